Source: an optimization exercise on an open RTL-to-GDS flow (aim: small area, a short achievable clock period and few clock cycles per item). Production flows keep margins and buffers that such runs may drop.
In this exercise RTL edits were held to simulation tests only and were not proved equivalent to the original.
The runs stand in the order in which they began. Some may have run side by side, so a run need not build on the results above it, and the first need not be the original design.
Some runs may be left out. An edit can pass the tests and still lose a function that they never use.
Power is estimated from default activity; no workload was simulated.

===== flow/config.mk =====
export PLATFORM = sky130hd
export DESIGN_NAME = loop_engine
export DESIGN_NICKNAME = loop_engine
export VERILOG_FILES = /design/flow/design.v
export SDC_FILE = /design/flow/constraint.sdc
export NUM_CORES = 4
export LEC_CHECK = 0
export CAP_MARGIN = 20
export CORE_MARGIN = 2
export CORE_UTILIZATION = 25
export SLEW_MARGIN = 20

===== flow/constraint.sdc =====
create_clock -name core_clock -period 22.0 [get_ports {clk}]
set_input_delay 4.4000 -clock core_clock [delete_from_list [all_inputs] [get_ports {clk}]]
set_output_delay 4.4000 -clock core_clock [all_outputs]
set_load 0.01 [all_outputs]

===== flow/design.v =====
module loop_engine (
    input  wire               clk,
    input  wire               rst,         
    input  wire               start,       
    input  wire               init,        
    input  wire               pbsafe,      
    input  wire               run,         
    input  wire               stopping,    
    input  wire               llen,
    input  wire               tren,
    input  wire               trexm,
    input  wire               trlohz,
    input  wire signed [11:0] code,        
    input  wire signed [17:0] isum,        
    input  wire        [15:0] rll,         
    input  wire        [9:0]  linband,
    input  wire        [5:0]  trhyst,
    input  wire        [9:0]  trmaxs,
    input  wire        [15:0] dtrhi,       
    input  wire        [15:0] dtrlo,
    input  wire        [15:0] dmax,
    input  wire        [15:0] dmin,
    input  wire        [15:0] dhwmax,
    input  wire        [15:0] kcl,         
    input  wire        [15:0] ilimt,
    input  wire        [15:0] ilim,        
    input  wire signed [23:0] b0,          
    input  wire signed [23:0] b1,
    input  wire signed [23:0] b2,
    input  wire signed [23:0] a1,          
    input  wire signed [23:0] a2,
    input  wire signed [23:0] a3,
    input  wire signed [23:0] ki,          
    input  wire        [3:0]  bsh,
    input  wire        [4:0]  ish,
    input  wire signed [15:0] imin,        
    input  wire signed [15:0] imax,
    output wire               ready,
    output reg                done,
    output reg         [19:0] word,        
    output reg         [1:0]  tag,
    output reg  signed [15:0] eeff_o,
    output reg         [1:0]  trstate,
    output reg                clamphi,
    output reg                clamplo,
    output reg                windup,
    output reg                ilimact,
    output wire        [39:0] integ,       
    output wire        [31:0] yout,        
    output reg                evt_trf,
    output reg                evt_trtof,
    output reg                evt_windf,
    output reg                evt_ilimf,
    output reg                fault_ilim
);
    localparam [3:0] S_IDLE  = 4'd0,
                     S_LLMUL = 4'd1,
                     S_LLDIV = 4'd2,
                     S_EEFF  = 4'd3,
                     S_MAC   = 4'd4,
                     S_YRND  = 4'd5,
                     S_KI    = 4'd6,
                     S_KCL   = 4'd7,
                     S_INTG  = 4'd8,
                     S_DUTY  = 4'd9;
    localparam [1:0] TAG_LIN = 2'd0, TAG_TRHI = 2'd1, TAG_TRLO = 2'd2, TAG_NOSINK = 2'd3;
    reg signed [39:0] i_q;          
    reg signed [15:0] e1, e2;       
    reg signed [31:0] y1, y2, y3;   
    reg        [19:0] d_prev;       
    reg        [1:0]  tr_q;         
    reg        [9:0]  trn;          
    reg               block_q;      
    reg               clipped_q;
    reg               nosink_q;
    reg        [15:0] ilimn;        
    assign integ = i_q;
    assign yout  = y1;
    reg [3:0]  st;
    reg [5:0]  cnt;
    assign ready = (st == S_IDLE);
    reg signed [37:0] prod_q;       
    reg        [33:0] dividend;     
    reg        [12:0] rem;
    reg        [33:0] quot;
    reg               ll_neg;
    reg signed [15:0] eeff;
    reg signed [15:0] ef;
    reg        [1:0]  tr_n;         
    reg               entry_n, forced_n, exit_n, block_n;
    reg signed [79:0] acc;
    reg signed [31:0] y;
    reg signed [39:0] it;           
    reg               clip_n;
    reg signed [31:0] u;            
    reg signed [39:0] hwcl;         
    reg               ilim_n;
    wire [9:0]  lb    = (linband < 10'd16) ? 10'd16 : linband;
    wire [9:0]  hyst  = ({4'd0, trhyst} >= lb) ? lb - 10'd1 : {4'd0, trhyst};
    wire [9:0]  tmax  = (trmaxs == 10'd0) ? 10'd1 : trmaxs;
    wire [15:0] ltmax = (ilimt == 16'd0) ? 16'd1 : ilimt;
    reg signed [24:0] ma;
    reg signed [32:0] mb;
    wire signed [57:0] mp = ma * mb;
    always @(*) begin
        ma = 25'sd0;
        mb = 33'sd0;
        case (st)
            S_LLMUL: begin ma = {9'd0, rll};         mb = {{15{isum[17]}}, isum}; end
            S_MAC: case (cnt)
                6'd0: begin ma = {b0[23], b0}; mb = {{17{ef[15]}}, ef}; end
                6'd1: begin ma = {b1[23], b1}; mb = {{17{e1[15]}}, e1}; end
                6'd2: begin ma = {b2[23], b2}; mb = {{17{e2[15]}}, e2}; end
                6'd3: begin ma = {a1[23], a1}; mb = {y1[31], y1}; end
                6'd4: begin ma = {a2[23], a2}; mb = {y2[31], y2}; end
                default: begin ma = {a3[23], a3}; mb = {y3[31], y3}; end
            endcase
            S_KI:    begin ma = {ki[23], ki};       mb = {{17{eeff[15]}}, eeff}; end
            S_KCL:   begin ma = {9'd0, kcl};
                           mb = {{15{isum[17]}}, isum} - {17'd0, ilim}; end
            default: ;
        endcase
    end
    wire [5:0]         shamt  = (st == S_KI) ? 6'd37 - {1'b0, ish} : 6'd37 - {2'b0, bsh};
    wire signed [79:0] mp80   = {{22{mp[57]}}, mp};
    wire signed [79:0] mp_sh  = mp80 <<< shamt;
    wire signed [79:0] mp_a   = mp80 <<< 9;
    wire [33:0] q_rnd   = ({rem, 1'b0} > 14'd4000 || ({rem, 1'b0} == 14'd4000 && quot[0]))
                          ? quot + 34'd1 : quot;
    wire signed [35:0] ll_full = ll_neg ? -$signed({2'b0, q_rnd}) : $signed({2'b0, q_rnd});
    wire signed [15:0] ll = !llen ? 16'sd0 :
                            (ll_full > 36'sd32767)  ? 16'sh7fff :
                            (ll_full < -36'sd32768) ? 16'sh8000 : ll_full[15:0];
    wire signed [16:0] ediff = {{5{code[11]}}, code} - {ll[15], ll};
    wire signed [15:0] eeff_c = (ediff > 17'sd32767)  ? 16'sh7fff :
                                (ediff < -17'sd32768) ? 16'sh8000 : ediff[15:0];
    wire        [16:0] eabs   = eeff_c[15] ? -{eeff_c[15], eeff_c} : {1'b0, eeff_c};
    wire signed [16:0] lbs    = {7'd0, lb};
    wire               outband = eabs > {7'd0, lb};
    wire signed [16:0] eeff17  = {eeff_c[15], eeff_c};
    wire signed [49:0] acc_q  = acc[79:30];
    wire        [29:0] acc_r  = acc[29:0];
    wire               acc_up = acc_r > 30'h2000_0000 || (acc_r == 30'h2000_0000 && acc_q[0]);
    wire signed [50:0] acc_rn = {acc_q[49], acc_q} + {50'd0, acc_up};
    wire signed [31:0] y_c    = (acc_rn > 51'sh7fff_ffff)   ? 32'sh7fff_ffff :
                                (acc_rn < -51'sh8000_0000)  ? 32'sh8000_0000 : acc_rn[31:0];
    wire signed [57:0] ai_q   = acc[79:22];
    wire        [21:0] ai_r   = acc[21:0];
    wire               ai_up  = ai_r > 22'h20_0000 || (ai_r == 22'h20_0000 && ai_q[0]);
    wire signed [58:0] ai_rn  = {ai_q[57], ai_q} + {58'd0, ai_up};
    wire signed [58:0] pre_v  = $signed({39'd0, d_prev} <<< 18) - ({{27{y[31]}}, y} <<< 8);
    wire               pre    = exit_n && trexm;
    wire signed [58:0] raw_w  = pre ? pre_v : ai_rn;
    wire signed [39:0] raw_c  = (raw_w > 59'sh7f_ffff_ffff)  ? 40'sh7f_ffff_ffff :
                                (raw_w < -59'sh80_0000_0000) ? 40'sh80_0000_0000 : raw_w[39:0];
    wire signed [39:0] ilo    = {{1{imin[15]}}, imin, 23'd0};
    wire signed [39:0] ihi    = {{1{imax[15]}}, imax, 23'd0};
    wire signed [39:0] it_lo  = (raw_c < ilo) ? ilo : raw_c;
    wire signed [39:0] it_c   = (it_lo > ihi) ? ihi : it_lo;    
    wire signed [41:0] us     = {{2{it_c[39]}}, it_c} + {{2{y[31]}}, y, 8'd0};
    wire signed [33:0] us_q   = us[41:8];
    wire               us_up  = us[7:0] > 8'h80 || (us[7:0] == 8'h80 && us_q[0]);
    wire signed [34:0] us_rn  = {us_q[33], us_q} + {34'd0, us_up};
    wire signed [31:0] u_c    = (us_rn > 35'sh7fff_ffff)  ? 32'sh7fff_ffff :
                                (us_rn < -35'sh8000_0000) ? 32'sh8000_0000 : us_rn[31:0];
    wire               ilim_c  = $signed({isum[17], isum}) > $signed({3'd0, ilim});
    wire signed [39:0] clim_v  = $signed({20'd0, d_prev} <<< 10) - (prod_q <<< 2);
    wire signed [39:0] dhw_v   = {10'd0, dhwmax, 14'd0};
    wire signed [39:0] hwcl_c  = (ilim_c && clim_v < dhw_v) ? clim_v : dhw_v;
    wire signed [39:0] dmax_v  = {10'd0, dmax, 14'd0};
    wire signed [39:0] dmin_v  = {10'd0, dmin, 14'd0};
    wire signed [39:0] ceil_v  = (hwcl < dmax_v) ? hwcl : dmax_v;
    wire signed [39:0] floor_v = (dmin_v < ceil_v) ? dmin_v : ceil_v;
    wire signed [39:0] dtr_v   = {10'd0, (tr_n == 2'd1) ? dtrhi : dtrlo, 14'd0};
    wire signed [39:0] u_v     = {{8{u[31]}}, u};
    reg  signed [39:0] d;
    reg                inhib;
    always @(*) begin
        inhib = 1'b0;
        if (tr_n != 2'd0)
            d = (dtr_v < hwcl) ? dtr_v : hwcl;
        else if (u_v >= ceil_v) begin
            d = ceil_v;
            inhib = !eeff[15] && eeff != 16'sd0;
        end else if (u_v <= floor_v) begin
            d = floor_v;
            inhib = eeff[15];
        end else
            d = u_v;
    end
    wire        [39:0] dpos    = d[39] ? 40'd0 : d;
    wire        [29:0] dq      = dpos[39:10];
    wire               d_up    = dpos[9:0] > 10'h200 || (dpos[9:0] == 10'h200 && dq[0]);
    wire        [30:0] dw      = {1'b0, dq} + {30'd0, d_up};
    wire        [19:0] word_c  = (dw > 31'hFFFFF) ? 20'hFFFFF : dw[19:0];
    wire               nosink_c = nosink_q && eeff[15] && !stopping;
    wire        [1:0]  tag_c   = (tr_n == 2'd1) ? TAG_TRHI :
                                 (tr_n == 2'd2) ? (trlohz ? TAG_NOSINK : TAG_TRLO) :
                                 nosink_c ? TAG_NOSINK : TAG_LIN;
    wire [1:0] tr_in = run ? tr_q : 2'd0;
    reg  [1:0] tr_c;
    reg        entry_c, forced_c, exit_c, block_c;
    always @(*) begin
        tr_c     = tr_in;
        entry_c  = 1'b0;
        forced_c = 1'b0;
        exit_c   = 1'b0;
        block_c  = block_q && outband;
        if (tr_in != 2'd0 && eabs <= {7'd0, lb - hyst}) begin
            tr_c   = 2'd0;
            exit_c = 1'b1;
        end else if (tr_in != 2'd0 && trn >= tmax) begin
            tr_c     = 2'd0;
            exit_c   = 1'b1;
            forced_c = 1'b1;
            block_c  = outband;
        end else if (tr_in != 2'd0 || (run && tren && !block_c)) begin
            if (eeff17 > lbs)
                tr_c = 2'd1;
            else if (eeff17 < -lbs)
                tr_c = 2'd2;
            entry_c = (tr_c != tr_in);
        end
    end
    wire signed [15:0] ef_c = (tr_c == 2'd0) ? eeff_c :
                              (eeff17 > lbs)  ? lbs[15:0] :
                              (eeff17 < -lbs) ? -lbs[15:0] : eeff_c;
    always @(posedge clk) begin
        done <= 1'b0;
        if (rst) begin
            st         <= S_IDLE;
            cnt        <= 6'd0;
            i_q        <= 40'sd0;
            e1         <= 16'sd0;
            e2         <= 16'sd0;
            y1         <= 32'sd0;
            y2         <= 32'sd0;
            y3         <= 32'sd0;
            d_prev     <= 20'd0;
            tr_q       <= 2'd0;
            trn        <= 10'd0;
            block_q    <= 1'b0;
            clipped_q  <= 1'b0;
            nosink_q   <= 1'b0;
            ilimn      <= 16'd0;
            word       <= 20'd0;
            tag        <= 2'd0;
            eeff_o     <= 16'sd0;
            trstate    <= 2'd0;
            clamphi    <= 1'b0;
            clamplo    <= 1'b0;
            windup     <= 1'b0;
            ilimact    <= 1'b0;
            evt_trf    <= 1'b0;
            evt_trtof  <= 1'b0;
            evt_windf  <= 1'b0;
            evt_ilimf  <= 1'b0;
            fault_ilim <= 1'b0;
        end else begin
            case (st)
                S_IDLE: begin
                    if (start) begin
                        quot   <= 34'd0;
                        rem    <= 13'd0;
                        st     <= llen ? S_LLMUL : S_EEFF;
                    end else if (init) begin
                        i_q       <= 40'sd0;
                        e1        <= 16'sd0;
                        e2        <= 16'sd0;
                        y1        <= 32'sd0;
                        y2        <= 32'sd0;
                        y3        <= 32'sd0;
                        d_prev    <= 20'd0;
                        tr_q      <= 2'd0;
                        trn       <= 10'd0;
                        block_q   <= 1'b0;
                        clipped_q <= 1'b0;
                        nosink_q  <= pbsafe;
                        ilimn     <= 16'd0;
                        clamphi   <= 1'b0;
                        clamplo   <= 1'b0;
                        windup    <= 1'b0;
                        ilimact   <= 1'b0;
                        trstate   <= 2'd0;
                    end
                end
                S_LLMUL: begin
                    ll_neg   <= mp[57];
                    dividend <= mp[57] ? -mp[33:0] : mp[33:0];
                    cnt      <= 6'd0;
                    st       <= S_LLDIV;
                end
                S_LLDIV: begin
                    if ({rem[11:0], dividend[33]} >= 13'd4000) begin
                        rem  <= {rem[11:0], dividend[33]} - 13'd4000;
                        quot <= {quot[32:0], 1'b1};
                    end else begin
                        rem  <= {rem[11:0], dividend[33]};
                        quot <= {quot[32:0], 1'b0};
                    end
                    dividend <= {dividend[32:0], 1'b0};
                    cnt      <= cnt + 6'd1;
                    if (cnt == 6'd33)
                        st <= S_EEFF;
                end
                S_EEFF: begin
                    eeff     <= eeff_c;
                    ef       <= ef_c;
                    tr_n     <= tr_c;
                    entry_n  <= entry_c;
                    forced_n <= forced_c;
                    exit_n   <= exit_c;
                    block_n  <= block_c;
                    acc      <= 80'sd0;
                    cnt      <= 6'd0;
                    st       <= S_MAC;
                end
                S_MAC: begin
                    if (cnt < 6'd3)
                        acc <= acc + mp_sh;
                    else
                        acc <= acc - mp_a;
                    cnt <= cnt + 6'd1;
                    if (cnt == 6'd5)
                        st <= S_YRND;
                end
                S_YRND: begin
                    y  <= y_c;
                    st <= S_KI;
                end
                S_KI: begin
                    acc <= {{18{i_q[39]}}, i_q, 22'd0} + mp_sh;
                    st  <= S_KCL;
                end
                S_KCL: begin
                    prod_q <= mp[37:0];
                    st     <= S_INTG;
                end
                S_INTG: begin
                    it     <= it_c;
                    clip_n <= (it_c != raw_c);
                    u      <= u_c;
                    hwcl   <= hwcl_c;
                    ilim_n <= ilim_c;
                    st     <= S_DUTY;
                end
                default: begin  
                    if (tr_n == 2'd0 && !(inhib && !pre))
                        i_q <= it;
                    e2        <= e1;
                    e1        <= ef;
                    y3        <= y2;
                    y2        <= y1;
                    y1        <= y;
                    d_prev    <= word_c;
                    trn       <= (tr_n == 2'd0) ? 10'd0 : (tr_q != 2'd0) ? trn + 10'd1 : 10'd1;
                    tr_q      <= tr_n;
                    block_q   <= block_n;
                    nosink_q  <= nosink_c;
                    clipped_q <= (tr_n == 2'd0) && clip_n;
                    ilimact   <= ilim_n;
                    if (ilim_n) begin
                        if (ilimn + 16'd1 >= ltmax) begin
                            ilimn      <= 16'd0;
                            fault_ilim <= 1'b1;
                        end else begin
                            ilimn      <= ilimn + 16'd1;
                            fault_ilim <= 1'b0;
                        end
                    end else begin
                        ilimn      <= 16'd0;
                        fault_ilim <= 1'b0;
                    end
                    word      <= word_c;
                    tag       <= tag_c;
                    eeff_o    <= eeff;
                    trstate   <= tr_n;
                    clamphi   <= (tr_n == 2'd0) && (d == ceil_v);
                    clamplo   <= (tr_n == 2'd0) && (d == floor_v);
                    windup    <= (tr_n == 2'd0) && (clip_n || inhib);
                    evt_trf   <= entry_n;
                    evt_trtof <= forced_n;
                    evt_windf <= (tr_n == 2'd0) && clip_n && !clipped_q;
                    evt_ilimf <= ilim_n && !ilimact;
                    done      <= 1'b1;
                    st        <= S_IDLE;
                end
            endcase
        end
    end
endmodule

===== flow/run.sh =====
#!/bin/bash
# synth_recipe.tcl (not shown) runs the flow's synth.tcl, then flattens the netlist and writes it again
# the make line also repeats each setting of config.mk as NAME=value (left out here)
make -C /OpenROAD-flow-scripts/flow DESIGN_CONFIG=/design/flow/config.mk WORK_HOME=/design/flow/orfs CLKGATE_MAP_FILE= SYNTH_SCRIPT=/design/flow/synth_recipe.tcl finish

==> impl_metrics.ini, run 1 <==
[logic_synthesis]
ys_warn_count = 1
syn_area_per_cell_sq_um = 8.15
synth_cells = 11400
synth_edf_count = 382
synth_top_cell_area_share_pct = 17.9
ys_seq_area_share_pct = 18.3
yosys.cell_types.count = 93
async_reset_ff_share_pct = 0
syn_area_sq_um = 93200
ys_ff_latch = 659
synth_ff_type = edfxtp_1
yosys.area.top_type = fa_1
synth.area.top_cells = fa_1 18%, edfxtp_1 12%, ha_1 10%

[detailed_routing]
routedWlPerCell_um = 24.5
wl_um = 411000
dr_total_vias = 88300
drt-vias-per-instance = 5.27
first_pass_iters = 9
ant_nets = 0
drt_iter0_markers = 9648
route.detailed.drc = 0

[placement]
port_buffers = 542
hpwl_um = 338000
pre_cts_ws_ps = 580
gp_congestion = 1.03
post_dp_cell_area_sq_um = 105000
placedCellCount = 16600

[worst_setup_path]
critPathTopFamily = compound AO/OA/AOI/OAI gates
crit_fanout = 28
cp_common_cell = a21oi_1
cp.required_ps = 22460
cp.arrival_ps = 21280
path_class = input pin to flop
end_kind = flop
slowest_delay_ps = 600
startpoint_type = input pin
path_buf_inv = 6
cp_slowest_cell = nand2_1

[clock_network]
clk_latency_ps = 740
clkTransAtPathRegs_ps = 70
htree_levels = 3
cts_tree = built
cts_made_buffers = 77
cts.sinks = 659
cts_root_buf = clkbuf_16
clock_path_buffers = 3

[timing]
finClkSkew_ps = 38.0
setup_ws_ps = 1190
fmax_mhz = 48.0
slew_headroom_pct = 19.0
fin_setup_tns_ps = 0
hold_viol_final = 0
fin_crit_ps = 20810
rsz0062_at_grt = no
max_slew.worst_pin.slew_ps = 1220
setup_viol = 0
drv_slew = 0
period_share_pct = 94.6

[pwr]
peakVddDrop_mv = 0.158
p_per_area_nw_per_um2 = 116
p_leak_nw = 45.3

[run]
maxCapViolations = 0

[grt]
grt_pass1_wl_um = 594000
grt_pass1_vias = 84400
grt_overflow_total = 0
antenna_found_initial = 43
gr-usage-all-layers_pct = 21.1
grt_max_degree = 167

[cells_and_area]
drive_gt1_share_pct = 4.97
layout_commonest_cell = nand2_1
most-common-layout-cells = 1305 x nand2_1, 1195 x inv_1, 992 x nor2_1, 834 x fa_1, 806 x a21oi_1
syn_to_final_growth_pct = 15.4
final_area_sq_um = 108000
final_core_util_pct = 28.9
fin_cells = 16800
nets = 13700

[floorplan]
die_w_um = 614
core_area_sq_um = 372000
io_pins = 543
fp-row-count = 224
dieArea_sq_um = 378000
initial_core_util_pct = 25.1
die_h_um = 614

[run_status]
status = timing/DRC/antenna clean

[worst_hold_path]
holdCritPathClass = flop to flop
-- synthesized netlist by cell type, drive strengths merged, types with 86 or more instances --
cell	number
nand2	1312
inv	1196
nor2	1002
fa	834
a21oi	813
ha	745
o21ai	618
clkbuf	498
xnor2	440
edfxtp	382
dfxtp	277
xor2	274
a21o	270
nand3	238
a22oi	210
nor3	175
nand2b	160
mux2i	148
nand4	137
and2	134
nor2b	116
o21a	95
and3	92
a211oi	88
a31oi	86
-- logic make-up (layout without fill, tap and decap cells) --
family	after synthesis	in the layout	share of synthesized area (%)
and+or+nand+nor	3676	3676	18.2
xor gates and xnor gates	714	714	6.71
other	1	22	0.00403
DFF	659	659	18.3
AOI/OAI and AO/OA	2825	2825	19.4
adders and majority gates	1581	1581	28.0
muxes	203	203	2.29
buffers and inverters	1772	2105	7.17
-- worst paths after layout --
path	from	end	slack (ps)	depth (start not counted)
worst max-delay path	ilim[0]	acc[77]	1190	67
worst min-delay path	word[17]	word[17]	450	2
worst max register to register	acc[1]	u[14]	4990	61
worst min register to register	word[17]	word[17]	450	2
-- worst reg2reg max path, delay by kind of cell, from the launching register on --
kind	cells	cell delay (ps)
XOR/XNOR	2	520
AND/OR/NAND/NOR	26	7150
buffers and inverters	4	1400
multiplexers	1	390
flip-flops	1	450
AO/OA/AOI/OAI	23	5200
adder cells (fa/ha/maj)	5	1590
-- stage by stage --
step	total power [mW]	hold WS (ps)
after CTS	12.3	451
after global placement	10.8	442
after detailed placement	10.8	440
after floorplan	7.76	443
after global routing	13.3	461
final	12.4	450
-- where the power goes --
group | switching, mW | total, mW | internal (mW)
Combinational | 6.08 | 9.30 | 3.22
Clock | 0.618 | 1.43 | 0.812
Sequential | 0.145 | 1.70 | 1.55
-- sequential cells by signal, summed over array words and instances (netlist names), 4 cells and up --
name / flops
it: 40
e2: 16
y: 32
i_q: 40
y1: 32
eeff: 16
eeff_o: 16
y2: 32
d_prev: 20
st: 4
prod_q: 38
quot: 34
hwcl: 38
dividend: 34
rem: 13
cnt: 6
ilimn: 16
trn: 10
word: 20
acc: 80
e1: 16
ef: 16
u: 32
y3: 32
-- what timing repair did --
item	4_1_cts	5_1_grt
endpoints found under the setup margin	0	2
hold buffers	0	0
gates resized for setup	0	7
hold endpoints to repair	0	0
setup buffers	0	0
-- final cells by class --
cell class	instances	area [sq um]
Antenna cell	15	37.5
Inverter	1202	4510
Tap cell	4972	6220
Multi-Input combinational cell	9006	70000
Sequential cell	659	17000
Clock inverter	45	546
Timing Repair Buffer	759	7090
Clock buffer	99	2160
Fill cell	40000	264000
-- routing by layer --
layer  vias to the layer above  GRT usage [%]  routed length, um
met2                      4202           31.9             177000
met1                     43200           27.2             166000
met3                       802           5.03              38700
met4                        22           12.8              30000
li1                      40100              -                  -
met5                         -              0                140
Testbench counts, summed over its fixed seeds: cycles 469,475, samples 20,000.
==> run 2: changes to the inputs <==
==> flow/design.v (replaced) <==
module loop_engine (
    input  wire               clk,
    input  wire               rst,         
    input  wire               start,       
    input  wire               init,        
    input  wire               pbsafe,      
    input  wire               run,         
    input  wire               stopping,    
    input  wire               llen,
    input  wire               tren,
    input  wire               trexm,
    input  wire               trlohz,
    input  wire signed [11:0] code,        
    input  wire signed [17:0] isum,        
    input  wire        [15:0] rll,         
    input  wire        [9:0]  linband,
    input  wire        [5:0]  trhyst,
    input  wire        [9:0]  trmaxs,
    input  wire        [15:0] dtrhi,       
    input  wire        [15:0] dtrlo,
    input  wire        [15:0] dmax,
    input  wire        [15:0] dmin,
    input  wire        [15:0] dhwmax,
    input  wire        [15:0] kcl,         
    input  wire        [15:0] ilimt,
    input  wire        [15:0] ilim,        
    input  wire signed [23:0] b0,          
    input  wire signed [23:0] b1,
    input  wire signed [23:0] b2,
    input  wire signed [23:0] a1,          
    input  wire signed [23:0] a2,
    input  wire signed [23:0] a3,
    input  wire signed [23:0] ki,          
    input  wire        [3:0]  bsh,
    input  wire        [4:0]  ish,
    input  wire signed [15:0] imin,        
    input  wire signed [15:0] imax,
    output wire               ready,
    output reg                done,
    output wire        [19:0] word,        
    output reg         [1:0]  tag,
    output wire signed [15:0] eeff_o,
    output wire        [1:0]  trstate,
    output reg                clamphi,
    output reg                clamplo,
    output reg                windup,
    output wire               ilimact,
    output wire        [39:0] integ,       
    output wire        [31:0] yout,        
    output reg                evt_trf,
    output reg                evt_trtof,
    output reg                evt_windf,
    output reg                evt_ilimf,
    output reg                fault_ilim
);
    localparam [1:0] TAG_LIN = 2'd0, TAG_TRHI = 2'd1, TAG_TRLO = 2'd2, TAG_NOSINK = 2'd3;
    reg signed [39:0] i_q;          
    reg signed [15:0] e1, e2;       
    reg signed [31:0] y1, y2, y3;   
    reg        [19:0] d_prev;       
    reg        [1:0]  tr_q;         
    reg        [9:0]  trn;          
    reg               block_q;      
    reg               clipped_q;
    reg               nosink_q;
    reg        [15:0] ilimn;        
    reg               ilim_q;       
    assign integ   = i_q;
    assign yout    = y1;
    assign word    = d_prev;
    assign trstate = tr_q;
    assign ilimact = ilim_q;
    reg        busy;
    reg [3:0]  ph;
    reg        mode;                
    assign ready = !busy;
    reg signed [23:0] opx;
    reg signed [18:0] opz;
    reg        [4:0]  sh;
    reg signed [71:0] acc;
    reg signed [15:0] eeff;
    reg        [1:0]  tr_n;
    reg               entry_n, forced_n, exit_n, block_n;
    reg signed [39:0] it;           
    reg               clip_n;
    reg signed [31:0] u;            
    reg signed [39:0] hwcl;         
    reg        [6:0]  rem;
    reg        [15:0] sr;           
    reg        [4:0]  low5;
    reg               ll_sat, ll_neg;
    assign eeff_o = eeff;
    wire [9:0]  lb    = (linband < 10'd16) ? 10'd16 : linband;
    wire [9:0]  hyst  = ({4'd0, trhyst} >= lb) ? lb - 10'd1 : {4'd0, trhyst};
    wire [9:0]  tmax  = (trmaxs == 10'd0) ? 10'd1 : trmaxs;
    wire [15:0] ltmax = (ilimt == 16'd0) ? 16'd1 : ilimt;
    wire signed [42:0] prod  = opx * opz;
    wire signed [71:0] prod72 = {{29{prod[42]}}, prod};
    wire signed [71:0] psh   = prod72 <<< sh;
    reg signed [71:0] base;
    always @(*) begin
        case (ph)
            4'd0:    base = 72'sd0;
            4'd1:    base = 72'sd1 <<< 20;
            4'd10:   base = {{16{i_q[39]}}, i_q, 16'h8000};
            4'd11:   base = {42'd0, d_prev, 10'd0};
            default: base = acc;
        endcase
    end
    wire signed [71:0] acc_n = base + psh;
    wire        [3:0]  np = busy ? ph + 4'd1 : (llen ? 4'd0 : 4'd1);
    wire        [4:0]  sh_b = 5'd28 - {1'b0, bsh};
    wire        [4:0]  sh_i = 5'd31 - ish;
    reg signed [23:0]  opx_n;
    reg signed [18:0]  opz_n;
    reg        [4:0]   sh_n;
    always @(*) begin
        opx_n = b1;
        opz_n = {{3{e1[15]}}, e1};
        sh_n  = sh_b;
        case (np)
            4'd0:  begin opx_n = {{6{isum[17]}}, isum}; opz_n = {3'd0, rll};  sh_n = 5'd0; end
            4'd1:  begin opx_n = b1; opz_n = {{3{e1[15]}}, e1}; sh_n = sh_b; end
            4'd2:  begin opx_n = b2; opz_n = {{3{e2[15]}}, e2}; sh_n = sh_b; end
            4'd3:  begin opx_n = a1; opz_n = -$signed({3'd0, y1[15:0]});            sh_n = 5'd0;  end
            4'd4:  begin opx_n = a1; opz_n = -$signed({{3{y1[31]}}, y1[31:16]});    sh_n = 5'd16; end
            4'd5:  begin opx_n = a2; opz_n = -$signed({3'd0, y2[15:0]});            sh_n = 5'd0;  end
            4'd6:  begin opx_n = a2; opz_n = -$signed({{3{y2[31]}}, y2[31:16]});    sh_n = 5'd16; end
            4'd7:  begin opx_n = a3; opz_n = -$signed({3'd0, y3[15:0]});            sh_n = 5'd0;  end
            4'd8:  begin opx_n = a3; opz_n = -$signed({{3{y3[31]}}, y3[31:16]});    sh_n = 5'd16; end
            4'd9:  begin opx_n = b0; opz_n = {{3{e1[15]}}, e1}; sh_n = sh_b; end
            4'd10: begin opx_n = ki; opz_n = {{3{eeff[15]}}, eeff}; sh_n = sh_i; end
            4'd11: begin opx_n = {8'd0, kcl};
                         opz_n = $signed({3'd0, ilim}) - $signed({isum[17], isum});
                         sh_n  = 5'd2; end
            default: ;
        endcase
    end
    wire signed [34:0] p_ll  = acc[34:0];
    wire        [33:0] p_abs = p_ll[34] ? -p_ll[33:0] : p_ll[33:0];
    wire        [28:0] x_ll  = p_abs[33:5];
    reg  [6:0] dr;
    reg  [3:0] dq;
    reg  [7:0] dt;
    integer k;
    always @(*) begin
        dr = rem;
        for (k = 0; k < 4; k = k + 1) begin
            dt = {dr, sr[15 - k]};
            if (dt >= 8'd125) begin
                dr = dt - 8'd125;
                dq[3 - k] = 1'b1;
            end else begin
                dr = dt[6:0];
                dq[3 - k] = 1'b0;
            end
        end
    end
    wire [11:0] ll_r    = {rem, low5};
    wire        ll_up   = (ll_r > 12'd2000) || (ll_r == 12'd2000 && sr[0]);
    wire [16:0] q_rnd   = {1'b0, sr} + {16'd0, ll_up};
    wire signed [15:0] ll = ll_neg ? ((ll_sat || q_rnd > 17'd32768) ? 16'sh8000 : -q_rnd[15:0])
                                   : ((ll_sat || q_rnd > 17'd32767) ? 16'sh7fff : q_rnd[15:0]);
    wire signed [16:0] ediff  = {{5{code[11]}}, code} - {ll[15], ll};
    wire signed [15:0] eeff_l = (ediff > 17'sd32767)  ? 16'sh7fff :
                                (ediff < -17'sd32768) ? 16'sh8000 : ediff[15:0];
    wire        [16:0] eabs   = eeff[15] ? -{eeff[15], eeff} : {1'b0, eeff};
    wire signed [16:0] lbs    = {7'd0, lb};
    wire               outband = eabs > {7'd0, lb};
    wire signed [16:0] eeff17 = {eeff[15], eeff};
    wire [1:0] tr_in = run ? tr_q : 2'd0;
    reg  [1:0] tr_c;
    reg        entry_c, forced_c, exit_c, block_c;
    always @(*) begin
        tr_c     = tr_in;
        entry_c  = 1'b0;
        forced_c = 1'b0;
        exit_c   = 1'b0;
        block_c  = block_q && outband;
        if (tr_in != 2'd0 && eabs <= {7'd0, lb - hyst}) begin
            tr_c   = 2'd0;
            exit_c = 1'b1;
        end else if (tr_in != 2'd0 && trn >= tmax) begin
            tr_c     = 2'd0;
            exit_c   = 1'b1;
            forced_c = 1'b1;
            block_c  = outband;
        end else if (tr_in != 2'd0 || (run && tren && !block_c)) begin
            if (eeff17 > lbs)
                tr_c = 2'd1;
            else if (eeff17 < -lbs)
                tr_c = 2'd2;
            entry_c = (tr_c != tr_in);
        end
    end
    wire signed [15:0] ef_c = (tr_c == 2'd0) ? eeff :
                              (eeff17 > lbs)  ? lbs[15:0] :
                              (eeff17 < -lbs) ? -lbs[15:0] : eeff;
    wire signed [50:0] y_t   = acc[71:21];
    wire               y_tie = (acc[20:0] == 21'd0);
    wire signed [31:0] y_c   = (y_t > 51'sh7fff_ffff)  ? 32'sh7fff_ffff :
                               (y_t < -51'sh8000_0000) ? 32'sh8000_0000 :
                               {y_t[31:1], y_t[0] & ~y_tie};
    wire signed [55:0] ai_t   = acc[71:16];
    wire               ai_tie = (acc[15:0] == 16'd0);
    wire signed [39:0] ai_c   = (ai_t > 56'sh7f_ffff_ffff)  ? 40'sh7f_ffff_ffff :
                                (ai_t < -56'sh80_0000_0000) ? 40'sh80_0000_0000 :
                                {ai_t[39:1], ai_t[0] & ~ai_tie};
    wire signed [41:0] pre_v  = $signed({2'b0, d_prev, 18'd0}) - $signed({{2{y1[31]}}, y1, 8'd0});
    wire signed [39:0] pre_c  = (pre_v > 42'sh7f_ffff_ffff) ? 40'sh7f_ffff_ffff :
                                (pre_v < -42'sh80_0000_0000) ? 40'sh80_0000_0000 : pre_v[39:0];
    wire               pre    = exit_n && trexm;
    wire signed [39:0] raw_c  = pre ? pre_c : ai_c;
    wire signed [39:0] ilo    = {{1{imin[15]}}, imin, 23'd0};
    wire signed [39:0] ihi    = {{1{imax[15]}}, imax, 23'd0};
    wire signed [39:0] it_lo  = (raw_c < ilo) ? ilo : raw_c;
    wire signed [39:0] it_c   = (it_lo > ihi) ? ihi : it_lo;
    wire signed [41:0] us     = {{2{it[39]}}, it} + {{2{y1[31]}}, y1, 8'h80};
    wire signed [33:0] us_t   = us[41:8];
    wire               us_tie = (us[7:0] == 8'd0);
    wire signed [31:0] u_c    = (us_t > 34'sh7fff_ffff)  ? 32'sh7fff_ffff :
                                (us_t < -34'sh8000_0000) ? 32'sh8000_0000 :
                                {us_t[31:1], us_t[0] & ~us_tie};
    wire               ilim_c  = $signed({isum[17], isum}) > $signed({3'd0, ilim});
    wire signed [39:0] clim_v  = acc[39:0];
    wire signed [39:0] dhw_v   = {10'd0, dhwmax, 14'd0};
    wire signed [39:0] hwcl_c  = (ilim_c && clim_v < dhw_v) ? clim_v : dhw_v;
    wire signed [39:0] dmax_v  = {10'd0, dmax, 14'd0};
    wire signed [39:0] dmin_v  = {10'd0, dmin, 14'd0};
    wire signed [39:0] ceil_v  = (hwcl < dmax_v) ? hwcl : dmax_v;
    wire signed [39:0] floor_v = (dmin_v < ceil_v) ? dmin_v : ceil_v;
    wire signed [39:0] dtr_v   = {10'd0, (tr_n == 2'd1) ? dtrhi : dtrlo, 14'd0};
    wire signed [39:0] u_v     = {{8{u[31]}}, u};
    reg  signed [39:0] d;
    reg                inhib;
    always @(*) begin
        inhib = 1'b0;
        if (tr_n != 2'd0)
            d = (dtr_v < hwcl) ? dtr_v : hwcl;
        else if (u_v >= ceil_v) begin
            d = ceil_v;
            inhib = !eeff[15] && eeff != 16'sd0;
        end else if (u_v <= floor_v) begin
            d = floor_v;
            inhib = eeff[15];
        end else
            d = u_v;
    end
    wire        [39:0] dpos    = d[39] ? 40'd0 : d;
    wire        [29:0] dq_w    = dpos[39:10];
    wire               d_up    = dpos[9:0] > 10'h200 || (dpos[9:0] == 10'h200 && dq_w[0]);
    wire        [30:0] dw      = {1'b0, dq_w} + {30'd0, d_up};
    wire        [19:0] word_c  = (dw > 31'hFFFFF) ? 20'hFFFFF : dw[19:0];
    wire               nosink_c = nosink_q && eeff[15] && !stopping;
    wire        [1:0]  tag_c   = (tr_n == 2'd1) ? TAG_TRHI :
                                 (tr_n == 2'd2) ? (trlohz ? TAG_NOSINK : TAG_TRLO) :
                                 nosink_c ? TAG_NOSINK : TAG_LIN;
    wire do_tr = busy && (mode ? (ph == 4'd7) : (ph == 4'd1));
    always @(posedge clk) begin
        opx <= opx_n;
        opz <= opz_n;
        sh  <= sh_n;
        if (busy && ph <= 4'd11)
            acc <= acc_n;
        if (!busy && start)
            eeff <= {{4{code[11]}}, code};
        else if (busy && mode && ph == 4'd6)
            eeff <= eeff_l;
        if (do_tr) begin
            tr_n     <= tr_c;
            entry_n  <= entry_c;
            forced_n <= forced_c;
            exit_n   <= exit_c;
            block_n  <= block_c;
        end
        if (busy && mode && ph == 4'd1) begin
            ll_neg <= p_ll[34];
            ll_sat <= x_ll >= 29'd4096125;
            low5   <= p_abs[4:0];
            rem    <= {1'b0, x_ll[21:16]};
            sr     <= x_ll[15:0];
        end else if (busy && mode && ph >= 4'd2 && ph <= 4'd5) begin
            rem <= dr;
            sr  <= {sr[11:0], dq};
        end
        if (busy && ph == 4'd11) begin
            it     <= it_c;
            clip_n <= (it_c != raw_c);
        end
        if (busy && ph == 4'd12) begin
            u    <= u_c;
            hwcl <= hwcl_c;
        end
    end
    always @(posedge clk) begin
        done <= 1'b0;
        if (rst) begin
            busy       <= 1'b0;
            ph         <= 4'd0;
            mode       <= 1'b0;
            i_q        <= 40'sd0;
            e1         <= 16'sd0;
            e2         <= 16'sd0;
            y1         <= 32'sd0;
            y2         <= 32'sd0;
            y3         <= 32'sd0;
            d_prev     <= 20'd0;
            tr_q       <= 2'd0;
            trn        <= 10'd0;
            block_q    <= 1'b0;
            clipped_q  <= 1'b0;
            nosink_q   <= 1'b0;
            ilimn      <= 16'd0;
            ilim_q     <= 1'b0;
        end else if (!busy) begin
            if (start) begin
                busy <= 1'b1;
                mode <= llen;
                ph   <= llen ? 4'd0 : 4'd1;
            end else if (init) begin
                i_q       <= 40'sd0;
                e1        <= 16'sd0;
                e2        <= 16'sd0;
                y1        <= 32'sd0;
                y2        <= 32'sd0;
                y3        <= 32'sd0;
                d_prev    <= 20'd0;
                tr_q      <= 2'd0;
                trn       <= 10'd0;
                block_q   <= 1'b0;
                clipped_q <= 1'b0;
                nosink_q  <= pbsafe;
                ilimn     <= 16'd0;
                ilim_q    <= 1'b0;
            end
        end else begin
            ph <= ph + 4'd1;
            if (do_tr) begin
                e2 <= e1;
                e1 <= ef_c;
            end
            if (ph == 4'd10) begin
                y3 <= y2;
                y2 <= y1;
                y1 <= y_c;
            end
            if (ph == 4'd13) begin
                if (tr_n == 2'd0 && !(inhib && !(exit_n && trexm)))
                    i_q <= it;
                d_prev    <= word_c;
                trn       <= (tr_n == 2'd0) ? 10'd0 : (tr_q != 2'd0) ? trn + 10'd1 : 10'd1;
                tr_q      <= tr_n;
                block_q   <= block_n;
                nosink_q  <= nosink_c;
                clipped_q <= (tr_n == 2'd0) && clip_n;
                ilim_q    <= ilim_c;
                if (ilim_c) begin
                    if (ilimn + 16'd1 >= ltmax)
                        ilimn <= 16'd0;
                    else
                        ilimn <= ilimn + 16'd1;
                end else
                    ilimn <= 16'd0;
                busy <= 1'b0;
                done <= 1'b1;
            end
        end
    end
    always @(posedge clk) begin
        if (busy && ph == 4'd13) begin
            fault_ilim <= ilim_c && (ilimn + 16'd1 >= ltmax);
            tag        <= tag_c;
            clamphi    <= (tr_n == 2'd0) && (d == ceil_v);
            clamplo    <= (tr_n == 2'd0) && (d == floor_v);
            windup     <= (tr_n == 2'd0) && (clip_n || inhib);
            evt_trf    <= entry_n;
            evt_trtof  <= forced_n;
            evt_windf  <= (tr_n == 2'd0) && clip_n && !clipped_q;
            evt_ilimf  <= ilim_c && !ilim_q;
        end
    end
endmodule
==> impl_metrics.ini, run 2 <==
[floorplan]
io_pins = 543
fp-row-count = 186
dieArea_sq_um = 263000
die_w_um = 513
core_area_sq_um = 257000
die_h_um = 513
initial_core_util_pct = 25.2

[logic_synthesis]
ys_seq_area_share_pct = 20.0
ys_warn_count = 1
synth.area.top_cells = fa_1 14%, edfxtp_1 11%, ha_1 11%
synth_top_cell_area_share_pct = 14.2
yosys.cell_types.count = 103
synth_ff_type = dfxtp_1
synth_edf_count = 246
synth_cells = 7876
ys_ff_latch = 522
yosys.area.top_type = fa_1
syn_area_per_cell_sq_um = 8.21
synth.most_common_cell = nand2_1
async_reset_ff_share_pct = 0
synth_top_cells_by_count = 887 x nand2_1, 738 x inv_1, 677 x a21oi_1
syn_area_sq_um = 64700

[cells_and_area]
syn_to_final_growth_pct = 18.2
nets = 9674
layout_commonest_cell = nand2_1
largest_register_ffs = 72
fillers = 27600
top_register = acc
drive_gt1_share_pct = 5.64
most-common-layout-cells = 886 x nand2_1, 737 x inv_1, 673 x a21oi_1, 570 x ha_1, 541 x clkdlybuf4s50_1

[worst_setup_path]
end_kind = flop
path_buf_inv = 6
r2r_end = acc[71]
crit_fanout = 45
r2r_cells = 41
slowest_delay_ps = 670
critPathTopFamily = compound AO/OA/AOI/OAI gates
startpoint_type = input pin
r2r_start = opz[6]
path_class = input pin to flop
cp.required_ps = 22550
cp_slowest_cell = ha_1
timing.reg2reg.setup_slack_ps = 9010
cp.arrival_ps = 17290

[run_status]
status = timing/DRC/antenna clean

[detailed_routing]
drt_iter0_markers = 6673
wl_um = 293000
dr_total_vias = 61600
first_pass_iters = 8
routedWlPerCell_um = 25.0
drt-vias-per-instance = 5.28
ant_nets = 0
route.detailed.drc = 0

[timing]
finClkSkew_ps = 41.5
fin_crit_ps = 16740
max_slew.worst_pin.slew_ps = 1190
fmax_mhz = 59.7
period_share_pct = 76.1
slew_headroom_pct = 20.9
hold_viol_final = 0
setup_viol = 0
rsz0062_at_grt = no
fin_setup_tns_ps = 0
drv_slew = 0

[grt]
grt_pass1_wl_um = 419000
antenna_found_initial = 49
grt_max_degree = 97
use_met3_pct = 6.29
busiest_layer = met2
grt_util_met1_pct = 28.1
gr-usage-all-layers_pct = 21.5
grt_pass1_vias = 58700
grt_overflow_total = 0
use_met2_pct = 32.2

[run]
maxCapViolations = 0

[placement]
hpwl_um = 240000
port_buffers = 542
gp_congestion = 0.990

[worst_hold_path]
holdPathStages = 0
worstHoldStart = entry_n
hold_end = evt_trf
holdCritPathClass = flop to flop

[clock_network]
cts_setup_buffers = 0
clock_path_buffers = 3
cts.sinks = 522
cts_resized = 0
cts_tree = built
cts_made_buffers = 67
hold_buffers = 0
clkTransAtPathRegs_ps = 60
htree_levels = 3
clk_latency_ps = 720
cts_root_buf = clkbuf_16
[run 2: cell types whose count changed in the layout (fill, tap and decap cells not counted), moves of 135 or more]
cell / delta
o21ai_0: -198
fa_1: -375
xnor2_1: -135
nand2_1: -419
inv_1: -458
nor2_1: -485
edfxtp_1: -136
ha_1: -174
[run 2: worst register-to-register path, delay by kind of cell, from the launching register on]
| family | cells | cell delay (ps) |
|---|---|---|
| compound gates | 17 | 5150 |
| simple gates | 5 | 930 |
| xor+xnor | 2 | 410 |
| mux | 3 | 690 |
| flops | 1 | 1100 |
| buf+inv | 5 | 290 |
| fa+ha+maj | 9 | 4170 |
[run 2: final cells by class]
cell class / instances / area, sq um / area share, %
multi-input cells: 6198 / 47600 / 62.2
flip-flops and latches: 522 / 12900 / 16.9
repair buffers: 690 / 6580 / 8.61
well taps: 3384 / 4230 / 5.54
inverters: 746 / 2800 / 3.66
clock buffers: 86 / 1870 / 2.45
clock inverters: 36 / 448 / 0.586
diodes: 24 / 60.1 / 0.0785
[run 2: metal layers]
metal  vias to the layer above  wire length, um
met4                        24            14800
met1                     30000           123000
met2                      2823           126000
li1                      28300                -
met5                         -              165
met3                       503            29400
[run 2: worst max-delay path by stage]
stage                  from         end  slack (ps)  cells past startpoint
CTS                 dmax[1]  d_prev[11]        5410                     57
global route        dmax[1]  d_prev[11]        4350                     57
finish              dmax[1]  d_prev[11]        5260                     57
global placement    dmax[1]   d_prev[2]        4820                     57
floorplan           dmax[1]  d_prev[17]        7040                     59
detailed placement  dmax[1]  d_prev[11]        4750                     57
[run 2: cell families after synthesis]
kind of cell,synth area share (%)
and+or+nand+nor,18.2
DFF,20.0
AOI/OAI and AO/OA,19.5
buffers and inverters,6.83
muxes,3.99
xor gates and xnor gates,6.15
adders and majority gates,25.4
other,0.00580
[run 2: metrics by stage]
stage	util [%]	area [sq um]	instances	setup WS (ps)	hold slack (ps)
3_3_place_gp	28.8	74000	11500	4820	404
4_1_cts	29.7	76300	11700	5410	421
2_1_floorplan	-	64700	7882	7040	400
6_report	29.7	76500	11700	5260	420
3_5_place_dp	28.8	74000	11500	4750	407
5_1_grt	29.7	76500	11700	4350	427
Testbench counts for the RTL of run 2, summed over its fixed seeds: cycles 285,985, samples 20,000.
Power of run 2 is left out: the tool's default activity adds up to more than one toggle a clock period on the data nets, which glitch-free logic cannot reach.
==> run 3: changes to the inputs <==
==> flow/design.v (replaced) <==
module loop_engine (
    input  wire               clk,
    input  wire               rst,         
    input  wire               start,       
    input  wire               init,        
    input  wire               pbsafe,      
    input  wire               run,         
    input  wire               stopping,    
    input  wire               llen,
    input  wire               tren,
    input  wire               trexm,
    input  wire               trlohz,
    input  wire signed [11:0] code,        
    input  wire signed [17:0] isum,        
    input  wire        [15:0] rll,         
    input  wire        [9:0]  linband,
    input  wire        [5:0]  trhyst,
    input  wire        [9:0]  trmaxs,
    input  wire        [15:0] dtrhi,       
    input  wire        [15:0] dtrlo,
    input  wire        [15:0] dmax,
    input  wire        [15:0] dmin,
    input  wire        [15:0] dhwmax,
    input  wire        [15:0] kcl,         
    input  wire        [15:0] ilimt,
    input  wire        [15:0] ilim,        
    input  wire signed [23:0] b0,          
    input  wire signed [23:0] b1,
    input  wire signed [23:0] b2,
    input  wire signed [23:0] a1,          
    input  wire signed [23:0] a2,
    input  wire signed [23:0] a3,
    input  wire signed [23:0] ki,          
    input  wire        [3:0]  bsh,
    input  wire        [4:0]  ish,
    input  wire signed [15:0] imin,        
    input  wire signed [15:0] imax,
    output wire               ready,
    output reg                done,
    output wire        [19:0] word,        
    output reg         [1:0]  tag,
    output wire signed [15:0] eeff_o,
    output wire        [1:0]  trstate,
    output reg                clamphi,
    output reg                clamplo,
    output reg                windup,
    output wire               ilimact,
    output wire        [39:0] integ,       
    output wire        [31:0] yout,        
    output reg                evt_trf,
    output reg                evt_trtof,
    output reg                evt_windf,
    output reg                evt_ilimf,
    output reg                fault_ilim
);
    localparam [1:0] TAG_LIN = 2'd0, TAG_TRHI = 2'd1, TAG_TRLO = 2'd2, TAG_NOSINK = 2'd3;
    localparam [3:0] P_B1 = 4'd0, P_B2 = 4'd1, P_A1 = 4'd2, P_A2 = 4'd3, P_A3 = 4'd4,
                     P_B0 = 4'd5, P_KI = 4'd6, P_KCL = 4'd7, P_LL = 4'd8, P_XM = 4'd9,
                     P_NONE = 4'd15;
    localparam [23:0] RCP125 = 24'd4294968;
    reg signed [39:0] i_q;          
    reg signed [15:0] e1, e2;       
    reg signed [31:0] y1, y2, y3;   
    reg        [19:0] d_prev;       
    reg        [1:0]  tr_q;         
    reg        [9:0]  trn;          
    reg               block_q;      
    reg               clipped_q;
    reg               nosink_q;
    reg        [15:0] ilimn;        
    reg               ilim_q;       
    assign integ   = i_q;
    assign yout    = y1;
    assign word    = d_prev;
    assign trstate = tr_q;
    assign ilimact = ilim_q;
    reg        busy;
    reg [3:0]  ph;
    reg        mode;                
    assign ready = !busy;
    wire [3:0] pt = mode ? ph - 4'd2 : ph;
    reg signed [31:0] opx;
    reg        [11:0] zb_one, zb_two, zb_neg;    
    reg        [4:0]  sh;
    reg        [55:0] pr;           
    reg        [4:0]  shp;          
    reg signed [71:0] acc;
    reg signed [15:0] eeff;
    reg               f_gt, f_lt, f_in;          
    reg        [1:0]  tr_n;
    reg               entry_n, forced_n, exit_n, block_n;
    reg signed [39:0] it;           
    reg               clip_n;
    reg        [6:0]  x7;           
    reg        [4:0]  low5;         
    reg               ll_sat, ll_neg;
    reg signed [10:0] d1_q;         
    reg signed [6:0]  d2_q;         
    reg               lmhit_q;      
    reg               trnge_q;      
    reg               c_inv;        
    reg               pre_q;        
    reg        [9:0]  lb_q;
    reg signed [18:0] dsub_q;       
    reg        [15:0] dmax_q, dmin_q, dhw_q, dtrhi_q, dtrlo_q;
    assign eeff_o = eeff;
    wire [9:0]  lb    = (linband < 10'd16) ? 10'd16 : linband;
    wire [32:0] bx1 = {opx[31], opx};
    wire [32:0] bx2 = {opx, 1'b0};
    localparam [55:0] BOOTH_C = -(56'h555555 << 32);
    reg  [55:0] prod;
    reg  [32:0] bm;
    integer bi;
    always @(*) begin
        prod = BOOTH_C;
        for (bi = 0; bi < 12; bi = bi + 1) begin
            bm = zb_one[bi] ? bx1 : zb_two[bi] ? bx2 : 33'd0;
            bm = bm ^ {33{zb_neg[bi]}};
            prod = prod + ({23'd0, ~bm[32], bm[31:0]} << (2 * bi)) + ({55'd0, zb_neg[bi]} << (2 * bi));
        end
    end
    wire signed [71:0] prod72 = {{16{pr[55]}}, pr};
    wire signed [71:0] psh    = prod72 <<< shp;
    wire acc_bias = busy && (mode ? ph == 4'd3 : ph == 4'd2);
    wire acc_we   = busy && (acc_bias || (pt >= 4'd3 && pt <= 4'd9 && !(mode && ph == 4'd4)));
    reg signed [71:0] base;
    always @(*) begin
        if (acc_bias)
            base = 72'sd1 <<< 20;
        else if (pt == 4'd8)
            base = {{16{i_q[39]}}, i_q, 16'h8000};
        else if (pt == 4'd9)
            base = {42'd0, d_prev, 10'd0};
        else
            base = acc;
    end
    wire signed [71:0] acc_n = base + psh;
    reg [3:0] pn;
    always @(*) begin
        pn = P_NONE;
        if (!busy)
            pn = llen ? P_LL : P_B1;
        else if (!mode)
            case (ph)
                4'd1: pn = P_B2;  4'd2: pn = P_A1;  4'd3: pn = P_A2;  4'd4: pn = P_A3;
                4'd5: pn = P_B0;  4'd6: pn = P_KI;  4'd7: pn = P_KCL;
                default: ;
            endcase
        else
            case (ph)
                4'd1: pn = P_B1;  4'd2: pn = P_XM;  4'd3: pn = P_B2;  4'd4: pn = P_A1;
                4'd5: pn = P_A2;  4'd6: pn = P_A3;  4'd7: pn = P_B0;  4'd8: pn = P_KI;
                4'd9: pn = P_KCL;
                default: ;
            endcase
    end
    wire        [4:0]  sh_b = 5'd28 - {1'b0, bsh};
    wire        [4:0]  sh_i = 5'd31 - ish;
    reg signed [31:0]  opx_n;
    reg signed [23:0]  opz_n;
    reg                ng_n;
    reg        [4:0]   sh_n;
    always @(*) begin
        opx_n = {{16{e1[15]}}, e1};
        opz_n = b1;
        ng_n  = 1'b0;
        sh_n  = sh_b;
        case (pn)
            P_B2:  begin opx_n = {{16{e2[15]}}, e2}; opz_n = b2; end
            P_A1:  begin opx_n = y1; opz_n = a1; ng_n = 1'b1; sh_n = 5'd0; end
            P_A2:  begin opx_n = y2; opz_n = a2; ng_n = 1'b1; sh_n = 5'd0; end
            P_A3:  begin opx_n = y3; opz_n = a3; ng_n = 1'b1; sh_n = 5'd0; end
            P_B0:  begin opz_n = b0; end
            P_KI:  begin opx_n = {{16{eeff[15]}}, eeff}; opz_n = ki; sh_n = sh_i; end
            P_KCL: begin opx_n = {{13{dsub_q[18]}}, dsub_q}; opz_n = {8'd0, kcl}; ng_n = 1'b1; sh_n = 5'd2; end
            P_LL:  begin opx_n = {{14{isum[17]}}, isum}; opz_n = {8'd0, rll}; ng_n = isum[17]; sh_n = 5'd0; end
            P_XM:  begin opx_n = {3'd0, pr[33:5]}; opz_n = RCP125; sh_n = 5'd0; end
            default: ;
        endcase
    end
    wire [25:0] zz = {opz_n[23], opz_n, 1'b0};
    reg  [11:0] zb_one_n, zb_two_n, zb_neg_n;
    integer ei;
    always @(*) begin
        for (ei = 0; ei < 12; ei = ei + 1) begin
            zb_one_n[ei] = zz[2*ei+1] ^ zz[2*ei];
            zb_two_n[ei] = (zz[2*ei+2] & ~zz[2*ei+1] & ~zz[2*ei]) | (~zz[2*ei+2] & zz[2*ei+1] & zz[2*ei]);
            zb_neg_n[ei] = (zz[2*ei+2] ^ ng_n) & (zb_one_n[ei] | zb_two_n[ei]);
        end
    end
    wire        [15:0] ll_q    = pr[44:29];                         
    wire        [6:0]  ll_rem  = x7 + {ll_q[5:0], 1'b0} + ll_q[6:0];    
    wire        [11:0] ll_r    = {ll_rem, low5};                    
    wire               ll_up   = (ll_r > 12'd2000) || (ll_r == 12'd2000 && ll_q[0]);
    wire               ll_over = ll_sat || (ll_neg ? (ll_q == 16'd32768 && ll_up)
                                                   : (ll_q[15] || (ll_q == 16'd32767 && ll_up)));
    wire        [15:0] ll_mag  = ll_over ? (ll_neg ? 16'd32768 : 16'd32767) : ll_q;
    wire               ll_cin  = ll_over ? 1'b0 : ll_up;
    wire        [17:0] ll_opnd = ll_neg ? {2'b0, ll_mag} : ~{2'b0, ll_mag};
    wire signed [17:0] ediff   = {{2{eeff[15]}}, eeff} + $signed(ll_opnd) + {17'd0, ll_neg ? ll_cin : !ll_cin};
    wire signed [15:0] eeff_l  = (ediff > 18'sd32767)  ? 16'sh7fff :
                                 (ediff < -18'sd32768) ? 16'sh8000 : ediff[15:0];
    wire signed [16:0] eabs   = eeff[15] ? -{eeff[15], eeff} : {1'b0, eeff};
    wire signed [16:0] eeff17 = {eeff[15], eeff};
    wire signed [16:0] enot17 = ~eeff17;                                    
    wire               f_gt_c = eeff17 > $signed({7'd0, linband}) && eeff17 > 17'sd16;
    wire               f_lt_c = enot17 >= $signed({7'd0, linband}) && enot17 >= 17'sd16;
    wire               f_in_c = eabs <= 17'sd1 || eabs <= $signed({{6{d1_q[10]}}, d1_q}) ||
                                eabs <= $signed({{10{d2_q[6]}}, d2_q});
    wire signed [16:0] lbs    = {7'd0, lb_q};
    wire               outband = f_gt || f_lt;
    wire [1:0] tr_in = run ? tr_q : 2'd0;
    reg  [1:0] tr_c;
    reg        entry_c, forced_c, exit_c, block_c;
    always @(*) begin
        tr_c     = tr_in;
        entry_c  = 1'b0;
        forced_c = 1'b0;
        exit_c   = 1'b0;
        block_c  = block_q && outband;
        if (tr_in != 2'd0 && f_in) begin
            tr_c   = 2'd0;
            exit_c = 1'b1;
        end else if (tr_in != 2'd0 && trnge_q) begin
            tr_c     = 2'd0;
            exit_c   = 1'b1;
            forced_c = 1'b1;
            block_c  = outband;
        end else if (tr_in != 2'd0 || (run && tren && !block_c)) begin
            if (f_gt)
                tr_c = 2'd1;
            else if (f_lt)
                tr_c = 2'd2;
            entry_c = (tr_c != tr_in);
        end
    end
    wire signed [15:0] ef_c = (tr_c == 2'd0) ? eeff :
                              f_gt ? lbs[15:0] :
                              f_lt ? -lbs[15:0] : eeff;
    wire signed [50:0] y_t   = acc[71:21];
    wire               y_tie = (acc[20:0] == 21'd0);
    wire signed [31:0] y_c   = (y_t > 51'sh7fff_ffff)  ? 32'sh7fff_ffff :
                               (y_t < -51'sh8000_0000) ? 32'sh8000_0000 :
                               {y_t[31:1], y_t[0] & ~y_tie};
    wire signed [55:0] ai_t   = acc[71:16];
    wire               ai_tie = (acc[15:0] == 16'd0);
    wire signed [39:0] ai_c   = (ai_t > 56'sh7f_ffff_ffff)  ? 40'sh7f_ffff_ffff :
                                (ai_t < -56'sh80_0000_0000) ? 40'sh80_0000_0000 :
                                {ai_t[39:1], ai_t[0] & ~ai_tie};
    wire signed [41:0] pre_v  = $signed({2'b0, d_prev, 18'd0}) - $signed({{2{y1[31]}}, y1, 8'd0});
    wire signed [39:0] pre_c  = (pre_v > 42'sh7f_ffff_ffff) ? 40'sh7f_ffff_ffff :
                                (pre_v < -42'sh80_0000_0000) ? 40'sh80_0000_0000 : pre_v[39:0];
    wire signed [39:0] raw_c  = pre_q ? pre_c : ai_c;
    wire signed [16:0] raw_h  = raw_c[39:23];
    wire               raw_lz = (raw_c[22:0] == 23'd0);
    wire               c_lo   = raw_h < $signed({imin[15], imin});                   
    wire               c_hi   = raw_h > $signed({imax[15], imax}) ||
                                (raw_h == $signed({imax[15], imax}) && !raw_lz);      
    wire               c_eqh  = raw_h == $signed({imax[15], imax}) && raw_lz;       
    wire signed [39:0] ilo    = {{1{imin[15]}}, imin, 23'd0};
    wire signed [39:0] ihi    = {{1{imax[15]}}, imax, 23'd0};
    wire signed [39:0] it_c   = (c_inv || (c_hi && !c_lo)) ? ihi : c_lo ? ilo : raw_c;
    wire               clip_c = c_inv ? !c_eqh : (c_lo || c_hi);
    wire signed [41:0] us     = {{2{it[39]}}, it} + {{2{y1[31]}}, y1, 8'h80};
    wire signed [33:0] us_t   = us[41:8];
    wire               us_tie = (us[7:0] == 8'd0);
    wire signed [31:0] u      = (us_t > 34'sh7fff_ffff)  ? 32'sh7fff_ffff :
                                (us_t < -34'sh8000_0000) ? 32'sh8000_0000 :
                                {us_t[31:1], us_t[0] & ~us_tie};
    wire               ilim_c  = !dsub_q[18] && dsub_q != 19'sd0;           
    wire signed [39:0] clim    = acc[39:0];
    wire signed [39:0] dhw_v   = {10'd0, dhw_q, 14'd0};
    wire signed [39:0] dmax_v  = {10'd0, dmax_q, 14'd0};
    wire signed [39:0] dmin_v  = {10'd0, dmin_q, 14'd0};
    wire        [15:0] dtr     = (tr_n == 2'd1) ? dtrhi_q : dtrlo_q;
    wire signed [39:0] dtr_v   = {10'd0, dtr, 14'd0};
    wire signed [39:0] u_v     = {{8{u[31]}}, u};
    wire               sel_cl  = ilim_c && (clim < dhw_v);                   
    wire               h_lt_M  = sel_cl ? (clim < dmax_v)  : (dhw_q < dmax_q);
    wire               m_lt_h  = sel_cl ? (dmin_v < clim)  : (dmin_q < dhw_q);
    wire               t_lt_h  = sel_cl ? (dtr_v < clim)   : (dtr < dhw_q);
    wire               u_ge_h  = sel_cl ? (u_v >= clim)    : (u_v >= dhw_v);
    wire               u_le_h  = sel_cl ? (u_v <= clim)    : (u_v <= dhw_v);
    wire               m_lt_M  = dmin_q < dmax_q;
    wire               f_is_m  = m_lt_h && m_lt_M;          
    wire               u_ge_M  = u_v >= dmax_v;
    wire               u_le_M  = u_v <= dmax_v;
    wire               u_le_m  = u_v <= dmin_v;
    wire               ge_ceil = h_lt_M ? u_ge_h : u_ge_M;
    wire               le_ceil = h_lt_M ? u_le_h : u_le_M;
    wire               le_floor = f_is_m ? u_le_m : le_ceil;
    wire               lin     = (tr_n == 2'd0);
    wire               sel_c   = ge_ceil;                   
    wire               sel_f   = !ge_ceil && le_floor;      
    wire               inhib   = sel_c ? (!eeff[15] && eeff != 16'sd0) : sel_f ? eeff[15] : 1'b0;
    wire        [20:0] wu_r    = {1'b0, u[29:10]} + {20'd0, (u[9:0] > 10'h200) || (u[9:0] == 10'h200 && u[10])};
    wire        [19:0] w_u     = u[31] ? 20'd0 : (u[30] || wu_r[20]) ? 20'hFFFFF : wu_r[19:0];
    wire        [20:0] wc_r    = {1'b0, clim[29:10]} + {20'd0, (clim[9:0] > 10'h200) || (clim[9:0] == 10'h200 && clim[10])};
    wire        [19:0] w_h     = !sel_cl ? {dhw_q, 4'd0} : clim[39] ? 20'd0 : wc_r[19:0];
    wire        [19:0] w_M     = {dmax_q, 4'd0};
    wire        [19:0] w_m     = {dmin_q, 4'd0};
    wire        [19:0] w_t     = {dtr, 4'd0};
    wire        [19:0] w_ceil  = h_lt_M ? w_h : w_M;
    wire        [19:0] w_floor = f_is_m ? w_m : w_ceil;
    wire        [19:0] word_c  = !lin ? (t_lt_h ? w_t : w_h) :
                                 sel_c ? w_ceil : sel_f ? w_floor : w_u;
    wire               nosink_c = nosink_q && eeff[15] && !stopping;
    wire        [1:0]  tag_c   = (tr_n == 2'd1) ? TAG_TRHI :
                                 (tr_n == 2'd2) ? (trlohz ? TAG_NOSINK : TAG_TRLO) :
                                 nosink_c ? TAG_NOSINK : TAG_LIN;
    wire do_flags = busy && (mode ? (ph == 4'd5) : (ph == 4'd1));
    wire do_tr    = busy && (mode ? (ph == 4'd6) : (ph == 4'd2));
    wire do_y     = busy && (pt == 4'd8);
    wire do_it    = busy && (pt == 4'd9);
    wire last     = busy && (pt == 4'd10);
    always @(posedge clk) begin
        opx    <= opx_n;
        zb_one <= zb_one_n;
        zb_two <= zb_two_n;
        zb_neg <= zb_neg_n;
        sh     <= sh_n;
        pr     <= prod;
        shp    <= sh;
        if (acc_we)
            acc <= acc_n;
        if (!busy && start) begin
            eeff    <= {{4{code[11]}}, code};
            d1_q    <= $signed({1'b0, linband}) - $signed({5'd0, trhyst});
            d2_q    <= 7'sd16 - $signed({1'b0, trhyst});
            lmhit_q <= {1'b0, ilimn} + 17'd1 >= {1'b0, ilimt};
            trnge_q <= trn >= trmaxs && trn != 10'd0;
            c_inv   <= imin > imax;
        end
        lb_q    <= lb;
        dsub_q  <= $signed({isum[17], isum}) - $signed({3'd0, ilim});
        dmax_q  <= dmax;
        dmin_q  <= dmin;
        dhw_q   <= dhwmax;
        dtrhi_q <= dtrhi;
        dtrlo_q <= dtrlo;
        if (busy && mode && ph == 4'd2) begin
            ll_neg <= isum[17];
            ll_sat <= pr[33:0] >= 34'd131076000;
            low5   <= pr[4:0];
            x7     <= pr[11:5];
        end
        if (busy && mode && ph == 4'd4)
            eeff <= eeff_l;
        if (do_flags) begin
            f_gt <= f_gt_c;
            f_lt <= f_lt_c;
            f_in <= f_in_c;
        end
        if (do_tr) begin
            tr_n     <= tr_c;
            entry_n  <= entry_c;
            forced_n <= forced_c;
            exit_n   <= exit_c;
            block_n  <= block_c;
            pre_q    <= exit_c && trexm;
        end
        if (do_it) begin
            it     <= it_c;
            clip_n <= clip_c;
        end
    end
    always @(posedge clk) begin
        done <= 1'b0;
        if (rst) begin
            busy       <= 1'b0;
            ph         <= 4'd0;
            mode       <= 1'b0;
            i_q        <= 40'sd0;
            e1         <= 16'sd0;
            e2         <= 16'sd0;
            y1         <= 32'sd0;
            y2         <= 32'sd0;
            y3         <= 32'sd0;
            d_prev     <= 20'd0;
            tr_q       <= 2'd0;
            trn        <= 10'd0;
            block_q    <= 1'b0;
            clipped_q  <= 1'b0;
            nosink_q   <= 1'b0;
            ilimn      <= 16'd0;
            ilim_q     <= 1'b0;
        end else if (!busy) begin
            if (start) begin
                busy <= 1'b1;
                mode <= llen;
                ph   <= 4'd1;
            end else if (init) begin
                i_q       <= 40'sd0;
                e1        <= 16'sd0;
                e2        <= 16'sd0;
                y1        <= 32'sd0;
                y2        <= 32'sd0;
                y3        <= 32'sd0;
                d_prev    <= 20'd0;
                tr_q      <= 2'd0;
                trn       <= 10'd0;
                block_q   <= 1'b0;
                clipped_q <= 1'b0;
                nosink_q  <= pbsafe;
                ilimn     <= 16'd0;
                ilim_q    <= 1'b0;
            end
        end else begin
            ph <= ph + 4'd1;
            if (do_tr) begin
                e2 <= e1;
                e1 <= ef_c;
            end
            if (do_y) begin
                y3 <= y2;
                y2 <= y1;
                y1 <= y_c;
            end
            if (last) begin
                if (lin && !(inhib && !pre_q))
                    i_q <= it;
                d_prev    <= word_c;
                trn       <= lin ? 10'd0 : (tr_q != 2'd0) ? trn + 10'd1 : 10'd1;
                tr_q      <= tr_n;
                block_q   <= block_n;
                nosink_q  <= nosink_c;
                clipped_q <= lin && clip_n;
                ilim_q    <= ilim_c;
                if (ilim_c) begin
                    if (lmhit_q)
                        ilimn <= 16'd0;
                    else
                        ilimn <= ilimn + 16'd1;
                end else
                    ilimn <= 16'd0;
                busy <= 1'b0;
                done <= 1'b1;
            end
        end
    end
    always @(posedge clk) begin
        if (last) begin
            fault_ilim <= ilim_c && lmhit_q;
            tag        <= tag_c;
            clamphi    <= lin && (sel_c || (sel_f && !f_is_m));
            clamplo    <= lin && ((sel_c && !f_is_m) || sel_f);
            windup     <= lin && (clip_n || inhib);
            evt_trf    <= entry_n;
            evt_trtof  <= forced_n;
            evt_windf  <= lin && clip_n && !clipped_q;
            evt_ilimf  <= ilim_c && !ilim_q;
        end
    end
endmodule
==> impl_metrics.ini, run 3 <==
[run_status]
status = timing/DRC/antenna clean

[worst_hold_path]
holdPathStages = 0
hold_end = shp[4]
worstHoldStart = sh[4]
holdCritPathClass = flop to flop

[clock_network]
clock_path_buffers = 3
cts_resized = 0
cts_setup_buffers = 0
clk_latency_ps = 750
cts_root_buf = clkbuf_16
htree_levels = 3
hold_buffers = 0
cts.sinks = 657
cts_made_buffers = 81
clkTransAtPathRegs_ps = 60
cts_tree = built

[worst_setup_path]
r2r_cells = 22
r2r_start = y1[23]
path_buf_inv = 1
cp_slowest_cell = o211ai_1
cp.required_ps = 22630
cp.arrival_ps = 8860
path_class = flop to flop
timing.reg2reg.setup_slack_ps = 13770
startpoint_type = flop
end_kind = flop
critPathTopFamily = compound AO/OA/AOI/OAI gates
crit_fanout = 40
slowest_delay_ps = 800
r2r_end = i_q[6]
cp_cell_sequence = ha_1 > nand4_1 > or2_2 > o221a_2 > o21ai_0 > a221oi_1 > nand3_1 > o21ai_0 > a21boi_1 > ha_1 > a21o_1 > a21o_1 > a21oi_1 > o221ai_1 > a31oi_1 > a31oi_1 > o211ai_1 > buf_4 > nand2_1 > mux2i_2 > a31o_4 > a22o_1

[placement]
port_buffers = 542
placedCellCount = 12200
gp_congestion = 0.977
hpwl_um = 234000

[cells_and_area]
top_regs = acc: 72 flops, pr: 56 flops
layout_commonest_cell = nand2_1
fin_cells = 12300
drive_gt1_share_pct = 6.70
top_register = acc
largest_register_ffs = 72
most-common-layout-cells = 746 x nand2_1, 697 x ha_1, 600 x a21oi_1, 592 x nor2_1, 570 x inv_1
syn_to_final_growth_pct = 18.0
nets = 9967

[floorplan]
initial_core_util_pct = 25.1
io_pins = 543
dieArea_sq_um = 281000
core_area_sq_um = 276000
die_w_um = 530
fp-row-count = 193
die_h_um = 530

[logic_synthesis]
synth_cells = 8251
ys_warn_count = 1
yosys.cell_types.count = 116
yosys.area.top_type = dfxtp_1
syn_area_per_cell_sq_um = 8.39
synth.most_common_cell = nand2_1
syn_area_sq_um = 69200
synth_top_cells_by_count = 748 x nand2_1, 697 x ha_1, 606 x a21oi_1
synth_top_cell_area_share_pct = 13.7
ys_ff_latch = 657
synth_edf_count = 183
ys_seq_area_share_pct = 21.7
synth.area.top_cells = dfxtp_1 14%, ha_1 13%, fa_1 9.0%
async_reset_ff_share_pct = 0
synth_ff_type = dfxtp_1

[timing]
rsz0062_at_grt = no
max_slew.worst_pin.slew_ps = 1170
fin_setup_tns_ps = 0
drv_slew = 0
finClkSkew_ps = 72.6
hold_viol_final = 0
whs_ps = 313
setup_viol = 0
period_share_pct = 37.4
slew_headroom_pct = 22.1
fmax_mhz = 122
fin_crit_ps = 8230

[grt]
antenna_found_initial = 25
grt_pass1_wl_um = 430000
gr-usage-all-layers_pct = 20.5
grt_overflow_total = 0
grt_pass1_vias = 62100
grt_max_degree = 77

[detailed_routing]
first_pass_iters = 6
route.detailed.drc = 0
ant_nets = 0
dr_total_vias = 65700
routedWlPerCell_um = 24.2
drt_iter0_markers = 6949
drt-vias-per-instance = 5.33
wl_um = 298000

[run]
maxCapViolations = 0
-- run 3: changes by cell type in the layout (fill, tap and decap cells not counted), sizes merged, moves of 109 or more --
cell	change
a22oi	+290
dfxtp	+198
inv	-164
fa	-149
nand2	-139
and2	-135
xnor2	+129
ha	+127
nand3	-112
xor2	+109
-- run 3: layout make-up --
cell class | instances | area [sq um]
Timing Repair Buffer | 736 | 6890
Tap cell | 3705 | 4640
Fill cell | 29300 | 194000
Antenna cell | 7 | 17.5
Clock buffer | 106 | 2270
Inverter | 574 | 2150
Clock inverter | 45 | 473
Sequential cell | 657 | 15000
Multi-Input combinational cell | 6490 | 50200
-- run 3: routing by layer --
| metal | up-vias | GRT usage, % | share of wire [%] |
|---|---|---|---|
| met5 | - | 0 | 0.11 |
| met4 | 22 | 10.8 | 5.8 |
| met3 | 655 | 4.10 | 9.2 |
| met2 | 3302 | 31.2 | 43 |
| met1 | 31600 | 27.2 | 42 |
| li1 | 30100 | - | - |
-- run 3: worst max-delay path by stage --
stage               cells after the start        end  slack [ps]      start
detailed placement                     12  zb_neg[1]       13330       llen
CTS                                    24     pr[55]       13870  zb_one[7]
floorplan                              27     pr[55]       14860  zb_two[6]
finish                                 22     i_q[6]       13770     y1[23]
global placement                       16     it[39]       13390   imin[10]
global route                           25    eeff[5]       13370     pr[30]
-- run 3: kinds of logic after synthesis --
group / after synthesis / share of synthesized area, %
xor+xnor: 692 / 8.78
buf+inv: 1105 / 6.14
fa+ha+maj: 1024 / 21.8
flops: 657 / 21.7
mux: 241 / 4.41
simple gates: 2123 / 14.2
other cells: 1 / 0.00542
compound gates: 2408 / 23.0
-- run 3: metrics by stage --
step	cell area, sq um	setup slack, ps	utilization [%]
final	81700	13770	29.6
after global placement	78900	13390	28.6
after CTS	81700	13870	29.6
after global routing	81700	13370	29.6
after detailed placement	78900	13330	28.6
after floorplan	69200	14860	-
-- run 3: worst register-to-register path: cells and delay by family (launching register included) --
kind,cells,cell delay [ps]
simple gates,4,1090
compound gates,14,4650
fa+ha+maj,2,850
mux,1,480
flops,1,750
buf+inv,1,310
Testbench counts for the RTL of run 3, summed over its fixed seeds: cycles 231,970, samples 20,000.
Power of run 3 is left out for the same reason.
==> run 4: changes to the inputs <==
--- a/flow/design.v
+++ b/flow/design.v
@@ -98,13 +98,15 @@
     reg signed [6:0]  d2_q;         
     reg               lmhit_q;      
     reg               trnge_q;      
-    reg               c_inv;        
     reg               pre_q;        
     reg        [9:0]  lb_q;
-    reg signed [18:0] dsub_q;       
+    reg signed [17:0] isum_q;
+    reg        [15:0] ilim_s;
+    reg signed [15:0] imin_q, imax_q;
     reg        [15:0] dmax_q, dmin_q, dhw_q, dtrhi_q, dtrlo_q;
     assign eeff_o = eeff;
     wire [9:0]  lb    = (linband < 10'd16) ? 10'd16 : linband;
+    wire signed [18:0] dsub_q = $signed({isum_q[17], isum_q}) - $signed({3'd0, ilim_s});    
     wire [32:0] bx1 = {opx[31], opx};
     wire [32:0] bx2 = {opx, 1'b0};
     localparam [55:0] BOOTH_C = -(56'h555555 << 32);
@@ -203,8 +205,8 @@
     wire signed [16:0] eabs   = eeff[15] ? -{eeff[15], eeff} : {1'b0, eeff};
     wire signed [16:0] eeff17 = {eeff[15], eeff};
     wire signed [16:0] enot17 = ~eeff17;                                    
-    wire               f_gt_c = eeff17 > $signed({7'd0, linband}) && eeff17 > 17'sd16;
-    wire               f_lt_c = enot17 >= $signed({7'd0, linband}) && enot17 >= 17'sd16;
+    wire               f_gt_c = eeff17 > $signed({7'd0, lb_q});
+    wire               f_lt_c = enot17 >= $signed({7'd0, lb_q});
     wire               f_in_c = eabs <= 17'sd1 || eabs <= $signed({{6{d1_q[10]}}, d1_q}) ||
                                 eabs <= $signed({{10{d2_q[6]}}, d2_q});
     wire signed [16:0] lbs    = {7'd0, lb_q};
@@ -253,12 +255,13 @@
     wire signed [39:0] raw_c  = pre_q ? pre_c : ai_c;
     wire signed [16:0] raw_h  = raw_c[39:23];
     wire               raw_lz = (raw_c[22:0] == 23'd0);
-    wire               c_lo   = raw_h < $signed({imin[15], imin});                   
-    wire               c_hi   = raw_h > $signed({imax[15], imax}) ||
-                                (raw_h == $signed({imax[15], imax}) && !raw_lz);      
-    wire               c_eqh  = raw_h == $signed({imax[15], imax}) && raw_lz;       
-    wire signed [39:0] ilo    = {{1{imin[15]}}, imin, 23'd0};
-    wire signed [39:0] ihi    = {{1{imax[15]}}, imax, 23'd0};
+    wire               c_inv  = imin_q > imax_q;                                      
+    wire               c_lo   = raw_h < $signed({imin_q[15], imin_q});               
+    wire               c_hi   = raw_h > $signed({imax_q[15], imax_q}) ||
+                                (raw_h == $signed({imax_q[15], imax_q}) && !raw_lz);  
+    wire               c_eqh  = raw_h == $signed({imax_q[15], imax_q}) && raw_lz;   
+    wire signed [39:0] ilo    = {{1{imin_q[15]}}, imin_q, 23'd0};
+    wire signed [39:0] ihi    = {{1{imax_q[15]}}, imax_q, 23'd0};
     wire signed [39:0] it_c   = (c_inv || (c_hi && !c_lo)) ? ihi : c_lo ? ilo : raw_c;
     wire               clip_c = c_inv ? !c_eqh : (c_lo || c_hi);
     wire signed [41:0] us     = {{2{it[39]}}, it} + {{2{y1[31]}}, y1, 8'h80};
@@ -276,11 +279,12 @@
     wire signed [39:0] dtr_v   = {10'd0, dtr, 14'd0};
     wire signed [39:0] u_v     = {{8{u[31]}}, u};
     wire               sel_cl  = ilim_c && (clim < dhw_v);                   
-    wire               h_lt_M  = sel_cl ? (clim < dmax_v)  : (dhw_q < dmax_q);
-    wire               m_lt_h  = sel_cl ? (dmin_v < clim)  : (dmin_q < dhw_q);
-    wire               t_lt_h  = sel_cl ? (dtr_v < clim)   : (dtr < dhw_q);
-    wire               u_ge_h  = sel_cl ? (u_v >= clim)    : (u_v >= dhw_v);
-    wire               u_le_h  = sel_cl ? (u_v <= clim)    : (u_v <= dhw_v);
+    wire signed [39:0] hwcl    = sel_cl ? clim : dhw_v;
+    wire               h_lt_M  = hwcl < dmax_v;
+    wire               m_lt_h  = dmin_v < hwcl;
+    wire               t_lt_h  = dtr_v < hwcl;
+    wire               u_ge_h  = u_v >= hwcl;
+    wire               u_le_h  = u_v <= hwcl;
     wire               m_lt_M  = dmin_q < dmax_q;
     wire               f_is_m  = m_lt_h && m_lt_M;          
     wire               u_ge_M  = u_v >= dmax_v;
@@ -295,8 +299,8 @@
     wire               inhib   = sel_c ? (!eeff[15] && eeff != 16'sd0) : sel_f ? eeff[15] : 1'b0;
     wire        [20:0] wu_r    = {1'b0, u[29:10]} + {20'd0, (u[9:0] > 10'h200) || (u[9:0] == 10'h200 && u[10])};
     wire        [19:0] w_u     = u[31] ? 20'd0 : (u[30] || wu_r[20]) ? 20'hFFFFF : wu_r[19:0];
-    wire        [20:0] wc_r    = {1'b0, clim[29:10]} + {20'd0, (clim[9:0] > 10'h200) || (clim[9:0] == 10'h200 && clim[10])};
-    wire        [19:0] w_h     = !sel_cl ? {dhw_q, 4'd0} : clim[39] ? 20'd0 : wc_r[19:0];
+    wire        [20:0] wc_r    = {1'b0, hwcl[29:10]} + {20'd0, (hwcl[9:0] > 10'h200) || (hwcl[9:0] == 10'h200 && hwcl[10])};
+    wire        [19:0] w_h     = hwcl[39] ? 20'd0 : wc_r[19:0];
     wire        [19:0] w_M     = {dmax_q, 4'd0};
     wire        [19:0] w_m     = {dmin_q, 4'd0};
     wire        [19:0] w_t     = {dtr, 4'd0};
@@ -329,10 +333,12 @@
             d2_q    <= 7'sd16 - $signed({1'b0, trhyst});
             lmhit_q <= {1'b0, ilimn} + 17'd1 >= {1'b0, ilimt};
             trnge_q <= trn >= trmaxs && trn != 10'd0;
-            c_inv   <= imin > imax;
         end
         lb_q    <= lb;
-        dsub_q  <= $signed({isum[17], isum}) - $signed({3'd0, ilim});
+        isum_q  <= isum;
+        ilim_s  <= ilim;
+        imin_q  <= imin;
+        imax_q  <= imax;
         dmax_q  <= dmax;
         dmin_q  <= dmin;
         dhw_q   <= dhwmax;
==> impl_metrics.ini, run 4 <==
[timing]
finClkSkew_ps = 66.2
fmax_mhz = 109
period_share_pct = 41.6
hold_viol_final = 0
fin_crit_ps = 9150
max_slew.worst_pin.slew_ps = 1140
fin_setup_tns_ps = 0
setup_viol = 0
rsz0062_at_grt = no
slew_headroom_pct = 23.7
drv_slew = 0

[worst_setup_path]
cp.required_ps = 22590
end_kind = flop
crit_fanout = 23
cp_slowest_cell = a2111oi_2
path_class = flop to flop
r2r_end = d_prev[1]
critPathTopFamily = compound AO/OA/AOI/OAI gates
slowest_delay_ps = 1040
cp.arrival_ps = 9740
r2r_cells = 27
r2r_start = isum_q[0]
cp_common_cell = inv_1
timing.reg2reg.setup_slack_ps = 12850
path_buf_inv = 4
startpoint_type = flop

[clock_network]
cts_root_buf = clkbuf_16
hold_buffers = 0
htree_levels = 3
clk_latency_ps = 750
clkTransAtPathRegs_ps = 70
cts_resized = 0
cts_made_buffers = 86
cts_setup_buffers = 0
cts.sinks = 703
clock_path_buffers = 3
cts_tree = built

[floorplan]
fp-row-count = 191
initial_core_util_pct = 25.2
core_area_sq_um = 271000
die_w_um = 526
die_h_um = 526
io_pins = 543
dieArea_sq_um = 277000

[cells_and_area]
top_register = acc
syn_to_final_growth_pct = 18.5
drive_gt1_share_pct = 6.65
most-common-layout-cells = 734 x nand2_1, 636 x ha_1, 575 x nor2_1, 565 x a21oi_1, 541 x clkdlybuf4s50_1
fillers = 28600
layout_commonest_cell = nand2_1
top_regs = acc: 72 flops, pr: 56 flops
largest_register_ffs = 72
nets = 9668

[logic_synthesis]
synth_edf_count = 182
synth_fa_ha_area_share_pct = 21.1
synth_ff_type = dfxtp_1
synth_simple_gate_area_share_pct = 14.1
yosys.cell_types.count = 98
synth_top_cell_area_share_pct = 15.3
synth_top_cells_by_count = 736 x nand2_1, 636 x ha_1, 586 x nor2_1
syn_area_per_cell_sq_um = 8.53
yosys.area.top_type = dfxtp_1
synthMuxAreaShare_pct = 5.26
async_reset_ff_share_pct = 0
syn_area_sq_um = 68100
ys_warn_count = 1
synth_xor_area_share_pct = 8.89
synth_compound_area_share_pct = 21.3
synth_cells = 7988
synth_comb_area_leader = compound AO/OA/AOI/OAI gates
ys_seq_area_share_pct = 23.3
synth.most_common_cell = nand2_1
ys_ff_latch = 703
synth.area.top_cells = dfxtp_1 15%, ha_1 12%, fa_1 9.1%

[grt]
grt_overflow_total = 0
grt_pass1_vias = 60900
antenna_found_initial = 33
grt_pass1_wl_um = 440000
grt_max_degree = 97
gr-usage-all-layers_pct = 21.5

[detailed_routing]
first_pass_iters = 6
drt_iter0_markers = 8232
dr_total_vias = 64600
drt-vias-per-instance = 5.40
wl_um = 310000
route.detailed.drc = 0
routedWlPerCell_um = 25.9
ant_nets = 0

[placement]
port_buffers = 542
hpwl_um = 244000
gp_congestion = 1.02

[worst_hold_path]
worstHoldStart = sh[2]
holdPathStages = 0
hold_end = shp[2]
holdCritPathClass = flop to flop

[run_status]
status = timing/DRC/antenna clean

[run]
maxCapViolations = 0
==> run 4: cell count changes in the layout (fill, tap and decap cells not counted), sizes merged, moves of 27 or more <==
cell,before,now
xnor2,433,396
ha,697,636
dfxtp,474,521
inv,582,555
a21oi,606,571
mux2i,140,169
a21o,221,167
o21ai,488,439
xor2,259,295
==> run 4: cell type report <==
type | count | area (sq um) | area share, %
diodes | 24 | 60.1 | 0.0744
clock buffers | 115 | 2410 | 2.99
clock inverters | 44 | 445 | 0.552
inverters | 547 | 2050 | 2.54
multi-input cells | 6227 | 48400 | 60.0
flip-flops and latches | 703 | 15900 | 19.7
well taps | 3570 | 4470 | 5.54
repair buffers | 737 | 6920 | 8.57
==> run 4: worst max path at each step <==
stage,from,endpoint,slack [ps],cells past startpoint
2_1_floorplan,zb_one[3],pr[55],14860,26
3_3_place_gp,llen,zb_neg[9],13150,14
3_5_place_dp,isum_q[0],d_prev[1],13100,27
4_1_cts,isum_q[0],d_prev[1],13060,27
5_1_grt,isum_q[0],d_prev[1],12500,27
6_report,isum_q[0],d_prev[1],12850,27
==> run 4: per-stage QoR <==
step                worst slack (ps)  area [sq um]  instances  hold slack, ps  utilization, %
CTS                            13060         80600      11900             324            29.8
floorplan                      14860         68100       7989             310               -
global placement               13150         77700      11800             310            28.7
detailed placement             13100         77700      11800             312            28.7
finish                         12850         80700      12000             324            29.8
global route                   12500         80700      12000             328            29.8
==> run 4: cells by family after synthesis <==
family	count (synthesis)
compound gates	2214
mux	281
buf+inv	1059
flops	703
fa+ha+maj	969
simple gates	2070
xor+xnor	691
other cells	1
==> run 4: layer usage <==
layer	vias to the layer above	track usage (%)	part of all wire [%]
li1	29200	-	-
met1	31300	27.4	40
met2	3415	32.9	43
met3	694	4.52	9.4
met4	18	13.3	7.2
met5	-	0	0.036
Testbench counts for the RTL of run 4, summed over its fixed seeds: cycles 231,970, samples 20,000.
Power of run 4 is left out for the same reason.
==> run 5: changes to the inputs <==
==> flow/flow/run.sh (new file) <==
#!/bin/bash
# Standard layout (standard synthesis included), with repair_timing aiming for more
# setup slack than the clock period strictly needs.
set -euo pipefail
bash standard.sh SETUP_SLACK_MARGIN=15.5 finish > run_make.log 2>&1
==> flow/standard.sh (new file) <==
#!/bin/bash
# synth_recipe.tcl (not shown) runs the flow's synth.tcl, then flattens the netlist and writes it again
# the make line also repeats each setting of config.mk as NAME=value (left out here)
make -C /OpenROAD-flow-scripts/flow DESIGN_CONFIG=/design/flow/config.mk WORK_HOME=/design/flow/orfs CLKGATE_MAP_FILE= SYNTH_SCRIPT=/design/flow/synth_recipe.tcl "${@:-finish}"
removed: flow/run.sh
==> impl_metrics.ini, run 5 <==
[logic_synthesis]
yosys.cell_types.count = 98
syn_area_per_cell_sq_um = 8.53
yosys.area.top_type = dfxtp_1
ys_seq_area_share_pct = 23.3
synth_top_cells_by_count = 736 x nand2_1, 636 x ha_1, 586 x nor2_1
async_reset_ff_share_pct = 0
synth.area.top_cells = dfxtp_1 15%, ha_1 12%, fa_1 9.1%
ys_ff_latch = 703
synth_edf_count = 182
synth.most_common_cell = nand2_1
synth_ff_type = dfxtp_1
synth_top_cell_area_share_pct = 15.3
syn_area_sq_um = 68100
synth_cells = 7988
ys_warn_count = 1

[floorplan]
io_pins = 543
die_h_um = 526
dieArea_sq_um = 277000
fp-row-count = 191
initial_core_util_pct = 25.2
die_w_um = 526
core_area_sq_um = 271000

[timing]
slew_headroom_pct = 20.9
finClkSkew_ps = 80.4
period_share_pct = 31.5
rsz0062_at_grt = yes
hold_viol_final = 0
setup_viol = 0
fmax_mhz = 144
fin_setup_tns_ps = 0
fin_crit_ps = 6930
max_slew.worst_pin.slew_ps = 1180
drv_slew = 0

[clock_network]
clock_path_buffers = 3
hold_buffers = 0
cts_tree = built
clk_latency_ps = 780
clkTransAtPathRegs_ps = 60
htree_levels = 3
cts.sinks = 703
cts_made_buffers = 84
cts_root_buf = clkbuf_16

[placement]
hpwl_um = 245000
port_buffers = 542
gp_congestion = 1.02

[cells_and_area]
layout_commonest_cell = nand2_1
most-common-layout-cells = 726 x nand2_1, 589 x ha_1, 562 x nor2_1, 528 x clkdlybuf4s50_1, 525 x inv_1
multi_input_area_sq_um = 51000
syn_to_final_growth_pct = 28.5
top_register = acc
top_regs = acc: 72 flops, pr: 56 flops
largest_register_ffs = 72
drive_gt1_share_pct = 14.9
fillers = 28000
seqCellArea_sq_um = 16100
nets = 9978

[detailed_routing]
routedWlPerCell_um = 27.0
wl_um = 332000
drt_iter0_markers = 8527
ant_nets = 0
route.detailed.drc = 0
dr_total_vias = 67400
first_pass_iters = 10
drt-vias-per-instance = 5.49

[worst_setup_path]
cp_common_cell = buf_12
crit_fanout = 6
slowest_delay_ps = 460
cp_slowest_cell = a2111oi_4
end_kind = flop
cp.arrival_ps = 7600
startpoint_type = flop
path_class = flop to flop
cp.required_ps = 22670

[grt]
grt_pass1_wl_um = 465000
antenna_found_initial = 35
grt_max_degree = 97
grt_overflow_total = 0
gr-usage-all-layers_pct = 22.9
grt_pass1_vias = 63100

[run]
maxCapViolations = 0

[worst_hold_path]
holdCritPathClass = flop to flop

[run_status]
status = timing/DRC/antenna clean
-- run 5: cell counts after synthesis --
No cell type changed its count.
-- run 5: repair_timing --
action,4_1_cts,5_1_grt
pin swaps,188,181
setup buffers,203,73
setup endpoints to repair,327,194
gates cloned,38,2
resized for setup,588,235
-- run 5: through the flow --
stage	instance area (sq um)	instances	hold WS (ps)	setup WS [ps]	util, %
floorplan	68300	7989	310	15400	-
global placement	77800	11800	311	13010	28.7
detailed placement	77800	11800	314	12950	28.7
CTS	85900	12200	326	15160	31.7
global route	87500	12300	322	14960	32.3
finish	87500	12300	312	15070	32.3
-- run 5: final timing paths --
kind	start	end	slack, ps	cells past startpoint
worst max-delay path	ilim_s[0]	i_q[0]	15070	31
worst min-delay path	sh[4]	shp[4]	310	0
worst max register to register	ilim_s[0]	i_q[0]	15070	31
worst min register to register	sh[4]	shp[4]	310	0
-- run 5: worst max-delay path: cells and delay by family, from the launching register on --
| kind | cells | cell delay (ps) |
|---|---|---|
| mux | 2 | 470 |
| fa+ha+maj | 3 | 700 |
| simple gates | 5 | 1310 |
| buf+inv | 7 | 920 |
| compound gates | 13 | 2900 |
| xor+xnor | 1 | 110 |
| flops | 1 | 360 |
-- run 5: cells by family (layout without fill, tap and decap cells) --
family	count (synthesis)	in the layout	synth area share, %
flops	703	703	23.3
simple gates	2070	2075	14.1
xor+xnor	691	691	8.89
mux	281	281	5.26
compound gates	2214	2217	21.3
buf+inv	1059	1746	5.94
other cells	1	31	0.00551
fa+ha+maj	969	969	21.1
-- run 5: per-layer routing --
metal | GRT usage (%) | part of all wire [%]
met5 | 0.312 | 0.069
met1 | 29.9 | 40
met4 | 14.8 | 7.8
met3 | 5.65 | 11
met2 | 33.4 | 41
-- run 5: final cells by class --
class                   count  area share (%)
flip-flops and latches    703            18.4
well taps                3570            5.10
clock buffers             113            2.74
clock inverters            45           0.673
inverters                 547            2.35
diodes                     29          0.0829
multi-input cells        6235            58.2
repair buffers           1041            12.5
Power of run 5 is left out for the same reason.
==> run 6: changes to the inputs <==
--- a/flow/design.v
+++ b/flow/design.v
@@ -81,9 +81,9 @@
     wire [3:0] pt = mode ? ph - 4'd2 : ph;
     reg signed [31:0] opx;
     reg        [11:0] zb_one, zb_two, zb_neg;    
-    reg        [4:0]  sh;
+    reg        [1:0]  sh;           
     reg        [55:0] pr;           
-    reg        [4:0]  shp;          
+    reg        [1:0]  shp;          
     reg signed [71:0] acc;
     reg signed [15:0] eeff;
     reg               f_gt, f_lt, f_in;          
@@ -103,6 +103,8 @@
     reg signed [17:0] isum_q;
     reg        [15:0] ilim_s;
     reg signed [15:0] imin_q, imax_q;
+    reg        [3:0]  bsh_q;
+    reg        [4:0]  ish_q;
     reg        [15:0] dmax_q, dmin_q, dhw_q, dtrhi_q, dtrlo_q;
     assign eeff_o = eeff;
     wire [9:0]  lb    = (linband < 10'd16) ? 10'd16 : linband;
@@ -122,7 +124,15 @@
         end
     end
     wire signed [71:0] prod72 = {{16{pr[55]}}, pr};
-    wire signed [71:0] psh    = prod72 <<< shp;
+    reg  signed [71:0] psh;
+    always @(*) begin
+        case (shp)
+            2'd0:    psh = prod72;
+            2'd1:    psh = prod72 <<< 2;
+            2'd2:    psh = prod72 <<< 13;
+            default: psh = prod72 <<< 16;
+        endcase
+    end
     wire acc_bias = busy && (mode ? ph == 4'd3 : ph == 4'd2);
     wire acc_we   = busy && (acc_bias || (pt >= 4'd3 && pt <= 4'd9 && !(mode && ph == 4'd4)));
     reg signed [71:0] base;
@@ -140,56 +150,65 @@
     reg [3:0] pn;
     always @(*) begin
         pn = P_NONE;
-        if (!busy)
-            pn = llen ? P_LL : P_B1;
-        else if (!mode)
+        if (!mode)
             case (ph)
-                4'd1: pn = P_B2;  4'd2: pn = P_A1;  4'd3: pn = P_A2;  4'd4: pn = P_A3;
+                4'd1: pn = P_B1;  4'd2: pn = P_B2;  4'd3: pn = P_A2;  4'd4: pn = P_A3;
                 4'd5: pn = P_B0;  4'd6: pn = P_KI;  4'd7: pn = P_KCL;
                 default: ;
             endcase
         else
             case (ph)
-                4'd1: pn = P_B1;  4'd2: pn = P_XM;  4'd3: pn = P_B2;  4'd4: pn = P_A1;
+                4'd1: pn = P_A1;  4'd2: pn = P_XM;  4'd3: pn = P_B1;  4'd4: pn = P_B2;
                 4'd5: pn = P_A2;  4'd6: pn = P_A3;  4'd7: pn = P_B0;  4'd8: pn = P_KI;
                 4'd9: pn = P_KCL;
                 default: ;
             endcase
     end
-    wire        [4:0]  sh_b = 5'd28 - {1'b0, bsh};
-    wire        [4:0]  sh_i = 5'd31 - ish;
-    reg signed [31:0]  opx_n;
+    wire signed [15:0] ev   = (pn == P_B2) ? e2 : (pn == P_KI) ? eeff : e1;
+    wire        [3:0]  xs   = 4'd15 - ((pn == P_KI) ? ish_q[3:0] : bsh_q);
+    wire signed [31:0] esh  = {{16{ev[15]}}, ev} <<< xs;
+    reg signed [31:0]  opx_b;
     reg signed [23:0]  opz_n;
     reg                ng_n;
-    reg        [4:0]   sh_n;
+    reg        [1:0]   sh_b;
     always @(*) begin
-        opx_n = {{16{e1[15]}}, e1};
+        opx_b = esh;
         opz_n = b1;
         ng_n  = 1'b0;
-        sh_n  = sh_b;
+        sh_b  = 2'd2;
         case (pn)
-            P_B2:  begin opx_n = {{16{e2[15]}}, e2}; opz_n = b2; end
-            P_A1:  begin opx_n = y1; opz_n = a1; ng_n = 1'b1; sh_n = 5'd0; end
-            P_A2:  begin opx_n = y2; opz_n = a2; ng_n = 1'b1; sh_n = 5'd0; end
-            P_A3:  begin opx_n = y3; opz_n = a3; ng_n = 1'b1; sh_n = 5'd0; end
+            P_B2:  begin opz_n = b2; end
+            P_A1:  begin opx_b = y1; opz_n = a1; ng_n = 1'b1; sh_b = 2'd0; end
+            P_A2:  begin opx_b = y2; opz_n = a2; ng_n = 1'b1; sh_b = 2'd0; end
+            P_A3:  begin opx_b = y3; opz_n = a3; ng_n = 1'b1; sh_b = 2'd0; end
             P_B0:  begin opz_n = b0; end
-            P_KI:  begin opx_n = {{16{eeff[15]}}, eeff}; opz_n = ki; sh_n = sh_i; end
-            P_KCL: begin opx_n = {{13{dsub_q[18]}}, dsub_q}; opz_n = {8'd0, kcl}; ng_n = 1'b1; sh_n = 5'd2; end
-            P_LL:  begin opx_n = {{14{isum[17]}}, isum}; opz_n = {8'd0, rll}; ng_n = isum[17]; sh_n = 5'd0; end
-            P_XM:  begin opx_n = {3'd0, pr[33:5]}; opz_n = RCP125; sh_n = 5'd0; end
+            P_KI:  begin opz_n = ki; sh_b = ish_q[4] ? 2'd0 : 2'd3; end
+            P_KCL: begin opx_b = {{13{dsub_q[18]}}, dsub_q}; opz_n = {8'd0, kcl}; ng_n = 1'b1; sh_b = 2'd1; end
+            P_XM:  begin opx_b = {10'd0, pr[26:5]}; opz_n = RCP125; sh_b = 2'd0; end
             default: ;
         endcase
     end
-    wire [25:0] zz = {opz_n[23], opz_n, 1'b0};
-    reg  [11:0] zb_one_n, zb_two_n, zb_neg_n;
-    integer ei;
-    always @(*) begin
-        for (ei = 0; ei < 12; ei = ei + 1) begin
-            zb_one_n[ei] = zz[2*ei+1] ^ zz[2*ei];
-            zb_two_n[ei] = (zz[2*ei+2] & ~zz[2*ei+1] & ~zz[2*ei]) | (~zz[2*ei+2] & zz[2*ei+1] & zz[2*ei]);
-            zb_neg_n[ei] = (zz[2*ei+2] ^ ng_n) & (zb_one_n[ei] | zb_two_n[ei]);
+    function [35:0] benc;
+        input [23:0] z;
+        input        ng;
+        reg   [25:0] zz;
+        reg   [11:0] o, t, n;
+        integer ei;
+        begin
+            zz = {z[23], z, 1'b0};
+            for (ei = 0; ei < 12; ei = ei + 1) begin
+                o[ei] = zz[2*ei+1] ^ zz[2*ei];
+                t[ei] = (zz[2*ei+2] & ~zz[2*ei+1] & ~zz[2*ei]) | (~zz[2*ei+2] & zz[2*ei+1] & zz[2*ei]);
+                n[ei] = (zz[2*ei+2] ^ ng) & (o[ei] | t[ei]);
+            end
+            benc = {o, t, n};
         end
-    end
+    endfunction
+    wire [35:0] zb_b  = benc(opz_n, ng_n);
+    wire [35:0] zb_s  = llen ? benc({8'd0, rll}, isum[17]) : benc(a1, 1'b1);
+    wire [35:0] zb_n  = busy ? zb_b : zb_s;
+    wire signed [31:0] opx_n = busy ? opx_b : llen ? {{14{isum[17]}}, isum} : y1;
+    wire        [1:0]  sh_n  = busy ? sh_b : 2'd0;
     wire        [15:0] ll_q    = pr[44:29];                         
     wire        [6:0]  ll_rem  = x7 + {ll_q[5:0], 1'b0} + ll_q[6:0];    
     wire        [11:0] ll_r    = {ll_rem, low5};                    
@@ -319,9 +338,9 @@
     wire last     = busy && (pt == 4'd10);
     always @(posedge clk) begin
         opx    <= opx_n;
-        zb_one <= zb_one_n;
-        zb_two <= zb_two_n;
-        zb_neg <= zb_neg_n;
+        zb_one <= zb_n[35:24];
+        zb_two <= zb_n[23:12];
+        zb_neg <= zb_n[11:0];
         sh     <= sh_n;
         pr     <= prod;
         shp    <= sh;
@@ -338,6 +357,8 @@
         isum_q  <= isum;
         ilim_s  <= ilim;
         imin_q  <= imin;
+        bsh_q   <= bsh;
+        ish_q   <= ish;
         imax_q  <= imax;
         dmax_q  <= dmax;
         dmin_q  <= dmin;
==> impl_metrics.ini, run 6 <==
[cells_and_area]
top_register = acc
nets = 10200
top_regs = acc: 72 flops, pr: 56 flops
layout_commonest_cell = nand2_1
most-common-layout-cells = 759 x nand2_1, 605 x nor2_1, 593 x ha_1, 568 x a21oi_1, 522 x inv_1
syn_to_final_growth_pct = 26.9
multi_input_area_sq_um = 52300
fillers = 28900
drive_gt1_share_pct = 13.5
seqCellArea_sq_um = 16100
largest_register_ffs = 72

[detailed_routing]
drt_iter0_markers = 8789
routedWlPerCell_um = 25.6
dr_total_vias = 69200
drt-vias-per-instance = 5.47
first_pass_iters = 7
route.detailed.drc = 0
ant_nets = 0
wl_um = 324000

[clock_network]
hold_buffers = 0
cts_root_buf = clkbuf_16
htree_levels = 3
clk_latency_ps = 750
cts_tree = built
clkTransAtPathRegs_ps = 70
cts.sinks = 706
cts_made_buffers = 88
clock_path_buffers = 3

[worst_setup_path]
timing.reg2reg.setup_slack_ps = 15260
cp.required_ps = 22650
critPathTopFamily = adder cells
path_class = flop to flop
slowest_delay_ps = 580
worst-path-stages = 26
end_kind = flop
cp_slowest_cell = fa_2
cp_common_cell = fa_1
startpoint_type = flop
path_buf_inv = 3
crit_fanout = 7
cp.arrival_ps = 7400
r2r_cells = 26

[logic_synthesis]
synth_top_cell_area_share_pct = 15.0
syn_area_per_cell_sq_um = 8.34
synth_top_cells_by_count = 769 x nand2_1, 636 x ha_1, 627 x nor2_1
async_reset_ff_share_pct = 0
ys_seq_area_share_pct = 22.9
syn_area_sq_um = 69800
yosys.area.top_type = dfxtp_1
synth.most_common_cell = nand2_1
synth_edf_count = 182
ys_ff_latch = 706
yosys.cell_types.count = 99
synth_cells = 8359
ys_warn_count = 1
synth_ff_type = dfxtp_1
synth.area.top_cells = dfxtp_1 15%, ha_1 11%, fa_1 8.9%

[timing]
fmax_mhz = 148
setup_viol = 0
drv_slew = 0
max_slew.worst_pin.slew_ps = 1120
rsz0062_at_grt = yes
finClkSkew_ps = 58.8
slew_headroom_pct = 24.7
period_share_pct = 30.7
fin_setup_tns_ps = 0
fin_crit_ps = 6740
hold_viol_final = 0

[floorplan]
die_w_um = 532
die_h_um = 532
io_pins = 543
core_area_sq_um = 277000
initial_core_util_pct = 25.2
dieArea_sq_um = 283000
fp-row-count = 193

[worst_hold_path]
holdCritPathClass = flop to flop
holdPathStages = 0

[grt]
grt_overflow_total = 0
grt_max_degree = 124
grt_pass1_wl_um = 454000
gr-usage-all-layers_pct = 21.4
grt_pass1_vias = 64800
antenna_found_initial = 31

[run]
maxCapViolations = 0

[placement]
gp_congestion = 1.01
hpwl_um = 235000
port_buffers = 542

[run_status]
status = timing/DRC/antenna clean
## run 6: path summary, 6_finish.rpt
path              startpoint     end
setup / recovery   zb_two[3]  pr[55]
hold / removal         sh[1]  shp[1]
setup reg to reg   zb_two[3]  pr[55]
hold reg to reg        sh[1]  shp[1]
## run 6: cell families (layout without fill, tap and decap cells)
kind of cell               Yosys count  after routing  share of synthesized area [%]
AOI/OAI and AO/OA                 2336           2339                           22.0
xor gates and xnor gates           712            712                           8.94
adders and majority gates          969            969                           20.6
buffers and inverters             1124           1678                           6.12
DFF                                706            706                           22.9
muxes                              259            260                           4.57
other                                1             16                        0.00538
and+or+nand+nor                   2252           2266                           14.9
## run 6: area by class of cell
class                           count  area share, %
Antenna cell                       14         0.0396
Clock buffer                      119           2.94
Clock inverter                     46          0.648
Inverter                          542           2.32
Multi-Input combinational cell   6548           59.1
Sequential cell                   706           18.2
Tap cell                         3705           5.24
Timing Repair Buffer              971           11.5
## run 6: routing by layer
layer	up-vias	wire length, um	global-route usage (%)
li1	30900	-	-
met4	24	21000	11.5
met5	-	153	0
met2	4236	138000	32.6
met1	33100	126000	27.3
met3	921	37500	6.00
## run 6: worst reg2reg max path: cells and delay by family, from the launching register on
kind / cells / cell delay (ps)
AO/OA/AOI/OAI: 14 / 2530
AND/OR/NAND/NOR: 1 / 290
adder cells (fa/ha/maj): 6 / 2800
buffers and inverters: 3 / 310
XOR/XNOR: 2 / 330
flip-flops: 1 / 420
## run 6: repair_timing
item | 4_1_cts | 5_1_grt
setup buffers | 142 | 62
resized for setup | 455 | 310
pin swaps | 190 | 173
cloned | 37 | 18
setup endpoints to repair | 281 | 156
## run 6: per-stage QoR
step	cells	worst slack, ps	instance area (sq um)	hold slack, ps	utilization [%]
2_1_floorplan	8360	15490	70000	310	-
5_1_grt	12600	15090	88500	338	31.9
3_3_place_gp	12200	13840	79400	310	28.7
4_1_cts	12600	15370	86400	335	31.2
6_report	12700	15260	88500	326	31.9
3_5_place_dp	12200	13760	79400	314	28.7
Testbench counts for the RTL of run 6, summed over its fixed seeds: cycles 231,970, samples 20,000.
Power of run 6 is left out for the same reason.
==> run 7: changes to the inputs <==
==> flow/design.v: back to that of run 4 <==
==> flow/flow/run.sh (replaced) <==
#!/bin/bash
# Standard layout (standard synthesis included), with repair_timing aiming for more
# setup slack than the clock period strictly needs.
set -euo pipefail
bash standard.sh SETUP_SLACK_MARGIN=15.5 TNS_END_PERCENT=10 finish > run_make.log 2>&1
==> impl_metrics.ini, run 7 <==
[floorplan]
die_w_um = 526
dieArea_sq_um = 277000
io_pins = 543
initial_core_util_pct = 25.2
die_h_um = 526
fp-row-count = 191
core_area_sq_um = 271000

[logic_synthesis]
ys_ff_latch = 703
synth.area.top_cells = dfxtp_1 15%, ha_1 12%, fa_1 9.1%
ys_seq_area_share_pct = 23.3
yosys.cell_types.count = 98
synth_edf_count = 182
synth_ff_type = dfxtp_1
synth_cells = 7988
yosys.area.top_type = dfxtp_1
async_reset_ff_share_pct = 0
synth.most_common_cell = nand2_1
syn_area_sq_um = 68100
synth_top_cell_area_share_pct = 15.3
ys_warn_count = 1
syn_area_per_cell_sq_um = 8.53
synth_top_cells_by_count = 736 x nand2_1, 636 x ha_1, 586 x nor2_1

[cells_and_area]
top_regs = acc: 72 flops, pr: 56 flops
top_register = acc
syn_to_final_growth_pct = 23.1
drive_gt1_share_pct = 10.5
largest_register_ffs = 72
nets = 9803
most-common-layout-cells = 729 x nand2_1, 619 x ha_1, 574 x nor2_1, 541 x clkdlybuf4s50_1, 538 x a21oi_1
layout_commonest_cell = nand2_1

[clock_network]
cts_root_buf = clkbuf_16
cts.sinks = 703
htree_levels = 3
cts_tree = built
clkTransAtPathRegs_ps = 60
hold_buffers = 0
clk_latency_ps = 760
clock_path_buffers = 3
cts_made_buffers = 85

[grt]
grt_overflow_total = 0
grt_pass1_vias = 62100
antenna_found_initial = 44
gr-usage-all-layers_pct = 22.3
grt_pass1_wl_um = 453000
grt_max_degree = 95

[placement]
gp_congestion = 1.04
port_buffers = 542
hpwl_um = 247000

[timing]
fin_setup_tns_ps = 0
fin_crit_ps = 7050
setup_viol = 0
finClkSkew_ps = 78.9
drv_slew = 7
hold_viol_final = 0
fmax_mhz = 142
max_slew.worst_pin.slew_ps = 2290
slew_headroom_pct = -54.6
period_share_pct = 32.0
rsz0062_at_grt = yes

[worst_setup_path]
cp_slowest_cell = maj3_1
end_kind = flop
startpoint_type = flop
path_class = flop to flop
cp.arrival_ps = 7700
cp.required_ps = 22650
crit_fanout = 30
timing.reg2reg.setup_slack_ps = 14950
r2r_end = i_q[9]
r2r_start = y1[1]
slowest_delay_ps = 440
r2r_cells = 30

[detailed_routing]
first_pass_iters = 8
routedWlPerCell_um = 26.7
drt_iter0_markers = 8373
ant_nets = 0
drt-vias-per-instance = 5.46
wl_um = 323000
dr_total_vias = 66100
route.detailed.drc = 0

[run]
maxCapViolations = 1

[worst_hold_path]
holdCritPathClass = flop to flop
worstHoldStart = sh[3]
hold_end = shp[3]
holdPathStages = 0

[run_status]
so_faults = capacitance limit, slew limit
status = failed layout checks
==> run 7: changes by cell type in the layout (fill, tap and decap cells not counted), moves of 31 or more <==
cell     before  now
fa_1        274  305
nand3_1     156  106
xnor2_1     337  394
buf_6        74   22
xor2_1      361  295
nor3_1      150  101
nor2_1      605  574
fa_2         36    5
a31oi_1     109   54
==> run 7: through the flow <==
stage	area [sq um]	utilization (%)	instances	setup WS [ps]	hold WS [ps]
floorplan	68300	-	7989	15400	310
global placement	77700	28.7	11800	12960	314
detailed placement	77800	28.7	11800	13150	315
CTS	82800	30.6	12000	15050	331
global route	83800	31.0	12100	14840	334
finish	83900	31.0	12100	14950	327
==> run 7: worst max-delay path by stage <==
stage / start / endpoint / slack [ps] / cells past startpoint
6_report: y1[1] / i_q[9] / 14950 / 30
3_3_place_gp: isum_q[0] / i_q[1] / 12960 / 29
3_5_place_dp: isum_q[0] / i_q[9] / 13150 / 30
2_1_floorplan: zb_one[7] / pr[55] / 15400 / 26
4_1_cts: isum_q[0] / i_q[15] / 15050 / 34
5_1_grt: zb_two[6] / pr[51] / 14840 / 25
==> run 7: cells by family (layout without fill, tap and decap cells) <==
kind of cell / Yosys count / count (layout) / synth area share (%)
DFF: 703 / 703 / 23.3
adders and majority gates: 969 / 969 / 21.1
buffers and inverters: 1059 / 1572 / 5.94
xor gates and xnor gates: 691 / 691 / 8.89
muxes: 281 / 281 / 5.26
and+or+nand+nor: 2070 / 2076 / 14.1
AOI/OAI and AO/OA: 2214 / 2214 / 21.3
other: 1 / 22 / 0.00551
==> run 7: cell type report <==
cell class	instances	area (sq um)
Antenna cell	20	50.0
Sequential cell	703	16000
Inverter	547	2060
Clock inverter	48	571
Tap cell	3570	4470
Clock buffer	110	2380
Fill cell	28400	187000
Timing Repair Buffer	867	8660
Multi-Input combinational cell	6233	49700
==> run 7: routing by layer <==
layer	wire length (um)	vias to the layer above	part of all wire (%)	global-route usage (%)
met5	204	-	0.063	0
met4	22800	32	7.1	13.7
met3	35200	790	11	5.42
met2	135000	3846	42	32.7
met1	130000	31900	40	29.1
li1	-	29500	-	-
==> run 7: repair_timing <==
| action | CTS | global route |
|---|---|---|
| gates resized for setup | 237 | 164 |
| cloned | 15 | 5 |
| pin swaps | 39 | 79 |
| setup buffers | 87 | 40 |
| setup endpoints to repair | 358 | 337 |
==> run 7: worst max-delay path, delay by kind of cell (launching register included) <==
family | cells | cell delay [ps]
simple gates | 5 | 800
buf+inv | 8 | 1630
compound gates | 13 | 2880
flops | 1 | 300
mux | 1 | 160
fa+ha+maj | 3 | 1080
Testbench counts for the RTL of run 7, summed over its fixed seeds: cycles 231,970, samples 20,000.
Power of run 7 is left out for the same reason.
==> run 8: changes to the inputs <==
--- a/flow/design.v
+++ b/flow/design.v
@@ -81,9 +81,9 @@
     wire [3:0] pt = mode ? ph - 4'd2 : ph;
     reg signed [31:0] opx;
     reg        [11:0] zb_one, zb_two, zb_neg;    
-    reg        [4:0]  sh;
+    reg        [1:0]  sh;           
     reg        [55:0] pr;           
-    reg        [4:0]  shp;          
+    reg        [1:0]  shp;          
     reg signed [71:0] acc;
     reg signed [15:0] eeff;
     reg               f_gt, f_lt, f_in;          
@@ -103,6 +103,9 @@
     reg signed [17:0] isum_q;
     reg        [15:0] ilim_s;
     reg signed [15:0] imin_q, imax_q;
+    reg        [3:0]  bsh_q;
+    reg               ilim_cq;      
+    reg        [4:0]  ish_q;
     reg        [15:0] dmax_q, dmin_q, dhw_q, dtrhi_q, dtrlo_q;
     assign eeff_o = eeff;
     wire [9:0]  lb    = (linband < 10'd16) ? 10'd16 : linband;
@@ -122,7 +125,15 @@
         end
     end
     wire signed [71:0] prod72 = {{16{pr[55]}}, pr};
-    wire signed [71:0] psh    = prod72 <<< shp;
+    reg  signed [71:0] psh;
+    always @(*) begin
+        case (shp)
+            2'd0:    psh = prod72;
+            2'd1:    psh = prod72 <<< 2;
+            2'd2:    psh = prod72 <<< 13;
+            default: psh = prod72 <<< 16;
+        endcase
+    end
     wire acc_bias = busy && (mode ? ph == 4'd3 : ph == 4'd2);
     wire acc_we   = busy && (acc_bias || (pt >= 4'd3 && pt <= 4'd9 && !(mode && ph == 4'd4)));
     reg signed [71:0] base;
@@ -140,56 +151,65 @@
     reg [3:0] pn;
     always @(*) begin
         pn = P_NONE;
-        if (!busy)
-            pn = llen ? P_LL : P_B1;
-        else if (!mode)
+        if (!mode)
             case (ph)
-                4'd1: pn = P_B2;  4'd2: pn = P_A1;  4'd3: pn = P_A2;  4'd4: pn = P_A3;
+                4'd1: pn = P_B1;  4'd2: pn = P_B2;  4'd3: pn = P_A2;  4'd4: pn = P_A3;
                 4'd5: pn = P_B0;  4'd6: pn = P_KI;  4'd7: pn = P_KCL;
                 default: ;
             endcase
         else
             case (ph)
-                4'd1: pn = P_B1;  4'd2: pn = P_XM;  4'd3: pn = P_B2;  4'd4: pn = P_A1;
+                4'd1: pn = P_A1;  4'd2: pn = P_XM;  4'd3: pn = P_B1;  4'd4: pn = P_B2;
                 4'd5: pn = P_A2;  4'd6: pn = P_A3;  4'd7: pn = P_B0;  4'd8: pn = P_KI;
                 4'd9: pn = P_KCL;
                 default: ;
             endcase
     end
-    wire        [4:0]  sh_b = 5'd28 - {1'b0, bsh};
-    wire        [4:0]  sh_i = 5'd31 - ish;
-    reg signed [31:0]  opx_n;
+    wire signed [15:0] ev   = (pn == P_B2) ? e2 : (pn == P_KI) ? eeff : e1;
+    wire        [3:0]  xs   = 4'd15 - ((pn == P_KI) ? ish_q[3:0] : bsh_q);
+    wire signed [31:0] esh  = {{16{ev[15]}}, ev} <<< xs;
+    reg signed [31:0]  opx_b;
     reg signed [23:0]  opz_n;
     reg                ng_n;
-    reg        [4:0]   sh_n;
+    reg        [1:0]   sh_b;
     always @(*) begin
-        opx_n = {{16{e1[15]}}, e1};
+        opx_b = esh;
         opz_n = b1;
         ng_n  = 1'b0;
-        sh_n  = sh_b;
+        sh_b  = 2'd2;
         case (pn)
-            P_B2:  begin opx_n = {{16{e2[15]}}, e2}; opz_n = b2; end
-            P_A1:  begin opx_n = y1; opz_n = a1; ng_n = 1'b1; sh_n = 5'd0; end
-            P_A2:  begin opx_n = y2; opz_n = a2; ng_n = 1'b1; sh_n = 5'd0; end
-            P_A3:  begin opx_n = y3; opz_n = a3; ng_n = 1'b1; sh_n = 5'd0; end
+            P_B2:  begin opz_n = b2; end
+            P_A1:  begin opx_b = y1; opz_n = a1; ng_n = 1'b1; sh_b = 2'd0; end
+            P_A2:  begin opx_b = y2; opz_n = a2; ng_n = 1'b1; sh_b = 2'd0; end
+            P_A3:  begin opx_b = y3; opz_n = a3; ng_n = 1'b1; sh_b = 2'd0; end
             P_B0:  begin opz_n = b0; end
-            P_KI:  begin opx_n = {{16{eeff[15]}}, eeff}; opz_n = ki; sh_n = sh_i; end
-            P_KCL: begin opx_n = {{13{dsub_q[18]}}, dsub_q}; opz_n = {8'd0, kcl}; ng_n = 1'b1; sh_n = 5'd2; end
-            P_LL:  begin opx_n = {{14{isum[17]}}, isum}; opz_n = {8'd0, rll}; ng_n = isum[17]; sh_n = 5'd0; end
-            P_XM:  begin opx_n = {3'd0, pr[33:5]}; opz_n = RCP125; sh_n = 5'd0; end
+            P_KI:  begin opz_n = ki; sh_b = ish_q[4] ? 2'd0 : 2'd3; end
+            P_KCL: begin opx_b = {{13{dsub_q[18]}}, dsub_q}; opz_n = {8'd0, kcl}; ng_n = 1'b1; sh_b = 2'd1; end
+            P_XM:  begin opx_b = {10'd0, pr[26:5]}; opz_n = RCP125; sh_b = 2'd0; end
             default: ;
         endcase
     end
-    wire [25:0] zz = {opz_n[23], opz_n, 1'b0};
-    reg  [11:0] zb_one_n, zb_two_n, zb_neg_n;
-    integer ei;
-    always @(*) begin
-        for (ei = 0; ei < 12; ei = ei + 1) begin
-            zb_one_n[ei] = zz[2*ei+1] ^ zz[2*ei];
-            zb_two_n[ei] = (zz[2*ei+2] & ~zz[2*ei+1] & ~zz[2*ei]) | (~zz[2*ei+2] & zz[2*ei+1] & zz[2*ei]);
-            zb_neg_n[ei] = (zz[2*ei+2] ^ ng_n) & (zb_one_n[ei] | zb_two_n[ei]);
+    function [35:0] benc;
+        input [23:0] z;
+        input        ng;
+        reg   [25:0] zz;
+        reg   [11:0] o, t, n;
+        integer ei;
+        begin
+            zz = {z[23], z, 1'b0};
+            for (ei = 0; ei < 12; ei = ei + 1) begin
+                o[ei] = zz[2*ei+1] ^ zz[2*ei];
+                t[ei] = (zz[2*ei+2] & ~zz[2*ei+1] & ~zz[2*ei]) | (~zz[2*ei+2] & zz[2*ei+1] & zz[2*ei]);
+                n[ei] = (zz[2*ei+2] ^ ng) & (o[ei] | t[ei]);
+            end
+            benc = {o, t, n};
         end
-    end
+    endfunction
+    wire [35:0] zb_b  = benc(opz_n, ng_n);
+    wire [35:0] zb_s  = llen ? benc({8'd0, rll}, isum[17]) : benc(a1, 1'b1);
+    wire [35:0] zb_n  = busy ? zb_b : zb_s;
+    wire signed [31:0] opx_n = busy ? opx_b : llen ? {{14{isum[17]}}, isum} : y1;
+    wire        [1:0]  sh_n  = busy ? sh_b : 2'd0;
     wire        [15:0] ll_q    = pr[44:29];                         
     wire        [6:0]  ll_rem  = x7 + {ll_q[5:0], 1'b0} + ll_q[6:0];    
     wire        [11:0] ll_r    = {ll_rem, low5};                    
@@ -270,7 +290,7 @@
     wire signed [31:0] u      = (us_t > 34'sh7fff_ffff)  ? 32'sh7fff_ffff :
                                 (us_t < -34'sh8000_0000) ? 32'sh8000_0000 :
                                 {us_t[31:1], us_t[0] & ~us_tie};
-    wire               ilim_c  = !dsub_q[18] && dsub_q != 19'sd0;           
+    wire               ilim_c  = ilim_cq;                                    
     wire signed [39:0] clim    = acc[39:0];
     wire signed [39:0] dhw_v   = {10'd0, dhw_q, 14'd0};
     wire signed [39:0] dmax_v  = {10'd0, dmax_q, 14'd0};
@@ -319,9 +339,9 @@
     wire last     = busy && (pt == 4'd10);
     always @(posedge clk) begin
         opx    <= opx_n;
-        zb_one <= zb_one_n;
-        zb_two <= zb_two_n;
-        zb_neg <= zb_neg_n;
+        zb_one <= zb_n[35:24];
+        zb_two <= zb_n[23:12];
+        zb_neg <= zb_n[11:0];
         sh     <= sh_n;
         pr     <= prod;
         shp    <= sh;
@@ -338,6 +358,9 @@
         isum_q  <= isum;
         ilim_s  <= ilim;
         imin_q  <= imin;
+        bsh_q   <= bsh;
+        ilim_cq <= !dsub_q[18] && dsub_q != 19'sd0;
+        ish_q   <= ish;
         imax_q  <= imax;
         dmax_q  <= dmax;
         dmin_q  <= dmin;
==> flow/flow/run.sh (replaced) <==
#!/bin/bash
# Standard layout (standard synthesis included), with repair_timing aiming for more
# setup slack than the clock period strictly needs.
set -euo pipefail
bash standard.sh SETUP_SLACK_MARGIN=15.5 finish > run_make.log 2>&1
==> impl_metrics.ini, run 8 <==
[clock_network]
cts_tree = built
clock_path_buffers = 3
cts_made_buffers = 87
clkTransAtPathRegs_ps = 60
htree_levels = 3
cts.sinks = 707
clk_latency_ps = 720
cts_root_buf = clkbuf_16

[worst_setup_path]
end_kind = flop
r2r_end = pr[55]
timing.reg2reg.setup_slack_ps = 15430
crit_fanout = 5
crit_start = zb_one[3]
r2r_cells = 24
crit_path_end = pr[55]
startpoint_type = flop
path_class = flop to flop
cp.arrival_ps = 7170
cp.required_ps = 22600
r2r_start = zb_one[3]

[floorplan]
fp-row-count = 193
die_w_um = 532
dieArea_sq_um = 283000
die_h_um = 532
io_pins = 543
core_area_sq_um = 277000
initial_core_util_pct = 25.2

[timing]
hold_viol_final = 0
setup_viol = 0
drv_slew = 0
fin_crit_ps = 6570
fmax_mhz = 152
setup_ws_ps = 15430
slew_headroom_pct = 24.5
rsz0062_at_grt = yes
finClkSkew_ps = 40.0
max_slew.worst_pin.slew_ps = 1130
period_share_pct = 29.8
fin_setup_tns_ps = 0

[logic_synthesis]
synth_edf_count = 182
synth_top_cell_area_share_pct = 15.1
synth.area.top_cells = dfxtp_1 15%, ha_1 11%, fa_1 8.9%
synth_ff_type = dfxtp_1
ys_warn_count = 1
async_reset_ff_share_pct = 0
synth.most_common_cell = nand2_1
synth_top_cells_by_count = 787 x nand2_1, 705 x a21oi_1, 641 x nor2_1
yosys.cell_types.count = 107
syn_area_sq_um = 69700
syn_area_per_cell_sq_um = 8.32
yosys.area.top_type = dfxtp_1
ys_ff_latch = 707
synth_cells = 8378
ys_seq_area_share_pct = 22.9

[cells_and_area]
nets = 10200
top_regs = acc: 72 flops, pr: 56 flops
most-common-layout-cells = 782 x nand2_1, 666 x a21oi_1, 627 x nor2_1, 602 x ha_1, 546 x inv_1
layout_commonest_cell = nand2_1
syn_to_final_growth_pct = 23.1
fillers = 29300
final_core_util_pct = 31.0
largest_register_ffs = 72
top_register = acc
drive_gt1_share_pct = 10.5

[detailed_routing]
routedWlPerCell_um = 24.6
wl_um = 309000
dr_total_vias = 67200
ant_nets = 0
first_pass_iters = 7
route.detailed.drc = 0
drt-vias-per-instance = 5.35
drt_iter0_markers = 7306

[worst_hold_path]
holdCritPathClass = flop to flop

[placement]
port_buffers = 542
gp_congestion = 0.988
pre_cts_ws_ps = 13620
hpwl_um = 234000

[run_status]
status = timing/DRC/antenna clean

[grt]
gr-usage-all-layers_pct = 20.6
grt_pass1_vias = 63100
grt_overflow_total = 0
antenna_found_initial = 28
grt_pass1_wl_um = 437000
grt_max_degree = 85

[run]
maxCapViolations = 0
[run 8: how the worst min path moves through the flow]
stage | from | endpoint | slack [ps] | cells after the start
final | sh[0] | shp[0] | 330 | 0
after global routing | sh[0] | shp[0] | 330 | 0
after CTS | sh[0] | shp[0] | 330 | 0
after detailed placement | sh[0] | shp[0] | 310 | 0
after global placement | sh[1] | shp[1] | 310 | 0
after floorplan | sh[0] | shp[0] | 310 | 0
[run 8: worst max-delay path, cell delays in order, from the launching register on]
cell	delay [ps]
dfxtp_4	350
buf_12	130
nor2b_4	200
buf_12	150
clkbuf_16	140
a22oi_1	70
xor2_1	190
fa_1	570
inv_1	50
fa_1	460
fa_1	600
fa_1	450
fa_1	500
ha_4	290
and3_4	180
and3_4	190
and3_4	190
a21oi_4	70
o41ai_4	360
a41oi_2	210
a311oi_2	410
a211o_1	240
nand3_1	90
a32oi_1	240
xnor2_1	90
[run 8: layout make-up]
class	count	area, sq um	share of cell area (%)
Inverter	555	2100	2.44
Clock buffer	109	2500	2.91
Multi-Input combinational cell	6573	51000	59.4
Tap cell	3705	4640	5.40
Clock inverter	54	629	0.733
Sequential cell	707	16100	18.8
Antenna cell	5	12.5	0.0146
Timing Repair Buffer	862	8850	10.3
[run 8: kinds of logic (layout without fill, tap and decap cells)]
| group | Yosys count | after routing | synth area share (%) |
|---|---|---|---|
| simple gates | 2243 | 2244 | 14.8 |
| compound gates | 2432 | 2434 | 22.8 |
| xor+xnor | 712 | 713 | 8.94 |
| buf+inv | 1103 | 1580 | 6.11 |
| fa+ha+maj | 962 | 962 | 20.5 |
| flops | 707 | 707 | 22.9 |
| other cells | 1 | 7 | 0.00538 |
| mux | 218 | 218 | 3.93 |
[run 8: metrics by stage]
step                instance area, sq um  hold WS, ps  instances
global placement                   79200          311      12200
floorplan                          69800          310       8379
CTS                                84000          327      12500
detailed placement                 79200          315      12200
finish                             85800          326      12600
global route                       85800          331      12600
[run 8: metal layers]
| metal | vias up | part of all wire, % | track usage, % | routed length (um) |
|---|---|---|---|---|
| li1 | 30700 | - | - | - |
| met1 | 32300 | 41 | 26.8 | 127000 |
| met2 | 3448 | 43 | 31.8 | 134000 |
| met3 | 692 | 9.7 | 4.52 | 30000 |
| met4 | 18 | 6.1 | 10.6 | 18900 |
| met5 | - | 0.032 | 0 | 100 |
[run 8: what timing repair did]
item,CTS,global route
hold buffers,0,0
resized for setup,246,217
setup endpoints to repair,216,152
pin swaps,51,95
setup buffers,53,69
cloned,15,16
Testbench counts for the RTL of run 8, summed over its fixed seeds: cycles 231,970, samples 20,000.
Power of run 8 is left out for the same reason.
==> run 9: changes to the inputs <==
--- a/flow/config.mk
+++ b/flow/config.mk
@@ -7,5 +7,5 @@
 export LEC_CHECK = 0
 export CAP_MARGIN = 20
 export CORE_MARGIN = 2
-export CORE_UTILIZATION = 25
+export CORE_UTILIZATION = 45
 export SLEW_MARGIN = 20
==> impl_metrics.ini, run 9 <==
[cells_and_area]
top_register = acc
syn_to_final_growth_pct = 19.4
top_regs = acc: 72 flops, pr: 56 flops
layout_commonest_cell = nand2_1
largest_register_ffs = 72
nets = 10100
fillers = 14400
most-common-layout-cells = 782 x nand2_1, 671 x a21oi_1, 624 x nor2_1, 606 x ha_1, 542 x inv_1
drive_gt1_share_pct = 10.3
final_core_util_pct = 54.1

[clock_network]
clk_latency_ps = 740
cts_root_buf = clkbuf_16
cts_tree = built
htree_levels = 3
cts.sinks = 707
cts_made_buffers = 87
clkTransAtPathRegs_ps = 60
clock_path_buffers = 3

[logic_synthesis]
syn_area_sq_um = 69700
synth_top_cell_area_share_pct = 15.1
async_reset_ff_share_pct = 0
synth_ff_type = dfxtp_1
synth_cells = 8378
synthMuxAreaShare_pct = 3.93
ys_ff_latch = 707
synth_xor_area_share_pct = 8.94
yosys.cell_types.count = 107
synth_simple_gate_area_share_pct = 14.8
ys_seq_area_share_pct = 22.9
synth.most_common_cell = nand2_1
ys_warn_count = 1
synth_fa_ha_area_share_pct = 20.5
syn_area_per_cell_sq_um = 8.32
synth_edf_count = 182
synth_comb_area_leader = compound AO/OA/AOI/OAI gates
synth_top_cells_by_count = 787 x nand2_1, 705 x a21oi_1, 641 x nor2_1
synth.area.top_cells = dfxtp_1 15%, ha_1 11%, fa_1 8.9%
synth_compound_area_share_pct = 22.8
yosys.area.top_type = dfxtp_1

[timing]
max_slew.worst_pin.slew_ps = 1210
rsz0062_at_grt = yes
drv_slew = 0
slew_headroom_pct = 19.1
fin_setup_tns_ps = 0
setup_viol = 0
fin_crit_ps = 6560
whs_ps = 336
hold_viol_final = 0
finClkSkew_ps = 38.2
period_share_pct = 29.8
fmax_mhz = 152

[floorplan]
dieArea_sq_um = 158000
die_w_um = 398
die_h_um = 398
fp-row-count = 144
core_area_sq_um = 154000
io_pins = 543
initial_core_util_pct = 45.3

[worst_hold_path]
hold_end = shp[0]
worstHoldStart = sh[0]
holdPathStages = 0
holdCritPathClass = flop to flop

[placement]
gp_congestion = 1.03
port_buffers = 542
hpwl_um = 237000

[worst_setup_path]
r2r_end = pr[55]
r2r_cells = 27
crit_fanout = 5
startpoint_type = flop
path_class = flop to flop
end_kind = flop
cp.arrival_ps = 7230
r2r_start = zb_one[7]
timing.reg2reg.setup_slack_ps = 15440
cp.required_ps = 22660

[detailed_routing]
drt_iter0_markers = 7853
drt-vias-per-instance = 6.30
route.detailed.drc = 0
ant_nets = 0
first_pass_iters = 6
wl_um = 309000
routedWlPerCell_um = 28.4
dr_total_vias = 68800

[grt]
grt_pass1_vias = 65600
gr-usage-all-layers_pct = 37.7
grt_overflow_total = 0
grt_pass1_wl_um = 444000
grt_max_degree = 85
antenna_found_initial = 41

[run_status]
status = timing/DRC/antenna clean

[run]
maxCapViolations = 0
==> run 9: worst max-delay path, stage by stage (launching register included) <==
cell and delay [ps]:
dfxtp_4 350, buf_12 120, nor2b_4 120, buf_6 120
buf_12 110, buf_16 120, a22oi_2 70, xnor2_2 160
fa_1 580, inv_2 40, fa_1 490, inv_2 40
fa_1 530, fa_1 440, fa_1 520, ha_4 300
and3_4 170, and3_4 190, and3_4 190, a21oi_4 80
o41ai_4 320, buf_4 200, a41oi_4 160, a311oi_4 350
a211o_1 250, nand3_2 90, a32oi_2 230, xnor2_1 130
==> run 9: cells by family (layout without fill, tap and decap cells) <==
family | Yosys count | count (layout)
AO/OA/AOI/OAI | 2432 | 2433
AND/OR/NAND/NOR | 2243 | 2244
buffers and inverters | 1103 | 1572
adder cells (fa/ha/maj) | 962 | 962
XOR/XNOR | 712 | 712
flip-flops | 707 | 707
multiplexers | 218 | 218
other | 1 | 18
==> run 9: layout make-up <==
class                      count  area [sq um]  area share (%)
clock inverter                44           423           0.508
inverter                     555          2100            2.52
sequential                   707         16100            19.3
tap                         2044          2560            3.07
timing repair buffer         857          8600            10.3
multi-input combinational   6571         51000            61.2
antenna                       16          40.0          0.0481
clock buffer                 116          2500            3.01
==> run 9: per-stage QoR <==
step	setup slack [ps]	area (sq um)	std cells
after global routing	15240	83300	10900
final	15440	83300	10900
after floorplan	15510	69800	8379
after CTS	15430	82000	10800
after global placement	14130	77000	10600
after detailed placement	13870	77100	10600
==> run 9: repair_timing <==
item | 4_1_cts | 5_1_grt
setup buffers | 86 | 46
gates cloned | 16 | 4
hold buffers | 0 | 0
endpoints found under the setup margin | 204 | 158
pin swaps | 54 | 83
resized for setup | 257 | 206
==> run 9: how the worst max path moves through the flow <==
stage               startpoint  slack [ps]  endpoint
finish               zb_one[7]       15440    pr[55]
global route         zb_one[7]       15240    pr[55]
CTS                  zb_one[7]       15430    pr[55]
detailed placement      pr[30]       13870  eeff[12]
global placement        pr[30]       14130  eeff[11]
floorplan            zb_one[9]       15510    pr[55]
==> run 9: per-layer routing <==
metal  wire length (um)  track usage (%)  vias to the layer above
li1                   -                -                    30700
met1             122000             49.0                    33400
met2             133000             57.0                     3869
met3              34600             9.77                      790
met4              19800             20.8                       48
met5                345                0                        -
Power of run 9 is left out for the same reason.
==> run 10: changes to the inputs <==
--- a/flow/design.v
+++ b/flow/design.v
@@ -335,7 +335,6 @@
     wire do_flags = busy && (mode ? (ph == 4'd5) : (ph == 4'd1));
     wire do_tr    = busy && (mode ? (ph == 4'd6) : (ph == 4'd2));
     wire do_y     = busy && (pt == 4'd8);
-    wire do_it    = busy && (pt == 4'd9);
     wire last     = busy && (pt == 4'd10);
     always @(posedge clk) begin
         opx    <= opx_n;
@@ -388,10 +387,8 @@
             block_n  <= block_c;
             pre_q    <= exit_c && trexm;
         end
-        if (do_it) begin
-            it     <= it_c;
-            clip_n <= clip_c;
-        end
+        it     <= it_c;
+        clip_n <= clip_c;
     end
     always @(posedge clk) begin
         done <= 1'b0;
@@ -468,7 +465,7 @@
         end
     end
     always @(posedge clk) begin
-        if (last) begin
+        begin
             fault_ilim <= ilim_c && lmhit_q;
             tag        <= tag_c;
             clamphi    <= lin && (sel_c || (sel_f && !f_is_m));
==> flow/flow/run.sh (replaced) <==
#!/bin/bash
# Standard layout (standard synthesis included), with repair_timing aiming for more
# setup slack than the clock period strictly needs, and plain buffers on the ports.
set -euo pipefail
bash standard.sh SETUP_SLACK_MARGIN=15.5 "BUFFER_PORTS_ARGS=-buffer_cell sky130_fd_sc_hd__buf_1" finish > run_make.log 2>&1
==> impl_metrics.ini, run 10 <==
[floorplan]
io_pins = 543
die_h_um = 394
initial_core_util_pct = 45.2
dieArea_sq_um = 155000
fp-row-count = 143
die_w_um = 394
core_area_sq_um = 152000

[worst_setup_path]
crit_fanout = 6
path_class = flop to flop
startpoint_type = flop
cp.required_ps = 22650
cp_common_cell = fa_1
end_kind = flop
cp.arrival_ps = 7330
slowest_delay_ps = 570
cp_slowest_cell = fa_1

[clock_network]
cts_tree = built
clk_latency_ps = 730
clkTransAtPathRegs_ps = 60
cts_made_buffers = 88
clock_path_buffers = 3
htree_levels = 3
hold_buffers = 0
cts.sinks = 707
cts_root_buf = clkbuf_16

[logic_synthesis]
ys_ff_latch = 707
synth.area.top_cells = dfxtp_1 17%, ha_1 12%, fa_1 9.1%
synth_cells = 8121
ys_seq_area_share_pct = 22.6
ys_warn_count = 1
synth.most_common_cell = nand2_1
synth_ff_type = dfxtp_1
yosys.cell_types.count = 118
syn_area_per_cell_sq_um = 8.44
synth_top_cells_by_count = 696 x nand2_1, 636 x ha_1, 579 x nor2_1
synth_top_cell_area_share_pct = 16.8
synth_edf_count = 131
yosys.area.top_type = dfxtp_1
syn_area_sq_um = 68600
async_reset_ff_share_pct = 0

[detailed_routing]
first_pass_iters = 9
route.detailed.drc = 0
drt-vias-per-instance = 6.31
wl_met2_um = 132000
routedWlPerCell_um = 28.2
dr_wl_met3_um = 32500
met1_length_um = 120000
route.top_layer_used = met5
drt_iter0_markers = 8016
dr_total_vias = 67500
ant_nets = 0
wl_um = 301000

[cells_and_area]
multi_input_area_sq_um = 50600
top_regs = acc: 72 flops, pr: 56 flops
drive_gt1_share_pct = 11.6
largest_register_ffs = 72
layout_commonest_cell = nand2_1
top_register = acc
fillers = 14300
syn_to_final_growth_pct = 16.8
most-common-layout-cells = 692 x nand2_1, 596 x ha_1, 559 x nor2_1, 550 x a21oi_1, 540 x buf_1
seqCellArea_sq_um = 15600
nets = 9944

[grt]
grt_max_degree = 92
antenna_found_initial = 32
gr-usage-all-layers_pct = 37.1
grt_overflow_total = 0
grt_pass1_wl_um = 433000
grt_pass1_vias = 64200

[timing]
fmax_mhz = 150
setup_viol = 0
whs_ps = 326
slew_headroom_pct = 22.5
rsz0062_at_grt = yes
hold_viol_final = 0
setup_ws_ps = 15320
fin_crit_ps = 6680
fin_setup_tns_ps = 0
drv_slew = 0
period_share_pct = 30.4
finClkSkew_ps = 78.3
max_slew.worst_pin.slew_ps = 1160

[run_status]
status = timing/DRC/antenna clean

[run]
maxCapViolations = 0

[placement]
gp_congestion = 1.03
hpwl_um = 223000
port_buffers = 542
pre_cts_ws_ps = 13850

[worst_hold_path]
holdCritPathClass = flop to flop
[run 10: cell types whose count changed in the layout (fill, tap and decap cells not counted), sizes merged, moves of 32 or more]
cell           previous run  this run
nand3                   183       151
clkdlybuf4s50           540         0
edfxtp                  182       131
o21a                     54        94
nor2                    642       586
a21oi                   707       581
a221oi                   39        72
buf                     306       873
dfxtp                   525       576
nand2                   788       697
[run 10: final timing paths]
kind / startpoint / endpoint / slack [ps] / cells past startpoint
hold / removal: sh[0] / shp[0] / 330 / 0
hold reg to reg: sh[0] / shp[0] / 330 / 0
setup reg to reg: zb_one[4] / pr[54] / 15320 / 26
setup / recovery: zb_one[4] / pr[54] / 15320 / 26
[run 10: area by class of cell]
type	count	share of cell area (%)
Multi-Input combinational cell	6334	63.2
Sequential cell	707	19.5
Timing Repair Buffer	898	7.60
Tap cell	2030	3.17
Clock buffer	118	3.11
Inverter	548	2.58
Clock inverter	46	0.730
Antenna cell	11	0.0344
Timing Repair inverter	1	0.00938
[run 10: routing by layer]
| metal | track usage (%) | vias to the layer above |
|---|---|---|
| met5 | 0 | - |
| met4 | 17.3 | 24 |
| met3 | 9.03 | 746 |
| met2 | 57.8 | 3945 |
| met1 | 48.4 | 32800 |
| li1 | - | 29900 |
[run 10: cells by family after synthesis]
family                   after synthesis  synth area share, %
buffers and inverters               1089                 6.19
XOR/XNOR                             703                 8.98
other                                  1              0.00547
multiplexers                         236                 4.36
AND/OR/NAND/NOR                     2035                 13.7
flip-flops                           707                 22.6
adder cells (fa/ha/maj)              961                 20.9
AO/OA/AOI/OAI                       2389                 23.3
[run 10: timing repair]
| item | CTS | global route |
|---|---|---|
| gates cloned | 33 | 6 |
| setup buffers | 106 | 55 |
| setup endpoints to repair | 178 | 147 |
| pin swaps | 147 | 89 |
| gates resized for setup | 325 | 200 |
[run 10: metrics by stage]
stage	area (sq um)	cells	util, %
CTS	78700	10600	51.9
global route	80000	10700	52.8
finish	80000	10700	52.8
floorplan	68700	8122	-
detailed placement	72500	10300	47.8
global placement	72500	10300	47.8
[run 10: critical path, delay by kind of cell (launching register included)]
family / cells / cell delay [ps]
buffers and inverters: 6 / 780
XOR/XNOR: 2 / 320
AND/OR/NAND/NOR: 2 / 290
adder cells (fa/ha/maj): 6 / 2830
flip-flops: 1 / 350
AO/OA/AOI/OAI: 10 / 2020
Testbench counts for the RTL of run 10, summed over its fixed seeds: cycles 231,970, samples 20,000.
Power of run 10 is left out for the same reason.
==> run 11: changes to the inputs <==
==> flow/flow/run.sh (replaced) <==
#!/bin/bash
# Standard layout (standard synthesis included), with repair_timing aiming for more
# setup slack than the clock period strictly needs, and plain buffers on the ports.
set -euo pipefail
bash standard.sh SETUP_SLACK_MARGIN=16.0 "BUFFER_PORTS_ARGS=-buffer_cell sky130_fd_sc_hd__buf_1" finish > run_make.log 2>&1
==> impl_metrics.ini, run 11 <==
[detailed_routing]
first_pass_iters = 9
route.detailed.drc = 0
wl_um = 299000
drt-vias-per-instance = 6.27
ant_nets = 0
routedWlPerCell_um = 27.5
drt_iter0_markers = 7695
dr_total_vias = 68100

[floorplan]
fp-row-count = 143
die_h_um = 394
initial_core_util_pct = 45.2
io_pins = 543
core_area_sq_um = 152000
dieArea_sq_um = 155000
die_w_um = 394

[grt]
grt_pass1_wl_um = 425000
gr-usage-all-layers_pct = 36.2
antenna_found_initial = 16
grt_max_degree = 97
grt_pass1_vias = 64600
grt_overflow_total = 0

[timing]
slew_headroom_pct = 11.9
fmax_mhz = 148
hold_viol_final = 0
fin_setup_tns_ps = 0
period_share_pct = 30.8
fin_crit_ps = 6780
max_slew.worst_pin.slew_ps = 1320
finClkSkew_ps = 51.3
rsz0062_at_grt = yes
setup_viol = 0
drv_slew = 0

[clock_network]
clkTransAtPathRegs_ps = 60
cts_made_buffers = 88
cts.sinks = 707
cts_tree = built
clk_latency_ps = 730
cts_root_buf = clkbuf_16
htree_levels = 3
clock_path_buffers = 3
hold_buffers = 0

[cells_and_area]
multi_input_area_sq_um = 52000
seqCellArea_sq_um = 15700
most-common-layout-cells = 684 x nand2_1, 560 x ha_1, 545 x nor2_1, 536 x buf_1, 528 x inv_1
syn_to_final_growth_pct = 21.0
drive_gt1_share_pct = 16.0
nets = 10100
top_regs = acc: 72 flops, pr: 56 flops
top_register = acc
largest_register_ffs = 72
layout_commonest_cell = nand2_1
fillers = 14000

[worst_setup_path]
r2r_cells = 27
cp_common_cell = fa_1
r2r_end = pr[55]
critPathTopFamily = adder cells
r2r_start = zb_one[8]
slowest_delay_ps = 550
startpoint_type = flop
cp.arrival_ps = 7400
crit_fanout = 5
cp_slowest_cell = fa_1
timing.reg2reg.setup_slack_ps = 15220
cp.required_ps = 22620
end_kind = flop
path_buf_inv = 5
path_class = flop to flop

[placement]
gp_congestion = 0.999
hpwl_um = 216000
port_buffers = 542

[logic_synthesis]
syn_area_per_cell_sq_um = 8.44
synth_ff_type = dfxtp_1
syn_area_sq_um = 68600
synth_cells = 8121
synth.most_common_cell = nand2_1
ys_ff_latch = 707
yosys.cell_types.count = 118
synth.area.top_cells = dfxtp_1 17%, ha_1 12%, fa_1 9.1%
yosys.area.top_type = dfxtp_1
synth_top_cells_by_count = 696 x nand2_1, 636 x ha_1, 579 x nor2_1
ys_warn_count = 1
synth_top_cell_area_share_pct = 16.8
synth_edf_count = 131
async_reset_ff_share_pct = 0
ys_seq_area_share_pct = 22.6

[worst_hold_path]
hold_end = shp[1]
worstHoldStart = sh[1]
holdPathStages = 0
holdCritPathClass = flop to flop

[run_status]
status = timing/DRC/antenna clean

[run]
maxCapViolations = 0
[run 11: changes by cell type in the layout (fill, tap and decap cells not counted), sizes merged]
cell,before,now
inv,554,553
a31o,14,17
mux2i,151,153
a21boi,29,30
clkbuf,124,133
nor2b,91,92
clkinvlp,9,8
buf,873,1043
bufinv,7,5
nand3,151,152
diode,11,2
clkinv,25,29
nand2b,70,71
bufbuf,19,14
[run 11: final cells by class]
type | count | share of cell area, %
Antenna cell | 2 | 0.00603
Clock buffer | 117 | 3.04
Clock inverter | 46 | 0.647
Inverter | 548 | 2.53
Multi-Input combinational cell | 6343 | 62.7
Sequential cell | 707 | 18.9
Tap cell | 2030 | 3.06
Timing Repair Buffer | 1073 | 9.13
Timing Repair inverter | 1 | 0.00905
[run 11: how the worst max path moves through the flow]
| stage | cells past startpoint | slack (ps) | endpoint | from |
|---|---|---|---|---|
| 2_1_floorplan | 15 | 15790 | lmhit_q | ilimt[1] |
| 3_3_place_gp | 26 | 14110 | it[0] | y1[11] |
| 3_5_place_dp | 26 | 14010 | it[0] | y1[11] |
| 4_1_cts | 26 | 15290 | pr[54] | zb_one[4] |
| 5_1_grt | 27 | 15030 | pr[55] | zb_one[8] |
| 6_report | 27 | 15220 | pr[55] | zb_one[8] |
[run 11: kinds of logic (layout without fill, tap and decap cells)]
group	Yosys count	count (layout)	share of synthesized area, %
DFF	707	707	22.6
adders and majority gates	961	961	20.9
xor gates and xnor gates	703	703	8.98
and+or+nand+nor	2035	2040	13.7
other	1	4	0.00547
muxes	236	238	4.36
AOI/OAI and AO/OA	2389	2399	23.3
buffers and inverters	1089	1785	6.19
[run 11: stage by stage]
stage / area (sq um) / setup WS [ps] / hold slack, ps / util, % / instances
finish: 82900 / 15220 / 325 / 54.7 / 10900
global route: 82900 / 15030 / 328 / 54.7 / 10900
CTS: 79800 / 15290 / 326 / 52.7 / 10700
detailed placement: 72800 / 14010 / 313 / 48.0 / 10300
global placement: 72800 / 14110 / 314 / 48.0 / 10300
floorplan: 69200 / 15790 / 310 / - / 8122
[run 11: per-layer routing]
metal,GRT usage (%),share of wire [%],vias up
li1,-,-,30400
met1,47.4,39,33000
met2,55.7,44,3992
met3,8.52,11,786
met4,18.0,5.9,10
met5,0,0.021,-
[run 11: repair_timing]
| item | CTS | global route |
|---|---|---|
| resized for setup | 421 | 386 |
| setup endpoints to repair | 254 | 198 |
| pin swaps | 96 | 221 |
| setup buffers | 176 | 159 |
| gates cloned | 37 | 14 |
| endpoints found under the hold margin | 0 | 0 |
[run 11: worst reg2reg max path, stage by stage, from the launching register on]
cell and delay (ps):
dfxtp_4 350, buf_12 120, nor2b_4 160, buf_12 170, buf_4 160, a22oi_2 80
xnor2_2 180, fa_1 550, inv_1 60, fa_2 520, inv_1 50, fa_1 460
fa_1 500, fa_1 540, ha_4 230, a21o_1 170, a21oi_2 140, o21ai_2 70
a21oi_2 220, o221ai_4 150, o22a_2 300, a41o_4 250, a221o_1 310, a21o_1 190
a22oi_2 250, o21ai_2 120, a311oi_2 270, xnor2_1 140
Power of run 11 is left out for the same reason.
==> run 12: changes to the inputs <==
==> flow/flow/run.sh (replaced) <==
#!/bin/bash
# Standard layout (standard synthesis included), with repair_timing aiming for more
# setup slack than the clock period strictly needs, and plain buffers on the ports.
set -euo pipefail
bash standard.sh SETUP_SLACK_MARGIN=15.5 "BUFFER_PORTS_ARGS=-buffer_cell sky130_fd_sc_hd__buf_1" finish > run_make.log 2>&1
--- a/flow/config.mk
+++ b/flow/config.mk
@@ -7,5 +7,5 @@
 export LEC_CHECK = 0
 export CAP_MARGIN = 20
 export CORE_MARGIN = 2
-export CORE_UTILIZATION = 45
+export CORE_UTILIZATION = 60
 export SLEW_MARGIN = 20
==> impl_metrics.ini, run 12 <==
[timing]
max_slew.worst_pin.slew_ps = 1190
rsz0062_at_grt = yes
fmax_mhz = 148
period_share_pct = 30.7
setup_viol = 0
fin_crit_ps = 6760
fin_setup_tns_ps = 0
hold_viol_final = 0
slew_headroom_pct = 20.0
finClkSkew_ps = 46.9
drv_slew = 0

[cells_and_area]
largest_register_ffs = 72
top_register = acc
drive_gt1_share_pct = 11.2
most-common-layout-cells = 690 x nand2_1, 600 x ha_1, 560 x nor2_1, 543 x a21oi_1, 540 x buf_1
seqCellArea_sq_um = 15600
fillers = 9322
top_regs = acc: 72 flops, pr: 56 flops
layout_commonest_cell = nand2_1
nets = 9907
syn_to_final_growth_pct = 14.7
multi_input_area_sq_um = 50500

[clock_network]
clkTransAtPathRegs_ps = 70
hold_buffers = 0
cts.sinks = 707
htree_levels = 3
clk_latency_ps = 730
clock_path_buffers = 3
cts_tree = built
cts_made_buffers = 82
cts_root_buf = clkbuf_16

[logic_synthesis]
synth_ff_type = dfxtp_1
synth_cells = 8121
synth.area.top_cells = dfxtp_1 17%, ha_1 12%, fa_1 9.1%
async_reset_ff_share_pct = 0
synth_edf_count = 131
ys_warn_count = 1
ys_ff_latch = 707
synth_top_cells_by_count = 696 x nand2_1, 636 x ha_1, 579 x nor2_1
synth.most_common_cell = nand2_1
yosys.cell_types.count = 118
yosys.area.top_type = dfxtp_1
ys_seq_area_share_pct = 22.6
syn_area_sq_um = 68600
syn_area_per_cell_sq_um = 8.44
synth_top_cell_area_share_pct = 16.8

[run_status]
status = timing/DRC/antenna clean

[detailed_routing]
wl_um = 276000
routedWlPerCell_um = 27.2
route.detailed.drc = 0
drt-vias-per-instance = 6.74
first_pass_iters = 7
dr_total_vias = 68300
drt_iter0_markers = 9157
ant_nets = 0

[worst_setup_path]
path_class = flop to flop
cp.arrival_ps = 7350
cp.required_ps = 22590
cp_slowest_cell = fa_1
crit_fanout = 7
startpoint_type = flop
slowest_delay_ps = 560
end_kind = flop
cp_common_cell = fa_1
r2r_cells = 26
timing.reg2reg.setup_slack_ps = 15240

[floorplan]
fp-row-count = 124
initial_core_util_pct = 60.2
io_pins = 543
die_w_um = 342
core_area_sq_um = 114000
dieArea_sq_um = 117000
die_h_um = 342

[grt]
grt_overflow_total = 0
antenna_found_initial = 23
gr-usage-all-layers_pct = 45.0
grt_pass1_vias = 64300
grt_pass1_wl_um = 400000
grt_max_degree = 95

[placement]
port_buffers = 542
gp_congestion = 1.04
hpwl_um = 199000

[run]
maxCapViolations = 0

[worst_hold_path]
holdCritPathClass = flop to flop
holdPathStages = 0
-- run 12: final timing paths --
kind / endpoint / start
min: shp[0] / sh[0]
max: pr[54] / zb_one[4]
min reg2reg: shp[0] / sh[0]
max reg2reg: pr[54] / zb_one[4]
-- run 12: per-layer routing --
layer	up-vias	part of all wire [%]	GRT usage, %
met2	4788	43	68.0
met4	16	7.1	26.0
met5	-	0.057	0.408
li1	29900	-	-
met1	32500	37	58.3
met3	1075	13	11.6
-- run 12: kinds of logic after synthesis --
kind of cell,after synthesis,synth area share [%]
buf+inv,1089,6.19
flops,707,22.6
compound gates,2389,23.3
mux,236,4.36
xor+xnor,703,8.98
other cells,1,0.00547
simple gates,2035,13.7
fa+ha+maj,961,20.9
-- run 12: through the flow --
step                hold WS (ps)  instance area, sq um  cells  utilization, %  setup slack (ps)
floorplan                    310                 68700   8122               -             15500
global route                 331                 78600  10100            69.0             15100
detailed placement           313                 71800   9793            63.0             14140
CTS                          325                 77200  10000            67.8             15340
finish                       323                 78600  10100            69.1             15240
global placement             310                 71800   9793            63.0             14450
-- run 12: what timing repair did --
action	in CTS	in global routing
hold endpoints to repair	0	0
gates cloned	30	8
setup buffers	72	66
endpoints found under the setup margin	176	148
gates resized for setup	292	190
pin swaps	144	85
-- run 12: critical path, delay by kind of cell, from the launching register on --
kind            cells  cell delay (ps)
buf+inv             4              460
fa+ha+maj           6             2700
flops               1              360
simple gates        1              270
compound gates     13             2550
xor+xnor            2              270
-- run 12: cell type report --
type | instances | area share [%]
multi-input combinational | 6335 | 64.2
sequential | 707 | 19.8
timing repair buffer | 867 | 7.14
clock buffer | 101 | 2.91
inverter | 548 | 2.63
tap | 1512 | 2.41
clock inverter | 52 | 0.807
antenna | 11 | 0.0350
Power of run 12 is left out for the same reason.
==> run 13: changes to the inputs <==
==> flow/flow/run.sh (replaced) <==
#!/bin/bash
# Standard layout (standard synthesis included), with repair_timing aiming for more
# setup slack than the clock period strictly needs, and plain buffers on the ports.
set -euo pipefail
bash standard.sh SETUP_SLACK_MARGIN=15.3 "BUFFER_PORTS_ARGS=-buffer_cell sky130_fd_sc_hd__buf_1" finish > run_make.log 2>&1
--- a/flow/config.mk
+++ b/flow/config.mk
@@ -7,5 +7,5 @@
 export LEC_CHECK = 0
 export CAP_MARGIN = 20
 export CORE_MARGIN = 2
-export CORE_UTILIZATION = 60
+export CORE_UTILIZATION = 45
 export SLEW_MARGIN = 20
==> impl_metrics.ini, run 13 <==
[run_status]
status = timing/DRC/antenna clean

[floorplan]
die_w_um = 394
io_pins = 543
dieArea_sq_um = 155000
core_area_sq_um = 152000
initial_core_util_pct = 45.2
fp-row-count = 143
die_h_um = 394

[worst_setup_path]
slowest_delay_ps = 580
critPathTopFamily = adder cells
cp.arrival_ps = 7260
path_buf_inv = 5
r2r_cells = 27
crit_start = zb_one[7]
cp.required_ps = 22610
cp_slowest_cell = fa_1
crit_fanout = 6
timing.reg2reg.setup_slack_ps = 15350
path_class = flop to flop
r2r_start = zb_one[7]
r2r_end = pr[55]
crit_path_end = pr[55]
end_kind = flop
startpoint_type = flop
cp_common_cell = fa_1
worst-path-stages = 27

[clock_network]
htree_levels = 3
clock_path_buffers = 3
clk_latency_ps = 760
cts_root_buf = clkbuf_16
cts_made_buffers = 88
clkTransAtPathRegs_ps = 60
cts.sinks = 707
cts_tree = built

[timing]
setup_viol = 0
fmax_mhz = 150
fin_setup_tns_ps = 0
whs_ps = 325
hold_viol_final = 0
finClkSkew_ps = 90.2
drv_slew = 0
fin_crit_ps = 6650
max_slew.worst_pin.slew_ps = 1200
slew_headroom_pct = 20.0
period_share_pct = 30.2
rsz0062_at_grt = yes

[cells_and_area]
top_register = acc
most-common-layout-cells = 691 x nand2_1, 603 x ha_1, 557 x nor2_1, 552 x a21oi_1, 540 x buf_1
largest_register_ffs = 72
fin_cells = 10700
final_area_sq_um = 79500
drive_gt1_share_pct = 11.0
nets = 9918
syn_to_final_growth_pct = 16.0
layout_commonest_cell = nand2_1
top_regs = acc: 72 flops, pr: 56 flops
fillers = 14500

[logic_synthesis]
async_reset_ff_share_pct = 0
synth_top_cell_area_share_pct = 16.8
synth.most_common_cell = nand2_1
yosys.cell_types.count = 118
ys_seq_area_share_pct = 22.6
ys_ff_latch = 707
syn_area_per_cell_sq_um = 8.44
syn_area_sq_um = 68600
synth_ff_type = dfxtp_1
synth_top_cells_by_count = 696 x nand2_1, 636 x ha_1, 579 x nor2_1
yosys.area.top_type = dfxtp_1
synth_edf_count = 131
ys_warn_count = 1
synth_cells = 8121
synth.area.top_cells = dfxtp_1 17%, ha_1 12%, fa_1 9.1%

[placement]
placedCellCount = 10300
gp_congestion = 1.00
hpwl_um = 219000
port_buffers = 542
post_dp_cell_area_sq_um = 72400

[detailed_routing]
route.detailed.drc = 0
drt_iter0_markers = 7870
first_pass_iters = 9
routedWlPerCell_um = 27.5
dr_total_vias = 67200
wl_um = 293000
ant_nets = 0
drt-vias-per-instance = 6.30

[grt]
gr-usage-all-layers_pct = 35.4
grt_pass1_vias = 63100
grt_overflow_total = 0
grt_pass1_wl_um = 417000
grt_max_degree = 70
antenna_found_initial = 24

[worst_hold_path]
holdCritPathClass = flop to flop

[run]
maxCapViolations = 0
## run 13: logic make-up after synthesis
logic type	after synthesis	synth area share [%]
AO/OA/AOI/OAI	2389	23.3
other	1	0.00547
multiplexers	236	4.36
adder cells (fa/ha/maj)	961	20.9
AND/OR/NAND/NOR	2035	13.7
XOR/XNOR	703	8.98
flip-flops	707	22.6
buffers and inverters	1089	6.19
## run 13: what timing repair did
item / CTS / global route
hold buffers: 0 / 0
setup buffers: 27 / 105
pin swaps: 35 / 124
gates cloned: 16 / 22
setup endpoints to repair: 148 / 151
resized for setup: 195 / 266
## run 13: worst reg2reg max path: cells and delay by family (launching register included)
kind | cells | cell delay [ps]
XOR/XNOR | 2 | 290
AO/OA/AOI/OAI | 13 | 2400
adder cells (fa/ha/maj) | 6 | 2810
buffers and inverters | 5 | 520
flip-flops | 1 | 350
AND/OR/NAND/NOR | 1 | 190
## run 13: routing by layer
layer  share of wire, %  track usage, %
met1                 40            46.2
met2                 44            55.6
met3                 10            7.13
met4                5.7            17.7
met5              0.036               0
## run 13: stage by stage
| step | util (%) | worst slack (ps) |
|---|---|---|
| 3_3_place_gp | 47.8 | 14150 |
| 5_1_grt | 52.5 | 15200 |
| 6_report | 52.5 | 15350 |
| 2_1_floorplan | - | 15300 |
| 3_5_place_dp | 47.8 | 14020 |
| 4_1_cts | 50.8 | 15290 |
## run 13: layout make-up
type | count | area [sq um] | share of cell area (%)
antenna | 10 | 25.0 | 0.0315
clock buffer | 103 | 2360 | 2.97
clock inverter | 57 | 855 | 1.07
inverter | 548 | 2060 | 2.60
multi-input combinational | 6333 | 50400 | 63.4
sequential | 707 | 15600 | 19.6
tap | 2030 | 2540 | 3.19
timing repair buffer | 873 | 5660 | 7.12
timing repair inverter | 1 | 7.51 | 0.00944
## run 13: worst min-delay path by stage
stage                     startpoint      to  slack (ps)  cells past startpoint
after CTS                      sh[0]  shp[0]         330                      0
after detailed placement       sh[0]  shp[0]         310                      0
after floorplan                sh[0]  shp[0]         310                      0
after global routing           sh[0]  shp[0]         330                      0
final                          sh[0]  shp[0]         330                      0
after global placement         sh[0]  shp[0]         310                      0
Power of run 13 is left out for the same reason.
==> run 14: changes to the inputs <==
--- a/flow/design.v
+++ b/flow/design.v
@@ -106,7 +106,8 @@
     reg        [3:0]  bsh_q;
     reg               ilim_cq;      
     reg        [4:0]  ish_q;
-    reg        [15:0] dmax_q, dmin_q, dhw_q, dtrhi_q, dtrlo_q;
+    reg        [15:0] dmax_q, dmin_q, dhw_q;
+    reg        [15:0] dtr_q;        
     assign eeff_o = eeff;
     wire [9:0]  lb    = (linband < 10'd16) ? 10'd16 : linband;
     wire signed [18:0] dsub_q = $signed({isum_q[17], isum_q}) - $signed({3'd0, ilim_s});    
@@ -295,7 +296,7 @@
     wire signed [39:0] dhw_v   = {10'd0, dhw_q, 14'd0};
     wire signed [39:0] dmax_v  = {10'd0, dmax_q, 14'd0};
     wire signed [39:0] dmin_v  = {10'd0, dmin_q, 14'd0};
-    wire        [15:0] dtr     = (tr_n == 2'd1) ? dtrhi_q : dtrlo_q;
+    wire        [15:0] dtr     = dtr_q;
     wire signed [39:0] dtr_v   = {10'd0, dtr, 14'd0};
     wire signed [39:0] u_v     = {{8{u[31]}}, u};
     wire               sel_cl  = ilim_c && (clim < dhw_v);                   
@@ -364,8 +365,6 @@
         dmax_q  <= dmax;
         dmin_q  <= dmin;
         dhw_q   <= dhwmax;
-        dtrhi_q <= dtrhi;
-        dtrlo_q <= dtrlo;
         if (busy && mode && ph == 4'd2) begin
             ll_neg <= isum[17];
             ll_sat <= pr[33:0] >= 34'd131076000;
@@ -386,6 +385,7 @@
             exit_n   <= exit_c;
             block_n  <= block_c;
             pre_q    <= exit_c && trexm;
+            dtr_q    <= (tr_c == 2'd1) ? dtrhi : dtrlo;
         end
         it     <= it_c;
         clip_n <= clip_c;
==> impl_metrics.ini, run 14 <==
[detailed_routing]
first_pass_iters = 7
drt_iter0_markers = 8655
dr_total_vias = 68200
wl_um = 309000
routedWlPerCell_um = 28.7
ant_nets = 0
route.detailed.drc = 0
drt-vias-per-instance = 6.35

[logic_synthesis]
synth_cells = 8207
ys_warn_count = 1
async_reset_ff_share_pct = 0
ys_ff_latch = 691
synth_top_cell_area_share_pct = 15.9
syn_area_sq_um = 68400
synth.most_common_cell = nand2_1
synth_top_cells_by_count = 692 x nand2_1, 637 x a21oi_1, 636 x ha_1
synth.area.top_cells = dfxtp_1 16%, ha_1 12%, fa_1 9.1%
syn_area_per_cell_sq_um = 8.34
yosys.area.top_type = dfxtp_1
synth_edf_count = 147
yosys.cell_types.count = 110
ys_seq_area_share_pct = 22.4
synth_ff_type = dfxtp_1

[floorplan]
die_w_um = 394
io_pins = 543
fp-row-count = 143
initial_core_util_pct = 45.2
core_area_sq_um = 152000
die_h_um = 394
dieArea_sq_um = 155000

[worst_setup_path]
critPathTopFamily = adder cells
path_buf_inv = 6
crit_fanout = 6
path_class = flop to flop
cp.arrival_ps = 7340
cp.required_ps = 22590
cp_slowest_cell = fa_1
r2r_start = zb_one[7]
crit_start = zb_one[7]
end_kind = flop
startpoint_type = flop
slowest_delay_ps = 520

[cells_and_area]
largest_register_ffs = 72
layout_commonest_cell = nand2_1
final_core_util_pct = 52.3
syn_to_final_growth_pct = 15.8
multi_input_area_sq_um = 50500
most-common-layout-cells = 688 x nand2_1, 607 x a21oi_1, 601 x nor2_1, 596 x ha_1
top_register = acc
seqCellArea_sq_um = 15500
drive_gt1_share_pct = 11.0
top_regs = acc: 72 flops, pr: 56 flops
fillers = 14500
nets = 10000

[grt]
grt_pass1_wl_um = 442000
grt_overflow_total = 0
gr-usage-all-layers_pct = 38.0
grt_max_degree = 94
antenna_found_initial = 20
grt_pass1_vias = 65800

[timing]
fmax_mhz = 148
finClkSkew_ps = 40.7
slew_headroom_pct = 19.3
setup_viol = 0
max_slew.worst_pin.slew_ps = 1210
hold_viol_final = 0
rsz0062_at_grt = yes
drv_slew = 0
fin_crit_ps = 6750
fin_setup_tns_ps = 0
period_share_pct = 30.7

[worst_hold_path]
holdCritPathClass = flop to flop
worstHoldStart = forced_n

[clock_network]
clock_path_buffers = 3
htree_levels = 3
cts_root_buf = clkbuf_16
cts_tree = built
cts.sinks = 691
clkTransAtPathRegs_ps = 60
cts_made_buffers = 82
hold_buffers = 0
clk_latency_ps = 730

[placement]
hpwl_um = 227000
gp_congestion = 1.03
port_buffers = 542

[run]
maxCapViolations = 0

[run_status]
status = timing/DRC/antenna clean
-- run 14: worst register-to-register path: cells and delay by family, from the launching register on --
| kind | cells | cell delay (ps) |
|---|---|---|
| AO/OA/AOI/OAI | 11 | 1700 |
| XOR/XNOR | 1 | 200 |
| adder cells (fa/ha/maj) | 6 | 2610 |
| buffers and inverters | 6 | 790 |
| flip-flops | 1 | 350 |
| AND/OR/NAND/NOR | 4 | 970 |
-- run 14: stage by stage --
step	setup WS, ps	hold WS [ps]	cell area, sq um	std cells
2_1_floorplan	15280	310	68500	8208
5_1_grt	15020	354	79200	10700
3_5_place_dp	13340	330	72400	10400
4_1_cts	15300	344	77800	10700
3_3_place_gp	13460	326	72400	10400
6_report	15250	340	79200	10700
-- run 14: final timing paths --
kind | cells after the start | end | slack (ps)
max | 28 | pr[55] | 15250
min | 0 | evt_trtof | 340
max reg2reg | 28 | pr[55] | 15250
min reg2reg | 0 | evt_trtof | 340
-- run 14: kinds of logic (layout without fill, tap and decap cells) --
family / after synthesis / count (layout) / synth area share [%]
mux: 215 / 215 / 3.98
buf+inv: 1100 / 1595 / 6.14
fa+ha+maj: 971 / 971 / 21.1
other cells: 1 / 11 / 0.00548
compound gates: 2359 / 2363 / 22.6
xor+xnor: 705 / 705 / 9.02
simple gates: 2165 / 2166 / 14.8
flops: 691 / 691 / 22.4
-- run 14: final cells by class --
type	count	share of cell area, %
Multi-Input combinational cell	6422	63.7
Antenna cell	9	0.0284
Sequential cell	691	19.5
Clock inverter	44	0.632
Tap cell	2030	3.21
Timing Repair Buffer	882	7.17
Clock buffer	109	3.05
Inverter	560	2.68
-- run 14: per-layer routing --
layer | share of wire, % | global-route usage [%] | vias up
met5 | 0.041 | 0.308 | -
li1 | - | - | 30200
met4 | 7.7 | 23.7 | 14
met2 | 43 | 58.5 | 4235
met3 | 11 | 9.19 | 1025
met1 | 38 | 47.8 | 32800
-- run 14: timing repair --
item                                    CTS  global route
endpoints found under the hold margin     0             0
pin swaps                                74           115
setup buffers                            95            64
cloned                                   22             6
endpoints found under the setup margin  149           145
resized for setup                       314           199
Testbench counts for the RTL of run 14, summed over its fixed seeds: cycles 231,970, samples 20,000.
Power of run 14 is left out for the same reason.
==> run 15: changes to the inputs <==
--- a/flow/config.mk
+++ b/flow/config.mk
@@ -5,6 +5,7 @@
 export SDC_FILE = /design/flow/constraint.sdc
 export NUM_CORES = 4
 export LEC_CHECK = 0
+export ABC_AREA = 1
 export CAP_MARGIN = 20
 export CORE_MARGIN = 2
 export CORE_UTILIZATION = 45
==> impl_metrics.ini, run 15 <==
[run_status]
status = timing/DRC/antenna clean

[clock_network]
cts_root_buf = clkbuf_16
clk_latency_ps = 760
clkTransAtPathRegs_ps = 60
hold_buffers = 0
clock_path_buffers = 3
cts_made_buffers = 88
cts.sinks = 691
cts_tree = built
htree_levels = 3

[worst_setup_path]
r2r_cells = 22
slowest_delay_ps = 760
r2r_end = pr[55]
cp_slowest_cell = buf_4
cp.arrival_ps = 7290
crit_fanout = 73
startpoint_type = input pin
cp_cell_sequence = buf_1 > nor2_1 > nand2_1 > nand2_1 > inv_2 > buf_4 > nand2_1 > a21oi_1
cp.required_ps = 22650
path_buf_inv = 3
end_kind = flop
timing.reg2reg.setup_slack_ps = 15410
cp_common_cell = nand2_1
path_class = input pin to flop
r2r_start = opx[31]
critPathTopFamily = buffers and inverters

[cells_and_area]
layout_commonest_cell = nand2_1
fillers = 16000
most-common-layout-cells = 1961 x nand2_1, 1453 x inv_1, 1150 x o21ai_0, 780 x a21oi_1, 621 x ha_1
multi_input_area_sq_um = 49600
nets = 12100
top_register = acc
seqCellArea_sq_um = 15400
largest_register_ffs = 72
fin_cells = 12900
drive_gt1_share_pct = 6.97
syn_to_final_growth_pct = 12.1
top_regs = acc: 72 flops, pr: 56 flops

[timing]
period_share_pct = 30.2
fin_crit_ps = 6640
finClkSkew_ps = 60.5
drv_slew = 0
fmax_mhz = 151
rsz0062_at_grt = yes
hold_viol_final = 0
setup_viol = 0
max_slew.worst_pin.slew_ps = 1250
setup_ws_ps = 15360
slew_headroom_pct = 15.6
fin_setup_tns_ps = 0

[logic_synthesis]
synth.most_common_cell = nand2_1
syn_area_sq_um = 71900
synthMuxAreaShare_pct = 0.278
synth_comb_area_leader = simple AND/OR/NAND/NOR gates
synth_fa_ha_area_share_pct = 19.7
ys_warn_count = 1
yosys.cell_types.count = 74
synth_compound_area_share_pct = 19.8
synth_cells = 10300
synth_simple_gate_area_share_pct = 20.3
ys_ff_latch = 691
ys_seq_area_share_pct = 21.3
synth_edf_count = 147
syn_area_per_cell_sq_um = 6.97
yosys.area.top_type = dfxtp_1
synth.area.top_cells = dfxtp_1 15%, ha_1 11%, nand2_1 10%
synth_top_cell_area_share_pct = 15.1
synth_xor_area_share_pct = 7.96
synth_ff_type = dfxtp_1
synth_top_cells_by_count = 1969 x nand2_1, 1481 x inv_1, 1168 x o21ai_0
async_reset_ff_share_pct = 0

[placement]
port_buffers = 542
placedCellCount = 12600
pre_cts_ws_ps = 14380
gp_congestion = 1.08
hpwl_um = 283000

[run]
maxCapViolations = 0

[detailed_routing]
route.detailed.drc = 0
wl_um = 358000
ant_nets = 0
dr_total_vias = 77500
drt_iter0_markers = 10400
drt-vias-per-instance = 6.03
first_pass_iters = 8
routedWlPerCell_um = 27.9

[grt]
gr-usage-all-layers_pct = 42.6
grt_pass1_vias = 72800
antenna_found_initial = 35
grt_pass1_wl_um = 509000
grt_overflow_total = 0
grt_max_degree = 124

[floorplan]
io_pins = 543
fp-row-count = 146
core_area_sq_um = 159000
die_h_um = 404
die_w_um = 404
dieArea_sq_um = 163000
initial_core_util_pct = 45.3

[worst_hold_path]
holdPathStages = 0
holdCritPathClass = flop to flop
worstHoldStart = forced_n
hold_end = evt_trtof
## run 15: cell types whose count changed after synthesis, moves of 64 or more
| cell | delta |
|---|---|
| a21oi_1 | +165 |
| clkbuf_1 | -64 |
| inv_1 | +925 |
| a22oi_1 | -401 |
| nand2_1 | +1277 |
| a21o_1 | -150 |
| xor2_1 | +313 |
| nand3_1 | +336 |
| nor2b_1 | -90 |
| xnor2_1 | -365 |
| mux2i_1 | -134 |
| nand2b_1 | -72 |
| o21ai_0 | +723 |
## run 15: cells by family after synthesis
family / Yosys count
buffers and inverters: 2003
DFF: 691
AOI/OAI and AO/OA: 2558
xor gates and xnor gates: 653
adders and majority gates: 946
and+or+nand+nor: 3441
other: 1
muxes: 18
## run 15: worst max path at each step
stage | startpoint | to | slack [ps] | depth (start not counted)
finish | start | y1[5] | 15360 | 8
global route | x7[3] | eeff[14] | 15240 | 31
CTS | opx[1] | pr[38] | 15270 | 28
detailed placement | y1[17] | i_q[37] | 14380 | 33
global placement | y1[17] | i_q[16] | 14370 | 33
floorplan | trmaxs[1] | trnge_q | 15570 | 13
## run 15: per-stage QoR
| stage | hold WS (ps) | utilization [%] | cell area, sq um |
|---|---|---|---|
| after floorplan | 310 | - | 71900 |
| after detailed placement | 326 | 47.8 | 75800 |
| after global placement | 321 | 47.8 | 75700 |
| after CTS | 341 | 50.1 | 79500 |
| final | 339 | 50.8 | 80600 |
| after global routing | 348 | 50.8 | 80600 |
## run 15: worst reg2reg max path, delay by kind of cell, from the launching register on
family / cells / cell delay [ps]
buffers and inverters: 5 / 630
DFF: 1 / 310
and+or+nand+nor: 2 / 300
adders and majority gates: 6 / 3070
AOI/OAI and AO/OA: 7 / 1640
xor gates and xnor gates: 2 / 520
## run 15: area by class of cell
type                    instances  share of cell area (%)
clock buffers                 124                    3.15
multi-input cells            7620                    61.5
flip-flops and latches        691                    19.1
diodes                         21                  0.0652
well taps                    2072                    3.22
repair buffers                769                    5.07
inverters                    1511                    7.16
clock inverters                39                   0.635
repair inverters                4                  0.0373
## run 15: routing by layer
| metal | up-vias | track usage, % | share of wire [%] |
|---|---|---|---|
| met3 | 983 | 11.3 | 12 |
| met1 | 36700 | 56.2 | 40 |
| met2 | 4903 | 61.7 | 41 |
| met5 | - | 0 | 0.055 |
| met4 | 30 | 26.6 | 7.4 |
| li1 | 34900 | - | - |
## run 15: timing repair
item                                    in CTS  in global routing
resized for setup                           77                183
pin swaps                                    3                 16
endpoints found under the setup margin     113                134
setup buffers                               45                 35
gates cloned                                 4                  2
Power of run 15 is left out for the same reason.
==> run 16: changes to the inputs <==
--- a/flow/design.v
+++ b/flow/design.v
@@ -77,7 +77,9 @@
     reg        busy;
     reg [3:0]  ph;
     reg        mode;                
-    assign ready = !busy;
+    reg        clr_q;               
+    reg        pb_q;                
+    assign ready = !busy && !clr_q;
     wire [3:0] pt = mode ? ph - 4'd2 : ph;
     reg signed [31:0] opx;
     reg        [11:0] zb_one, zb_two, zb_neg;    
@@ -410,26 +412,31 @@
             nosink_q   <= 1'b0;
             ilimn      <= 16'd0;
             ilim_q     <= 1'b0;
+            clr_q      <= 1'b0;
+        end else if (clr_q) begin
+            clr_q     <= 1'b0;
+            i_q       <= 40'sd0;
+            e1        <= 16'sd0;
+            e2        <= 16'sd0;
+            y1        <= 32'sd0;
+            y2        <= 32'sd0;
+            y3        <= 32'sd0;
+            d_prev    <= 20'd0;
+            tr_q      <= 2'd0;
+            trn       <= 10'd0;
+            block_q   <= 1'b0;
+            clipped_q <= 1'b0;
+            nosink_q  <= pb_q;
+            ilimn     <= 16'd0;
+            ilim_q    <= 1'b0;
         end else if (!busy) begin
             if (start) begin
                 busy <= 1'b1;
                 mode <= llen;
                 ph   <= 4'd1;
             end else if (init) begin
-                i_q       <= 40'sd0;
-                e1        <= 16'sd0;
-                e2        <= 16'sd0;
-                y1        <= 32'sd0;
-                y2        <= 32'sd0;
-                y3        <= 32'sd0;
-                d_prev    <= 20'd0;
-                tr_q      <= 2'd0;
-                trn       <= 10'd0;
-                block_q   <= 1'b0;
-                clipped_q <= 1'b0;
-                nosink_q  <= pbsafe;
-                ilimn     <= 16'd0;
-                ilim_q    <= 1'b0;
+                clr_q <= 1'b1;
+                pb_q  <= pbsafe;
             end
         end else begin
             ph <= ph + 4'd1;
--- a/flow/config.mk
+++ b/flow/config.mk
@@ -5,7 +5,6 @@
 export SDC_FILE = /design/flow/constraint.sdc
 export NUM_CORES = 4
 export LEC_CHECK = 0
-export ABC_AREA = 1
 export CAP_MARGIN = 20
 export CORE_MARGIN = 2
 export CORE_UTILIZATION = 45
==> impl_metrics.ini, run 16 <==
[clock_network]
cts_made_buffers = 85
clock_path_buffers = 3
htree_levels = 3
cts_tree = built
cts_root_buf = clkbuf_16
clk_latency_ps = 740
cts.sinks = 693
clkTransAtPathRegs_ps = 70
hold_buffers = 0

[logic_synthesis]
yosys.cell_types.count = 94
ys_warn_count = 1
synth.area.top_cells = dfxtp_1 16%, ha_1 12%, fa_1 9.0%
synth_cells = 8399
synth_top_cells_by_count = 985 x nand2_1, 660 x a21oi_1, 636 x ha_1
syn_area_per_cell_sq_um = 8.18
synth_xor_area_share_pct = 9.11
yosys.area.top_type = dfxtp_1
synth_ff_type = dfxtp_1
synth_comb_area_leader = compound AO/OA/AOI/OAI gates
synth.most_common_cell = nand2_1
synth_simple_gate_area_share_pct = 15.4
syn_area_sq_um = 68700
synth_edf_count = 148
synthMuxAreaShare_pct = 3.93
ys_ff_latch = 693
synth_compound_area_share_pct = 21.9
ys_seq_area_share_pct = 22.3
async_reset_ff_share_pct = 0
synth_top_cell_area_share_pct = 15.9
synth_fa_ha_area_share_pct = 21.0

[cells_and_area]
drive_gt1_share_pct = 10.7
largest_register_ffs = 72
syn_to_final_growth_pct = 15.7
fin_cells = 10900
top_regs = acc: 72 flops, pr: 56 flops
seqCellArea_sq_um = 15500
top_register = acc
layout_commonest_cell = nand2_1
most-common-layout-cells = 983 x nand2_1, 616 x a21oi_1, 610 x ha_1, 564 x inv_1, 541 x buf_1
multi_input_area_sq_um = 50700
fillers = 14600
nets = 10200

[detailed_routing]
wl_um = 304000
ant_nets = 0
drt_iter0_markers = 8566
first_pass_iters = 7
dr_total_vias = 68500
routedWlPerCell_um = 27.8
route.detailed.drc = 0
drt-vias-per-instance = 6.27

[placement]
gp_congestion = 1.05
placedCellCount = 10600
hpwl_um = 225000
port_buffers = 542

[grt]
grt_max_degree = 97
grt_pass1_wl_um = 433000
grt_overflow_total = 0
antenna_found_initial = 34
grt_pass1_vias = 65200
gr-usage-all-layers_pct = 36.9

[worst_setup_path]
end_kind = flop
cp.arrival_ps = 7240
crit_fanout = 11
path_class = flop to flop
startpoint_type = flop
cp.required_ps = 22650

[timing]
period_share_pct = 30.0
drv_slew = 0
finClkSkew_ps = 64.6
max_slew.worst_pin.slew_ps = 1210
fmax_mhz = 152
rsz0062_at_grt = yes
slew_headroom_pct = 19.3
hold_viol_final = 0
setup_viol = 0
fin_crit_ps = 6600
fin_setup_tns_ps = 0

[floorplan]
io_pins = 543
fp-row-count = 143
die_w_um = 395
dieArea_sq_um = 156000
die_h_um = 395
initial_core_util_pct = 45.3
core_area_sq_um = 152000

[run_status]
status = timing/DRC/antenna clean

[worst_hold_path]
holdCritPathClass = flop to flop

[run]
maxCapViolations = 0
run 16: changes by cell type in the layout (fill, tap and decap cells not counted), sizes merged, moves of 306 or more:
| cell | delta |
|---|---|
| a22oi | +306 |
| nand3 | -318 |
| o21ai | -665 |
| nand2 | -1023 |
| xnor2 | +314 |
| inv | -897 |
run 16: cells by family (layout without fill, tap and decap cells):
| group | Yosys count | count (layout) |
|---|---|---|
| adders and majority gates | 970 | 970 |
| AOI/OAI and AO/OA | 2354 | 2356 |
| buffers and inverters | 1142 | 1620 |
| muxes | 213 | 213 |
| and+or+nand+nor | 2311 | 2314 |
| other | 1 | 16 |
| xor gates and xnor gates | 715 | 715 |
| DFF | 693 | 693 |
run 16: layout make-up:
cell class                 instances  share of cell area [%]
antenna                           14                  0.0441
clock buffer                     106                    2.98
clock inverter                    52                   0.754
inverter                         574                    2.72
multi-input combinational       6570                    63.7
sequential                       693                    19.5
tap                             2030                    3.19
timing repair buffer             887                    7.09
timing repair inverter             1                 0.00629
run 16: layer usage:
layer	vias up	global-route usage (%)	routed length, um
met1	33000	48.3	121000
met3	819	10.7	36800
li1	30600	-	-
met4	22	17.5	16700
met5	-	0	162
met2	4160	55.6	130000
run 16: final timing paths:
check / startpoint / end / slack (ps) / depth (start not counted)
worst max register to register: zb_one[3] / pr[55] / 15400 / 25
worst min-delay path: forced_n / evt_trtof / 350 / 0
worst min register to register: forced_n / evt_trtof / 350 / 0
worst max-delay path: zb_one[3] / pr[55] / 15400 / 25
run 16: stage by stage:
stage,util (%),instance area (sq um),worst slack [ps],hold slack [ps]
floorplan,-,68800,15240,310
global placement,47.9,72700,13330,325
detailed placement,47.9,72700,13420,339
CTS,51.0,77400,15300,352
global route,52.4,79500,15220,352
finish,52.4,79500,15400,350
run 16: repair_timing:
item / CTS / global route
pin swaps: 45 / 165
resized for setup: 236 / 237
endpoints found under the setup margin: 152 / 136
cloned: 16 / 17
setup buffers: 62 / 82
run 16: critical path: stages (launching register included):
cell	delay, ps
dfxtp_4	360
buf_12	150
nor2b_4	200
buf_4	160
clkbuf_16	130
a22oi_1	80
xor2_1	190
fa_1	550
inv_1	50
fa_1	500
fa_1	440
fa_1	570
fa_1	470
ha_4	320
and3_4	200
and3_4	230
nand4_1	160
a211oi_4	290
nor3_4	100
o21ai_2	210
a31oi_4	150
o311ai_4	280
a21o_1	200
a21oi_2	90
o311ai_2	280
xnor2_1	140
Testbench counts for the RTL of run 16, summed over its fixed seeds: cycles 231,970, samples 20,000.
Power of run 16 is left out for the same reason.
==> run 17: changes to the inputs <==
--- a/flow/config.mk
+++ b/flow/config.mk
@@ -5,7 +5,8 @@
 export SDC_FILE = /design/flow/constraint.sdc
 export NUM_CORES = 4
 export LEC_CHECK = 0
-export CAP_MARGIN = 20
+export CAP_MARGIN = 30
 export CORE_MARGIN = 2
 export CORE_UTILIZATION = 45
-export SLEW_MARGIN = 20
+export SLEW_MARGIN = 30
+export TNS_END_PERCENT = 30
==> impl_metrics.ini, run 17 <==
[grt]
use_met2_pct = 55.2
busiest_layer = met2
grt_pass1_wl_um = 433000
grt_overflow_total = 0
grt_util_met1_pct = 48.5
gr-usage-all-layers_pct = 36.9
antenna_found_initial = 27
grt_pass1_vias = 65200
use_met3_pct = 10.3
grt_max_degree = 94

[worst_setup_path]
cp.required_ps = 22610
r2r_end = pr[53]
cp.arrival_ps = 7450
path_class = flop to flop
startpoint_type = flop
crit_fanout = 19
r2r_cells = 25
r2r_start = zb_one[6]
end_kind = flop
timing.reg2reg.setup_slack_ps = 15170

[timing]
max_slew.worst_pin.slew_ps = 983
rsz0062_at_grt = yes
drv_slew = 0
finClkSkew_ps = 57.5
fmax_mhz = 146
fin_crit_ps = 6830
slew_headroom_pct = 33.7
setup_viol = 0
hold_viol_final = 0
period_share_pct = 31.1
fin_setup_tns_ps = 0

[logic_synthesis]
ys_warn_count = 1
syn_area_sq_um = 68700
synth_edf_count = 148
syn_area_per_cell_sq_um = 8.18
yosys.cell_types.count = 94
synth_top_cell_area_share_pct = 15.9
async_reset_ff_share_pct = 0
synth_top_cells_by_count = 985 x nand2_1, 660 x a21oi_1, 636 x ha_1
synth_ff_type = dfxtp_1
synth.most_common_cell = nand2_1
yosys.area.top_type = dfxtp_1
synth_cells = 8399
ys_seq_area_share_pct = 22.3
synth.area.top_cells = dfxtp_1 16%, ha_1 12%, fa_1 9.0%
ys_ff_latch = 693

[clock_network]
cts_root_buf = clkbuf_16
cts_made_buffers = 85
clk_latency_ps = 740
htree_levels = 3
cts.sinks = 693
cts_tree = built
clkTransAtPathRegs_ps = 60
clock_path_buffers = 3

[run_status]
status = timing/DRC/antenna clean

[detailed_routing]
dr_total_vias = 68100
first_pass_iters = 8
routedWlPerCell_um = 27.7
drt_iter0_markers = 8812
wl_um = 300000
drt-vias-per-instance = 6.28
route.detailed.drc = 0
ant_nets = 0

[placement]
port_buffers = 542
hpwl_um = 225000
gp_congestion = 1.05

[cells_and_area]
seqCellArea_sq_um = 15500
most-common-layout-cells = 983 x nand2_1, 636 x a21oi_1, 625 x ha_1, 569 x inv_1, 541 x buf_1
syn_to_final_growth_pct = 13.8
largest_register_ffs = 72
layout_commonest_cell = nand2_1
top_regs = acc: 72 flops, pr: 56 flops
drive_gt1_share_pct = 9.13
top_register = acc
fillers = 14700
nets = 10100
multi_input_area_sq_um = 50300

[floorplan]
die_w_um = 395
die_h_um = 395
io_pins = 543
core_area_sq_um = 152000
dieArea_sq_um = 156000
fp-row-count = 143
initial_core_util_pct = 45.3

[worst_hold_path]
holdPathStages = 0
holdCritPathClass = flop to flop
worstHoldStart = entry_n
hold_end = evt_trf

[run]
maxCapViolations = 0
## run 17: per-stage QoR
stage / setup slack, ps / area (sq um) / hold slack (ps) / utilization (%) / instances
floorplan: 15240 / 68800 / 310 / - / 8400
global placement: 13330 / 72700 / 325 / 47.9 / 10600
detailed placement: 13770 / 72800 / 335 / 48.0 / 10600
CTS: 15260 / 77500 / 348 / 51.1 / 10800
global route: 14950 / 78200 / 345 / 51.5 / 10800
finish: 15170 / 78200 / 345 / 51.5 / 10900
## run 17: how the worst max path moves through the flow
stage               slack [ps]       from      end
floorplan                15240  zb_neg[2]   pr[55]
global placement         13330     y1[10]    it[7]
detailed placement       13770  zb_two[8]   pr[55]
CTS                      15260      ph[1]  acc[70]
global route             14950  zb_one[7]   pr[53]
finish                   15170  zb_one[6]   pr[53]
## run 17: critical path, stage by stage, from the launching register on
cell and delay, ps:
dfxtp_4 380, buf_12 160, nor2b_4 150, buf_12 170
a22oi_1 90, xnor2_1 190, fa_1 610, inv_1 70
fa_1 510, inv_1 60, fa_1 470, fa_1 530
fa_1 480, ha_4 270, a21o_1 170, a21o_1 180
a211o_1 300, and4_1 240, nor3_4 300, o21ai_2 130
a31oi_4 260, nor2_2 90, a21o_1 220, a221o_1 330
a21oi_1 180, xnor2_1 150
## run 17: area by class of cell
type | instances | share of cell area, %
Multi-Input combinational cell | 6576 | 64.3
Sequential cell | 693 | 19.8
Timing Repair Buffer | 806 | 5.87
Tap cell | 2030 | 3.25
Clock buffer | 101 | 2.89
Inverter | 574 | 2.77
Clock inverter | 58 | 1.07
Antenna cell | 15 | 0.0480
Timing Repair inverter | 1 | 0.00640
## run 17: logic make-up (layout without fill, tap and decap cells)
family	Yosys count	in the layout	share of synthesized area (%)
adder cells (fa/ha/maj)	970	970	21.0
other	1	17	0.00546
AO/OA/AOI/OAI	2354	2361	21.9
XOR/XNOR	715	715	9.11
flip-flops	693	693	22.3
multiplexers	213	213	3.93
buffers and inverters	1142	1540	6.27
AND/OR/NAND/NOR	2311	2315	15.4
## run 17: metal layers
metal,wire (um),share of wire [%],up-vias
met1,120000,40,32800
met2,127000,42,4107
met3,35300,12,771
met4,17600,5.9,10
met5,100,0.033,-
li1,-,-,30500
## run 17: what timing repair did
action,in CTS,in global routing
hold buffers,0,0
pin swaps,38,31
gates resized for setup,235,89
setup buffers,49,23
gates cloned,17,11
setup endpoints to repair,152,142
Power of run 17 is left out for the same reason.
==> run 18: changes to the inputs <==
==> flow/config.mk (replaced) <==
export PLATFORM = sky130hd
export DESIGN_NAME = loop_engine
export DESIGN_NICKNAME = loop_engine
export VERILOG_FILES = /design/flow/design.v
export SDC_FILE = /design/flow/constraint.sdc
export NUM_CORES = 4
export LEC_CHECK = 0
export CAP_MARGIN = 20
export CORE_MARGIN = 2
export CORE_UTILIZATION = 45
export PLACE_DENSITY = 0.65
export SLEW_MARGIN = 20
==> impl_metrics.ini, run 18 <==
[run_status]
status = timing/DRC/antenna clean

[cells_and_area]
layout_commonest_cell = nand2_1
top_regs = acc: 72 flops, pr: 56 flops
top_register = acc
nets = 10100
syn_to_final_growth_pct = 15.1
drive_gt1_share_pct = 10.3
fillers = 14500
most-common-layout-cells = 983 x nand2_1, 610 x ha_1, 607 x a21oi_1, 568 x inv_1, 541 x buf_1
largest_register_ffs = 72

[logic_synthesis]
synth.most_common_cell = nand2_1
synth_cells = 8399
async_reset_ff_share_pct = 0
yosys.area.top_type = dfxtp_1
ys_ff_latch = 693
synth_ff_type = dfxtp_1
synth_edf_count = 148
synth_top_cells_by_count = 985 x nand2_1, 660 x a21oi_1, 636 x ha_1
ys_warn_count = 1
yosys.cell_types.count = 94
synth.area.top_cells = dfxtp_1 16%, ha_1 12%, fa_1 9.0%
ys_seq_area_share_pct = 22.3
synth_top_cell_area_share_pct = 15.9
syn_area_sq_um = 68700
syn_area_per_cell_sq_um = 8.18

[timing]
drv_slew = 0
fmax_mhz = 151
fin_crit_ps = 6640
period_share_pct = 30.2
max_slew.worst_pin.slew_ps = 1260
setup_viol = 0
whs_ps = 344
finClkSkew_ps = 47.9
slew_headroom_pct = 15.0
hold_viol_final = 0
fin_setup_tns_ps = 0
rsz0062_at_grt = yes

[clock_network]
clk_latency_ps = 720
hold_buffers = 0
clock_path_buffers = 3
cts_root_buf = clkbuf_16
cts.sinks = 693
cts_tree = built
clkTransAtPathRegs_ps = 70
cts_made_buffers = 86
htree_levels = 3

[detailed_routing]
drt_iter0_markers = 9059
first_pass_iters = 7
routedWlPerCell_um = 27.9
route.detailed.drc = 0
ant_nets = 0
drt-vias-per-instance = 6.34
dr_total_vias = 69000
wl_um = 303000

[floorplan]
core_area_sq_um = 152000
die_h_um = 395
io_pins = 543
fp-row-count = 143
initial_core_util_pct = 45.3
die_w_um = 395
dieArea_sq_um = 156000

[placement]
gp_congestion = 1.08
port_buffers = 542
hpwl_um = 224000

[grt]
gr-usage-all-layers_pct = 36.9
grt_max_degree = 89
grt_pass1_wl_um = 434000
grt_pass1_vias = 66000
antenna_found_initial = 20
grt_overflow_total = 0

[worst_hold_path]
worstHoldStart = entry_n
holdCritPathClass = flop to flop

[worst_setup_path]
crit_start = zb_two[0]
startpoint_type = flop
end_kind = flop
crit_fanout = 7
cp.required_ps = 22610
r2r_start = zb_two[0]
path_class = flop to flop
cp.arrival_ps = 7260

[run]
maxCapViolations = 0
==> run 18: cell counts after synthesis <==
No cell type changed its count.
==> run 18: timing repair <==
action	4_1_cts	5_1_grt
resized for setup	240	232
pin swaps	49	117
endpoints found under the setup margin	151	142
setup buffers	45	74
gates cloned	19	13
==> run 18: routing by layer <==
metal / track usage, % / up-vias / wire (um)
met5: 0 / - / 350
met4: 19.0 / 16 / 18700
met3: 11.1 / 889 / 38400
met2: 55.9 / 4488 / 129000
met1: 47.2 / 33000 / 117000
li1: - / 30600 / -
==> run 18: final timing paths <==
kind                            endpoint  slack (ps)  cells after the start
worst max-delay path              pr[48]       15360                     23
worst min-delay path             evt_trf         340                      0
worst max register to register    pr[48]       15360                     23
worst min register to register   evt_trf         340                      0
==> run 18: layout make-up <==
type | instances | area (sq um) | share of cell area (%)
Antenna cell | 15 | 37.5 | 0.0475
Timing Repair Buffer | 846 | 5290 | 6.69
Tap cell | 2030 | 2540 | 3.21
Inverter | 574 | 2160 | 2.73
Timing Repair inverter | 1 | 5.00 | 0.00633
Sequential cell | 693 | 15500 | 19.6
Multi-Input combinational cell | 6573 | 50700 | 64.1
Clock inverter | 39 | 337 | 0.425
Clock buffer | 119 | 2510 | 3.17
==> run 18: cells by family (layout without fill, tap and decap cells) <==
group	after synthesis	count (layout)	share of synthesized area (%)
AO/OA/AOI/OAI	2354	2358	21.9
AND/OR/NAND/NOR	2311	2315	15.4
flip-flops	693	693	22.3
buffers and inverters	1142	1579	6.27
multiplexers	213	213	3.93
XOR/XNOR	715	715	9.11
other	1	17	0.00546
adder cells (fa/ha/maj)	970	970	21.0
==> run 18: critical path, cell delays in order (launching register included) <==
cell and delay, ps:
dfxtp_4 430, nor2b_4 280, buf_12 180, a22oi_2 80
xnor2_2 190, fa_1 550, fa_1 530, fa_1 530
fa_1 570, fa_1 460, ha_4 290, a211o_1 310
a21oi_2 120, a21oi_1 80, a21boi_0 130, a41o_2 300
a41oi_4 290, o21ai_4 110, o21ai_4 220, a21oi_2 110
a31o_2 300, a21o_1 180, a21oi_1 170, xnor2_1 130
==> run 18: through the flow <==
step	cell area [sq um]	std cells	util (%)	setup slack, ps
after floorplan	68800	8400	-	15240
after global placement	72600	10600	47.9	13280
after detailed placement	72600	10600	47.9	13310
after CTS	77300	10800	50.9	15300
after global routing	79100	10900	52.1	15130
final	79100	10900	52.1	15360
Power of run 18 is left out for the same reason.
==> run 19: changes to the inputs <==
==> flow/flow/run.sh (replaced) <==
#!/bin/bash
# Standard layout (standard synthesis included), with repair_timing aiming for more
# setup slack than the clock period strictly needs, and plain buffers on the ports.
set -euo pipefail
bash standard.sh SETUP_SLACK_MARGIN=15.4 "BUFFER_PORTS_ARGS=-buffer_cell sky130_fd_sc_hd__buf_1" finish > run_make.log 2>&1
--- a/flow/config.mk
+++ b/flow/config.mk
@@ -5,8 +5,8 @@
 export SDC_FILE = /design/flow/constraint.sdc
 export NUM_CORES = 4
 export LEC_CHECK = 0
+export ABC_AREA = 1
 export CAP_MARGIN = 20
 export CORE_MARGIN = 2
 export CORE_UTILIZATION = 45
-export PLACE_DENSITY = 0.65
 export SLEW_MARGIN = 20
==> impl_metrics.ini, run 19 <==
[logic_synthesis]
synth_fa_ha_area_share_pct = 20.0
synth_top_cell_area_share_pct = 15.4
yosys.cell_types.count = 76
synth_ff_type = dfxtp_1
async_reset_ff_share_pct = 0
synth_comb_area_leader = compound AO/OA/AOI/OAI gates
synth_cells = 10000
synth.area.top_cells = dfxtp_1 15%, ha_1 11%, o21ai_0 9.7%
syn_area_per_cell_sq_um = 7.04
ys_seq_area_share_pct = 21.7
yosys.area.top_type = dfxtp_1
synth_simple_gate_area_share_pct = 17.3
syn_area_sq_um = 70700
synth_compound_area_share_pct = 21.7
synth_xor_area_share_pct = 7.88
synth.most_common_cell = nand2_1
synthMuxAreaShare_pct = 0.368
synth_edf_count = 148
ys_ff_latch = 693
ys_warn_count = 1
synth_top_cells_by_count = 1644 x nand2_1, 1523 x inv_1, 1369 x o21ai_0

[grt]
grt_pass1_vias = 69800
grt_util_met1_pct = 59.5
antenna_found_initial = 24
grt_max_degree = 85
grt_overflow_total = 0
gr-usage-all-layers_pct = 41.3
busiest_layer = met1
use_met2_pct = 57.3
grt_pass1_wl_um = 489000
use_met3_pct = 13.6

[timing]
fin_setup_tns_ps = 0
rsz0062_at_grt = yes
finClkSkew_ps = 70.0
hold_viol_final = 0
fmax_mhz = 151
period_share_pct = 30.2
setup_viol = 0
drv_slew = 0
slew_headroom_pct = 13.8
fin_crit_ps = 6640
max_slew.worst_pin.slew_ps = 1280

[cells_and_area]
top_regs = acc: 72 flops, pr: 56 flops
most-common-layout-cells = 1618 x nand2_1, 1475 x inv_1, 1321 x o21ai_0, 771 x a21oi_1, 653 x nor2_1
top_register = acc
syn_to_final_growth_pct = 13.8
nets = 11900
drive_gt1_share_pct = 7.52
largest_register_ffs = 72
layout_commonest_cell = nand2_1

[floorplan]
io_pins = 543
die_w_um = 400
core_area_sq_um = 156000
dieArea_sq_um = 160000
die_h_um = 400
initial_core_util_pct = 45.3
fp-row-count = 145

[clock_network]
cts_tree = built
htree_levels = 3
cts.sinks = 693
clk_latency_ps = 740
clock_path_buffers = 3
cts_made_buffers = 85
hold_buffers = 0
clkTransAtPathRegs_ps = 70
cts_root_buf = clkbuf_16

[detailed_routing]
first_pass_iters = 8
drt-vias-per-instance = 6.05
wl_um = 350000
dr_total_vias = 76400
ant_nets = 0
route.detailed.drc = 0
drt_iter0_markers = 9804
routedWlPerCell_um = 27.7

[placement]
gp_congestion = 1.08
port_buffers = 542
hpwl_um = 269000

[worst_setup_path]
cp.arrival_ps = 7190
crit_fanout = 4
startpoint_type = input pin
path_class = input pin to flop
end_kind = flop
cp.required_ps = 22540

[worst_hold_path]
holdCritPathClass = flop to flop

[run]
maxCapViolations = 0

[run_status]
status = timing/DRC/antenna clean
==> run 19: per-layer routing <==
layer	share of wire (%)	up-vias
met5	0.038	-
li1	-	34200
met1	42	36600
met2	39	4863
met4	4.0	18
met3	14	723
==> run 19: worst paths after layout <==
kind | start | end | slack, ps | cells past startpoint
setup reg to reg | opx[21] | pr[55] | 15440 | 20
setup / recovery | kcl[3] | zb_neg[2] | 15360 | 12
hold / removal | sh[1] | shp[1] | 330 | 0
hold reg to reg | sh[1] | shp[1] | 330 | 0
==> run 19: cell type report <==
cell class	count	area [sq um]
timing repair inverter	5	30.0
clock inverter	38	465
fill	15600	75800
tap	2058	2570
clock buffer	119	2430
multi-input combinational	7331	48700
antenna	4	10.0
timing repair buffer	831	4750
inverter	1554	5970
sequential	693	15500
==> run 19: logic make-up (layout without fill, tap and decap cells) <==
group	Yosys count	after routing
XOR/XNOR	636	636
flip-flops	693	693
buffers and inverters	2027	2547
adder cells (fa/ha/maj)	946	946
AND/OR/NAND/NOR	2944	2958
AO/OA/AOI/OAI	2765	2765
multiplexers	24	24
other	1	6
==> run 19: through the flow <==
step	utilization [%]	cells	area, sq um	setup slack, ps	hold slack [ps]
after floorplan	-	10000	70700	15570	310
after global placement	47.7	12300	74500	13630	313
after detailed placement	47.7	12300	74500	13600	313
after CTS	50.4	12500	78700	15360	328
after global routing	51.5	12600	80400	15290	348
final	51.5	12600	80400	15360	331
==> run 19: timing repair <==
item | 4_1_cts | 5_1_grt
gates resized for setup | 182 | 228
setup endpoints to repair | 150 | 153
pin swaps | 10 | 59
gates cloned | 7 | 18
setup buffers | 82 | 63
==> run 19: critical path: stages <==
cell,delay [ps]
buf_1,60
inv_1,30
o21ai_0,520
a221oi_1,110
nand3_1,110
o21ai_0,440
or2_2,500
nand2_1,60
o21ai_0,170
nand2_1,130
nand3_1,70
o21ai_0,570
Power of run 19 is left out for the same reason.

==> port drivers added, routing unchanged <==
How much do the figures lean on ideal ports? The routed layouts below were timed once more, with nothing changed but the port constraints. Step 1: set_driving_cell puts a clkbuf_16 on clk and a buf_2 on each other input, an assumption about the parent block. Step 2 adds t to the input delays and takes it off the output delays; t is the mean of the earliest and latest rising clock arrival at the registers after step 1. Input paths then give back, and output paths get back, about the clock's delay inside the block. a / b / c = no drivers / after step 1 / after step 2; a / b = the first two.
run	t (ns)	setup slack, ns	latest minus earliest clock arrival (ns)	worst register clock-pin slew, ns	worst data-port slew with drivers (ns)
run 1	0.805	1.185 / 1.239 / 0.434	0.038 / 0.038	0.07 / 0.07	0.25
run 2	0.779	5.256 / 5.303 / 4.524	0.044 / 0.044	0.08 / 0.08	0.29
run 3	0.803	13.770 / 13.770 / 13.158	0.072 / 0.073	0.07 / 0.07	0.17
run 4	0.802	12.853 / 12.853 / 12.853	0.071 / 0.071	0.07 / 0.07	0.35
run 5	0.832	15.072 / 15.072 / 14.793	0.082 / 0.082	0.07 / 0.07	0.30
run 6	0.814	15.257 / 15.257 / 14.649	0.063 / 0.063	0.07 / 0.07	0.21
run 7	0.816	14.951 / 14.951 / 14.145	0.089 / 0.089	0.08 / 0.08	0.31
run 8	0.793	15.433 / 15.414 / 14.859	0.043 / 0.043	0.07 / 0.07	0.20
run 9	0.811	15.435 / 15.397 / 14.814	0.040 / 0.040	0.08 / 0.08	0.14
run 10	0.791	15.315 / 15.315 / 14.941	0.080 / 0.080	0.07 / 0.07	0.17
run 11	0.783	15.222 / 15.222 / 15.222	0.074 / 0.074	0.08 / 0.08	0.21
run 12	0.782	15.239 / 15.239 / 14.828	0.047 / 0.047	0.07 / 0.07	0.16
run 13	0.807	15.349 / 15.349 / 14.844	0.090 / 0.090	0.07 / 0.07	0.24
run 14	0.774	15.246 / 15.246 / 14.870	0.051 / 0.051	0.07 / 0.07	0.14
run 15	0.818	15.360 / 15.406 / 14.589	0.061 / 0.061	0.08 / 0.08	0.29
run 16	0.805	15.404 / 15.404 / 15.105	0.065 / 0.065	0.07 / 0.07	0.18
run 17	0.814	15.165 / 15.165 / 15.089	0.058 / 0.057	0.07 / 0.07	0.18
run 18	0.773	15.356 / 15.356 / 14.952	0.051 / 0.052	0.07 / 0.07	0.16
run 19	0.778	15.356 / 15.404 / 14.625	0.075 / 0.075	0.07 / 0.07	0.14
For run 7, which loses most, drivers alone change the setup slack by 0.000 ns; drivers and shift together by -0.806 ns.
